This design comes from an exercise in tuning for small area, a short achievable clock period and few clock cycles per item on the open sky130 flow, not from production work.
Function was checked by simulation only, so behaviour that the tests miss may differ from the original.
The runs stand in the order in which they began. Some may have run side by side, so a run need not build on the results above it, and the first need not be the original design.
The series may have gaps, and a smaller design here may also do less where the tests do not look.

## flow/design.v

```verilog
module wte_correct (
    input  wire        clk,
    input  wire        rst,           
    input  wire        cfg_we,
    input  wire [2:0]  cfg_addr,
    input  wire [31:0] cfg_wdata,
    input  wire        in_valid,
    output wire        in_ready,
    input  wire [1:0]  in_slot,
    input  wire [15:0] in_s,
    input  wire [15:0] in_dark,
    input  wire [15:0] in_gain,       
    output wire        out_valid,
    input  wire        out_ready,
    output wire [15:0] out_y,         
    output wire [15:0] out_v,         
    output wire [15:0] neg_cnt,
    output wire [15:0] clip_cnt
);
    reg        cfg_digital;
    reg [4:0]  cfg_sample_bits;
    reg [4:0]  cfg_out_bits;
    reg [15:0] drift_off  [0:3];
    reg [15:0] drift_gain [0:3];
    wire cnt_clear = cfg_we && (cfg_addr == 3'd5);
    always @(posedge clk) begin
        if (rst) begin
            cfg_digital     <= 1'b0;
            cfg_sample_bits <= 5'd16;
            cfg_out_bits    <= 5'd16;
            drift_off[0]    <= 16'h0000;
            drift_off[1]    <= 16'h0000;
            drift_off[2]    <= 16'h0000;
            drift_off[3]    <= 16'h0000;
            drift_gain[0]   <= 16'h4000;
            drift_gain[1]   <= 16'h4000;
            drift_gain[2]   <= 16'h4000;
            drift_gain[3]   <= 16'h4000;
        end else if (cfg_we) begin
            case (cfg_addr)
                3'd0: begin
                    cfg_digital     <= cfg_wdata[0];
                    cfg_sample_bits <= cfg_wdata[12:8];
                    cfg_out_bits    <= cfg_wdata[20:16];
                end
                3'd1: begin
                    drift_off[0] <= cfg_wdata[15:0];
                    drift_off[1] <= cfg_wdata[31:16];
                end
                3'd2: begin
                    drift_off[2] <= cfg_wdata[15:0];
                    drift_off[3] <= cfg_wdata[31:16];
                end
                3'd3: begin
                    drift_gain[0] <= cfg_wdata[15:0];
                    drift_gain[1] <= cfg_wdata[31:16];
                end
                3'd4: begin
                    drift_gain[2] <= cfg_wdata[15:0];
                    drift_gain[3] <= cfg_wdata[31:16];
                end
                default: ;
            endcase
        end
    end
    reg  s1_valid, s2_valid, s3_valid;
    wire advance = !s3_valid || out_ready;
    assign in_ready  = advance;
    assign out_valid = s3_valid;
    wire [4:0]  shift = 5'd16 - cfg_sample_bits;
    wire [15:0] s16   = cfg_digital ? (in_s << shift) : in_s;
    wire signed [17:0] diff = $signed({2'b00, s16})
                            - $signed({2'b00, in_dark})
                            - $signed({{2{drift_off[in_slot][15]}}, drift_off[in_slot]});
    wire        diff_neg = diff[17];
    wire [16:0] x_clamped = diff_neg ? 17'd0 : diff[16:0];
    reg [16:0] s1_x;
    reg [15:0] s1_gain;
    reg [15:0] s1_dgain;
    reg        s1_neg;
    always @(posedge clk) begin
        if (rst) begin
            s1_valid <= 1'b0;
        end else if (advance) begin
            s1_valid <= in_valid;
        end
        if (advance) begin
            s1_x     <= x_clamped;
            s1_gain  <= in_gain;
            s1_dgain <= drift_gain[in_slot];
            s1_neg   <= diff_neg;
        end
    end
    wire [48:0] prod    = s1_x * s1_gain * s1_dgain;
    wire [48:0] rounded = prod + 49'd134217728;           
    wire [20:0] y_full  = rounded[48:28];
    wire        y_clip  = (y_full > 21'd65535);
    wire [15:0] y_sat   = y_clip ? 16'hFFFF : y_full[15:0];
    reg [15:0] s2_y;
    reg        s2_neg;
    reg        s2_clip;
    always @(posedge clk) begin
        if (rst) begin
            s2_valid <= 1'b0;
        end else if (advance) begin
            s2_valid <= s1_valid;
        end
        if (advance) begin
            s2_y    <= y_sat;
            s2_neg  <= s1_neg;
            s2_clip <= y_clip;
        end
    end
    reg [15:0] v_red;
    always @(*) begin
        case (cfg_out_bits)
            5'd8:    v_red = ({1'b0, s2_y} + 17'd128) > 17'h0FFFF ? 16'd255  : ({1'b0, s2_y} + 17'd128) >> 8;
            5'd10:   v_red = ({1'b0, s2_y} + 17'd32)  > 17'h0FFFF ? 16'd1023 : ({1'b0, s2_y} + 17'd32)  >> 6;
            5'd12:   v_red = ({1'b0, s2_y} + 17'd8)   > 17'h0FFFF ? 16'd4095 : ({1'b0, s2_y} + 17'd8)   >> 4;
            default: v_red = s2_y;
        endcase
    end
    reg [15:0] s3_y;
    reg [15:0] s3_v;
    reg [15:0] neg_count;
    reg [15:0] clip_count;
    always @(posedge clk) begin
        if (rst) begin
            s3_valid <= 1'b0;
        end else if (advance) begin
            s3_valid <= s2_valid;
        end
        if (advance) begin
            s3_y <= s2_y;
            s3_v <= v_red;
        end
    end
    always @(posedge clk) begin
        if (rst || cnt_clear) begin
            neg_count  <= 16'd0;
            clip_count <= 16'd0;
        end else if (advance && s2_valid) begin
            if (s2_neg && neg_count != 16'hFFFF)
                neg_count <= neg_count + 16'd1;
            if (s2_clip && clip_count != 16'hFFFF)
                clip_count <= clip_count + 16'd1;
        end
    end
    assign out_y    = s3_y;
    assign out_v    = s3_v;
    assign neg_cnt  = neg_count;
    assign clip_cnt = clip_count;
endmodule
```

## flow/run.sh

```bash
#!/bin/bash
# synth_recipe.tcl (not shown) runs the flow's synth.tcl, then flattens the netlist and writes it again
# the make line also repeats each setting of config.mk as NAME=value (left out here)
make -C /OpenROAD-flow-scripts/flow DESIGN_CONFIG=/design/flow/config.mk WORK_HOME=/design/flow/orfs CLKGATE_MAP_FILE= SYNTH_SCRIPT=/design/flow/synth_recipe.tcl finish
```

## flow/config.mk

```make
export PLATFORM = sky130hd
export DESIGN_NAME = wte_correct
export DESIGN_NICKNAME = wte_correct
export VERILOG_FILES = /design/flow/design.v
export SDC_FILE = /design/flow/constraint.sdc
export NUM_CORES = 4
export LEC_CHECK = 0
export CAP_MARGIN = 20
export CORE_MARGIN = 2
export CORE_UTILIZATION = 40
export SLEW_MARGIN = 20
```

## flow/constraint.sdc

```tcl
create_clock -name core_clock -period 13.0 [get_ports {clk}]
set_input_delay 2.6000 -clock core_clock [delete_from_list [all_inputs] [get_ports {clk}]]
set_output_delay 2.6000 -clock core_clock [all_outputs]
set_load 0.01 [all_outputs]
```

==> flow_metrics.tcl, run 1 <==
set metrics [dict create \
    r2r-end "s2_y[4]$_SDFFCE_PN1N_" \
    die_width_um 319 \
    design.die.area_mm2 0.102 \
    min-delay-start "drift_off[3][3]$_SDFFE_PP0P_" \
    gp_congestion 0.887 \
    post-place-cells 5817 \
    cts.htree.levels 1 \
    tns_ps 0 \
    hold_path_depth 2 \
    port_buffers 155 \
    syn_inst 4526 \
    dp_hpwl_um 77600 \
    worstSetupEndpointType "flop" \
    hold_violations 0 \
    place_ws_ps 100 \
    gr-total-overflow 0 \
    synthMostInstantiatedCell "nand2_1" \
    hold-path-endpoint "drift_off[3][3]$_SDFFE_PP0P_" \
    syn_nets 5551 \
    yosysTopAreaCell "fa_1" \
    start_kind "flop" \
    worst_slew_pin_slew_ps 1020 \
    synth_common_cells "823 x nand2_1, 800 x inv_1, 641 x fa_1" \
    syn_area_mm2 0.0398 \
    ys_seq_elements 274 \
    drc_errors 0 \
    start_util 0.404 \
    io_pins 156 \
    cts_hold_buf 0 \
    area_delta_synth_final_pct 10.8 \
    clock_sink_count 274 \
    stdcell_count 5900 \
    crit_fanout 17 \
    arrival_ps 12760 \
    timing.critical_path.mode_cell "fa_1" \
    clk_path_buf_depth 3 \
    syn_area_per_cell_um2 8.79 \
    finalWirelength_um 102000 \
    antenna-diode-count 0 \
    cts_tree "done" \
    slowest_delay_ps 550 \
    vias_per_cell 5.20 \
    async_flop_share 0 \
    maxCapViolations 0 \
    synthTopCellsByArea "fa_1 32%, ha_1 9.2%, dfxtp_1 8.8%" \
    antenna_found_initial 0 \
    status "timing/DRC/antenna clean" \
    drtIter0Drc 1852 \
    criticalPathCategory "reg2reg" \
    r2r_slack_ps 570 \
    seq_area_mm2 0.00649 \
    clk_latency_ps 620 \
    hold_class "reg2reg" \
    cts.clk_slew.worst_paths_ps 60 \
    yosysSeqAreaShare 0.163 \
    grt_pass1_wl_um 166000 \
    synth_edf_count 100 \
    multi_input_area_mm2 0.0295 \
    finClkSkew_ps 30.1 \
    ys_warn_count 3 \
    slew_headroom 0.319 \
    fmax_mhz 80.4 \
    first_pass_iters 5 \
    slew_violations 0 \
    cts_buffers 31 \
    post-route-min-period_ps 12430 \
    rr_startpoint "s1_x[9]$_SDFFCE_PP0N_" \
    drt.antenna.violating_nets 0 \
    grt_max_degree 79 \
    drive_gt1_frac 0.0551 \
    ctsRootBufferMaster "clkbuf_16" \
    coreArea_mm2 0.0984 \
    setup_violations 0 \
    ys_types 84 \
    stdcell_area_mm2 0.0441 \
    die_h_um 319 \
    wl_per_cell_um 17.3 \
    rows 115 \
    reg2regPathDepth 41 \
    grt_usage 0.202 \
    fin_ws_ps 569 \
    place_area_mm2 0.0427 \
    crit_required_ps 13320 \
    ys.flop_type "dfxtp_1" \
    fin_crit_sh 0.956 \
    vias 30700 \
    n_fill_cell 9846 \
    grt_pass1_vias 31000 \
    slowest_stage "fa_1" \
    synth_top_area_share 0.323 \
    nets 5614 \
]
final cells by class:
| type | count | share of cell area |
|---|---|---|
| multi-input cells | 3212 | 0.669 |
| flip-flops and latches | 274 | 0.147 |
| inverters | 802 | 0.0683 |
| repair buffers | 268 | 0.0554 |
| well taps | 1287 | 0.0365 |
| clock buffers | 49 | 0.0222 |
| clock inverters | 8 | 0.00148 |
metrics by stage:
step	hold slack, ps	util
2_1_floorplan	400	-
3_5_place_dp	445	0.434
6_report	451	0.448
5_1_grt	468	0.448
4_1_cts	453	0.444
3_3_place_gp	438	0.434
placed cells by master (no fill, tap or decap), types with 8 or more instances in the layout:
cell,instances
and2_1,305
xnor2_1,65
nand2b_1,31
edfxtp_1,100
a21oi_1,227
o22ai_1,32
ha_1,294
o21bai_1,8
mux2i_1,18
o21ai_0,64
nand3_1,66
clkbuf_8,9
a31oi_1,38
o21a_1,11
nor3_1,40
inv_1,800
nor2b_1,33
and3_1,30
a211oi_1,12
o311a_1,8
nand4_1,42
fa_1,641
or3_1,13
dfxtp_1,174
o311ai_0,9
nand3b_1,8
mux4_2,42
o211ai_1,13
nor3b_1,10
clkdlybuf4s50_1,153
a21o_1,26
xor2_1,50
nand2_1,822
nor2_1,133
clkbuf_16,33
buf_4,110
logic make-up (layout without fill, tap and decap cells):
| group | count (synthesis) | in the layout | share of synthesized area |
|---|---|---|---|
| flops | 274 | 274 | 0.163 |
| buf+inv | 1040 | 1127 | 0.0988 |
| fa+ha+maj | 935 | 935 | 0.415 |
| xor+xnor | 119 | 119 | 0.0262 |
| simple gates | 1579 | 1579 | 0.187 |
| mux | 63 | 63 | 0.0292 |
| compound gates | 516 | 516 | 0.0803 |
worst max-delay path: cells and delay by family, from the launching register on:
family	cells	cell delay (ps)
AOI/OAI and AO/OA	11	2340
and+or+nand+nor	7	1540
adders and majority gates	14	6680
DFF	1	510
muxes	1	140
buffers and inverters	8	910
registers in the layout, indices dropped and copies added, names as in the netlist, 5 cells and up:
register / cells
neg_count: 16
clip_count: 16
s1_x: 17
cfg_out_bits: 5
s1_dgain: 16
s1_gain: 16
s3_v: 16
s3_y: 16
drift_gain: 64
drift_off: 64
cfg_sample_bits: 5
s2_y: 16
timing repair:
item | in CTS | in global routing
setup endpoints to repair | 0 | 17
setup buffers | 0 | 26
resized for setup | 0 | 13
layer usage:
layer  GRT usage  share of wire  vias up
li1            -              -    14400
met1       0.283           0.44    15500
met2       0.343           0.49      730
met3      0.0199          0.048      107
met4      0.0388          0.017        0
met5           0              0        -
worst max-delay path by stage:
stage                             end  cells past startpoint             startpoint
3_3_place_gp   s2_y[14]$_SDFFCE_PN1N_                     40   s1_gain[8]$_DFFE_PN_
2_1_floorplan   s2_y[0]$_SDFFCE_PN1N_                     44   s1_gain[7]$_DFFE_PN_
4_1_cts         s2_y[4]$_SDFFCE_PN1N_                     39   s1_gain[4]$_DFFE_PN_
6_report        s2_y[4]$_SDFFCE_PN1N_                     41  s1_x[9]$_SDFFCE_PP0N_
3_5_place_dp   s2_y[14]$_SDFFCE_PN1N_                     40   s1_gain[8]$_DFFE_PN_
5_1_grt         s2_y[7]$_SDFFCE_PN1N_                     41  s1_x[7]$_SDFFCE_PP0N_
Testbench counts, summed over its fixed seeds: cycles 16,024, items 16,000.
Power of run 1 is left out: the tool's default activity adds up to more than one toggle a clock period on the data nets, which glitch-free logic cannot reach.
--- run 2: outline of the changes from run 1 ---
flow/design.v: 153 -> 2788 lines; modules unchanged: 0
  wte_correct: edited, 153 -> 216 lines
  wte_benc16: new, 33 lines
  wte_benc17: new, 33 lines
  wte_mul_gd: new, 868 lines, not shown
  wte_mul_xp: new, 1638 lines, shown in part
==> module wte_correct as of run 2 <==
module wte_correct (
    input  wire        clk,
    input  wire        rst,
    input  wire        cfg_we,
    input  wire [2:0]  cfg_addr,
    input  wire [31:0] cfg_wdata,
    input  wire        in_valid,
    output wire        in_ready,
    input  wire [1:0]  in_slot,
    input  wire [15:0] in_s,
    input  wire [15:0] in_dark,
    input  wire [15:0] in_gain,
    output wire        out_valid,
    input  wire        out_ready,
    output wire [15:0] out_y,
    output wire [15:0] out_v,
    output wire [15:0] neg_cnt,
    output wire [15:0] clip_cnt
);
    reg [2:0]  cfg_sh;
    reg        cfg_ob16;
    reg [1:0]  cfg_obk;
    reg [15:0] doff0, doff1, doff2, doff3;
    reg [15:0] dg0, dg1, dg2, dg3;
    always @(posedge clk) begin
        if (rst) begin
            cfg_sh   <= 3'd0;
            cfg_ob16 <= 1'b1;
            cfg_obk  <= 2'd0;
            doff0 <= 16'h0000; doff1 <= 16'h0000;
            doff2 <= 16'h0000; doff3 <= 16'h0000;
            dg0   <= 16'h4000; dg1   <= 16'h4000;
            dg2   <= 16'h4000; dg3   <= 16'h4000;
        end else if (cfg_we) begin
            case (cfg_addr)
                3'd0: begin
                    cfg_sh   <= cfg_wdata[0] ? (3'd0 - cfg_wdata[11:9]) : 3'd0;
                    cfg_ob16 <= cfg_wdata[20];
                    cfg_obk  <= cfg_wdata[18:17];
                end
                3'd1: begin doff0 <= cfg_wdata[15:0]; doff1 <= cfg_wdata[31:16]; end
                3'd2: begin doff2 <= cfg_wdata[15:0]; doff3 <= cfg_wdata[31:16]; end
                3'd3: begin dg0   <= cfg_wdata[15:0]; dg1   <= cfg_wdata[31:16]; end
                3'd4: begin dg2   <= cfg_wdata[15:0]; dg3   <= cfg_wdata[31:16]; end
                default: ;
            endcase
        end
    end
    reg  v0, v1, v2;         
    reg  ov;                 
    reg  kv;                 
    wire advance = !kv;
    wire take    = ov && out_ready;
    wire inc     = v2 && advance;
    assign in_ready  = advance;
    assign out_valid = ov;
    reg [15:0] s16_in;
    always @(*) begin
        case (cfg_sh)
            3'd1: s16_in = {in_s[13:0], 2'b0};
            3'd2: s16_in = {in_s[11:0], 4'b0};
            3'd3: s16_in = {in_s[9:0],  6'b0};
            3'd4: s16_in = {in_s[7:0],  8'b0};
            default: s16_in = in_s;
        endcase
    end
    reg [15:0] dg_in;
    always @(*) begin
        case (in_slot)
            2'd0: dg_in = dg0;
            2'd1: dg_in = dg1;
            2'd2: dg_in = dg2;
            default: dg_in = dg3;
        endcase
    end
    wire [8:0] g_one, g_two;
    wire [7:0] g_neg;
    wte_benc16 u_genc (.x(in_gain), .one(g_one), .two(g_two), .neg(g_neg));
    reg [15:0] r0_s, r0_d, r0_dg;
    reg [8:0]  r0_gone, r0_gtwo;
    reg [7:0]  r0_gneg;
    reg [1:0]  r0_slot;
    always @(posedge clk) begin
        if (advance) begin
            r0_s    <= s16_in;
            r0_d    <= in_dark;
            r0_dg   <= dg_in;
            r0_gone <= g_one;
            r0_gtwo <= g_two;
            r0_gneg <= g_neg;
            r0_slot <= in_slot;
        end
    end
    reg [15:0] doff_sel;
    always @(*) begin
        case (r0_slot)
            2'd0: doff_sel = doff0;
            2'd1: doff_sel = doff1;
            2'd2: doff_sel = doff2;
            default: doff_sel = doff3;
        endcase
    end
    wire [17:0] diff = {2'b00, r0_s} - {2'b00, r0_d} - {{2{doff_sel[15]}}, doff_sel};
    wire        neg  = diff[17];
    wire [16:0] x    = neg ? 17'd0 : diff[16:0];
    wire [8:0]  x_one, x_two;
    wire [7:0]  x_neg;
    wte_benc17 u_xenc (.x(x), .one(x_one), .two(x_two), .neg(x_neg));
    wire [31:0] gp;
    wte_mul_gd u_mgd (.one(r0_gone), .two(r0_gtwo), .neg(r0_gneg), .p(r0_dg), .y(gp));
    reg [8:0]  r1_one, r1_two;
    reg [7:0]  r1_negd;
    reg        r1_neg;
    reg [31:0] r1_p;
    always @(posedge clk) begin
        if (advance) begin
            r1_one  <= x_one;
            r1_two  <= x_two;
            r1_negd <= x_neg;
            r1_neg  <= neg;
            r1_p    <= gp;
        end
    end
    wire [20:0] pa, pb;
    wire        pc;
    wte_mul_xp u_mxp (.one(r1_one), .two(r1_two), .neg(r1_negd), .p(r1_p),
                      .ca(pa), .cb(pb), .cy(pc));
    reg [20:0] r2_a, r2_b;
    reg        r2_c, r2_neg;
    always @(posedge clk) begin
        if (advance) begin
            r2_a   <= pa;
            r2_b   <= pb;
            r2_c   <= pc;
            r2_neg <= r1_neg;
        end
    end
    wire [20:0] yf   = r2_a + r2_b + {20'd0, r2_c};
    wire        clip = |yf[20:16];
    wire [15:0] y    = clip ? 16'hFFFF : yf[15:0];
    reg  [15:0] k_y;
    reg  [15:0] o_y;
    reg  [11:0] o_v;
    wire [15:0] src_y = kv ? k_y : y;
    reg  [11:0] ra;
    reg         rb;
    always @(*) begin
        case (cfg_obk)
            2'd0:    begin ra = {src_y[15:8], 4'hF};  rb = src_y[7]; end
            2'd1:    begin ra = {src_y[15:6], 2'b11}; rb = src_y[5]; end
            default: begin ra = src_y[15:4];          rb = src_y[3]; end
        endcase
    end
    wire [12:0] rsum = {1'b0, ra} + {12'd0, rb};
    reg  [11:0] vred;
    always @(*) begin
        if (cfg_ob16) vred = src_y[11:0];
        else if (rsum[12]) begin
            case (cfg_obk)
                2'd0:    vred = 12'h0FF;
                2'd1:    vred = 12'h3FF;
                default: vred = 12'hFFF;
            endcase
        end else begin
            case (cfg_obk)
                2'd0:    vred = {4'd0, rsum[11:4]};
                2'd1:    vred = {2'd0, rsum[11:2]};
                default: vred = rsum[11:0];
            endcase
        end
    end
    wire load_o = (kv || inc) && (!ov || take);
    always @(posedge clk) begin
        if (rst) begin
            v0 <= 1'b0; v1 <= 1'b0; v2 <= 1'b0;
            ov <= 1'b0; kv <= 1'b0;
        end else begin
            if (advance) begin
                v0 <= in_valid;
                v1 <= v0;
                v2 <= v1;
            end
            if (load_o)    ov <= 1'b1;
            else if (take) ov <= 1'b0;
            if (kv) begin
                if (take) kv <= 1'b0;
            end else if (inc && ov && !take) begin
                kv <= 1'b1;
            end
        end
    end
    always @(posedge clk) begin
        if (load_o) begin
            o_y <= src_y;
            o_v <= vred;
        end
        if (inc && ov && !take)
            k_y <= y;
    end
    reg [15:0] neg_count, clip_count;
    always @(posedge clk) begin
        if (rst || (cfg_we && cfg_addr == 3'd5)) begin
            neg_count  <= 16'd0;
            clip_count <= 16'd0;
        end else if (inc) begin
            if (r2_neg && neg_count != 16'hFFFF)
                neg_count <= neg_count + 16'd1;
            if (clip && clip_count != 16'hFFFF)
                clip_count <= clip_count + 16'd1;
        end
    end
    assign out_y    = o_y;
    assign out_v    = {cfg_ob16 ? o_y[15:12] : 4'd0, o_v};
    assign neg_cnt  = neg_count;
    assign clip_cnt = clip_count;
endmodule
==> module wte_benc16 as of run 2 <==
module wte_benc16 (
    input  wire [15:0] x,
    output wire [8:0] one,
    output wire [8:0] two,
    output wire [7:0] neg
);
    assign one[0] = x[0] ^ 1'b0;
    assign two[0] = x[1] ? (~x[0] & ~1'b0) : (x[0] & 1'b0);
    assign neg[0] = x[1];
    assign one[1] = x[2] ^ x[1];
    assign two[1] = x[3] ? (~x[2] & ~x[1]) : (x[2] & x[1]);
    assign neg[1] = x[3];
    assign one[2] = x[4] ^ x[3];
    assign two[2] = x[5] ? (~x[4] & ~x[3]) : (x[4] & x[3]);
    assign neg[2] = x[5];
    assign one[3] = x[6] ^ x[5];
    assign two[3] = x[7] ? (~x[6] & ~x[5]) : (x[6] & x[5]);
    assign neg[3] = x[7];
    assign one[4] = x[8] ^ x[7];
    assign two[4] = x[9] ? (~x[8] & ~x[7]) : (x[8] & x[7]);
    assign neg[4] = x[9];
    assign one[5] = x[10] ^ x[9];
    assign two[5] = x[11] ? (~x[10] & ~x[9]) : (x[10] & x[9]);
    assign neg[5] = x[11];
    assign one[6] = x[12] ^ x[11];
    assign two[6] = x[13] ? (~x[12] & ~x[11]) : (x[12] & x[11]);
    assign neg[6] = x[13];
    assign one[7] = x[14] ^ x[13];
    assign two[7] = x[15] ? (~x[14] & ~x[13]) : (x[14] & x[13]);
    assign neg[7] = x[15];
    assign one[8] = 1'b0 ^ x[15];
    assign two[8] = 1'b0 ? (~1'b0 & ~x[15]) : (1'b0 & x[15]);
endmodule
==> module wte_benc17 as of run 2 <==
module wte_benc17 (
    input  wire [16:0] x,
    output wire [8:0] one,
    output wire [8:0] two,
    output wire [7:0] neg
);
    assign one[0] = x[0] ^ 1'b0;
    assign two[0] = x[1] ? (~x[0] & ~1'b0) : (x[0] & 1'b0);
    assign neg[0] = x[1];
    assign one[1] = x[2] ^ x[1];
    assign two[1] = x[3] ? (~x[2] & ~x[1]) : (x[2] & x[1]);
    assign neg[1] = x[3];
    assign one[2] = x[4] ^ x[3];
    assign two[2] = x[5] ? (~x[4] & ~x[3]) : (x[4] & x[3]);
    assign neg[2] = x[5];
    assign one[3] = x[6] ^ x[5];
    assign two[3] = x[7] ? (~x[6] & ~x[5]) : (x[6] & x[5]);
    assign neg[3] = x[7];
    assign one[4] = x[8] ^ x[7];
    assign two[4] = x[9] ? (~x[8] & ~x[7]) : (x[8] & x[7]);
    assign neg[4] = x[9];
    assign one[5] = x[10] ^ x[9];
    assign two[5] = x[11] ? (~x[10] & ~x[9]) : (x[10] & x[9]);
    assign neg[5] = x[11];
    assign one[6] = x[12] ^ x[11];
    assign two[6] = x[13] ? (~x[12] & ~x[11]) : (x[12] & x[11]);
    assign neg[6] = x[13];
    assign one[7] = x[14] ^ x[13];
    assign two[7] = x[15] ? (~x[14] & ~x[13]) : (x[14] & x[13]);
    assign neg[7] = x[15];
    assign one[8] = x[16] ^ x[15];
    assign two[8] = 1'b0 ? (~x[16] & ~x[15]) : (x[16] & x[15]);
endmodule
==> module wte_mul_xp as of run 2, first 115 of 1638 lines <==
module wte_mul_xp (
    input  wire [8:0] one,
    input  wire [8:0] two,
    input  wire [7:0] neg,
    input  wire [31:0] p,
    output wire [20:0] ca,
    output wire [20:0] cb,
    output wire        cy
);
    wire pp1;
    wire pp2;
    wire pp3;
    wire pp4;
    wire pp5;
    wire pp6;
    wire pp7;
    wire pp8;
    wire pp9;
    wire pp10;
    wire pp11;
    wire pp12;
    wire pp13;
    wire pp14;
    wire pp15;
    wire pp16;
    wire pp17;
    wire pp18;
    wire pp19;
    wire pp20;
    wire pp21;
    wire pp22;
    wire pp23;
    wire pp24;
    wire pp25;
    wire pp26;
    wire pp27;
    wire pp28;
    wire pp29;
    wire pp30;
    wire pp31;
    wire pp32;
    wire pp33;
    wire ns34;
    wire pp35;
    wire pp36;
    wire pp37;
    wire pp38;
    wire pp39;
    wire pp40;
    wire pp41;
    wire pp42;
    wire pp43;
    wire pp44;
    wire pp45;
    wire pp46;
    wire pp47;
    wire pp48;
    wire pp49;
    wire pp50;
    wire pp51;
    wire pp52;
    wire pp53;
    wire pp54;
    wire pp55;
    wire pp56;
    wire pp57;
    wire pp58;
    wire pp59;
    wire pp60;
    wire pp61;
    wire pp62;
    wire pp63;
    wire pp64;
    wire pp65;
    wire pp66;
    wire pp67;
    wire ns68;
    wire pp69;
    wire pp70;
    wire pp71;
    wire pp72;
    wire pp73;
    wire pp74;
    wire pp75;
    wire pp76;
    wire pp77;
    wire pp78;
    wire pp79;
    wire pp80;
    wire pp81;
    wire pp82;
    wire pp83;
    wire pp84;
    wire pp85;
    wire pp86;
    wire pp87;
    wire pp88;
    wire pp89;
    wire pp90;
    wire pp91;
    wire pp92;
    wire pp93;
    wire pp94;
    wire pp95;
    wire pp96;
    wire pp97;
    wire pp98;
    wire pp99;
    wire pp100;
    wire pp101;
    wire ns102;
    wire pp103;
    wire pp104;
    wire pp105;
    wire pp106;
==> run 2 against run 1 <==
  * Sequential cell count is 118 higher
  * Non-clock buffer count down 57
  * Core utilization is essentially flat
  * Synthesized area shrank 8.1%
  * Largest cell class unchanged
  * Worst setup slack better by 6000 ps
  * Cell area down 8.3%
  * Synthesized cell count fell by 16%
  * Via count shrank 11%
  * Die area is 8.0% lower
==> flow_metrics.tcl, run 2 <==
set metrics [dict create \
    ys_seq_elements 392 \
    async_flop_share 0 \
    fin_ws_ps 6570 \
    synthTopCellsByArea "fa_1 18%, edfxtp_1 18%, dfxtp_1 9.4%" \
    clock_sink_count 392 \
    dp_hpwl_um 66900 \
    cts-resized-gates 0 \
    hold-path-endpoint "r2_neg$_DFFE_PN_" \
    wl_per_cell_um 19.5 \
    cts.htree.levels 2 \
    worstPathCellList "clkinv_1 -> xnor2_1 -> fa_1 -> fa_1 -> inv_1 -> fa_1 -> fa_1 -> ha_1 -> a21oi_1 -> o21ai_0 -> or3_1 -> a31oi_1 -> o31ai_1 -> o41ai_1 -> o21ai_1 -> a221o_1 -> a21oi_1 -> xnor2_1" \
    area_delta_synth_final_pct 10.4 \
    cts_buffers 46 \
    drc_errors 0 \
    hold_path_depth 0 \
    crit_required_ps 13360 \
    yosysSeqAreaShare 0.275 \
    io_pins 156 \
    stdcell_area_mm2 0.0404 \
    fin_crit_sh 0.495 \
    regMostFlops "r1_p" \
    path_depth 18 \
    vias_per_cell 5.48 \
    ys.flop_type "edfxtp_1" \
    post-cts-setup-buffers 0 \
    slowest_delay_ps 870 \
    rr_startpoint "r0_gneg[0]$_DFFE_PN_" \
    syn_area_per_cell_um2 9.59 \
    first_pass_iters 6 \
    drtIter0Drc 2282 \
    antenna-diode-count 0 \
    nets 4364 \
    reg2regPathDepth 18 \
    syn_area_mm2 0.0366 \
    slowest_stage "edfxtp_1" \
    syn_nets 4426 \
    tns_ps 0 \
    setup_violations 0 \
    post-route-min-period_ps 6430 \
    start_kind "flop" \
    arrival_ps 6790 \
    vias 27200 \
    port_buffers 155 \
    min-delay-start "r1_neg$_DFFE_PN_" \
    place_area_mm2 0.0388 \
    synth_common_cells "418 x nand2_1, 403 x inv_1, 385 x a22oi_1" \
    worst_slew_pin_slew_ps 970 \
    cts.clk_slew.worst_paths_ps 60 \
    die_h_um 306 \
    hold_violations 0 \
    finalWirelength_um 96800 \
    drt.antenna.violating_nets 0 \
    rsz0062_at_grt "false" \
    layout_common_cells "418 x nand2_1, 403 x inv_1, 385 x a22oi_1" \
    criticalPathCategory "reg2reg" \
    synthMostInstantiatedCell "nand2_1" \
    synth_top_area_share 0.182 \
    grt_pass1_wl_um 156000 \
    r2r-end "r1_p[31]$_DFFE_PN_" \
    crit_family "adder cells" \
    grt_pass1_vias 27800 \
    antenna_found_initial 3 \
    die_width_um 306 \
    ys_types 77 \
    cts_hold_buf 0 \
    largest_reg_flops 32 \
    crit_fanout 17 \
    timing.critical_path.mode_cell "fa_1" \
    hold_class "reg2reg" \
    ctsRootBufferMaster "clkbuf_16" \
    start_util 0.405 \
    slew_headroom 0.353 \
    rows 110 \
    finClkSkew_ps 59.6 \
    largest_registers "r1_p x32, r2_a x21, r2_b x21" \
    grt_max_degree 105 \
    grt_usage 0.206 \
    coreArea_mm2 0.0903 \
    slew_violations 0 \
    clk_path_buf_depth 3 \
    r2r_slack_ps 6570 \
    cts_tree "done" \
    status "timing/DRC/antenna clean" \
    crit_buf_inv 2 \
    gp_congestion 0.862 \
    drive_gt1_frac 0.0575 \
    design.die.area_mm2 0.0939 \
    yosysTopAreaCell "fa_1" \
    place_ws_ps 6580 \
    gr-total-overflow 0 \
    fmax_mhz 155 \
    ys_warn_count 1 \
    synth_edf_count 221 \
    worstSetupEndpointType "flop" \
    clk_latency_ps 640 \
    maxCapViolations 0 \
    syn_inst 3815 \
    final_common_cell "nand2_1" \
]
## run 2: worst max path at each step
stage	from	to	slack (ps)
CTS	r0_gneg[0]$_DFFE_PN_	r1_p[31]$_DFFE_PN_	6540
detailed placement	r0_gneg[0]$_DFFE_PN_	r1_p[31]$_DFFE_PN_	6580
global placement	r0_gneg[0]$_DFFE_PN_	r1_p[31]$_DFFE_PN_	6630
finish	r0_gneg[0]$_DFFE_PN_	r1_p[31]$_DFFE_PN_	6570
global route	r0_gneg[0]$_DFFE_PN_	r1_p[31]$_DFFE_PN_	6190
floorplan	kv$_SDFF_PP0_	o_v[5]$_DFFE_PP_	3690
## run 2: final cells by class
cell class,count,area (um^2)
Clock buffer,56,1260
Clock inverter,30,298
Fill cell,8709,49900
Inverter,408,1540
Multi-Input combinational cell,2694,23800
Sequential cell,392,10100
Tap cell,1176,1470
Timing Repair Buffer,211,1990
## run 2: kinds of logic after synthesis
group / after synthesis / share of synthesized area
xor gates and xnor gates: 504 / 0.121
adders and majority gates: 521 / 0.246
muxes: 74 / 0.0324
AOI/OAI and AO/OA: 860 / 0.161
DFF: 392 / 0.275
and+or+nand+nor: 735 / 0.0889
buffers and inverters: 729 / 0.0751
## run 2: per-stage QoR
| step | util | std cells | hold slack (ps) |
|---|---|---|---|
| global route | 0.447 | 4967 | 423 |
| detailed placement | 0.430 | 4880 | 406 |
| floorplan | - | 3815 | 400 |
| global placement | 0.430 | 4880 | 404 |
| finish | 0.447 | 4967 | 419 |
| CTS | 0.447 | 4966 | 421 |
## run 2: worst register-to-register path, delay by kind of cell, from the launching register on
family                   cells  cell delay, ps
XOR/XNOR                     2             360
AND/OR/NAND/NOR              1             320
buffers and inverters        2             550
AO/OA/AOI/OAI                8            1800
adder cells (fa/ha/maj)      5            2270
flip-flops                   1             870
## run 2: per-layer routing
layer  global-route usage  wire length, um  up-vias
met5                    0                0        -
met4               0.0564             2280        0
met3               0.0283             6140      157
met2                0.344            46000      908
met1                0.282            42400    13400
li1                     -                -    12800
Testbench counts for the RTL of run 2, summed over its fixed seeds: cycles 16,032, items 16,000.
Power of run 2 is left out for the same reason.
==> inputs of run 3 (changes only) <==
--- a/flow/design.v
+++ b/flow/design.v
@@ -48,3 +48,3 @@
     end
-    reg  v0, v1, v2;         
+    reg  v0, v1, v2, v3;     
     reg  ov;                 
@@ -53,3 +53,3 @@
     wire take    = ov && out_ready;
-    wire inc     = v2 && advance;
+    wire inc     = v3 && advance;
     assign in_ready  = advance;
@@ -104,19 +104,31 @@
     wire        neg  = diff[17];
-    wire [16:0] x    = neg ? 17'd0 : diff[16:0];
-    wire [8:0]  x_one, x_two;
-    wire [7:0]  x_neg;
-    wte_benc17 u_xenc (.x(x), .one(x_one), .two(x_two), .neg(x_neg));
-    wire [31:0] gp;
-    wte_mul_gd u_mgd (.one(r0_gone), .two(r0_gtwo), .neg(r0_gneg), .p(r0_dg), .y(gp));
-    reg [8:0]  r1_one, r1_two;
-    reg [7:0]  r1_negd;
+    wire [31:0] ga, gb;
+    wire        gc;
+    wte_mul_gd u_mgd (.one(r0_gone), .two(r0_gtwo), .neg(r0_gneg), .p(r0_dg),
+                      .ca(ga), .cb(gb), .cy(gc));
+    reg [16:0] r1_x;
     reg        r1_neg;
-    reg [31:0] r1_p;
+    reg [31:0] r1_ga, r1_gb;
     always @(posedge clk) begin
         if (advance) begin
-            r1_one  <= x_one;
-            r1_two  <= x_two;
-            r1_negd <= x_neg;
+            r1_x    <= neg ? 17'd0 : diff[16:0];
             r1_neg  <= neg;
-            r1_p    <= gp;
+            r1_ga   <= ga;
+            r1_gb   <= gb;
+        end
+    end
+    wire [8:0]  x_one, x_two;
+    wire [7:0]  x_neg;
+    wte_benc17 u_xenc (.x(r1_x), .one(x_one), .two(x_two), .neg(x_neg));
+    reg [8:0]  r2_one, r2_two;
+    reg [7:0]  r2_negd;
+    reg        r2_neg;
+    reg [31:0] r2_p;
+    always @(posedge clk) begin
+        if (advance) begin
+            r2_one  <= x_one;
+            r2_two  <= x_two;
+            r2_negd <= x_neg;
+            r2_neg  <= r1_neg;
+            r2_p    <= r1_ga + r1_gb;
         end
@@ -125,48 +137,39 @@
     wire        pc;
-    wte_mul_xp u_mxp (.one(r1_one), .two(r1_two), .neg(r1_negd), .p(r1_p),
+    wte_mul_xp u_mxp (.one(r2_one), .two(r2_two), .neg(r2_negd), .p(r2_p),
                       .ca(pa), .cb(pb), .cy(pc));
-    reg [20:0] r2_a, r2_b;
-    reg        r2_c, r2_neg;
+    reg [20:0] r3_a, r3_b;
+    reg        r3_c, r3_neg;
     always @(posedge clk) begin
         if (advance) begin
-            r2_a   <= pa;
-            r2_b   <= pb;
-            r2_c   <= pc;
-            r2_neg <= r1_neg;
+            r3_a   <= pa;
+            r3_b   <= pb;
+            r3_c   <= pc;
+            r3_neg <= r2_neg;
         end
     end
-    wire [20:0] yf   = r2_a + r2_b + {20'd0, r2_c};
-    wire        clip = |yf[20:16];
-    wire [15:0] y    = clip ? 16'hFFFF : yf[15:0];
-    reg  [15:0] k_y;
-    reg  [15:0] o_y;
-    reg  [11:0] o_v;
-    wire [15:0] src_y = kv ? k_y : y;
-    reg  [11:0] ra;
-    reg         rb;
+    reg  [20:0] rc;
     always @(*) begin
-        case (cfg_obk)
-            2'd0:    begin ra = {src_y[15:8], 4'hF};  rb = src_y[7]; end
-            2'd1:    begin ra = {src_y[15:6], 2'b11}; rb = src_y[5]; end
-            default: begin ra = src_y[15:4];          rb = src_y[3]; end
+        if (cfg_ob16) rc = 21'd0;
+        else case (cfg_obk)
+            2'd0:    rc = 21'd128;
+            2'd1:    rc = 21'd32;
+            default: rc = 21'd8;
         endcase
     end
-    wire [12:0] rsum = {1'b0, ra} + {12'd0, rb};
+    wire [20:0] yf   = r3_a + r3_b + {20'd0, r3_c};
+    wire [20:0] yr   = r3_a + r3_b + {20'd0, r3_c} + rc;
+    wire        clip = |yf[20:16];
+    wire        vsat = |yr[20:16];
+    wire [15:0] y    = clip ? 16'hFFFF : yf[15:0];
     reg  [11:0] vred;
     always @(*) begin
-        if (cfg_ob16) vred = src_y[11:0];
-        else if (rsum[12]) begin
-            case (cfg_obk)
-                2'd0:    vred = 12'h0FF;
-                2'd1:    vred = 12'h3FF;
-                default: vred = 12'hFFF;
-            endcase
-        end else begin
-            case (cfg_obk)
-                2'd0:    vred = {4'd0, rsum[11:4]};
-                2'd1:    vred = {2'd0, rsum[11:2]};
-                default: vred = rsum[11:0];
-            endcase
-        end
+        if (cfg_ob16) vred = vsat ? 12'hFFF : yr[11:0];
+        else case (cfg_obk)
+            2'd0:    vred = vsat ? 12'h0FF : {4'd0, yr[15:8]};
+            2'd1:    vred = vsat ? 12'h3FF : {2'd0, yr[15:6]};
+            default: vred = vsat ? 12'hFFF : yr[15:4];
+        endcase
     end
+    reg  [15:0] k_y, o_y;
+    reg  [11:0] k_v, o_v;
     wire load_o = (kv || inc) && (!ov || take);
@@ -174,3 +177,3 @@
         if (rst) begin
-            v0 <= 1'b0; v1 <= 1'b0; v2 <= 1'b0;
+            v0 <= 1'b0; v1 <= 1'b0; v2 <= 1'b0; v3 <= 1'b0;
             ov <= 1'b0; kv <= 1'b0;
@@ -181,2 +184,3 @@
                 v2 <= v1;
+                v3 <= v2;
             end
@@ -193,7 +197,9 @@
         if (load_o) begin
-            o_y <= src_y;
-            o_v <= vred;
+            o_y <= kv ? k_y : y;
+            o_v <= kv ? k_v : vred;
         end
-        if (inc && ov && !take)
+        if (inc && ov && !take) begin
             k_y <= y;
+            k_v <= vred;
+        end
     end
@@ -205,3 +211,3 @@
         end else if (inc) begin
-            if (r2_neg && neg_count != 16'hFFFF)
+            if (r3_neg && neg_count != 16'hFFFF)
                 neg_count <= neg_count + 16'd1;
@@ -287,3 +293,5 @@
     input  wire [15:0] p,
-    output wire [31:0] y
+    output wire [31:0] ca,
+    output wire [31:0] cb,
+    output wire        cy
 );
@@ -1147,4 +1155,5 @@
     wire [31:0] rb = {fs427, fs425, fs423, fs421, fs419, fs417, fs415, fs413, fs411, fs409, fs407, fs405, fs403, fs401, fs399, fs397, fs395, fs393, fs391, fs389, fs387, fs385, fs383, fs381, fs379, fs377, fs375, fs373, hs371, pp19, 1'b0, pp1};
-    wire [31:0] sum = ra + rb;
-    assign y = sum[31:0];
+    assign cy = 1'b0;
+    assign ca = ra[31:0];
+    assign cb = rb[31:0];
 endmodule
==> run 3 against run 2 <==
  * Sequential cell count grew 94
  * Worst setup slack better by 1100 ps
  * Core utilization barely moved
  * Global-route usage is 0.61 points lower
  * Die area grew 8.6%
  * Via count increased by 5.2%
  * Critical path depth up 2
  * Synthesized cell count is 4.2% higher
==> flow_metrics.tcl, run 3 <==
set metrics [dict create \
    slew_headroom 0.214 \
    largest_registers "r1_ga x32, r2_p x32, r1_gb x31" \
    synth_edf_count 314 \
    die_h_um 319 \
    vias 28600 \
    first_pass_iters 6 \
    crit_required_ps 13330 \
    worstSetupEndpointType "flop" \
    clock_sink_count 486 \
    rows 115 \
    setup_violations 0 \
    fmax_mhz 188 \
    fin_crit_sh 0.409 \
    syn_nets 4587 \
    arrival_ps 5650 \
    ys_seq_elements 486 \
    post-cts-setup-buffers 0 \
    clk_latency_ps 670 \
    syn_area_mm2 0.0398 \
    drtIter0Drc 2482 \
    antenna-diode-count 0 \
    yosysTopAreaCell "edfxtp_1" \
    syn_inst 3974 \
    grt_max_degree 181 \
    hold_violations 0 \
    r2r_slack_ps 7680 \
    post-route-min-period_ps 5320 \
    grt_pass1_wl_um 164000 \
    drt.antenna.violating_nets 0 \
    ys.flop_type "edfxtp_1" \
    hold_path_depth 0 \
    coreArea_mm2 0.0984 \
    layout_common_cells "463 x inv_1, 387 x nand2_1, 385 x a22oi_1" \
    cts_tree "done" \
    whs_ps 431 \
    synthTopCellsByArea "edfxtp_1 24%, fa_1 17%, dfxtp_1 8.7%" \
    dp_hpwl_um 72100 \
    design.die.area_mm2 0.102 \
    synth_common_cells "464 x inv_1, 387 x nand2_1, 385 x a22oi_1" \
    hold-path-endpoint "r3_neg$_DFFE_PN_" \
    gr-total-overflow 0 \
    reg2regPathDepth 20 \
    ys_warn_count 1 \
    cts_hold_buf 0 \
    ctsRootBufferMaster "clkbuf_16" \
    io_pins 156 \
    rr_startpoint "r2_p[14]$_DFFE_PN_" \
    gp_congestion 0.889 \
    r2r-end "r3_c$_DFFE_PN_" \
    hold_class "reg2reg" \
    cts-resized-gates 0 \
    maxCapViolations 0 \
    finalWirelength_um 103000 \
    cts.htree.levels 2 \
    finClkSkew_ps 66.8 \
    synthMostInstantiatedCell "inv_1" \
    slew_violations 0 \
    grt_usage 0.200 \
    rsz0062_at_grt "false" \
    syn_area_per_cell_um2 10.0 \
    start_util 0.404 \
    die_width_um 319 \
    antenna_found_initial 0 \
    drive_gt1_frac 0.0607 \
    wl_per_cell_um 19.5 \
    nets 4538 \
    start_kind "flop" \
    final_common_cell "inv_1" \
    status "timing/DRC/antenna clean" \
    criticalPathCategory "reg2reg" \
    cts_buffers 55 \
    cts.clk_slew.worst_paths_ps 60 \
    ys_types 78 \
    clk_path_buf_depth 3 \
    drc_errors 0 \
    tns_ps 0 \
    port_buffers 155 \
    grt_pass1_vias 28900 \
    vias_per_cell 5.45 \
    async_flop_share 0 \
    worst_slew_pin_slew_ps 1180 \
    crit_fanout 18 \
    yosysSeqAreaShare 0.324 \
    min-delay-start "r2_neg$_DFFE_PN_" \
    synth_top_area_share 0.237 \
    area_delta_synth_final_pct 10.7 \
]
## run 3: cell type report
| cell class | instances | area [um^2] |
|---|---|---|
| Clock buffer | 73 | 1490 |
| Multi-Input combinational cell | 2699 | 23900 |
| Inverter | 469 | 1770 |
| Sequential cell | 486 | 12900 |
| Fill cell | 9382 | 54400 |
| Clock inverter | 29 | 328 |
| Timing Repair Buffer | 214 | 2000 |
| Tap cell | 1287 | 1610 |
## run 3: kinds of logic (layout without fill, tap and decap cells)
kind of cell	Yosys count	in the layout	share of synthesized area
AO/OA/AOI/OAI	865	865	0.150
buffers and inverters	789	785	0.0748
AND/OR/NAND/NOR	733	733	0.0827
adder cells (fa/ha/maj)	523	523	0.227
XOR/XNOR	488	488	0.108
flip-flops	486	486	0.324
multiplexers	90	90	0.0340
## run 3: worst max path at each step
stage                          end  slack, ps  cells after the start                  from
global route        r3_c$_DFFE_PN_       7280                     21  r2_negd[4]$_DFFE_PN_
CTS                 r3_c$_DFFE_PN_       7690                     21  r2_negd[4]$_DFFE_PN_
floorplan                 in_ready       2280                      4         kv$_SDFF_PP0_
global placement    r3_c$_DFFE_PN_       7710                     21  r2_negd[4]$_DFFE_PN_
detailed placement  r3_c$_DFFE_PN_       7700                     21  r2_negd[4]$_DFFE_PN_
finish              r3_c$_DFFE_PN_       7680                     20    r2_p[14]$_DFFE_PN_
## run 3: metrics by stage
stage                     cell area (um^2)  setup WS, ps  utilization  std cells
after CTS                            44000          7690        0.447       5257
after global placement               42200          7710        0.429       5155
final                                44000          7680        0.447       5257
after detailed placement             42200          7700        0.429       5155
after floorplan                      39800          2280            -       3974
after global routing                 44000          7280        0.447       5257
## run 3: per-layer routing
| layer | global-route usage | up-vias | routed length (um) |
|---|---|---|---|
| li1 | - | 13400 | - |
| met1 | 0.275 | 14100 | 45300 |
| met2 | 0.330 | 955 | 48500 |
| met3 | 0.0281 | 161 | 6370 |
| met4 | 0.0578 | 0 | 2560 |
| met5 | 0 | - | 0 |
## run 3: critical path, stage by stage (launching register included)
cell and delay [ps]:
edfxtp_1 870, a22oi_1 180, xor2_1 210, fa_1 470
fa_1 520, inv_1 60, fa_1 490, inv_1 60
fa_1 470, inv_1 40, ha_1 280, a21oi_1 150
nor2b_1 50, o21ai_0 180, nand2b_1 80, a21oi_1 140
nor2b_1 50, o21ai_0 140, nand2b_1 70, a2111oi_0 380
o211ai_1 150
Testbench counts for the RTL of run 3, summed over its fixed seeds: cycles 16,040, items 16,000.
Power of run 3 is left out for the same reason.
## Run 4: large edit since run 3, in outline
flow/design.v: 2797 -> 2726 lines; modules unchanged: 2
  wte_correct: edited, 222 -> 239 lines
  wte_mul_gd: edited, 871 -> 841 lines, not shown
  wte_mul_xp: edited, 1638 -> 1580 lines, shown in part
==> module wte_correct, changes in run 4 <==
@@ -104,6 +104,6 @@
     wire        neg  = diff[17];
-    wire [31:0] ga, gb;
-    wire        gc;
+    wire [31:0] ga, gb, gk;
+    wire [1:0]  gc;
     wte_mul_gd u_mgd (.one(r0_gone), .two(r0_gtwo), .neg(r0_gneg), .p(r0_dg),
-                      .ca(ga), .cb(gb), .cy(gc));
+                      .ca(ga), .cb(gb), .cy(gc), .ck(gk));
     reg [16:0] r1_x;
@@ -132,11 +132,12 @@
             r2_neg  <= r1_neg;
-            r2_p    <= r1_ga + r1_gb;
-        end
-    end
-    wire [20:0] pa, pb;
-    wire        pc;
+            r2_p    <= r1_ga + r1_gb + gk;
+        end
+    end
+    wire [21:0] pa, pb, pk;
+    wire [1:0]  pc;
     wte_mul_xp u_mxp (.one(r2_one), .two(r2_two), .neg(r2_negd), .p(r2_p),
-                      .ca(pa), .cb(pb), .cy(pc));
-    reg [20:0] r3_a, r3_b;
-    reg        r3_c, r3_neg;
+                      .ca(pa), .cb(pb), .cy(pc), .ck(pk));
+    reg [21:0] r3_a, r3_b;
+    reg [1:0]  r3_c;
+    reg        r3_neg;
     always @(posedge clk) begin
@@ -158,14 +159,15 @@
     end
-    wire [20:0] yf   = r3_a + r3_b + {20'd0, r3_c};
-    wire [20:0] yr   = r3_a + r3_b + {20'd0, r3_c} + rc;
+    wire [21:0] yf2  = r3_a + r3_b + {20'd0, r3_c} + pk;
+    wire [21:0] yr2  = r3_a + r3_b + {20'd0, r3_c} + pk + {rc, 1'b0};
+    wire [20:0] yf   = yf2[21:1];
+    wire [20:0] yr   = yr2[21:1];
     wire        clip = |yf[20:16];
     wire        vsat = |yr[20:16];
-    wire [15:0] y    = clip ? 16'hFFFF : yf[15:0];
     reg  [11:0] vred;
     always @(*) begin
-        if (cfg_ob16) vred = vsat ? 12'hFFF : yr[11:0];
+        if (cfg_ob16) vred = yr[11:0];
         else case (cfg_obk)
-            2'd0:    vred = vsat ? 12'h0FF : {4'd0, yr[15:8]};
-            2'd1:    vred = vsat ? 12'h3FF : {2'd0, yr[15:6]};
-            default: vred = vsat ? 12'hFFF : yr[15:4];
+            2'd0:    vred = {4'd0, yr[15:8]};
+            2'd1:    vred = {2'd0, yr[15:6]};
+            default: vred = yr[15:4];
         endcase
@@ -174,2 +176,3 @@
     reg  [11:0] k_v, o_v;
+    reg         k_clip, o_clip, k_vsat, o_vsat;
     wire load_o = (kv || inc) && (!ov || take);
@@ -197,8 +200,12 @@
         if (load_o) begin
-            o_y <= kv ? k_y : y;
-            o_v <= kv ? k_v : vred;
+            o_y    <= kv ? k_y    : yf[15:0];
+            o_v    <= kv ? k_v    : vred;
+            o_clip <= kv ? k_clip : clip;
+            o_vsat <= kv ? k_vsat : vsat;
         end
         if (inc && ov && !take) begin
-            k_y <= y;
-            k_v <= vred;
+            k_y    <= yf[15:0];
+            k_v    <= vred;
+            k_clip <= clip;
+            k_vsat <= vsat;
         end
@@ -217,4 +224,14 @@
     end
-    assign out_y    = o_y;
-    assign out_v    = {cfg_ob16 ? o_y[15:12] : 4'd0, o_v};
+    wire [15:0] y_out = o_y | {16{o_clip}};
+    reg  [11:0] vmask;
+    always @(*) begin
+        if (cfg_ob16) vmask = 12'hFFF;
+        else case (cfg_obk)
+            2'd0:    vmask = 12'h0FF;
+            2'd1:    vmask = 12'h3FF;
+            default: vmask = 12'hFFF;
+        endcase
+    end
+    assign out_y    = y_out;
+    assign out_v    = {cfg_ob16 ? y_out[15:12] : 4'd0, o_v | (vmask & {12{o_vsat}})};
     assign neg_cnt  = neg_count;
==> module wte_mul_xp, changes in run 4, first 100 of 1246 lines <==
@@ -5,5 +5,6 @@
     input  wire [31:0] p,
-    output wire [20:0] ca,
-    output wire [20:0] cb,
-    output wire        cy
+    output wire [21:0] ca,
+    output wire [21:0] cb,
+    output wire [1:0]  cy,
+    output wire [21:0] ck
 );
@@ -318,8 +319,8 @@
     wire hc309;
-    wire hs310;
-    wire hc311;
+    wire fs310;
+    wire fc311;
     wire hs312;
     wire hc313;
-    wire hs314;
-    wire hc315;
+    wire fs314;
+    wire fc315;
     wire hs316;
@@ -328,8 +329,8 @@
     wire fc319;
-    wire hs320;
-    wire hc321;
+    wire fs320;
+    wire fc321;
     wire hs322;
     wire hc323;
-    wire hs324;
-    wire hc325;
+    wire fs324;
+    wire fc325;
     wire fs326;
@@ -340,4 +341,4 @@
     wire fc331;
-    wire hs332;
-    wire hc333;
+    wire fs332;
+    wire fc333;
     wire fs334;
@@ -346,4 +347,4 @@
     wire fc337;
-    wire hs338;
-    wire hc339;
+    wire fs338;
+    wire fc339;
     wire fs340;
@@ -352,4 +353,4 @@
     wire fc343;
-    wire hs344;
-    wire hc345;
+    wire fs344;
+    wire fc345;
     wire fs346;
@@ -450,4 +451,4 @@
     wire fc441;
-    wire fs442;
-    wire fc443;
+    wire hs442;
+    wire hc443;
     wire fs444;
@@ -456,4 +457,4 @@
     wire fc447;
-    wire fs448;
-    wire fc449;
+    wire hs448;
+    wire hc449;
     wire fs450;
@@ -464,20 +465,20 @@
     wire fc455;
-    wire fs456;
-    wire fc457;
+    wire hs456;
+    wire hc457;
     wire fs458;
     wire fc459;
-    wire fs460;
-    wire fc461;
-    wire fs462;
-    wire fc463;
-    wire fs464;
-    wire fc465;
+    wire hs460;
+    wire hc461;
+    wire hs462;
+    wire hc463;
+    wire hs464;
+    wire hc465;
     wire fs466;
     wire fc467;
-    wire fs468;
-    wire fc469;
-    wire hs470;
-    wire hc471;
-    wire fs472;
-    wire fc473;
+    wire hs468;
removed: flow/run.sh
==> flow/flow/run.sh (new file) <==
#!/bin/bash
# Layout flow: the standard layout (standard.sh, unchanged synthesis,
# floorplan, placement, CTS, routing) with ORFS's repair_timing asked to
# leave a larger setup margin than the 13 ns clock needs, so that it sizes
# the critical paths of this pipeline. The clock period and constraints
# are the design's.
set -euo pipefail
export SETUP_SLACK_MARGIN=9
bash standard.sh > standard.log 2>&1
==> flow/standard.sh (new file) <==
#!/bin/bash
# synth_recipe.tcl (not shown) runs the flow's synth.tcl, then flattens the netlist and writes it again
# the make line also repeats each setting of config.mk as NAME=value (left out here)
make -C /OpenROAD-flow-scripts/flow DESIGN_CONFIG=/design/flow/config.mk WORK_HOME=/design/flow/orfs CLKGATE_MAP_FILE= SYNTH_SCRIPT=/design/flow/synth_recipe.tcl "${@:-finish}"
==> run 4 against run 3 <==
  * Sequential share of layout area fell by 2.7 points
  * Core utilization rose by 4.3 points
  * Non-clock buffer count rose by 227
  * Worst hold slack got worse by 11 ps
  * Still clean
  * Wire length rose by 11%
  * Critical path type unchanged
  * Clock skew barely moved
  * Synthesized cell count rose by 3.0%
  * Highest routed layer is now met5
==> flow_metrics.tcl, run 4 <==
set metrics [dict create \
    slew_violations 0 \
    drt.antenna.violating_nets 0 \
    start_util 0.405 \
    vias 30900 \
    nets 4932 \
    area_delta_synth_final_pct 21.2 \
    slew_headroom 0.242 \
    gr-total-overflow 0 \
    fmax_mhz 216 \
    grt_pass1_wl_um 177000 \
    crit_fanout 12 \
    design.die.area_mm2 0.104 \
    ys_types 91 \
    wl_per_cell_um 20.0 \
    drc_errors 0 \
    status "timing/DRC/antenna clean" \
    io_pins 156 \
    synth_top_area_share 0.236 \
    cts.htree.levels 2 \
    setup_violations 0 \
    syn_area_mm2 0.0406 \
    syn_nets 4743 \
    worst_slew_pin_slew_ps 1130 \
    antenna_found_initial 3 \
    ys_seq_elements 492 \
    vias_per_cell 5.43 \
    criticalPathCategory "reg2reg" \
    maxCapViolations 0 \
    die_width_um 323 \
    layout_common_cells "480 x inv_1, 425 x nand2_1, 367 x a22oi_1" \
    synth_common_cells "491 x inv_1, 429 x nand2_1, 389 x a22oi_1" \
    coreArea_mm2 0.100 \
    drive_gt1_frac 0.179 \
    fin_crit_sh 0.356 \
    synthTopCellsByArea "edfxtp_1 24%, fa_1 16%, dfxtp_1 8.5%" \
    first_pass_iters 6 \
    dp_hpwl_um 72600 \
    ctsRootBufferMaster "clkbuf_16" \
    r2r_slack_ps 8370 \
    crit_required_ps 13370 \
    clk_path_buf_depth 3 \
    cts_tree "done" \
    die_h_um 323 \
    clk_latency_ps 690 \
    drtIter0Drc 2827 \
    gp_congestion 0.908 \
    yosysSeqAreaShare 0.321 \
    arrival_ps 5000 \
    grt_max_degree 75 \
    worstSetupEndpointType "flop" \
    hold_violations 0 \
    ys.flop_type "edfxtp_1" \
    synth_edf_count 320 \
    syn_inst 4092 \
    yosysTopAreaCell "edfxtp_1" \
    tns_ps 0 \
    hold_class "reg2reg" \
    finClkSkew_ps 67.2 \
    ys_warn_count 1 \
    grt_usage 0.215 \
    finalWirelength_um 114000 \
    rsz0062_at_grt "true" \
    cts_buffers 57 \
    synthMostInstantiatedCell "inv_1" \
    port_buffers 155 \
    grt_pass1_vias 31100 \
    n_fill_cell 9196 \
    cts.clk_slew.worst_paths_ps 60 \
    start_kind "flop" \
    syn_area_per_cell_um2 9.93 \
    post-route-min-period_ps 4630 \
    largest_registers "r1_ga x32, r2_p x32, r1_gb x31" \
    clock_sink_count 492 \
    async_flop_share 0 \
    rows 116 \
    final_common_cell "inv_1" \
]
==> run 4: final timing paths <==
path / from / endpoint / depth (start not counted)
worst max register to register: r2_two[0]$_SDFFCE_PN0N_ / r3_c[0]$_DFFE_PN_ / 17
worst min register to register: r2_neg$_DFFE_PN_ / r3_neg$_DFFE_PN_ / 0
worst max-delay path: r2_two[0]$_SDFFCE_PN0N_ / r3_c[0]$_DFFE_PN_ / 17
worst min-delay path: r2_neg$_DFFE_PN_ / r3_neg$_DFFE_PN_ / 0
==> run 4: kinds of logic (layout without fill, tap and decap cells) <==
family                     count (synthesis)  in the layout  share of synthesized area
muxes                                     82             82                     0.0332
AOI/OAI and AO/OA                        856            856                      0.143
buffers and inverters                    810           1048                     0.0749
adders and majority gates                561            561                      0.232
and+or+nand+nor                          805            805                     0.0900
DFF                                      492            492                      0.321
other                                      0              2                          0
xor gates and xnor gates                 486            486                      0.105
==> run 4: layout make-up <==
| cell class | count | area (um^2) | share of cell area |
|---|---|---|---|
| Multi-Input combinational cell | 2790 | 26000 | 0.528 |
| Sequential cell | 492 | 13100 | 0.266 |
| Timing Repair Buffer | 441 | 4480 | 0.0909 |
| Inverter | 496 | 1920 | 0.0390 |
| Tap cell | 1357 | 1700 | 0.0345 |
| Clock buffer | 74 | 1560 | 0.0317 |
| Clock inverter | 34 | 468 | 0.00950 |
| Timing Repair inverter | 3 | 25.0 | 0.000508 |
| Antenna cell | 2 | 5.00 | 0.000102 |
==> run 4: layer usage <==
layer | vias up | GRT usage | part of all wire
met3 | 241 | 0.0305 | 0.070
met5 | - | 0.00370 | 0.00062
met2 | 1144 | 0.353 | 0.47
met1 | 15200 | 0.286 | 0.42
met4 | 4 | 0.0847 | 0.038
li1 | 14300 | - | -
==> run 4: timing repair <==
item                                    CTS  global route
setup buffers                           168            51
pin swaps                               107           109
endpoints found under the setup margin  154           146
hold buffers                              0             0
resized for setup                       446           176
cloned                                   11             3
hold endpoints to repair                  0             0
==> run 4: stage by stage <==
stage          instances  instance area (um^2)  setup slack [ps]  hold slack (ps)  utilization
2_1_floorplan       4092                 41000              8550              400            -
3_5_place_dp        5345                 43300              7380              407        0.431
4_1_cts             5632                 47900              8420              422        0.477
5_1_grt             5689                 49300              8220              429        0.490
6_report            5689                 49300              8370              420        0.490
3_3_place_gp        5345                 43300              7410              407        0.431
==> run 4: critical path: stages (launching register included) <==
cell,delay [ps]
edfxtp_1,430
buf_12,190
buf_12,130
a22oi_1,210
xor2_1,220
fa_2,530
fa_1,390
inv_1,80
fa_1,420
inv_1,80
fa_1,410
inv_1,70
ha_1,240
nand4_1,120
nor2_1,80
a211oi_2,240
o311ai_2,160
a221o_1,320
Testbench counts for the RTL of run 4, summed over its fixed seeds: cycles 16,040, items 16,000.
Power of run 4 is left out for the same reason.
## Run 5: large edit since run 4, in outline
flow/design.v: 2726 -> 2339 lines; modules unchanged: 0
  wte_correct: edited, 239 -> 2320 lines, shown in part
  wte_fa: new, 10 lines
  wte_ha: new, 9 lines
  removed: wte_benc16, wte_benc17, wte_mul_gd, wte_mul_xp
==> module wte_correct, changes in run 5, first 32 of 2105 lines <==
@@ -77,3 +77,28 @@
     wire [7:0] g_neg;
-    wte_benc16 u_genc (.x(in_gain), .one(g_one), .two(g_two), .neg(g_neg));
+    assign g_one[0] = in_gain[0] ^ 1'b0;
+    assign g_two[0] = in_gain[1] ? (~in_gain[0] & ~1'b0) : (in_gain[0] & 1'b0);
+    assign g_neg[0] = in_gain[1];
+    assign g_one[1] = in_gain[2] ^ in_gain[1];
+    assign g_two[1] = in_gain[3] ? (~in_gain[2] & ~in_gain[1]) : (in_gain[2] & in_gain[1]);
+    assign g_neg[1] = in_gain[3];
+    assign g_one[2] = in_gain[4] ^ in_gain[3];
+    assign g_two[2] = in_gain[5] ? (~in_gain[4] & ~in_gain[3]) : (in_gain[4] & in_gain[3]);
+    assign g_neg[2] = in_gain[5];
+    assign g_one[3] = in_gain[6] ^ in_gain[5];
+    assign g_two[3] = in_gain[7] ? (~in_gain[6] & ~in_gain[5]) : (in_gain[6] & in_gain[5]);
+    assign g_neg[3] = in_gain[7];
+    assign g_one[4] = in_gain[8] ^ in_gain[7];
+    assign g_two[4] = in_gain[9] ? (~in_gain[8] & ~in_gain[7]) : (in_gain[8] & in_gain[7]);
+    assign g_neg[4] = in_gain[9];
+    assign g_one[5] = in_gain[10] ^ in_gain[9];
+    assign g_two[5] = in_gain[11] ? (~in_gain[10] & ~in_gain[9]) : (in_gain[10] & in_gain[9]);
+    assign g_neg[5] = in_gain[11];
+    assign g_one[6] = in_gain[12] ^ in_gain[11];
+    assign g_two[6] = in_gain[13] ? (~in_gain[12] & ~in_gain[11]) : (in_gain[12] & in_gain[11]);
+    assign g_neg[6] = in_gain[13];
+    assign g_one[7] = in_gain[14] ^ in_gain[13];
+    assign g_two[7] = in_gain[15] ? (~in_gain[14] & ~in_gain[13]) : (in_gain[14] & in_gain[13]);
+    assign g_neg[7] = in_gain[15];
+    assign g_one[8] = 1'b0 ^ in_gain[15];
+    assign g_two[8] = 1'b0 ? (~1'b0 & ~in_gain[15]) : (1'b0 & in_gain[15]);
     reg [15:0] r0_s, r0_d, r0_dg;
@@ -106,4 +131,706 @@
     wire [1:0]  gc;
==> module wte_fa as of run 5 <==
module wte_fa (
    input  wire a,
    input  wire b,
    input  wire c,
    output wire s,
    output wire co
);
    assign s  = a ^ b ^ c;
    assign co = (a & b) | (a & c) | (b & c);
endmodule
==> module wte_ha as of run 5 <==
module wte_ha (
    input  wire a,
    input  wire b,
    output wire s,
    output wire co
);
    assign s  = a ^ b;
    assign co = a & b;
endmodule
--- a/flow/config.mk
+++ b/flow/config.mk
@@ -11 +11,3 @@
 export SLEW_MARGIN = 20
+export SYNTH_HIERARCHICAL = 1
+export SYNTH_MINIMUM_KEEP_SIZE = 0
==> run 5 against run 4 <==
  * Still clean
  * Global-route usage shrank 1.9 points
  * Synthesized cell count shrank 7.3%
  * Core utilization shrank 2.2 points
  * Synthesized area shrank 2.5%
  * Fmax grew 0.72%
  * Critical path depth shrank 1
  * Clock-buffer cell count shrank 4
  * Via count shrank 6.3%
  * Register-to-register slack gained 30 ps
==> flow_metrics.tcl, run 5 <==
set metrics [dict create \
    yosysTopAreaCell "edfxtp_1" \
    finalWirelength_um 102000 \
    grt_max_degree 171 \
    drt.antenna.violating_nets 0 \
    n_fill_cell 9023 \
    worst_slew_pin_slew_ps 1070 \
    area_delta_synth_final_pct 16.2 \
    start_kind "flop" \
    synth_edf_count 320 \
    cts_tree "done" \
    crit_required_ps 13350 \
    syn_inst 3795 \
    yosysSeqAreaShare 0.329 \
    clock_sink_count 492 \
    arrival_ps 4950 \
    syn_area_mm2 0.0396 \
    worstPathCellList "buf_4 -> a22oi_1 -> xnor2_1 -> fa_1 -> fa_1 -> fa_1 -> ha_1 -> a21o_1 -> a21o_1 -> a21o_1 -> a21oi_1 -> nor2b_1 -> o211ai_1 -> o211ai_1 -> a221oi_2 -> o211ai_1" \
    rows 115 \
    synth_top_area_share 0.243 \
    final_common_cell "xnor2_1" \
    grt_usage 0.196 \
    clk_path_buf_depth 3 \
    drtIter0Drc 2127 \
    design.die.area_mm2 0.102 \
    cts_hold_buf 0 \
    die_h_um 319 \
    dp_hpwl_um 68800 \
    crit_buf_inv 1 \
    status "timing/DRC/antenna clean" \
    rr_startpoint "r2_two[4]$_DFFE_PN_" \
    post-place-cells 4971 \
    stdcell_count 5219 \
    ys_types 73 \
    nets 4536 \
    drc_errors 0 \
    min-delay-start "r2_neg$_DFFE_PN_" \
    post-route-min-period_ps 4600 \
    gr-total-overflow 0 \
    gp_congestion 0.853 \
    clk_latency_ps 650 \
    crit_family "adder cells" \
    coreArea_mm2 0.0983 \
    syn_nets 4447 \
    io_pins 156 \
    wl_per_cell_um 19.6 \
    cts.htree.levels 2 \
    die_width_um 319 \
    hold_class "reg2reg" \
    vias_per_cell 5.54 \
    syn_area_per_cell_um2 10.4 \
    ctsRootBufferMaster "clkbuf_16" \
    maxCapViolations 0 \
    synth_common_cells "464 x xnor2_1, 398 x nand2_1, 374 x a22oi_1" \
    multi_input_area_mm2 0.0254 \
    criticalPathCategory "reg2reg" \
    largest_registers "r1_ga x32, r2_p x32, r1_gb x31" \
    worstSetupEndpointType "flop" \
    cp-startpoint "r2_two[4]$_DFFE_PN_" \
    tns_ps 0 \
    port_buffers 155 \
    vias 28900 \
    crit_fanout 32 \
    ys_warn_count 7 \
    synthTopCellsByArea "edfxtp_1 24%, fa_1 16%, xnor2_1 10%" \
    post-route-util 0.468 \
    antenna_found_initial 2 \
    ys.flop_type "edfxtp_1" \
    drive_gt1_frac 0.138 \
    first_pass_iters 7 \
    rsz0062_at_grt "true" \
    finClkSkew_ps 56.9 \
    slowest_delay_ps 540 \
    ys_seq_elements 492 \
    slowest_stage "fa_1" \
    slew_headroom 0.282 \
    hold_violations 0 \
    async_flop_share 0 \
    grt_pass1_vias 28800 \
    fin_crit_sh 0.354 \
    fmax_mhz 218 \
    layout_common_cells "453 x xnor2_1, 392 x nand2_1, 369 x a22oi_1" \
    seq_area_mm2 0.0131 \
    setup_violations 0 \
    cts.clk_slew.worst_paths_ps 70 \
    grt_pass1_wl_um 161000 \
    start_util 0.403 \
    slew_violations 0 \
    cts_buffers 55 \
    synthMostInstantiatedCell "xnor2_1" \
]
## run 5: cell types whose count changed after synthesis, moves of 11 or more
cell | before | now
or3_1 | 19 | 7
a22oi_1 | 389 | 374
buf_1 | 45 | 34
xnor2_1 | 381 | 464
clkbuf_1 | 266 | 277
nand2_1 | 429 | 398
a22o_1 | 16 | 37
nor2_1 | 125 | 110
xor2_1 | 103 | 30
inv_1 | 491 | 193
## run 5: repair_timing
action / CTS / global route
setup endpoints to repair: 110 / 91
setup buffers: 99 / 32
pin swaps: 49 / 71
gates cloned: 7 / 3
gates resized for setup: 272 / 138
## run 5: path summary, 6_finish.rpt
kind                                          to  slack (ps)  cells after the start
worst max-delay path              r3_c$_DFFE_PN_        8400                     16
worst min-delay path            r3_neg$_DFFE_PN_         400                      0
worst max register to register    r3_c$_DFFE_PN_        8400                     16
worst min register to register  r3_neg$_DFFE_PN_         400                      0
## run 5: area by class of cell
type,count,area share
timing repair buffer,342,0.0714
antenna,1,0.0000544
clock inverter,34,0.00777
inverter,195,0.0165
clock buffer,70,0.0330
timing repair inverter,2,0.000381
tap,1287,0.0350
multi-input combinational,2796,0.552
sequential,492,0.284
## run 5: Yosys stat by module (local to each module, per instance)
module	copies in the design	flip-flops and latches
wte_fa	320	0
wte_ha	44	0
wte_correct	1	492
## run 5: through the flow
stage	worst slack (ps)	area [um^2]	hold slack (ps)
finish	8400	46000	398
global route	8250	46000	405
CTS	8430	45300	384
detailed placement	7980	42000	410
global placement	8090	42000	406
floorplan	8700	39700	400
## run 5: metal layers
layer,GRT usage,vias up,share of wire
li1,-,13500,-
met1,0.262,14300,0.43
met2,0.329,871,0.48
met3,0.0245,161,0.053
met4,0.0651,0,0.029
met5,0,-,0
## run 5: cells by family (layout without fill, tap and decap cells)
| group | after synthesis | count (layout) | synth area share |
|---|---|---|---|
| AND/OR/NAND/NOR | 768 | 768 | 0.0887 |
| AO/OA/AOI/OAI | 893 | 896 | 0.155 |
| buffers and inverters | 510 | 643 | 0.0485 |
| flip-flops | 492 | 492 | 0.329 |
| multiplexers | 76 | 76 | 0.0303 |
| other | 0 | 1 | 0 |
| adder cells (fa/ha/maj) | 562 | 562 | 0.239 |
| XOR/XNOR | 494 | 494 | 0.109 |
## run 5: worst register-to-register path: stages (launching register included)
cell and delay [ps]:
edfxtp_1 320, buf_4 380, a22oi_1 210, xnor2_1 190, fa_1 520, fa_1 540
fa_1 420, ha_1 310, a21o_1 170, a21o_1 170, a21o_1 170, a21oi_1 140
nor2b_1 60, o211ai_1 150, o211ai_1 210, a221oi_2 300, o211ai_1 100
Testbench counts for the RTL of run 5, summed over its fixed seeds: cycles 16,040, items 16,000.
Power of run 5 is left out for the same reason.
==> inputs of run 6 (changes only) <==
--- a/flow/design.v
+++ b/flow/design.v
@@ -835,3 +835,3 @@
     assign gb = gd_rb[31:0];
-    reg [16:0] r1_x;
+    reg [16:0] r1_x;         
     reg        r1_neg;
@@ -840,3 +840,3 @@
         if (advance) begin
-            r1_x    <= neg ? 17'd0 : diff[16:0];
+            r1_x    <= diff[16:0];
             r1_neg  <= neg;
@@ -846,30 +846,31 @@
     end
+    wire [16:0] x = r1_neg ? 17'd0 : r1_x;
     wire [8:0]  x_one, x_two;
     wire [7:0]  x_neg;
-    assign x_one[0] = r1_x[0] ^ 1'b0;
-    assign x_two[0] = r1_x[1] ? (~r1_x[0] & ~1'b0) : (r1_x[0] & 1'b0);
-    assign x_neg[0] = r1_x[1];
-    assign x_one[1] = r1_x[2] ^ r1_x[1];
-    assign x_two[1] = r1_x[3] ? (~r1_x[2] & ~r1_x[1]) : (r1_x[2] & r1_x[1]);
-    assign x_neg[1] = r1_x[3];
-    assign x_one[2] = r1_x[4] ^ r1_x[3];
-    assign x_two[2] = r1_x[5] ? (~r1_x[4] & ~r1_x[3]) : (r1_x[4] & r1_x[3]);
-    assign x_neg[2] = r1_x[5];
-    assign x_one[3] = r1_x[6] ^ r1_x[5];
-    assign x_two[3] = r1_x[7] ? (~r1_x[6] & ~r1_x[5]) : (r1_x[6] & r1_x[5]);
-    assign x_neg[3] = r1_x[7];
-    assign x_one[4] = r1_x[8] ^ r1_x[7];
-    assign x_two[4] = r1_x[9] ? (~r1_x[8] & ~r1_x[7]) : (r1_x[8] & r1_x[7]);
-    assign x_neg[4] = r1_x[9];
-    assign x_one[5] = r1_x[10] ^ r1_x[9];
-    assign x_two[5] = r1_x[11] ? (~r1_x[10] & ~r1_x[9]) : (r1_x[10] & r1_x[9]);
-    assign x_neg[5] = r1_x[11];
-    assign x_one[6] = r1_x[12] ^ r1_x[11];
-    assign x_two[6] = r1_x[13] ? (~r1_x[12] & ~r1_x[11]) : (r1_x[12] & r1_x[11]);
-    assign x_neg[6] = r1_x[13];
-    assign x_one[7] = r1_x[14] ^ r1_x[13];
-    assign x_two[7] = r1_x[15] ? (~r1_x[14] & ~r1_x[13]) : (r1_x[14] & r1_x[13]);
-    assign x_neg[7] = r1_x[15];
-    assign x_one[8] = r1_x[16] ^ r1_x[15];
-    assign x_two[8] = 1'b0 ? (~r1_x[16] & ~r1_x[15]) : (r1_x[16] & r1_x[15]);
+    assign x_one[0] = x[0] ^ 1'b0;
+    assign x_two[0] = x[1] ? (~x[0] & ~1'b0) : (x[0] & 1'b0);
+    assign x_neg[0] = x[1];
+    assign x_one[1] = x[2] ^ x[1];
+    assign x_two[1] = x[3] ? (~x[2] & ~x[1]) : (x[2] & x[1]);
+    assign x_neg[1] = x[3];
+    assign x_one[2] = x[4] ^ x[3];
+    assign x_two[2] = x[5] ? (~x[4] & ~x[3]) : (x[4] & x[3]);
+    assign x_neg[2] = x[5];
+    assign x_one[3] = x[6] ^ x[5];
+    assign x_two[3] = x[7] ? (~x[6] & ~x[5]) : (x[6] & x[5]);
+    assign x_neg[3] = x[7];
+    assign x_one[4] = x[8] ^ x[7];
+    assign x_two[4] = x[9] ? (~x[8] & ~x[7]) : (x[8] & x[7]);
+    assign x_neg[4] = x[9];
+    assign x_one[5] = x[10] ^ x[9];
+    assign x_two[5] = x[11] ? (~x[10] & ~x[9]) : (x[10] & x[9]);
+    assign x_neg[5] = x[11];
+    assign x_one[6] = x[12] ^ x[11];
+    assign x_two[6] = x[13] ? (~x[12] & ~x[11]) : (x[12] & x[11]);
+    assign x_neg[6] = x[13];
+    assign x_one[7] = x[14] ^ x[13];
+    assign x_two[7] = x[15] ? (~x[14] & ~x[13]) : (x[14] & x[13]);
+    assign x_neg[7] = x[15];
+    assign x_one[8] = x[16] ^ x[15];
+    assign x_two[8] = 1'b0 ? (~x[16] & ~x[15]) : (x[16] & x[15]);
     reg [8:0]  r2_one, r2_two;
@@ -2246,9 +2247,10 @@
     wire        vsat = |yr[20:16];
+    wire [15:0] y    = clip ? 16'hFFFF : yf[15:0];
     reg  [11:0] vred;
     always @(*) begin
-        if (cfg_ob16) vred = yr[11:0];
+        if (cfg_ob16) vred = vsat ? 12'hFFF : yr[11:0];
         else case (cfg_obk)
-            2'd0:    vred = {4'd0, yr[15:8]};
-            2'd1:    vred = {2'd0, yr[15:6]};
-            default: vred = yr[15:4];
+            2'd0:    vred = vsat ? 12'h0FF : {4'd0, yr[15:8]};
+            2'd1:    vred = vsat ? 12'h3FF : {2'd0, yr[15:6]};
+            default: vred = vsat ? 12'hFFF : yr[15:4];
         endcase
@@ -2257,3 +2259,2 @@
     reg  [11:0] k_v, o_v;
-    reg         k_clip, o_clip, k_vsat, o_vsat;
     wire load_o = (kv || inc) && (!ov || take);
@@ -2281,12 +2282,8 @@
         if (load_o) begin
-            o_y    <= kv ? k_y    : yf[15:0];
-            o_v    <= kv ? k_v    : vred;
-            o_clip <= kv ? k_clip : clip;
-            o_vsat <= kv ? k_vsat : vsat;
+            o_y <= kv ? k_y : y;
+            o_v <= kv ? k_v : vred;
         end
         if (inc && ov && !take) begin
-            k_y    <= yf[15:0];
-            k_v    <= vred;
-            k_clip <= clip;
-            k_vsat <= vsat;
+            k_y <= y;
+            k_v <= vred;
         end
@@ -2305,14 +2302,4 @@
     end
-    wire [15:0] y_out = o_y | {16{o_clip}};
-    reg  [11:0] vmask;
-    always @(*) begin
-        if (cfg_ob16) vmask = 12'hFFF;
-        else case (cfg_obk)
-            2'd0:    vmask = 12'h0FF;
-            2'd1:    vmask = 12'h3FF;
-            default: vmask = 12'hFFF;
-        endcase
-    end
-    assign out_y    = y_out;
-    assign out_v    = {cfg_ob16 ? y_out[15:12] : 4'd0, o_v | (vmask & {12{o_vsat}})};
+    assign out_y    = o_y;
+    assign out_v    = {cfg_ob16 ? o_y[15:12] : 4'd0, o_v};
     assign neg_cnt  = neg_count;
==> run 6 against run 5 <==
  * Fmax shrank 3.4%
  * Sequential share of layout area decreased by 0.68 points
  * Clock skew decreased by 9.7 ps
  * Wire length grew 1.8%
  * Still clean on timing, DRC and antenna
  * Critical path depth rose by 1
  * Critical endpoint is now o_v[3]$_DFFE_PP_
  * Clock-buffer cell count fell by 2
  * Highest routed layer unchanged
  * Die area down 0.40%
  * Sequential cell count fell by 4
==> flow_metrics.tcl, run 6 <==
set metrics [dict create \
    final_common_cell "xnor2_1" \
    async_flop_share 0 \
    arrival_ps 5130 \
    clk_path_buf_depth 3 \
    yosysSeqAreaShare 0.328 \
    drt.antenna.violating_nets 0 \
    grt_max_degree 155 \
    crit_fanout 7 \
    drtIter0Drc 2215 \
    criticalPathCategory "reg2reg" \
    ys_seq_elements 488 \
    fin_ws_ps 8240 \
    fmax_mhz 210 \
    synthTopCellsByArea "edfxtp_1 24%, fa_1 16%, xnor2_1 10%" \
    clk_latency_ps 640 \
    vias_per_cell 5.55 \
    syn_area_per_cell_um2 10.4 \
    grt_pass1_vias 29100 \
    start_kind "flop" \
    finClkSkew_ps 47.2 \
    cts_hold_buf 0 \
    rows 115 \
    hold_violations 0 \
    yosysTopAreaCell "edfxtp_1" \
    hold_class "reg2reg" \
    die_h_um 318 \
    syn_inst 3779 \
    io_pins 156 \
    synthMostInstantiatedCell "xnor2_1" \
    antenna-diode-count 0 \
    grt_usage 0.201 \
    post-route-min-period_ps 4760 \
    vias 29100 \
    port_buffers 155 \
    ctsRootBufferMaster "clkbuf_16" \
    design.die.area_mm2 0.101 \
    antenna_found_initial 1 \
    area_delta_synth_final_pct 18.3 \
    clock_sink_count 488 \
    syn_nets 4431 \
    synth_edf_count 316 \
    place_ws_ps 7680 \
    worstSetupEndpointType "flop" \
    gr-total-overflow 0 \
    cts_buffers 54 \
    wl_per_cell_um 19.9 \
    fin_crit_sh 0.366 \
    finalWirelength_um 104000 \
    whs_ps 419 \
    cts_tree "done" \
    dp_hpwl_um 66800 \
    stdcell_count 5234 \
    rsz0062_at_grt "true" \
    ys_warn_count 7 \
    drive_gt1_frac 0.155 \
    cts.clk_slew.worst_paths_ps 70 \
    grt_pass1_wl_um 164000 \
    drc_errors 0 \
    nets 4553 \
    ys.flop_type "edfxtp_1" \
    ys_types 79 \
    die_width_um 318 \
    synth_common_cells "453 x xnor2_1, 397 x nand2_1, 371 x a22oi_1" \
    largest_registers "r1_ga x32, r2_p x32, r1_gb x31" \
    first_pass_iters 6 \
    setup_violations 0 \
    start_util 0.402 \
    syn_area_mm2 0.0395 \
    gp_congestion 0.867 \
    maxCapViolations 0 \
    coreArea_mm2 0.0981 \
    cts.htree.levels 2 \
    worst_slew_pin_slew_ps 1140 \
    slew_violations 0 \
    slew_headroom 0.240 \
    post-place-cells 4946 \
    layout_common_cells "439 x xnor2_1, 387 x nand2_1, 353 x a22oi_1" \
    tns_ps 0 \
    status "timing/DRC/antenna clean" \
    synth_top_area_share 0.241 \
    crit_required_ps 13380 \
]
[run 6: cell types whose count changed after synthesis, sizes merged, moves of 10 or more]
cell | previous run | this run
and3 | 22 | 11
inv | 193 | 182
nand2b | 25 | 39
nor2 | 110 | 126
nor3 | 31 | 19
or2 | 31 | 12
or3 | 7 | 18
xnor2 | 464 | 453
xor2 | 30 | 40
[run 6: worst paths after layout]
path	start	end	depth (start not counted)	slack, ps
max reg2reg	r3_c$_DFFE_PN_	o_v[3]$_DFFE_PP_	17	8240
min reg2reg	r2_neg$_DFFE_PN_	r3_neg$_DFFE_PN_	0	420
max	r3_c$_DFFE_PN_	o_v[3]$_DFFE_PP_	17	8240
min	r2_neg$_DFFE_PN_	r3_neg$_DFFE_PN_	0	420
[run 6: kinds of logic (layout without fill, tap and decap cells)]
kind of cell | after synthesis | count (layout) | synth area share
compound gates | 875 | 875 | 0.153
buf+inv | 505 | 673 | 0.0484
fa+ha+maj | 562 | 562 | 0.240
flops | 488 | 488 | 0.328
mux | 87 | 87 | 0.0336
xor+xnor | 493 | 493 | 0.110
simple gates | 769 | 769 | 0.0884
[run 6: metrics by stage]
stage	utilization	instance area, um^2
floorplan	-	39900
global placement	0.428	42000
detailed placement	0.428	42000
CTS	0.462	45300
global route	0.476	46700
finish	0.476	46700
[run 6: cell type report]
cell class / count / area, um^2
Tap cell: 1287 / 1610
Inverter: 182 / 709
Clock inverter: 34 / 424
Timing Repair Buffer: 387 / 3780
Timing Repair inverter: 2 / 20.0
Multi-Input combinational cell: 2786 / 25800
Fill cell: 8982 / 51400
Sequential cell: 488 / 12900
Clock buffer: 68 / 1440
[run 6: per-module statistics from Yosys (local to each module, per instance)]
| module | cells | flip-flops and latches | copies in the design |
|---|---|---|---|
| wte_correct | 3415 | 488 | 1 |
| wte_ha | 1 | 0 | 44 |
| wte_fa | 1 | 0 | 320 |
[run 6: timing repair]
action,4_1_cts,5_1_grt
setup buffers,121,58
resized for setup,172,198
pin swaps,44,73
cloned,3,3
endpoints found under the setup margin,147,75
[run 6: routing by layer]
metal	vias to the layer above	part of all wire	global-route usage
met3	183	0.064	0.0304
met1	14400	0.43	0.273
met2	1004	0.48	0.334
met4	0	0.024	0.0547
met5	-	0	0
li1	13500	-	-
[run 6: worst max-delay path: stages (launching register included)]
cell	delay, ps
edfxtp_1	450
inv_2	130
ha_4	160
inv_2	40
ha_4	160
or3_4	330
o221a_4	300
a211o_1	340
a211oi_2	310
xor2_2	140
or2_4	280
nor4_4	300
mux2_4	350
o31ai_4	220
buf_12	160
nand3_1	140
a221o_1	430
mux2_4	260
Testbench counts for the RTL of run 6, summed over its fixed seeds: cycles 16,040, items 16,000.
Power of run 6 is left out for the same reason.
==> inputs of run 7 (changes only) <==
--- a/flow/design.v
+++ b/flow/design.v
@@ -48,9 +48,10 @@
     end
-    reg  v0, v1, v2, v3;     
+    reg  v0, v1, v2, v3, v4;     
     reg  ov;                 
     reg  kv;                 
+    reg  rdy;                
     wire advance = !kv;
     wire take    = ov && out_ready;
-    wire inc     = v3 && advance;
-    assign in_ready  = advance;
+    wire inc     = v4 && advance;
+    assign in_ready  = rdy;
     assign out_valid = ov;
@@ -888,3 +889,3 @@
     end
-    wire [21:0] pa, pb, pk;
+    wire [34:0] pa, pb, pk;
     wire [1:0]  pc;
@@ -2216,8 +2217,8 @@
     wire [48:0] xp_rb = {xp_pp305, xp_hs543, xp_fs542, xp_fs541, xp_fs540, xp_fs539, xp_fs538, xp_fs537, xp_fs536, xp_fs535, xp_fs534, xp_fs533, xp_fs532, xp_fs531, xp_fs530, xp_fs529, xp_fs528, xp_fs527, xp_fs526, xp_fs525, xp_fs524, xp_fs523, xp_fs522, xp_fs521, xp_fs520, xp_fs519, xp_fs518, xp_fs517, xp_fs516, xp_fs515, xp_fs514, xp_fs513, xp_fs512, xp_fs511, xp_fs510, xp_fs509, xp_fs508, xp_fs507, xp_fs506, xp_fs505, xp_fs504, xp_fs503, xp_fs502, xp_fs501, xp_fs500, xp_hs499, xp_pp35, 1'b0, xp_pp1};
-    wire [28:0] xp_lo = {2'b0, xp_ra[26:0]} + {2'b0, xp_rb[26:0]} + 29'd0;
-    assign pc = xp_lo[28:27];
-    assign pk = 22'd2796225;
-    assign pa = xp_ra[48:27];
-    assign pb = xp_rb[48:27];
-    reg [21:0] r3_a, r3_b;
+    wire [15:0] xp_lo = {2'b0, xp_ra[13:0]} + {2'b0, xp_rb[13:0]} + 16'd0;
+    assign pc = xp_lo[15:14];
+    assign pk = 35'd22906675200;
+    assign pa = xp_ra[48:14];
+    assign pb = xp_rb[48:14];
+    reg [34:0] r3_a, r3_b;
     reg [1:0]  r3_c;
@@ -2232,26 +2233,40 @@
     end
-    reg  [20:0] rc;
+    wire [34:0] yf2  = r3_a + r3_b + {33'd0, r3_c} + pk;
+    wire [20:0] yf   = yf2[34:14];
+    reg [15:0] r4_y;
+    reg        r4_clip, r4_neg;
+    always @(posedge clk) begin
+        if (advance) begin
+            r4_y    <= yf[15:0];
+            r4_clip <= |yf[20:16];
+            r4_neg  <= r3_neg;
+        end
+    end
+    wire [15:0] y = r4_clip ? 16'hFFFF : r4_y;
+    reg  [11:0] ra;
+    reg         rb;
     always @(*) begin
-        if (cfg_ob16) rc = 21'd0;
-        else case (cfg_obk)
-            2'd0:    rc = 21'd128;
-            2'd1:    rc = 21'd32;
-            default: rc = 21'd8;
+        case (cfg_obk)
+            2'd0:    begin ra = {y[15:8], 4'hF};  rb = y[7]; end
+            2'd1:    begin ra = {y[15:6], 2'b11}; rb = y[5]; end
+            default: begin ra = y[15:4];          rb = y[3]; end
         endcase
     end
-    wire [21:0] yf2  = r3_a + r3_b + {20'd0, r3_c} + pk;
-    wire [21:0] yr2  = r3_a + r3_b + {20'd0, r3_c} + pk + {rc, 1'b0};
-    wire [20:0] yf   = yf2[21:1];
-    wire [20:0] yr   = yr2[21:1];
-    wire        clip = |yf[20:16];
-    wire        vsat = |yr[20:16];
-    wire [15:0] y    = clip ? 16'hFFFF : yf[15:0];
+    wire [12:0] rsum = {1'b0, ra} + {12'd0, rb};
     reg  [11:0] vred;
     always @(*) begin
-        if (cfg_ob16) vred = vsat ? 12'hFFF : yr[11:0];
-        else case (cfg_obk)
-            2'd0:    vred = vsat ? 12'h0FF : {4'd0, yr[15:8]};
-            2'd1:    vred = vsat ? 12'h3FF : {2'd0, yr[15:6]};
-            default: vred = vsat ? 12'hFFF : yr[15:4];
-        endcase
+        if (cfg_ob16) vred = y[11:0];
+        else if (rsum[12]) begin
+            case (cfg_obk)
+                2'd0:    vred = 12'h0FF;
+                2'd1:    vred = 12'h3FF;
+                default: vred = 12'hFFF;
+            endcase
+        end else begin
+            case (cfg_obk)
+                2'd0:    vred = {4'd0, rsum[11:4]};
+                2'd1:    vred = {2'd0, rsum[11:2]};
+                default: vred = rsum[11:0];
+            endcase
+        end
     end
@@ -2260,6 +2275,7 @@
     wire load_o = (kv || inc) && (!ov || take);
+    wire kv_n   = kv ? !take : (inc && ov && !take);
     always @(posedge clk) begin
         if (rst) begin
-            v0 <= 1'b0; v1 <= 1'b0; v2 <= 1'b0; v3 <= 1'b0;
-            ov <= 1'b0; kv <= 1'b0;
+            v0 <= 1'b0; v1 <= 1'b0; v2 <= 1'b0; v3 <= 1'b0; v4 <= 1'b0;
+            ov <= 1'b0; kv <= 1'b0; rdy <= 1'b1;
         end else begin
@@ -2270,2 +2286,3 @@
                 v3 <= v2;
+                v4 <= v3;
             end
@@ -2273,7 +2290,4 @@
             else if (take) ov <= 1'b0;
-            if (kv) begin
-                if (take) kv <= 1'b0;
-            end else if (inc && ov && !take) begin
-                kv <= 1'b1;
-            end
+            kv  <= kv_n;
+            rdy <= !kv_n;
         end
@@ -2296,5 +2310,5 @@
         end else if (inc) begin
-            if (r3_neg && neg_count != 16'hFFFF)
+            if (r4_neg && neg_count != 16'hFFFF)
                 neg_count <= neg_count + 16'd1;
-            if (clip && clip_count != 16'hFFFF)
+            if (r4_clip && clip_count != 16'hFFFF)
                 clip_count <= clip_count + 16'd1;
==> run 7 against run 6 <==
  * Register-to-register slack gained 940 ps
  * Cell count decreased by 3.4%
  * Wire length is 4.7% lower
  * Critical endpoint is now out_v[13]
  * Synthesized cell count shrank 2.2%
  * Clock skew shrank 7.5 ps
  * Still clean on timing, DRC and antenna
  * Non-clock buffer count shrank 138
  * Sequential cell count rose by 46
==> flow_metrics.tcl, run 7 <==
set metrics [dict create \
    grt_max_degree 159 \
    slew_headroom 0.258 \
    vias 27700 \
    dp_hpwl_um 65400 \
    drc_errors 0 \
    rr_startpoint "r2_p[0]$_DFFE_PN_" \
    rsz0062_at_grt "true" \
    clk_path_buf_depth 3 \
    r2r-end "r3_c$_DFFE_PN_" \
    synthAdderAreaFrac 0.238 \
    synth_comb_area_leader "adder cells" \
    crit_fanout 4 \
    tns_ps 0 \
    hold_violations 0 \
    criticalPathCategory "reg2out" \
    cts_hold_buf 0 \
    synth_common_cells "462 x xnor2_1, 374 x a22oi_1, 367 x nand2_1" \
    setup_violations 0 \
    status "timing/DRC/antenna clean" \
    hold_path_depth 0 \
    worstSetupEndpointType "primary output" \
    crit_required_ps 10400 \
    worstSetupEndpoint "out_v[13]" \
    yosys.area_share.xor_xnor 0.109 \
    slew_violations 0 \
    drive_gt1_frac 0.0894 \
    r2r_slack_ps 9180 \
    maxCapViolations 0 \
    vias_per_cell 5.48 \
    worstPathCellList "buf_6 -> buf_6 -> and2_1 -> buf_2" \
    syn_area_mm2 0.0402 \
    slowest_delay_ps 380 \
    yosysTopAreaCell "edfxtp_1" \
    design.die.area_mm2 0.103 \
    reg2regPathDepth 11 \
    async_flop_share 0 \
    syn_inst 3697 \
    first_pass_iters 6 \
    cp-startpoint "cfg_ob16$_SDFFE_PP1P_" \
    synth_top_area_share 0.269 \
    io_pins 156 \
    ys_types 69 \
    clk_latency_ps 630 \
    final_common_cell "xnor2_1" \
    port_buffers 155 \
    drtIter0Drc 2139 \
    area_delta_synth_final_pct 12.6 \
    antenna-diode-count 0 \
    grt_usage 0.191 \
    ys.flop_type "edfxtp_1" \
    grt_pass1_vias 28100 \
    fin_crit_sh 0.316 \
    synthMostInstantiatedCell "xnor2_1" \
    rows 116 \
    post-route-min-period_ps 4110 \
    synth_edf_count 360 \
    finalWirelength_um 99300 \
    grt_pass1_wl_um 157000 \
    worst_slew_pin_slew_ps 1110 \
    ys_seq_elements 534 \
    yosysSeqAreaShare 0.356 \
    coreArea_mm2 0.0999 \
    cts_buffers 66 \
    nets 4366 \
    fmax_mhz 243 \
    die_h_um 321 \
    finClkSkew_ps 39.7 \
    gr-total-overflow 0 \
    start_kind "flop" \
    hold_class "reg2reg" \
    cts_tree "done" \
    wl_per_cell_um 19.7 \
    cts.clk_slew.worst_paths_ps 60 \
    cts.htree.levels 3 \
    antenna_found_initial 2 \
    ctsRootBufferMaster "clkbuf_16" \
    syn_area_per_cell_um2 10.9 \
    synth_compound_area_frac 0.135 \
    ys_warn_count 7 \
    synth-simple-area-share 0.0785 \
    layout_common_cells "462 x xnor2_1, 374 x a22oi_1, 366 x nand2_1" \
    largest_registers "r3_a x35, r3_b x35" \
    post-route-util 0.453 \
    start_util 0.402 \
    die_width_um 321 \
    whs_ps 417 \
    syn_nets 4358 \
    synthTopCellsByArea "edfxtp_1 27%, fa_1 16%, xnor2_1 10%" \
    gp_congestion 0.854 \
    slowest_stage "dfxtp_4" \
    drt.antenna.violating_nets 0 \
    n_fill_cell 9272 \
    clock_sink_count 534 \
    synthMuxAreaShare 0.0371 \
    timing.critical_path.mode_cell "buf_6" \
    arrival_ps 1510 \
]
[run 7: cell count changes after synthesis, sizes merged, moves of 11 or more]
cell / before / now
nand2b: 39 / 27
inv: 182 / 193
nand2: 397 / 367
o21ai: 68 / 39
nor3: 19 / 30
edfxtp: 316 / 360
a21oi: 219 / 195
[run 7: worst min-delay path by stage]
stage / slack [ps] / from / to
floorplan: 400 / r2_neg$_DFFE_PN_ / r3_neg$_DFFE_PN_
detailed placement: 410 / r3_neg$_DFFE_PN_ / r4_neg$_DFFE_PN_
global route: 440 / r3_neg$_DFFE_PN_ / r4_neg$_DFFE_PN_
global placement: 400 / r3_neg$_DFFE_PN_ / r4_neg$_DFFE_PN_
finish: 420 / r3_neg$_DFFE_PN_ / r4_neg$_DFFE_PN_
CTS: 420 / r3_neg$_DFFE_PN_ / r4_neg$_DFFE_PN_
[run 7: layer usage]
metal	share of wire	routed length [um]	vias to the layer above	GRT usage
met3	0.060	5960	151	0.0308
met4	0.021	2100	4	0.0541
met1	0.44	43600	13700	0.257
met2	0.48	47700	877	0.317
met5	0.00033	33	-	0
li1	-	-	12900	-
[run 7: what timing repair did]
action | CTS | global route
pin swaps | 1 | 7
cloned | 0 | 1
gates resized for setup | 93 | 26
setup buffers | 14 | 32
endpoints found under the setup margin | 73 | 48
[run 7: cell type report]
class,instances,area (um^2),area share
inverters,193,732,0.0162
repair buffers,249,2200,0.0487
multi-input cells,2661,24100,0.534
flip-flops and latches,534,14300,0.316
well taps,1298,1620,0.0359
clock inverters,27,357,0.00788
clock buffers,93,1870,0.0412
[run 7: through the flow]
stage                     cell area [um^2]  instances  setup slack (ps)
after detailed placement             42600       4887              8310
after global routing                 45200       5055              8840
after CTS                            44900       5021              8810
final                                45200       5055              8890
after floorplan                      40200       3697              9060
after global placement               42600       4887              8390
[run 7: cells by family (layout without fill, tap and decap cells)]
group                      Yosys count  count (layout)
AOI/OAI and AO/OA                  784             784
xor gates and xnor gates           498             498
adders and majority gates          571             571
buffers and inverters              503             562
DFF                                534             534
muxes                               94              94
and+or+nand+nor                    713             714
[run 7: modules after synthesis, one instance, submodules excluded]
module | flip-flops and latches | times used
wte_ha | 0 | 44
wte_correct | 534 | 1
wte_fa | 0 | 320
[run 7: critical path, delay by kind of cell (launching register included)]
kind | cells | cell delay [ps]
buffers and inverters | 3 | 380
flip-flops | 1 | 380
AND/OR/NAND/NOR | 1 | 120
Testbench counts for the RTL of run 7, summed over its fixed seeds: cycles 16,048, items 16,000.
Power of run 7 is left out for the same reason.
==> inputs of run 8 (changes only) <==
--- a/flow/config.mk
+++ b/flow/config.mk
@@ -10,2 +10,4 @@
 export CORE_UTILIZATION = 40
+export CTS_CLUSTER_DIAMETER = 100
+export CTS_CLUSTER_SIZE = 20
 export SLEW_MARGIN = 20
==> run 8 against run 7 <==
  * Sequential cell count did not move
  * Cell area fell by 2.3%
  * Clock-buffer cell count fell by 41
  * Sequential share of layout area rose by 0.74 points
  * Worst hold slack improved by 8.7 ps
  * Non-clock buffer count rose by 3
  * Synthesized area did not move
  * Still clean
  * Largest cell class unchanged
  * Critical path depth did not move
  * Clock skew fell by 13 ps
==> flow_metrics.tcl, run 8 <==
set metrics [dict create \
    clk_latency_ps 590 \
    cp-startpoint "cfg_ob16$_SDFFE_PP1P_" \
    wl_per_cell_um 19.7 \
    port_buffers 155 \
    antenna-diode-count 0 \
    min-delay-start "r3_neg$_DFFE_PN_" \
    seq_area_mm2 0.0143 \
    n_fill_cell 9379 \
    ys_warn_count 7 \
    syn_nets 4358 \
    grt_usage 0.188 \
    syn_inst 3697 \
    grt_pass1_vias 27800 \
    crit_required_ps 10400 \
    worstSetupEndpointType "primary output" \
    gp_congestion 0.854 \
    ctsRootBufferMaster "clkbuf_16" \
    start_kind "flop" \
    design.die.area_mm2 0.103 \
    drtIter0Drc 2078 \
    drive_gt1_frac 0.0809 \
    post-route-min-period_ps 4060 \
    cts_tree "done" \
    multi_input_area_mm2 0.0241 \
    cts_hold_buf 0 \
    synth_top_area_share 0.269 \
    grt_max_degree 159 \
    cts.htree.levels 2 \
    rr_startpoint "r2_two[3]$_DFFE_PN_" \
    vias 27500 \
    ys_types 69 \
    die_width_um 321 \
    slew_headroom 0.258 \
    clk_path_buf_depth 3 \
    crit_fanout 4 \
    drt.antenna.violating_nets 0 \
    hold_violations 0 \
    worst_slew_pin_slew_ps 1110 \
    ys.flop_type "edfxtp_1" \
    wl_met3_um 5990 \
    io_pins 156 \
    status "timing/DRC/antenna clean" \
    nets 4339 \
    hold_class "reg2reg" \
    criticalPathCategory "reg2out" \
    grt_pass1_wl_um 156000 \
    start_util 0.402 \
    ys_seq_elements 534 \
    slew_violations 0 \
    synthMostInstantiatedCell "xnor2_1" \
    antenna_found_initial 1 \
    gr-total-overflow 0 \
    hold_path_depth 0 \
    tns_ps 0 \
    drt-met1-wl_um 43500 \
    clock_sink_count 534 \
    cts.clk_slew.worst_paths_ps 90 \
    synth_edf_count 360 \
    finalWirelength_um 98300 \
    syn_area_mm2 0.0402 \
    area_delta_synth_final_pct 10.1 \
    wl_met2_um 47200 \
    yosysSeqAreaShare 0.356 \
    finClkSkew_ps 26.9 \
    drc_errors 0 \
    rsz0062_at_grt "true" \
    first_pass_iters 6 \
    top_layer_used "met4" \
    synthTopCellsByArea "edfxtp_1 27%, fa_1 16%, xnor2_1 10%" \
    dp_hpwl_um 65400 \
    cts_buffers 36 \
    async_flop_share 0 \
    synth_common_cells "462 x xnor2_1, 374 x a22oi_1, 367 x nand2_1" \
    largest_registers "r3_a x35, r3_b x35" \
    vias_per_cell 5.49 \
    reg2regPathDepth 10 \
    maxCapViolations 0 \
    setup_violations 0 \
    fmax_mhz 246 \
    layout_common_cells "462 x xnor2_1, 374 x a22oi_1, 366 x nand2_1" \
    syn_area_per_cell_um2 10.9 \
    final_common_cell "xnor2_1" \
    arrival_ps 1460 \
    die_h_um 321 \
    fin_crit_sh 0.312 \
    coreArea_mm2 0.0999 \
    yosysTopAreaCell "edfxtp_1" \
    rows 116 \
]
[run 8: stage by stage]
step           setup WS [ps]  hold slack, ps  utilization  instances  instance area, um^2
2_1_floorplan           9060             400            -       3697                40200
3_3_place_gp            8390             402        0.426       4887                42600
3_5_place_dp            8310             406        0.426       4887                42600
4_1_cts                 8830             429        0.439       4967                43800
5_1_grt                 8900             445        0.443       5004                44200
6_report                8940             426        0.443       5004                44200
[run 8: cell type report]
cell class,instances,share of cell area
repair buffers,252,0.0509
inverters,193,0.0166
well taps,1298,0.0367
flip-flops and latches,534,0.324
clock inverters,14,0.00413
multi-input cells,2661,0.546
clock buffers,52,0.0220
[run 8: repair_timing]
| item | in CTS | in global routing |
|---|---|---|
| setup buffers | 14 | 35 |
| gates cloned | 0 | 1 |
| pin swaps | 1 | 9 |
| setup endpoints to repair | 95 | 59 |
| resized for setup | 97 | 28 |
[run 8: worst paths after layout]
path | slack (ps) | endpoint
worst max-delay path | 8940 | out_v[14]
worst min-delay path | 430 | r4_neg$_DFFE_PN_
worst max register to register | 9210 | r3_c$_DFFE_PN_
worst min register to register | 430 | r4_neg$_DFFE_PN_
[run 8: metal layers]
metal  vias up  global-route usage
li1      12800                   -
met1     13700               0.258
met2       838               0.316
met3       112              0.0250
met4         0              0.0442
met5         -                   0
[run 8: cells by family (layout without fill, tap and decap cells)]
logic type | after synthesis | count (layout) | synth area share
and+or+nand+nor | 713 | 714 | 0.0785
DFF | 534 | 534 | 0.356
AOI/OAI and AO/OA | 784 | 784 | 0.135
adders and majority gates | 571 | 571 | 0.238
buffers and inverters | 503 | 511 | 0.0471
muxes | 94 | 94 | 0.0371
xor gates and xnor gates | 498 | 498 | 0.109
[run 8: critical path: stages (launching register included)]
cell and delay (ps):
dfxtp_4 400, buf_6 130, buf_6 100, and2_4 130, buf_6 110
[run 8: modules after synthesis, one instance, submodules excluded]
| module | flip-flops and latches | times used |
|---|---|---|
| wte_ha | 0 | 44 |
| wte_fa | 0 | 320 |
| wte_correct | 534 | 1 |
Power of run 8 is left out for the same reason.
==> inputs of run 9 (changes only) <==
--- a/flow/config.mk
+++ b/flow/config.mk
@@ -9,5 +9,6 @@
 export CORE_MARGIN = 2
-export CORE_UTILIZATION = 40
+export CORE_UTILIZATION = 60
 export CTS_CLUSTER_DIAMETER = 100
 export CTS_CLUSTER_SIZE = 20
+export PLACE_DENSITY = 0.7
 export SLEW_MARGIN = 20
==> run 9 against run 8 <==
  * Still clean
  * Clock skew shrank 2.5 ps
  * Synthesized area is the same
  * Cell count shrank 9.2%
  * Sequential share of layout area grew 0.71 points
  * Die area shrank 33%
  * Sequential cell count is the same
  * First-iteration DRC count grew 29%
  * Global-route usage grew 9.1 points
  * Synthesized cell count is the same
  * Wire length shrank 0.82%
  * Fmax grew 2.3%
  * Worst setup slack gained 91 ps
  * Critical endpoint is now out_v[13]
==> flow_metrics.tcl, run 9 <==
set metrics [dict create \
    status "timing/DRC/antenna clean" \
    gr-usage-met1 0.374 \
    synth_edf_count 360 \
    fmax_mhz 252 \
    fin_ws_ps 9030 \
    start_kind "flop" \
    area_delta_synth_final_pct 7.69 \
    synth_top_area_share 0.269 \
    yosysSeqAreaShare 0.356 \
    drive_gt1_frac 0.0731 \
    drc_errors 0 \
    finClkSkew_ps 24.5 \
    yosysTopAreaCell "edfxtp_1" \
    largest_registers "r3_a x35, r3_b x35" \
    syn_area_per_cell_um2 10.9 \
    grt_pass1_vias 29400 \
    syn_nets 4358 \
    vias_per_cell 6.26 \
    nets 4317 \
    die_h_um 263 \
    final_common_cell "xnor2_1" \
    ctsRootBufferMaster "clkbuf_16" \
    grt_usage 0.278 \
    vias 28400 \
    crit_required_ps 10400 \
    worst_slew_pin_slew_ps 1170 \
    gp_congestion 0.874 \
    first_pass_iters 6 \
    post-route-min-period_ps 3970 \
    port_buffers 155 \
    hold_class "reg2reg" \
    tns_ps 0 \
    synthTopCellsByArea "edfxtp_1 27%, fa_1 16%, xnor2_1 10%" \
    cts_buffers 31 \
    antenna-diode-count 0 \
    criticalPathCategory "reg2out" \
    syn_inst 3697 \
    setup_violations 0 \
    die_width_um 263 \
    clk_latency_ps 640 \
    coreArea_mm2 0.0660 \
    drtIter0Drc 2680 \
    cts_tree "done" \
    syn_area_mm2 0.0402 \
    clk_path_buf_depth 3 \
    worstSetupEndpointType "primary output" \
    use_met2 0.473 \
    async_flop_share 0 \
    start_util 0.609 \
    finalWirelength_um 97500 \
    grt_max_degree 128 \
    ys.flop_type "edfxtp_1" \
    ys_warn_count 7 \
    layout_common_cells "462 x xnor2_1, 374 x a22oi_1, 366 x nand2_1" \
    ys_seq_elements 534 \
    gr-total-overflow 0 \
    synth_common_cells "462 x xnor2_1, 374 x a22oi_1, 367 x nand2_1" \
    crit_fanout 2 \
    ys_types 69 \
    maxCapViolations 0 \
    cts_hold_buf 0 \
    slew_violations 0 \
    clock_sink_count 534 \
    whs_ps 438 \
    use_met3 0.0350 \
    wl_per_cell_um 21.5 \
    design.die.area_mm2 0.0690 \
    antenna_found_initial 0 \
    dp_hpwl_um 65600 \
    slew_headroom 0.218 \
    grt_pass1_wl_um 156000 \
    top_usage_layer "met2" \
    arrival_ps 1370 \
    io_pins 156 \
    rows 94 \
    fin_crit_sh 0.306 \
    hold_violations 0 \
    drt.antenna.violating_nets 0 \
    rsz0062_at_grt "true" \
    place_ws_ps 8360 \
    synthMostInstantiatedCell "xnor2_1" \
    cts.htree.levels 1 \
    cts.clk_slew.worst_paths_ps 90 \
]
run 9: cell types whose count changed in the layout (fill, tap and decap cells not counted), moves of 3 or more:
cell,change
buf_6,-8
clkbuf_1,+4
clkbuf_16,-5
inv_6,-5
buf_4,-12
dlygate4sd2_1,-5
clkinv_8,-3
clkdlybuf4s15_1,+3
run 9: layer usage:
layer  wire length [um]  up-vias
li1                   -    12800
met1              40300    14300
met2              48000     1168
met3               6660      187
met4               2630        0
met5                  0        -
run 9: final timing paths:
kind	from	to	slack, ps	depth (start not counted)
setup / recovery	o_y[13]$_DFFE_PP_	out_v[13]	9030	2
setup reg to reg	r2_p[7]$_DFFE_PN_	r3_c$_DFFE_PN_	9050	10
hold reg to reg	r3_neg$_DFFE_PN_	r4_neg$_DFFE_PN_	440	0
hold / removal	r3_neg$_DFFE_PN_	r4_neg$_DFFE_PN_	440	0
run 9: repair_timing:
item,CTS,global route
pin swaps,3,7
resized for setup,93,22
cloned,0,0
endpoints found under the setup margin,70,25
setup buffers,10,28
hold endpoints to repair,0,0
run 9: cell families after synthesis:
family          Yosys count  share of synthesized area
compound gates          784                      0.135
xor+xnor                498                      0.109
fa+ha+maj               571                      0.238
buf+inv                 503                     0.0471
flops                   534                      0.356
mux                      94                     0.0371
simple gates            713                     0.0785
run 9: layout make-up:
| type | count | area (um^2) |
|---|---|---|
| clock buffers | 52 | 875 |
| clock inverters | 6 | 52.6 |
| fillers | 5104 | 22700 |
| inverters | 193 | 732 |
| multi-input cells | 2660 | 24100 |
| flip-flops and latches | 534 | 14300 |
| well taps | 864 | 1080 |
| repair buffers | 236 | 2130 |
run 9: worst max-delay path, cell delays in order (launching register included):
cell	delay (ps)
edfxtp_1	440
and2_1	170
buf_2	130
run 9: through the flow:
stage               cell area (um^2)   util  instances
global placement               42000  0.636       4446
CTS                            42900  0.650       4514
global route                   43300  0.656       4545
floorplan                      40200      -       3697
finish                         43300  0.656       4545
detailed placement             42000  0.636       4446
run 9: per-module statistics from Yosys (local to each module, per instance):
module / cell area, um^2 / cells
wte_ha: 12.5 / 1
wte_correct: 33200 / 3333
wte_fa: 20.0 / 1
Power of run 9 is left out for the same reason.
==> inputs of run 10 (changes only) <==
--- a/flow/design.v
+++ b/flow/design.v
@@ -2273,3 +2273,3 @@
     reg  [15:0] k_y, o_y;
-    reg  [11:0] k_v, o_v;
+    reg  [15:0] k_v, o_v;
     wire load_o = (kv || inc) && (!ov || take);
@@ -2297,3 +2297,3 @@
             o_y <= kv ? k_y : y;
-            o_v <= kv ? k_v : vred;
+            o_v <= kv ? k_v : {cfg_ob16 ? y[15:12] : 4'd0, vred};
         end
@@ -2301,3 +2301,3 @@
             k_y <= y;
-            k_v <= vred;
+            k_v <= {cfg_ob16 ? y[15:12] : 4'd0, vred};
         end
@@ -2317,3 +2317,3 @@
     assign out_y    = o_y;
-    assign out_v    = {cfg_ob16 ? o_y[15:12] : 4'd0, o_v};
+    assign out_v    = o_v;
     assign neg_cnt  = neg_count;
==> run 10 against run 9 <==
  * Still clean
  * Fmax is 1.2% higher
  * Worst setup slack improved by 49 ps
  * Via count rose by 0.97%
  * First-iteration DRC count shrank 7.8%
  * Worst hold slack got worse by 1.7 ps
  * Sequential share of layout area up 0.22 points
  * Clock skew is 2.6 ps lower
  * Clock-buffer cell count down 3
  * Critical path type unchanged
  * Highest routed layer unchanged
==> flow_metrics.tcl, run 10 <==
set metrics [dict create \
    dp_hpwl_um 66600 \
    arrival_ps 1320 \
    rows 95 \
    reg2regPathDepth 9 \
    r2r_slack_ps 9140 \
    syn_area_per_cell_um2 10.9 \
    stdcell_area_mm2 0.0437 \
    hold_path_depth 0 \
    worstSetupEndpointType "primary output" \
    slew_headroom 0.254 \
    antenna_found_initial 0 \
    hold_class "reg2reg" \
    top_usage_layer "met2" \
    post-route-min-period_ps 3920 \
    synth_top_area_share 0.272 \
    drtIter0Drc 2472 \
    synthMostInstantiatedCell "xnor2_1" \
    syn_nets 4396 \
    ys_seq_elements 542 \
    synth_common_cells "457 x xnor2_1, 385 x nand2_1, 374 x a22oi_1" \
    multi_input_area_mm2 0.0243 \
    start_kind "flop" \
    drc_errors 0 \
    synthTopCellsByArea "edfxtp_1 27%, fa_1 16%, xnor2_1 9.9%" \
    clk_latency_ps 590 \
    worstPathCellList "dlygate4sd2_1" \
    largest_registers "r3_a x35, r3_b x35" \
    gp_congestion 0.896 \
    nets 4340 \
    crit_required_ps 10400 \
    yosysSeqAreaShare 0.358 \
    r2r-end "r3_c$_DFFE_PN_" \
    synth_edf_count 368 \
    min-delay-start "r3_neg$_DFFE_PN_" \
    cts.htree.levels 2 \
    cts_buffers 34 \
    tns_ps 0 \
    gr-usage-met1 0.367 \
    crit_fanout 5 \
    slowest_stage "dfxtp_1" \
    area_delta_synth_final_pct 7.58 \
    ys.flop_type "edfxtp_1" \
    start_util 0.606 \
    clock_sink_count 542 \
    cts.clk_slew.worst_paths_ps 80 \
    place_area_mm2 0.0425 \
    grt_max_degree 181 \
    first_pass_iters 6 \
    port_buffers 155 \
    drt.antenna.violating_nets 0 \
    crit_family "flip-flops" \
    vias_per_cell 6.28 \
    use_met2 0.468 \
    use_met3 0.0400 \
    ys_types 78 \
    layout_common_cells "457 x xnor2_1, 384 x nand2_1, 374 x a22oi_1" \
    ctsRootBufferMaster "clkbuf_16" \
    wl_per_cell_um 21.2 \
    rr_startpoint "r2_p[6]$_DFFE_PN_" \
    hold_violations 0 \
    design.die.area_mm2 0.0698 \
    syn_inst 3735 \
    ys_warn_count 7 \
    clk_path_buf_depth 3 \
    grt_pass1_vias 29600 \
    criticalPathCategory "reg2out" \
    maxCapViolations 0 \
    whs_ps 437 \
    seq_area_mm2 0.0146 \
    finClkSkew_ps 21.9 \
    grt_pass1_wl_um 156000 \
    final_common_cell "xnor2_1" \
    crit_buf_inv 1 \
    worst_slew_pin_slew_ps 1120 \
    die_h_um 264 \
    status "timing/DRC/antenna clean" \
    yosysTopAreaCell "edfxtp_1" \
    coreArea_mm2 0.0670 \
    cts_tree "done" \
    fin_crit_sh 0.302 \
    antenna-diode-count 0 \
    die_width_um 264 \
    hold-path-endpoint "r4_neg$_DFFE_PN_" \
    finalWirelength_um 96900 \
    syn_area_mm2 0.0406 \
    cts_hold_buf 0 \
    grt_usage 0.278 \
    async_flop_share 0 \
    gr-total-overflow 0 \
    drive_gt1_frac 0.0635 \
    slew_violations 0 \
    rsz0062_at_grt "true" \
    setup_violations 0 \
    n_fill_cell 5224 \
    fmax_mhz 255 \
    io_pins 156 \
    slowest_delay_ps 430 \
    vias 28700 \
]
[run 10: metal layers]
layer	wire length, um	vias to the layer above	share of wire
met5	0	-	0
met4	3260	0	0.034
met3	6650	238	0.069
met2	47400	1263	0.49
met1	39600	14200	0.41
li1	-	13000	-
[run 10: worst max-delay path by stage]
stage	startpoint	endpoint	cells after the start
after floorplan	out_ready	o_v[0]$_DFFE_PP_	2
after global placement	cfg_addr[1]	dg2[10]$_SDFFE_PP0P_	5
after detailed placement	cfg_we	doff2[5]$_SDFFE_PP0P_	5
after CTS	neg_count[7]$_SDFFE_PP0P_	neg_cnt[7]	1
after global routing	r0_slot[1]$_DFFE_PN_	r1_x[16]$_DFFE_PN_	11
final	neg_count[2]$_SDFFE_PP0P_	neg_cnt[2]	1
[run 10: cells by family after synthesis]
logic type,after synthesis,share of synthesized area
AO/OA/AOI/OAI,806,0.136
XOR/XNOR,498,0.107
adder cells (fa/ha/maj),571,0.235
buffers and inverters,496,0.0459
flip-flops,542,0.358
multiplexers,95,0.0367
AND/OR/NAND/NOR,727,0.0803
[run 10: what timing repair did]
action                     in CTS  in global routing
setup endpoints to repair      82                 25
setup buffers                   5                  9
pin swaps                       0                  4
resized for setup              80                  9
[run 10: final cells by class]
| type | count | share of cell area |
|---|---|---|
| multi-input cells | 2697 | 0.556 |
| flip-flops and latches | 542 | 0.333 |
| repair buffers | 214 | 0.0455 |
| well taps | 873 | 0.0250 |
| clock buffers | 49 | 0.0208 |
| inverters | 190 | 0.0165 |
| clock inverters | 8 | 0.00347 |
[run 10: modules after synthesis, one instance, submodules excluded]
module / cell area (um^2) / times used
wte_fa: 20.0 / 320
wte_correct: 33600 / 1
wte_ha: 12.5 / 44
[run 10: through the flow]
stage | setup slack, ps | cells | util
finish | 9080 | 4573 | 0.652
global route | 8910 | 4573 | 0.652
CTS | 8810 | 4561 | 0.649
detailed placement | 8310 | 4499 | 0.633
global placement | 8300 | 4499 | 0.633
floorplan | 9030 | 3735 | -
Testbench counts for the RTL of run 10, summed over its fixed seeds: cycles 16,048, items 16,000.
Power of run 10 is left out for the same reason.
==> inputs of run 11 (changes only) <==
--- a/flow/design.v
+++ b/flow/design.v
@@ -128,3 +128,8 @@
     end
-    wire [17:0] diff = {2'b00, r0_s} - {2'b00, r0_d} - {{2{doff_sel[15]}}, doff_sel};
+    wire [17:0] da   = ~{2'b00, r0_s};
+    wire [17:0] db   = {2'b00, r0_d};
+    wire [17:0] dc   = {{2{doff_sel[15]}}, doff_sel};
+    wire [17:0] dsum = da ^ db ^ dc;
+    wire [17:0] dcar = (da & db) | (da & dc) | (db & dc);
+    wire [17:0] diff = ~(dsum + {dcar[16:0], 1'b0});
     wire        neg  = diff[17];
@@ -2273,3 +2278,4 @@
     reg  [15:0] k_y, o_y;
-    reg  [15:0] k_v, o_v;
+    reg  [15:0] o_v;
+    reg  [11:0] k_v;
     wire load_o = (kv || inc) && (!ov || take);
@@ -2297,3 +2303,4 @@
             o_y <= kv ? k_y : y;
-            o_v <= kv ? k_v : {cfg_ob16 ? y[15:12] : 4'd0, vred};
+            o_v <= kv ? {cfg_ob16 ? k_y[15:12] : 4'd0, k_v}
+                      : {cfg_ob16 ? y[15:12] : 4'd0, vred};
         end
@@ -2301,3 +2308,3 @@
             k_y <= y;
-            k_v <= {cfg_ob16 ? y[15:12] : 4'd0, vred};
+            k_v <= vred;
         end
==> run 11 against run 10 <==
  * Cell area decreased by 0.87%
  * Critical endpoint is now out_v[12]
  * Still clean on timing, DRC and antenna
  * Via count decreased by 1.3%
  * Highest routed layer is now met5
  * Worst hold slack got worse by 14 ps
  * Synthesized cell count decreased by 1.3%
  * Clock-buffer cell count increased by 3
  * Fmax decreased by 0.53%
  * Largest cell class unchanged
  * Synthesized area decreased by 0.67%
  * Wire length increased by 0.17%
  * First-iteration DRC count increased by 18%
  * Worst setup slack got worse by 21 ps
  * Register-to-register slack got worse by 60 ps
==> flow_metrics.tcl, run 11 <==
set metrics [dict create \
    status "timing/DRC/antenna clean" \
    slew_violations 0 \
    hold_class "reg2reg" \
    dp_hpwl_um 66700 \
    layout_common_cells "456 x xnor2_1, 382 x nand2_1, 372 x a22oi_1" \
    nets 4288 \
    die_width_um 263 \
    start_util 0.604 \
    synthTopCellsByArea "edfxtp_1 27%, fa_1 17%, xnor2_1 9.9%" \
    criticalPathCategory "reg2out" \
    synth_common_cells "456 x xnor2_1, 383 x nand2_1, 372 x a22oi_1" \
    cp-startpoint "o_v[12]$_DFFE_PP_" \
    yosysSeqAreaShare 0.357 \
    wl_per_cell_um 21.4 \
    port_buffers 155 \
    min-delay-start "r3_neg$_DFFE_PN_" \
    slew_headroom 0.239 \
    clk_latency_ps 630 \
    clk_path_buf_depth 3 \
    ys.flop_type "edfxtp_1" \
    finClkSkew_ps 13.1 \
    antenna-diode-count 0 \
    fin_ws_ps 9060 \
    place_ws_ps 8190 \
    coreArea_mm2 0.0668 \
    syn_inst 3685 \
    drtIter0Drc 2927 \
    drc_errors 0 \
    crit_required_ps 10400 \
    r2r-end "r3_c$_DFFE_PN_" \
    start_kind "flop" \
    cts_tree "done" \
    worst_slew_pin_slew_ps 1140 \
    synth_top_area_share 0.271 \
    grt_max_degree 154 \
    grt_pass1_wl_um 156000 \
    fin_crit_sh 0.303 \
    post-place-cells 4442 \
    ys_seq_elements 538 \
    worstPathCellList "dlygate4sd2_1" \
    final_common_cell "xnor2_1" \
    fmax_mhz 254 \
    synthMostInstantiatedCell "xnor2_1" \
    crit_fanout 1 \
    reg2regPathDepth 9 \
    tns_ps 0 \
    design.die.area_mm2 0.0693 \
    rows 95 \
    syn_area_per_cell_um2 10.9 \
    rr_startpoint "r2_negd[1]$_DFFE_PN_" \
    drt.antenna.violating_nets 0 \
    clock_sink_count 538 \
    path_depth 1 \
    yosysTopAreaCell "edfxtp_1" \
    ctsRootBufferMaster "clkbuf_16" \
    die_h_um 263 \
    grt_pass1_vias 29100 \
    r2r_slack_ps 9080 \
    syn_nets 4344 \
    finalWirelength_um 97100 \
    cts.htree.levels 1 \
    cts_buffers 31 \
    syn_area_mm2 0.0403 \
    worstSetupEndpointType "primary output" \
    ys_warn_count 7 \
    antenna_found_initial 2 \
    gp_congestion 0.929 \
    drive_gt1_frac 0.0681 \
    grt_usage 0.278 \
    cts_hold_buf 0 \
    hold_violations 0 \
    rsz0062_at_grt "true" \
    maxCapViolations 0 \
    cts.clk_slew.worst_paths_ps 90 \
    gr-total-overflow 0 \
    ys_types 81 \
    first_pass_iters 6 \
    area_delta_synth_final_pct 7.37 \
    post-route-min-period_ps 3940 \
    crit_family "flip-flops" \
    stdcell_count 4527 \
    whs_ps 422 \
    arrival_ps 1340 \
    largest_registers "r3_a x35, r3_b x35" \
    vias 28300 \
    slowest_delay_ps 400 \
    async_flop_share 0 \
    io_pins 156 \
    crit_buf_inv 1 \
    vias_per_cell 6.26 \
    worstSetupEndpoint "out_v[12]" \
    synth_edf_count 364 \
    setup_violations 0 \
    slowest_stage "edfxtp_1" \
]
-- run 11: cell count changes in the layout (fill, tap and decap cells not counted), moves of 5 or more --
| cell | delta |
|---|---|
| a21o_1 | +11 |
| a21oi_1 | -17 |
| a31oi_1 | -6 |
| and2_1 | -10 |
| buf_4 | +8 |
| clkbuf_1 | +5 |
| fa_1 | +14 |
| ha_1 | -17 |
| inv_1 | +12 |
| nand3_1 | -15 |
| nor3_1 | -9 |
| o21ai_0 | +18 |
| o21ai_1 | -10 |
| or3_1 | -7 |
-- run 11: worst min-delay path by stage --
stage / to / slack [ps] / depth (start not counted)
6_report: r4_neg$_DFFE_PN_ / 420 / 0
3_5_place_dp: r4_neg$_DFFE_PN_ / 410 / 0
3_3_place_gp: r3_neg$_DFFE_PN_ / 400 / 0
5_1_grt: r4_neg$_DFFE_PN_ / 440 / 0
2_1_floorplan: r3_neg$_DFFE_PN_ / 400 / 0
4_1_cts: r4_neg$_DFFE_PN_ / 430 / 0
-- run 11: cell type report --
class,instances,area (um^2)
multi-input combinational,2630,24000
fill,5193,23500
sequential,538,14400
timing repair buffer,226,2070
tap,873,1090
clock buffer,52,856
inverter,202,766
clock inverter,6,65.1
-- run 11: kinds of logic (layout without fill, tap and decap cells) --
logic type      Yosys count  count (layout)  share of synthesized area
xor+xnor                493             493                      0.107
fa+ha+maj               569             569                      0.239
mux                      92              92                     0.0365
buf+inv                 517             486                     0.0483
simple gates            682             682                     0.0752
compound gates          794             794                      0.136
flops                   538             538                      0.357
-- run 11: what timing repair did --
item | CTS | global route
endpoints found under the setup margin | 103 | 30
setup buffers | 10 | 15
hold endpoints to repair | 0 | 0
gates resized for setup | 83 | 12
pin swaps | 3 | 3
-- run 11: per-module statistics from Yosys, one instance, submodules excluded --
| module | copies in the design | cells inside |
|---|---|---|
| wte_fa | 320 | 1 |
| wte_ha | 44 | 1 |
| wte_correct | 1 | 3321 |
-- run 11: through the flow --
stage / cell area, um^2 / util
floorplan: 40300 / -
global placement: 42100 / 0.631
detailed placement: 42100 / 0.631
CTS: 43100 / 0.645
global route: 43300 / 0.648
finish: 43300 / 0.648
-- run 11: layer usage --
layer	share of wire	vias up	track usage
met1	0.40	14100	0.368
met3	0.074	229	0.0401
met4	0.030	4	0.0976
met2	0.49	1287	0.470
li1	-	12700	-
met5	0.00034	-	0
Testbench counts for the RTL of run 11, summed over its fixed seeds: cycles 16,048, items 16,000.
Power of run 11 is left out for the same reason.
==> inputs of run 12 (changes only) <==
--- a/flow/design.v
+++ b/flow/design.v
@@ -2249,3 +2249,7 @@
     end
-    wire [15:0] y = r4_clip ? 16'hFFFF : r4_y;
+    reg  [15:0] k_y;
+    reg         k_clip;
+    wire [15:0] src_y    = kv ? k_y    : r4_y;
+    wire        src_clip = kv ? k_clip : r4_clip;
+    wire [15:0] y = src_clip ? 16'hFFFF : src_y;
     reg  [11:0] ra;
@@ -2277,5 +2281,4 @@
     end
-    reg  [15:0] k_y, o_y;
+    reg  [15:0] o_y;
     reg  [15:0] o_v;
-    reg  [11:0] k_v;
     wire load_o = (kv || inc) && (!ov || take);
@@ -2302,9 +2305,8 @@
         if (load_o) begin
-            o_y <= kv ? k_y : y;
-            o_v <= kv ? {cfg_ob16 ? k_y[15:12] : 4'd0, k_v}
-                      : {cfg_ob16 ? y[15:12] : 4'd0, vred};
+            o_y <= y;
+            o_v <= {cfg_ob16 ? y[15:12] : 4'd0, vred};
         end
         if (inc && ov && !take) begin
-            k_y <= y;
-            k_v <= vred;
+            k_y    <= r4_y;
+            k_clip <= r4_clip;
         end
==> run 12 against run 11 <==
  * Synthesized cell count down 2.1%
  * Die area down 2.3%
  * Fmax down 4.6%
  * First-iteration DRC count down 5.4%
  * Register-to-register slack worse by 220 ps
  * Clock-buffer cell count down 6
  * Sequential cell count down 11
  * Wire length up 0.36%
  * Sequential share of layout area down 0.42 points
  * Core utilization up 1.4 points
  * Via count down 1.2%
  * Worst hold slack better by 13 ps
  * Critical endpoint is now r1_x[16]$_DFFE_PN_
==> flow_metrics.tcl, run 12 <==
set metrics [dict create \
    area_delta_synth_final_pct 8.80 \
    post-route-util 0.663 \
    worstSetupEndpointType "flop" \
    multi_input_area_mm2 0.0236 \
    port_buffers 155 \
    crit_fanout 3 \
    hold_class "reg2reg" \
    nets 4253 \
    grt_pass1_vias 28800 \
    clk_path_buf_depth 3 \
    antenna_found_initial 1 \
    dp_hpwl_um 64900 \
    stdcell_area_mm2 0.0429 \
    ys_warn_count 7 \
    maxCapViolations 0 \
    vias 28000 \
    syn_nets 4268 \
    tns_ps 0 \
    io_pins 156 \
    synth_edf_count 353 \
    finalWirelength_um 97400 \
    synth_top_area_share 0.269 \
    yosysSeqAreaShare 0.357 \
    clock_sink_count 527 \
    design.die.area_mm2 0.0677 \
    whs_ps 435 \
    cts_tree "done" \
    place_area_mm2 0.0412 \
    syn_inst 3609 \
    synthTopCellsByArea "edfxtp_1 27%, fa_1 17%, xnor2_1 9.9%" \
    setup_violations 0 \
    syn_area_per_cell_um2 10.9 \
    syn_area_mm2 0.0394 \
    seq_area_mm2 0.0141 \
    ys.flop_type "edfxtp_1" \
    coreArea_mm2 0.0647 \
    final_common_cell "xnor2_1" \
    slew_violations 0 \
    rows 93 \
    status "timing/DRC/antenna clean" \
    cts_buffers 31 \
    drt.antenna.violating_nets 0 \
    largest_registers "r3_a x35, r3_b x35" \
    wl_per_cell_um 21.8 \
    rsz0062_at_grt "true" \
    ys_types 62 \
    synth_common_cells "444 x xnor2_1, 376 x nand2_1, 370 x a22oi_1" \
    hold_violations 0 \
    gp_congestion 0.907 \
    die_h_um 260 \
    cts.htree.levels 1 \
    layout_common_cells "444 x xnor2_1, 375 x nand2_1, 366 x a22oi_1" \
    start_util 0.609 \
    yosysTopAreaCell "edfxtp_1" \
    fin_crit_sh 0.318 \
    finClkSkew_ps 17.0 \
    arrival_ps 4540 \
    die_width_um 260 \
    cts_hold_buf 0 \
    cts.clk_slew.worst_paths_ps 90 \
    slew_headroom 0.249 \
    post-route-min-period_ps 4140 \
    antenna-diode-count 0 \
    grt_usage 0.284 \
    grt_pass1_wl_um 154000 \
    async_flop_share 0 \
    drive_gt1_frac 0.0750 \
    clk_latency_ps 650 \
    synthMostInstantiatedCell "xnor2_1" \
    first_pass_iters 6 \
    drc_errors 0 \
    ys_seq_elements 527 \
    n_fill_cell 4972 \
    grt_max_degree 193 \
    ctsRootBufferMaster "clkbuf_16" \
    criticalPathCategory "reg2reg" \
    worst_slew_pin_slew_ps 1130 \
    gr-total-overflow 0 \
    crit_required_ps 13400 \
    vias_per_cell 6.27 \
    fmax_mhz 242 \
    drtIter0Drc 2769 \
    start_kind "flop" \
]
## run 12: worst max-delay path, stage by stage, from the launching register on
cell and delay (ps):
edfxtp_1 430, buf_6 140, mux4_2 480, inv_1 80, fa_1 420, inv_2 80, ha_1 220, a21o_1 170
a21oi_2 170, o21bai_1 110, a21oi_2 180, o21bai_1 100, a21oi_2 190, o21ai_2 80, o41ai_2 270, o21ai_1 150
or4b_1 470, and3_1 160
## run 12: what timing repair did
item                                    in CTS  in global routing
gates cloned                                 0                  2
endpoints found under the setup margin      74                 16
setup buffers                               38                 19
gates resized for setup                    104                 39
pin swaps                                    9                 20
## run 12: worst paths after layout
kind                        startpoint            endpoint  slack (ps)  cells after the start
setup / recovery  r0_slot[0]$_DFFE_PN_  r1_x[16]$_DFFE_PN_        8860                     17
hold / removal        r2_neg$_DFFE_PN_    r3_neg$_DFFE_PN_         440                      0
setup reg to reg  r0_slot[0]$_DFFE_PN_  r1_x[16]$_DFFE_PN_        8860                     17
hold reg to reg       r2_neg$_DFFE_PN_    r3_neg$_DFFE_PN_         440                      0
## run 12: area by class of cell
class	instances	share of cell area
Inverter	198	0.0174
Tap cell	855	0.0250
Timing Repair Buffer	262	0.0568
Clock buffer	46	0.0194
Sequential cell	527	0.329
Multi-Input combinational cell	2574	0.550
Clock inverter	6	0.00266
## run 12: cell families after synthesis
group	count (synthesis)	share of synthesized area
adders and majority gates	569	0.245
xor gates and xnor gates	487	0.108
AOI/OAI and AO/OA	776	0.136
muxes	66	0.0300
buffers and inverters	508	0.0484
and+or+nand+nor	676	0.0754
DFF	527	0.357
## run 12: through the flow
step                      instances  setup slack, ps
after floorplan                3609             7590
after global placement         4353             8470
after detailed placement       4354             8380
after CTS                      4444             8910
after global routing           4468             8700
final                          4468             8860
## run 12: per-module statistics from Yosys (local to each module, per instance)
module	cells	flops+latches	cell area (um^2)
wte_ha	1	0	12.5
wte_fa	1	0	20.0
wte_correct	3245	527	32400
## run 12: routing by layer
metal / vias to the layer above / share of wire / track usage
li1: 12500 / - / -
met1: 14100 / 0.40 / 0.373
met2: 1217 / 0.49 / 0.486
met3: 243 / 0.073 / 0.0391
met4: 2 / 0.032 / 0.0968
met5: - / 0.00017 / 0
Testbench counts for the RTL of run 12, summed over its fixed seeds: cycles 16,048, items 16,000.
Power of run 12 is left out for the same reason.
==> inputs of run 13 (changes only) <==
--- a/flow/design.v
+++ b/flow/design.v
@@ -883,3 +883,2 @@
     reg [7:0]  r2_negd;
-    reg        r2_neg;
     reg [31:0] r2_p;
@@ -890,3 +889,2 @@
             r2_negd <= x_neg;
-            r2_neg  <= r1_neg;
             r2_p    <= r1_ga + r1_gb + gk;
@@ -2229,3 +2227,2 @@
     reg [1:0]  r3_c;
-    reg        r3_neg;
     always @(posedge clk) begin
@@ -2235,3 +2232,2 @@
             r3_c   <= pc;
-            r3_neg <= r2_neg;
         end
@@ -2241,3 +2237,3 @@
     reg [15:0] r4_y;
-    reg        r4_clip, r4_neg;
+    reg        r4_clip;
     always @(posedge clk) begin
@@ -2246,3 +2242,2 @@
             r4_clip <= |yf[20:16];
-            r4_neg  <= r3_neg;
         end
@@ -2318,6 +2313,6 @@
             clip_count <= 16'd0;
-        end else if (inc) begin
-            if (r4_neg && neg_count != 16'hFFFF)
+        end else begin
+            if (v1 && advance && r1_neg && neg_count != 16'hFFFF)
                 neg_count <= neg_count + 16'd1;
-            if (r4_clip && clip_count != 16'hFFFF)
+            if (inc && r4_clip && clip_count != 16'hFFFF)
                 clip_count <= clip_count + 16'd1;
--- a/flow/config.mk
+++ b/flow/config.mk
@@ -10,4 +10,4 @@
 export CORE_UTILIZATION = 60
-export CTS_CLUSTER_DIAMETER = 100
-export CTS_CLUSTER_SIZE = 20
+export CTS_CLUSTER_DIAMETER = 120
+export CTS_CLUSTER_SIZE = 25
 export PLACE_DENSITY = 0.7
==> run 13 against run 12 <==
  * Still clean on timing, DRC and antenna
  * Via count decreased by 0.92%
  * Worst hold slack improved by 22 ps
  * Register-to-register slack improved by 240 ps
  * Wire length decreased by 1.8%
  * Clock skew increased by 4.7 ps
  * Cell count decreased by 0.67%
  * Synthesized cell count about the same
  * Sequential share of layout area increased by 0.27 points
  * Critical path type is now reg2out
  * Critical endpoint is now clip_cnt[0]
==> flow_metrics.tcl, run 13 <==
set metrics [dict create \
    tns_ps 0 \
    drtIter0Drc 2654 \
    clk_latency_ps 620 \
    fmax_mhz 254 \
    synth_common_cells "445 x xnor2_1, 372 x nand2_1, 371 x a22oi_1" \
    io_pins 156 \
    rsz0062_at_grt "true" \
    arrival_ps 1340 \
    criticalPathCategory "reg2out" \
    hold_violations 0 \
    die_h_um 260 \
    antenna_found_initial 0 \
    syn_area_mm2 0.0394 \
    async_flop_share 0 \
    finalWirelength_um 95600 \
    grt_usage 0.284 \
    cts_hold_buf 0 \
    area_delta_synth_final_pct 7.35 \
    seq_area_mm2 0.0140 \
    layout_common_cells "445 x xnor2_1, 371 x a22oi_1, 370 x nand2_1" \
    grt_pass1_wl_um 154000 \
    ctsRootBufferMaster "clkbuf_16" \
    vias_per_cell 6.25 \
    start_kind "flop" \
    slew_violations 0 \
    grt_pass1_vias 28600 \
    slowest_delay_ps 410 \
    start_util 0.608 \
    slowest_stage "dfxtp_1" \
    gp_congestion 0.904 \
    clock_sink_count 524 \
    post-route-min-period_ps 3940 \
    cts.htree.levels 1 \
    crit_fanout 4 \
    design.die.area_mm2 0.0677 \
    cts_tree "done" \
    antenna-diode-count 0 \
    yosysSeqAreaShare 0.356 \
    crit_family "flip-flops" \
    largest_registers "r3_a x35, r3_b x35" \
    multi_input_area_mm2 0.0235 \
    worstSetupEndpointType "primary output" \
    setup_violations 0 \
    cts.clk_slew.worst_paths_ps 100 \
    synth_edf_count 350 \
    worst_slew_pin_slew_ps 1180 \
    syn_area_per_cell_um2 10.9 \
    ys_warn_count 7 \
    ys.flop_type "edfxtp_1" \
    drc_errors 0 \
    vias 27800 \
    drive_gt1_frac 0.0617 \
    maxCapViolations 0 \
    status "timing/DRC/antenna clean" \
    crit_required_ps 10400 \
    rows 93 \
    yosysTopAreaCell "edfxtp_1" \
    coreArea_mm2 0.0647 \
    wl_per_cell_um 21.5 \
    gr-total-overflow 0 \
    syn_inst 3612 \
    cts_buffers 25 \
    synthTopCellsByArea "edfxtp_1 27%, fa_1 17%, xnor2_1 9.9%" \
    grt_max_degree 170 \
    fin_crit_sh 0.303 \
    port_buffers 155 \
    clk_path_buf_depth 3 \
    ys_types 62 \
    nets 4223 \
    drt.antenna.violating_nets 0 \
    worstPathCellList "dlygate4sd2_1" \
    crit_buf_inv 1 \
    slew_headroom 0.212 \
    first_pass_iters 6 \
    syn_nets 4271 \
    hold_class "reg2reg" \
    synthMostInstantiatedCell "xnor2_1" \
    ys_seq_elements 524 \
    dp_hpwl_um 64600 \
    n_fill_cell 5100 \
    finClkSkew_ps 21.7 \
    die_width_um 260 \
    final_common_cell "xnor2_1" \
    synth_top_area_share 0.267 \
]
==> run 13: worst reg2reg max path: stages (launching register included) <==
cell and delay, ps:
edfxtp_1 880, a22oi_1 240, xnor2_1 200, fa_1 480, fa_1 580, fa_1 430, ha_1 310, a21o_1 180
a31oi_1 190, o21ai_0 140
==> run 13: cells by family after synthesis <==
family / after synthesis / synth area share
AO/OA/AOI/OAI: 779 / 0.136
AND/OR/NAND/NOR: 667 / 0.0753
adder cells (fa/ha/maj): 569 / 0.245
flip-flops: 524 / 0.356
buffers and inverters: 519 / 0.0496
XOR/XNOR: 491 / 0.109
multiplexers: 63 / 0.0293
==> run 13: per-layer routing <==
metal  GRT usage  vias up  part of all wire
met5           0        -                 0
met4      0.0935        0             0.027
met1       0.378    13900              0.41
met3      0.0339      199             0.071
met2       0.485     1232              0.49
li1            -    12400                 -
==> run 13: final timing paths <==
kind	to	start	slack [ps]	cells past startpoint
min	doff0[7]$_SDFFE_PP0P_	doff0[7]$_SDFFE_PP0P_	460	2
max reg2reg	r3_c$_DFFE_PN_	r2_p[8]$_DFFE_PN_	9100	9
min reg2reg	doff0[7]$_SDFFE_PP0P_	doff0[7]$_SDFFE_PP0P_	460	2
max	clip_cnt[0]	clip_count[0]$_SDFFE_PP0P_	9060	1
==> run 13: final cells by class <==
cell class              count  share of cell area
repair buffers            235              0.0501
clock inverters             4             0.00121
clock buffers              42              0.0166
well taps                 855              0.0253
multi-input cells        2569               0.556
inverters                 209              0.0187
flip-flops and latches    524               0.332
==> run 13: per-module statistics from Yosys (local to each module, per instance) <==
module | cells | cell area (um^2) | flip-flops and latches | copies in the design
wte_fa | 1 | 20.0 | 0 | 320
wte_ha | 1 | 12.5 | 0 | 44
wte_correct | 3248 | 32400 | 524 | 1
==> run 13: stage by stage <==
stage / util / cell area (um^2) / instances / hold slack, ps / worst slack (ps)
final: 0.653 / 42300 / 4438 / 458 / 9060
after detailed placement: 0.637 / 41200 / 4355 / 445 / 8370
after global placement: 0.637 / 41200 / 4355 / 438 / 8310
after CTS: 0.648 / 41900 / 4404 / 461 / 8990
after global routing: 0.653 / 42300 / 4438 / 479 / 8950
after floorplan: - / 39400 / 3612 / 424 / 7320
==> run 13: repair_timing <==
action | CTS | global route
resized for setup | 85 | 11
setup endpoints to repair | 69 | 9
setup buffers | 3 | 33
pin swaps | 0 | 5
Testbench counts for the RTL of run 13, summed over its fixed seeds: cycles 16,048, items 16,000.
Power of run 13 is left out for the same reason.
==> inputs of run 14 (changes only) <==
--- a/flow/design.v
+++ b/flow/design.v
@@ -67,11 +67,13 @@
     end
-    reg [15:0] dg_in;
+    reg [15:0] dg_in, doff_in;
     always @(*) begin
         case (in_slot)
-            2'd0: dg_in = dg0;
-            2'd1: dg_in = dg1;
-            2'd2: dg_in = dg2;
-            default: dg_in = dg3;
+            2'd0: begin dg_in = dg0; doff_in = doff0; end
+            2'd1: begin dg_in = dg1; doff_in = doff1; end
+            2'd2: begin dg_in = dg2; doff_in = doff2; end
+            default: begin dg_in = dg3; doff_in = doff3; end
         endcase
     end
+    wire [15:0] ds_in = ~s16_in ^ in_dark ^ doff_in;
+    wire [15:0] dc_in = (~s16_in & in_dark) | (~s16_in & doff_in) | (in_dark & doff_in);
     wire [8:0] g_one, g_two;
@@ -104,10 +106,11 @@
     assign g_two[8] = 1'b0 ? (~1'b0 & ~in_gain[15]) : (1'b0 & in_gain[15]);
-    reg [15:0] r0_s, r0_d, r0_dg;
+    reg [15:0] r0_ds, r0_dc, r0_dg;
+    reg        r0_sg;
     reg [8:0]  r0_gone, r0_gtwo;
     reg [7:0]  r0_gneg;
-    reg [1:0]  r0_slot;
     always @(posedge clk) begin
         if (advance) begin
-            r0_s    <= s16_in;
-            r0_d    <= in_dark;
+            r0_ds   <= ds_in;
+            r0_dc   <= dc_in;
+            r0_sg   <= doff_in[15];
             r0_dg   <= dg_in;
@@ -116,20 +119,7 @@
             r0_gneg <= g_neg;
-            r0_slot <= in_slot;
         end
     end
-    reg [15:0] doff_sel;
-    always @(*) begin
-        case (r0_slot)
-            2'd0: doff_sel = doff0;
-            2'd1: doff_sel = doff1;
-            2'd2: doff_sel = doff2;
-            default: doff_sel = doff3;
-        endcase
-    end
-    wire [17:0] da   = ~{2'b00, r0_s};
-    wire [17:0] db   = {2'b00, r0_d};
-    wire [17:0] dc   = {{2{doff_sel[15]}}, doff_sel};
-    wire [17:0] dsum = da ^ db ^ dc;
-    wire [17:0] dcar = (da & db) | (da & dc) | (db & dc);
-    wire [17:0] diff = ~(dsum + {dcar[16:0], 1'b0});
+    wire [17:0] dsum = {~r0_sg, ~r0_sg, r0_ds};
+    wire [17:0] dcar = {r0_sg, r0_dc, 1'b0};
+    wire [17:0] diff = ~(dsum + dcar);
     wire        neg  = diff[17];
==> run 14 against run 13 <==
  * Critical path type unchanged
  * Fmax hardly changed
  * Non-clock buffer count decreased by 2
  * First-iteration DRC count rose by 1.4%
==> flow_metrics.tcl, run 14 <==
set metrics [dict create \
    hold_class "reg2reg" \
    cts_tree "done" \
    slew_violations 0 \
    worstPathCellList "dlygate4sd2_1" \
    grt_pass1_vias 28400 \
    maxCapViolations 0 \
    cp-startpoint "clip_count[15]$_SDFFE_PP0P_" \
    slowest_stage "dfxtp_1" \
    setup_violations 0 \
    ys_types 68 \
    crit_family "flip-flops" \
    cts.htree.levels 1 \
    vias_per_cell 6.26 \
    layout_common_cells "446 x xnor2_1, 373 x a22oi_1, 370 x nand2_1" \
    grt_max_degree 175 \
    final_common_cell "xnor2_1" \
    design.die.area_mm2 0.0676 \
    cts_buffers 25 \
    worst_slew_pin_slew_ps 1160 \
    syn_inst 3619 \
    syn_nets 4278 \
    synth_top_area_share 0.267 \
    crit_buf_inv 1 \
    die_h_um 260 \
    path_depth 1 \
    drt.antenna.violating_nets 0 \
    status "timing/DRC/antenna clean" \
    port_buffers 155 \
    slowest_delay_ps 420 \
    r2r_slack_ps 9110 \
    drive_gt1_frac 0.0594 \
    finalWirelength_um 97300 \
    dp_hpwl_um 66000 \
    arrival_ps 1340 \
    yosysTopAreaCell "edfxtp_1" \
    tns_ps 0 \
    yosysSeqAreaShare 0.355 \
    grt_pass1_wl_um 154000 \
    start_util 0.608 \
    ys_seq_elements 523 \
    cts.clk_slew.worst_paths_ps 100 \
    clk_latency_ps 630 \
    coreArea_mm2 0.0646 \
    gp_congestion 0.866 \
    antenna_found_initial 1 \
    min-delay-start "dg3[7]$_SDFFE_PP0P_" \
    synthMostInstantiatedCell "xnor2_1" \
    syn_area_mm2 0.0393 \
    io_pins 156 \
    finClkSkew_ps 24.7 \
    clock_sink_count 523 \
    criticalPathCategory "reg2out" \
    crit_fanout 4 \
    synth_edf_count 349 \
    ctsRootBufferMaster "clkbuf_16" \
    vias 27800 \
    largest_registers "r3_a x35, r3_b x35" \
    rr_startpoint "r2_one[0]$_DFFE_PN_" \
    wl_per_cell_um 21.9 \
    gr-total-overflow 0 \
    nets 4226 \
    clk_path_buf_depth 3 \
    start_kind "flop" \
    grt_usage 0.286 \
    slew_headroom 0.228 \
    post-route-min-period_ps 3940 \
    antenna-diode-count 0 \
    first_pass_iters 6 \
    synth_common_cells "446 x xnor2_1, 373 x a22oi_1, 371 x nand2_1" \
    hold_path_depth 2 \
    die_width_um 260 \
    fin_crit_sh 0.303 \
    rsz0062_at_grt "true" \
    hold_violations 0 \
    worstSetupEndpointType "primary output" \
    synthTopCellsByArea "edfxtp_1 27%, fa_1 17%, xnor2_1 9.9%" \
    rows 93 \
    async_flop_share 0 \
    drc_errors 0 \
    reg2regPathDepth 14 \
    area_delta_synth_final_pct 7.31 \
    syn_area_per_cell_um2 10.9 \
    crit_required_ps 10400 \
    ys_warn_count 7 \
    fmax_mhz 254 \
    drtIter0Drc 2691 \
    ys.flop_type "edfxtp_1" \
]
-- run 14: cell types whose count changed in the layout (fill, tap and decap cells not counted), moves of 8 or more --
cell,change
nor2_1,+17
a21oi_1,+16
a21o_1,-12
and2_1,-10
clkdlybuf4s50_1,-10
dlymetal6s2s_1,+9
o21ai_0,+8
-- run 14: kinds of logic after synthesis --
| kind of cell | Yosys count | share of synthesized area |
|---|---|---|
| compound gates | 789 | 0.137 |
| simple gates | 671 | 0.0748 |
| fa+ha+maj | 569 | 0.246 |
| flops | 523 | 0.355 |
| buf+inv | 516 | 0.0495 |
| xor+xnor | 486 | 0.108 |
| mux | 65 | 0.0298 |
-- run 14: stage by stage --
step / area (um^2) / std cells / worst slack [ps] / hold slack [ps] / util
final: 42200 / 4441 / 9060 / 459 / 0.653
after floorplan: 39400 / 3619 / 7480 / 424 / -
after detailed placement: 41100 / 4362 / 8190 / 437 / 0.637
after CTS: 41900 / 4425 / 8970 / 460 / 0.649
after global routing: 42200 / 4441 / 8990 / 477 / 0.653
after global placement: 41100 / 4362 / 8210 / 438 / 0.637
-- run 14: cell type report --
type,count,area [um^2]
Tap cell,855,1070
Inverter,204,769
Multi-Input combinational cell,2580,23400
Fill cell,5026,22400
Timing Repair Buffer,233,2150
Sequential cell,523,14000
Clock inverter,4,52.6
Clock buffer,42,699
-- run 14: path summary, 6_finish.rpt --
kind,end
worst max-delay path,clip_cnt[15]
worst min register to register,dg3[7]$_SDFFE_PP0P_
worst min-delay path,dg3[7]$_SDFFE_PP0P_
worst max register to register,r3_c$_DFFE_PN_
-- run 14: routing by layer --
| layer | wire [um] | track usage | vias to the layer above |
|---|---|---|---|
| met1 | 39400 | 0.379 | 13900 |
| met4 | 3000 | 0.0924 | 0 |
| li1 | - | - | 12500 |
| met5 | 0 | 0 | - |
| met2 | 47600 | 0.483 | 1207 |
| met3 | 7200 | 0.0430 | 219 |
-- run 14: worst reg2reg max path: cells and delay by family (launching register included) --
| kind | cells | cell delay, ps |
|---|---|---|
| fa+ha+maj | 4 | 1470 |
| flops | 1 | 340 |
| xor+xnor | 1 | 150 |
| buf+inv | 1 | 350 |
| compound gates | 8 | 1300 |
-- run 14: timing repair --
| action | 4_1_cts | 5_1_grt |
|---|---|---|
| gates cloned | 0 | 1 |
| resized for setup | 83 | 23 |
| setup endpoints to repair | 70 | 25 |
| hold buffers | 0 | 0 |
| setup buffers | 17 | 13 |
-- run 14: per-module statistics from Yosys, one instance, submodules excluded --
module	flops+latches	cells inside	times used
wte_ha	0	1	44
wte_fa	0	1	320
wte_correct	523	3255	1
Testbench counts for the RTL of run 14, summed over its fixed seeds: cycles 16,048, items 16,000.
Power of run 14 is left out for the same reason.
==> inputs of run 15 (changes only) <==
==> flow/run.sh (new file) <==
#!/bin/bash
# synth_recipe.tcl (not shown) runs the flow's synth.tcl, then flattens the netlist and writes it again
# the make line also repeats each setting of config.mk as NAME=value (left out here)
make -C /OpenROAD-flow-scripts/flow DESIGN_CONFIG=/design/flow/config.mk WORK_HOME=/design/flow/orfs CLKGATE_MAP_FILE= SYNTH_SCRIPT=/design/flow/synth_recipe.tcl finish
removed: flow/flow/run.sh
removed: flow/standard.sh
==> run 15 against run 14 <==
  * Die area unchanged
  * First-iteration DRC count up 3.0%
  * Fmax down 7.2%
  * Highest routed layer is now met5
  * Sequential share of layout area up 0.10 points
  * Worst hold slack worse by 0.96 ps
  * Synthesized cell count unchanged
  * Critical path depth up 5
  * Wire length down 3.1%
==> flow_metrics.tcl, run 15 <==
set metrics [dict create \
    coreArea_mm2 0.0646 \
    ys.flop_type "edfxtp_1" \
    ys_types 68 \
    syn_area_per_cell_um2 10.9 \
    die_h_um 260 \
    yosysTopAreaCell "edfxtp_1" \
    cts.clk_slew.worst_paths_ps 110 \
    drt.antenna.violating_nets 0 \
    r2r_slack_ps 8770 \
    first_pass_iters 6 \
    final_common_cell "xnor2_1" \
    crit_family "buffers and inverters" \
    post-route-util 0.650 \
    start_util 0.608 \
    rsz0062_at_grt "false" \
    worst_slew_pin_slew_ps 1140 \
    async_flop_share 0 \
    post-cts-setup-buffers 0 \
    synth_common_cells "446 x xnor2_1, 373 x a22oi_1, 371 x nand2_1" \
    place_ws_ps 8160 \
    synth_compound_area_frac 0.137 \
    slew_violations 0 \
    synthTopCellsByArea "edfxtp_1 27%, fa_1 17%, xnor2_1 9.9%" \
    port_buffers 155 \
    criticalPathCategory "in2reg" \
    wl_per_cell_um 21.4 \
    ys_seq_elements 523 \
    hold_path_depth 0 \
    ys_warn_count 7 \
    syn_inst 3619 \
    nets 4199 \
    area_delta_synth_final_pct 6.81 \
    syn_area_mm2 0.0393 \
    cts_tree "done" \
    setup_violations 0 \
    synth_edf_count 349 \
    gp_congestion 0.886 \
    crit_required_ps 13480 \
    gr-total-overflow 0 \
    cts_hold_buf 0 \
    worstSetupEndpointType "flop" \
    hold-path-endpoint "k_y[15]$_DFFE_PP_" \
    drc_errors 0 \
    slowest_delay_ps 570 \
    cts-resized-gates 0 \
    status "timing/DRC/antenna clean" \
    cts.htree.levels 1 \
    io_pins 156 \
    reg2regPathDepth 13 \
    syn_nets 4278 \
    clock_sink_count 523 \
    rows 93 \
    finalWirelength_um 94300 \
    cts_buffers 25 \
    grt_pass1_wl_um 151000 \
    crit_buf_inv 4 \
    clk_path_buf_depth 3 \
    finClkSkew_ps 29.3 \
    tns_ps 0 \
    vias_per_cell 6.26 \
    start_kind "input pin" \
    vias 27600 \
    hold_violations 0 \
    grt_pass1_vias 28500 \
    synth_top_area_share 0.267 \
    worstPathCellList "clkdlybuf4s50_1 -> buf_4 -> mux4_2 -> inv_1 -> fa_1 -> inv_1" \
    dp_hpwl_um 64800 \
    min-delay-start "r4_y[15]$_DFFE_PN_" \
    slowest_stage "mux4_2" \
    slew_headroom 0.239 \
    synth-simple-area-share 0.0748 \
    fmax_mhz 235 \
    maxCapViolations 0 \
    rr_startpoint "r2_p[5]$_DFFE_PN_" \
    synth_comb_area_leader "adder cells" \
    drtIter0Drc 2771 \
    die_width_um 260 \
    fin_ws_ps 8750 \
    grt_usage 0.279 \
    post-route-min-period_ps 4250 \
    ctsRootBufferMaster "clkbuf_16" \
    fin_crit_sh 0.327 \
    grt_max_degree 124 \
    synthAdderAreaFrac 0.246 \
    design.die.area_mm2 0.0676 \
    antenna_found_initial 2 \
    layout_common_cells "446 x xnor2_1, 373 x a22oi_1, 371 x nand2_1" \
    hold_class "reg2reg" \
    synthMostInstantiatedCell "xnor2_1" \
    arrival_ps 4730 \
    crit_fanout 32 \
    synthMuxAreaShare 0.0298 \
    clk_latency_ps 620 \
    yosysSeqAreaShare 0.355 \
    r2r-end "r3_c$_DFFE_PN_" \
    drive_gt1_frac 0.0452 \
    largest_registers "r3_a x35, r3_b x35" \
    timing.critical_path.mode_cell "inv_1" \
    yosys.area_share.xor_xnor 0.108 \
]
run 15: changes by cell type in the layout (fill, tap and decap cells not counted), moves of 3 or more:
| cell | delta |
|---|---|
| dfxtp_1 | +18 |
| dlygate4sd2_1 | -63 |
| dlymetal6s2s_1 | -9 |
| clkdlybuf4s50_1 | +75 |
| buf_6 | -3 |
| buf_4 | -23 |
| dfxtp_2 | -18 |
run 15: cells by family (layout without fill, tap and decap cells):
group	after synthesis	count (layout)
fa+ha+maj	569	569
mux	65	65
simple gates	671	671
other cells	0	1
xor+xnor	486	486
flops	523	523
compound gates	789	789
buf+inv	516	456
run 15: layer usage:
metal | GRT usage | routed length (um)
met5 | 0 | 13
met4 | 0.0980 | 2940
met3 | 0.0342 | 6680
met2 | 0.471 | 46100
met1 | 0.374 | 38600
run 15: worst register-to-register path, cell delays in order (launching register included):
cell and delay [ps]:
edfxtp_1 970, a22oi_1 240, xnor2_1 180, ha_1 240, fa_1 510, fa_1 430, ha_1 310, a21o_1 180
a21o_1 170, a21oi_1 130, o21ai_0 110, a21o_1 190, a21oi_1 170, o21ai_0 120
run 15: worst max-delay path by stage:
| stage | startpoint | depth (start not counted) | end |
|---|---|---|---|
| 4_1_cts | neg_count[6]$_SDFFE_PP0P_ | 1 | neg_cnt[6] |
| 5_1_grt | kv$_SDFF_PP0_ | 13 | o_v[8]$_DFFE_PP_ |
| 2_1_floorplan | kv$_SDFF_PP0_ | 8 | clip_count[9]$_SDFFE_PP0P_ |
| 3_3_place_gp | in_slot[1] | 6 | r0_ds[14]$_DFFE_PN_ |
| 6_report | in_slot[1] | 6 | r0_ds[14]$_DFFE_PN_ |
| 3_5_place_dp | in_slot[1] | 6 | r0_ds[14]$_DFFE_PN_ |
run 15: modules after synthesis (local to each module, per instance):
module / cells inside / cell area [um^2]
wte_correct: 3255 / 32300
wte_fa: 1 / 20.0
wte_ha: 1 / 12.5
run 15: through the flow:
step                      hold WS (ps)  instance area, um^2  std cells
after global routing               472                42000       4415
after floorplan                    424                39300       3619
final                              458                42000       4415
after CTS                          459                41900       4410
after global placement             438                41100       4364
after detailed placement           439                41100       4364
run 15: area by class of cell:
type / count / area, um^2
inverter: 204 / 773
antenna: 1 / 2.50
clock buffer: 42 / 711
clock inverter: 4 / 72.6
timing repair buffer: 206 / 1970
fill: 5085 / 22600
multi-input combinational: 2580 / 23400
tap: 855 / 1070
sequential: 523 / 14000
Power of run 15 is left out for the same reason.

## port drivers added, routing unchanged
The flow's constraints put no driver on any port. The routed layouts listed below were extracted and timed again, unchanged, in two steps.
Step 1 assumes that a clkbuf_16 drives the clock port and a buf_2 every other input.
Step 2 also shifts input and output timing later by t, the mid clock arrival at the registers, as if the neighbouring blocks saw the same clock.
Slacks: ideal / step 1 / step 2; pairs: ideal / step 1.
run	t, ns	slack for setup (ns)	worst setup path after step 2	latest minus earliest clock arrival (ns)	worst data-port slew with drivers (ns)
run 1	0.671	0.569 / 0.569 / 0.569	register to register	0.032 / 0.032	0.05
run 2	0.672	6.566 / 6.566 / 6.566	register to register	0.063 / 0.062	0.07
run 3	0.710	7.680 / 7.680 / 7.680	register to register	0.071 / 0.071	0.09
run 4	0.724	8.370 / 8.370 / 8.370	register to register	0.067 / 0.067	0.08
run 5	0.678	8.403 / 8.403 / 8.394	input to register	0.062 / 0.062	0.10
run 6	0.680	8.242 / 8.242 / 8.242	register to register	0.054 / 0.054	0.09
run 7	0.677	8.887 / 8.824 / 8.375	input to register	0.045 / 0.046	0.06
run 8	0.647	8.938 / 8.875 / 8.375	input to register	0.040 / 0.039	0.06
run 9	0.695	9.028 / 8.967 / 8.491	input to register	0.029 / 0.029	0.05
run 10	0.645	9.077 / 9.016 / 8.467	input to register	0.027 / 0.027	0.07
run 11	0.686	9.056 / 8.994 / 8.478	input to register	0.017 / 0.017	0.06
run 12	0.702	8.865 / 8.865 / 8.581	input to register	0.021 / 0.021	0.06
run 13	0.667	9.056 / 8.995 / 8.506	input to register	0.025 / 0.024	0.07
run 14	0.674	9.056 / 8.997 / 8.419	input to register	0.027 / 0.027	0.07
run 15	0.666	8.751 / 8.690 / 8.126	input to register	0.030 / 0.030	0.10
After both steps setup and hold are still met in every run listed. For run 14, which loses most, drivers alone change the setup slack by -0.059 ns; drivers and shift together by -0.637 ns.
